Background: an optimization exercise with open tools, aiming at small area. Do not read the settings as production practice. At most, simulation tests tie the RTL to the original design; equivalence was not proved. Runs are listed by start time; runs that overlapped did not see each other's results, and the first one shown may already differ from the original design. The series may have gaps, and a smaller design here may also do less where the tests do not look. Function not checked in runs 1 to 3 and 15: the RTL went through the layout flow alone. Power is estimated from default activity; no workload was simulated.

==> flow/design.v <==
module fb_port (
    input  wire        clk,
    input  wire        rst,               
    input  wire [35:0] time_now,          
    input  wire [3:0]  fb_in,             
    input  wire [1:0]  cfg_mode,          
    input  wire [7:0]  cfg_filt_n,
    input  wire [3:0]  cfg_pol,
    input  wire        cfg_dir,
    input  wire [7:0]  cfg_err_limit,
    input  wire [15:0] cfg_err_decay,     
    input  wire        cfg_alarm_en,
    input  wire [1:0]  cfg_z_mode,
    input  wire [2:0]  cfg_z_gate,
    input  wire [35:0] cfg_index_period,
    input  wire [15:0] cfg_index_tol,
    input  wire [15:0] cfg_hall_ill_t,    
    input  wire        z_arm,
    input  wire        fault_reset,
    input  wire [1:0]  latch_clr,
    output reg  [35:0] pos,
    output reg  [35:0] edge_time,
    output wire [3:0]  lines,
    output reg  [7:0]  hall_sector,
    output reg  [7:0]  err_level,
    output reg  [35:0] err_count,
    output reg  [1:0]  latch,
    output reg  [35:0] index_pos,
    output reg  [35:0] index_time,
    output reg  [35:0] index_count,
    output wire [13:0] status
);
    reg  [6:0] us_cnt;
    wire       us_tick = (us_cnt == 7'd99);
    always @(posedge clk) begin
        if (rst)          us_cnt <= 7'd0;
        else if (us_tick) us_cnt <= 7'd0;
        else              us_cnt <= us_cnt + 7'd1;
    end
    reg  [1:0] mode_q;
    wire       mode_entry = (cfg_mode != mode_q);
    wire       dec_en     = !mode_entry;
    always @(posedge clk) begin
        if (rst) mode_q <= 2'd0;
        else     mode_q <= cfg_mode;
    end
    reg  [3:0]  samp;
    reg  [35:0] t_samp;
    always @(posedge clk) begin
        if (rst) begin
            samp   <= 4'd0;
            t_samp <= 36'd0;
        end else begin
            samp   <= fb_in ^ cfg_pol;
            t_samp <= time_now;
        end
    end
    reg  [3:0]  filt;
    reg  [7:0]  run_cnt   [0:3];
    reg  [35:0] run_start [0:3];
    reg  [3:0]  filt_nx;
    reg  [35:0] stamp [0:3];
    integer     l;
    always @(*) begin
        for (l = 0; l < 4; l = l + 1) begin
            filt_nx[l] = filt[l];
            stamp[l]   = (run_cnt[l] == 8'd0) ? t_samp : run_start[l];
            if (samp[l] != filt[l] && ({1'b0, run_cnt[l]} + 9'd1 >= {1'b0, cfg_filt_n}))
                filt_nx[l] = samp[l];
        end
    end
    always @(posedge clk) begin
        for (l = 0; l < 4; l = l + 1) begin
            if (rst) begin
                run_cnt[l]   <= 8'd0;
                run_start[l] <= 36'd0;
            end else if (samp[l] == filt[l] || filt_nx[l] != filt[l]) begin
                run_cnt[l]   <= 8'd0;
            end else begin
                if (run_cnt[l] == 8'd0)
                    run_start[l] <= t_samp;
                run_cnt[l] <= run_cnt[l] + 8'd1;
            end
        end
    end
    always @(posedge clk) begin
        if (rst) filt <= 4'd0;
        else     filt <= filt_nx;
    end
    assign lines = filt;
    wire [3:0] chg = filt_nx ^ filt;
    wire [1:0] ph_old = {filt[1],    filt[0]    ^ filt[1]};
    wire [1:0] ph_new = {filt_nx[1], filt_nx[0] ^ filt_nx[1]};
    wire [1:0] ph_d   = ph_new - ph_old;
    wire q_mode = dec_en && (cfg_mode == 2'd1);
    wire q_step = q_mode && (ph_d == 2'd1 || ph_d == 2'd3);
    wire q_neg  = (ph_d == 2'd3);
    wire q_err  = q_mode && (ph_d == 2'd2);
    wire [35:0] q_stamp = chg[0] ? stamp[0] : stamp[1];
    reg        hall_invalid;
    reg [15:0] hall_ill_cnt;
    wire [2:0] hcode = {filt_nx[0], filt_nx[1], filt_nx[2]};    
    reg  [2:0] hsec;
    reg        hlegal;
    always @(*) begin
        hlegal = 1'b1;
        case (hcode)
            3'b100:  hsec = 3'd0;
            3'b110:  hsec = 3'd1;
            3'b010:  hsec = 3'd2;
            3'b011:  hsec = 3'd3;
            3'b001:  hsec = 3'd4;
            3'b101:  hsec = 3'd5;
            default: begin hsec = 3'd0; hlegal = 1'b0; end
        endcase
    end
    wire       h_mode   = dec_en && (cfg_mode == 2'd2);
    wire       h_change = h_mode && (chg[2:0] != 3'd0);
    wire       h_none   = (hall_sector == 8'hFF);
    wire [3:0] h_sum    = {1'b0, hsec} + 4'd6 - {1'b0, hall_sector[2:0]};
    wire [3:0] h_mod    = (h_sum >= 4'd6) ? h_sum - 4'd6 : h_sum;
    wire [2:0] h_diff   = h_mod[2:0];    
    wire h_take = h_change && hlegal;
    wire h_step = h_take && !h_none && (h_diff == 3'd1 || h_diff == 3'd5);
    wire h_neg  = (h_diff == 3'd5);
    wire h_err  = h_take && !h_none && (h_diff == 3'd2 || h_diff == 3'd3 || h_diff == 3'd4);
    wire [35:0] h_stamp = chg[0] ? stamp[0] : (chg[1] ? stamp[1] : stamp[2]);
    wire h_ill_now  = h_mode && !hlegal;
    wire h_ill_done = h_ill_now && !h_change && !hall_invalid && us_tick &&
                      ({1'b0, hall_ill_cnt} + 17'd1 >= {1'b0, cfg_hall_ill_t});
    always @(posedge clk) begin
        if (rst || mode_entry || !h_ill_now || h_change || hall_invalid)
            hall_ill_cnt <= 16'd0;
        else if (us_tick)
            hall_ill_cnt <= hall_ill_cnt + 16'd1;
    end
    always @(posedge clk) begin
        if (rst || mode_entry) begin
            hall_sector  <= 8'hFF;
            hall_invalid <= 1'b0;
        end else if (h_take) begin
            hall_sector  <= {5'd0, hsec};
            hall_invalid <= 1'b0;
        end else if (h_ill_done) begin
            hall_sector  <= 8'hFF;
            hall_invalid <= 1'b1;
        end
    end
    wire        step     = q_step || h_step;
    wire        step_neg = (q_step ? q_neg : h_neg) ^ cfg_dir;
    wire        err      = q_err || h_err;
    wire [35:0] pos_nx   = !step ? pos : (step_neg ? pos - 36'd1 : pos + 36'd1);
    reg dir_neg;
    always @(posedge clk) begin
        if (rst) begin
            pos       <= 36'd0;
            edge_time <= 36'd0;
            dir_neg   <= 1'b0;
        end else if (step) begin
            pos       <= pos_nx;
            edge_time <= q_step ? q_stamp : h_stamp;
            dir_neg   <= step_neg;
        end
    end
    reg [15:0] decay_cnt;
    wire       decay_due = (err_level != 8'd0) && us_tick &&
                           ({1'b0, decay_cnt} + 17'd1 >= {1'b0, cfg_err_decay});
    reg [7:0] lvl_dec;
    reg [7:0] lvl_nx;
    always @(*) begin
        lvl_dec = decay_due ? err_level - 8'd1 : err_level;
        lvl_nx  = (err && lvl_dec != 8'hFF) ? lvl_dec + 8'd1 : lvl_dec;
    end
    always @(posedge clk) begin
        if (rst || mode_entry || fault_reset) begin
            err_level <= 8'd0;
            decay_cnt <= 16'd0;
        end else begin
            err_level <= lvl_nx;
            if (err_level == 8'd0 || decay_due)
                decay_cnt <= 16'd0;
            else if (us_tick)
                decay_cnt <= decay_cnt + 16'd1;
        end
    end
    always @(posedge clk) begin
        if (rst)      err_count <= 36'd0;
        else if (err) err_count <= err_count + 36'd1;
    end
    wire alarm     = cfg_alarm_en && (cfg_mode != 2'd0) && filt[3];
    wire lvl_fault = (cfg_err_limit != 8'd0) && (err_level >= cfg_err_limit);
    reg fault, fs_level, fs_alarm;
    always @(posedge clk) begin
        if (rst || mode_entry || fault_reset) begin
            fault    <= 1'b0;
            fs_level <= 1'b0;
            fs_alarm <= 1'b0;
        end else begin
            if (lvl_fault || alarm) fault <= 1'b1;
            if (lvl_fault)          fs_level <= 1'b1;
            if (alarm)              fs_alarm <= 1'b1;
        end
    end
    reg        z_armed, index_seen;
    reg        idx_ref_valid;
    reg [35:0] idx_ref_pos;
    wire z_gate_ok = cfg_z_gate[2] || ({filt_nx[0], filt_nx[1]} == cfg_z_gate[1:0]);
    wire z_qual    = q_mode && chg[2] && filt_nx[2] && z_gate_ok;
    wire z_act     = z_qual && ((cfg_z_mode == 2'd1) || (cfg_z_mode == 2'd2 && z_armed));
    wire dir_change = step && (step_neg != dir_neg);
    wire ref_ok     = idx_ref_valid && !err && !dir_change;
    reg        chk_pend;
    reg [35:0] chk_d;
    always @(posedge clk) begin
        if (rst) begin
            chk_pend <= 1'b0;
            chk_d    <= 36'd0;
        end else begin
            chk_pend <= z_act && (cfg_z_mode == 2'd1) && (cfg_index_period != 36'd0) && ref_ok;
            chk_d    <= pos_nx - idx_ref_pos;
        end
    end
    wire [35:0] d_abs    = chk_d[35] ? -chk_d : chk_d;
    wire [37:0] win_hi   = {2'b00, cfg_index_period} + {22'd0, cfg_index_tol};
    wire [37:0] win_lo   = {2'b00, cfg_index_period} - {22'd0, cfg_index_tol};
    wire        dist_bad = ({2'b00, d_abs} > win_hi) ||
                           (!win_lo[37] && ({2'b00, d_abs} < win_lo));
    wire        dist_set = chk_pend && dist_bad;
    always @(posedge clk) begin
        if (rst) begin
            index_pos   <= 36'd0;
            index_time  <= 36'd0;
            index_count <= 36'd0;
        end else if (z_act) begin
            index_pos   <= pos_nx;
            index_time  <= stamp[2];
            index_count <= index_count + 36'd1;
        end
    end
    always @(posedge clk) begin
        if (rst || mode_entry) begin
            z_armed       <= 1'b0;
            index_seen    <= 1'b0;
            idx_ref_valid <= 1'b0;
            idx_ref_pos   <= 36'd0;
        end else begin
            if (z_arm && cfg_z_mode == 2'd2)
                z_armed <= 1'b1;
            else if (z_act && cfg_z_mode == 2'd2)
                z_armed <= 1'b0;
            if (z_act) begin
                index_seen    <= 1'b1;
                idx_ref_valid <= 1'b1;
                idx_ref_pos   <= pos_nx;
            end else if (err || dir_change) begin
                idx_ref_valid <= 1'b0;
            end
        end
    end
    always @(posedge clk) begin
        if (rst) latch <= 2'd0;
        else     latch <= (latch & ~latch_clr) | {dist_set, err};
    end
    assign status = {fs_alarm, fs_level, 3'b000, 1'b0, alarm, index_seen, z_armed,
                     hall_invalid, fault, dir_neg, 2'b00};
endmodule
==> flow/run.sh <==
#!/bin/bash
# synth_recipe.tcl (not shown) runs the flow's synth.tcl, then flattens the netlist and writes it again
# the make line also repeats each setting of config.mk as NAME=value (left out here)
make -C /OpenROAD-flow-scripts/flow DESIGN_CONFIG=/design/flow/config.mk WORK_HOME=/design/flow/orfs CLKGATE_MAP_FILE= SYNTH_SCRIPT=/design/flow/synth_recipe.tcl finish
==> flow/config.mk <==
export PLATFORM = sky130hd
export DESIGN_NAME = fb_port
export DESIGN_NICKNAME = fb_port
export VERILOG_FILES = /design/flow/design.v
export SDC_FILE = /design/flow/constraint.sdc
export NUM_CORES = 4
export LEC_CHECK = 0
export CAP_MARGIN = 20
export CORE_MARGIN = 2
export CORE_UTILIZATION = 40
export SLEW_MARGIN = 20
==> flow/constraint.sdc <==
create_clock -name core_clock -period 12.0 [get_ports {clk}]
set_input_delay 2.4000 -clock core_clock [delete_from_list [all_inputs] [get_ports {clk}]]
set_output_delay 2.4000 -clock core_clock [all_outputs]
set_load 0.01 [all_outputs]
==> qor.txt, run 1 <==
R2r endpoint -> chk_d[34]
Layout cell share with drive strength beyond 1 -> 5.264%
Worst Setup End Kind -> flop
Die width -> 282.8 um
Largest net degree at the start of global routing -> 90
Filler cells -> 7,517
Critical R2R Launch -> run_cnt[0][0]
Max Cap Violations -> 0
CP arrival -> 11.63 ns
Gate Count Post-Synth -> 3,851
Async set-or-reset flop fraction in the synthesized netlist -> 0%
First-pass DRT Iterations -> 5
Hold path startpoint -> us_cnt[0]
CP dominant cell by count -> ha_1
CTS H-tree depth -> 2
RSZ-0062 raised after global routing -> false
GRT overflow -> 0
CP bufs+invs -> 6
Slowest cell on the critical path -> fa_1
Antenna viol nets, final -> 0
Final setup fails -> 0
Warnings, synthesis -> 4
Hold endpoint -> us_cnt[0]
Area grow syn2layout -> 23.78%
Worst-Skew Late Latency -> 0.68 ns
Initial antenna violation count -> 4
Number of global-route vias before repair -> 26,578
CTS Buf Count -> 60
Die height -> 282.8 um
CTS tree -> done
Status -> finished clean
Leak pwr -> 15.58 nW
DRC -> 0
Die ar. -> 0.08000 mm2
Slew headroom -> 19.31%
VDD IR-drop max -> 0.1168 mV
Max frequency -> 89.70 MHz
Worst-Margin Slew -> 1.180 ns
Via-per-instance ratio -> 5.254
Number of flops mapped to enable cells by yosys -> 0
WHS Path Cells -> 1
Hold WC Path Type -> flop to flop
PortBufs -> 404
Core ar. -> 0.07721 mm2
Ports -> 411
WL/cell -> 18.29 um
Worst setup SP type -> input pin
CP delay by family, top -> compound AO/OA/AOI/OAI gates
Detailed placement HPWL -> 69,610 um
Clock slew at reported path FFs -> 0.06 ns
Syn Std Cell Area -> 0.03110 mm2
Tmin final -> 11.15 ns
Avg Inst Size Synth -> 8.076 um2
Global-route wire length before repair -> 148,300 um
Final wirelength -> 96,580 um
1st-iter DRT viols -> 1,618
Dpl ws -> -0.2570 ns
FP Rows -> 102
CP required -> 12.48 ns
Worst-path fanout max -> 16
Final Wtd Congestion -> 0.8999
Clock Sinks -> 536
Clock skew -> 0.08061 ns
Layout Nets -> 4,615
Worst hold margin -> 0.4437 ns
Via count -> 27,735
Slew Viols, Final -> 0
Final WS setup -> 0.8513 ns
FF-to-FF setup slack -> 1.96 ns
Crit Path Category -> input pin to flop
Power Density -> 112.2 mW/mm2
Crit share post-route -> 92.91%
Hold_buf cts -> 0
Netlist cell types -> 80
GR Util All Layers -> 23.46%
Fin. Hold Viols -> 0
Root Driver -> clkbuf_16
Worst Reg2Reg Path Length in Cells -> 45
Clk buf depth -> 3
Sequential share of the synthesized area -> 34.50%
Prevailing post-synth register cell -> dfxtp_1
Initial core utilization -> 40.28%
Slowest cell delay on critical path -> 0.54 ns
Number of synthesized register bits -> 536
## per-layer routing
metal	GRT usage [%]	up-vias	part of all wire (%)
met2	40.04	606	47
met5	0	-	0.012
met3	5.030	121	6.2
li1	-	14035	-
met4	6.173	2	2.1
met1	29.89	12971	45
## through the flow
| stage | TNS, ns | util (%) | total power [mW] | std cells | area [um2] |
|---|---|---|---|---|---|
| detailed placement | -0.7593 | 46.86 | 2.288 | 5162 | 36180 |
| finish | 0 | 49.86 | 4.319 | 5279 | 38500 |
| floorplan | 0 | - | 2.130 | 3856 | 31120 |
| global placement | -0.06337 | 46.86 | 2.287 | 5162 | 36180 |
| CTS | 0 | 49.80 | 4.362 | 5275 | 38450 |
| global route | 0 | 49.86 | 4.485 | 5278 | 38500 |
## repair_timing
action | 4_1_cts | 5_1_grt
setup endpoints to repair | 0 | 11
setup buffers | 0 | 1
resized for setup | 0 | 8
## flip-flops by register name (all words and copies together) (netlist names), 16 cells and up
signal,count
index_count,36
index_time,36
run_start,108
index_pos,36
edge_time,36
idx_ref_pos,36
chk_d,36
err_count,36
t_samp,36
run_cnt,32
pos,36
decay_cnt,16
hall_ill_cnt,16
## worst max-delay path by stage
stage / to / from / slack [ns] / depth (start not counted)
floorplan: chk_d[31] / cfg_filt_n[4] / 0.93 / 43
global placement: chk_d[34] / cfg_filt_n[4] / -0.06 / 45
detailed placement: chk_d[34] / cfg_filt_n[4] / -0.26 / 45
CTS: chk_d[34] / cfg_filt_n[4] / 0.40 / 45
global route: chk_d[34] / cfg_filt_n[4] / 0.04 / 43
finish: chk_d[34] / cfg_filt_n[4] / 0.85 / 43
## cells in the mapped netlist, types with 8 or more instances
cell type | count | area share [%]
inv_1 | 178 | 2.1
buf_4 | 18 | 0.43
nor2b_1 | 81 | 1.6
a31oi_1 | 19 | 0.38
o211ai_1 | 50 | 1.2
mux2i_1 | 50 | 1.6
nand3_1 | 95 | 1.5
o21a_1 | 9 | 0.22
and3_1 | 65 | 1.3
nor2_1 | 420 | 5.1
o21bai_1 | 16 | 0.39
or3_1 | 33 | 0.66
or4_1 | 10 | 0.24
xnor2_1 | 179 | 5.0
o21ai_0 | 98 | 1.6
nand4_1 | 45 | 0.91
o41ai_1 | 9 | 0.25
nor4_1 | 27 | 0.54
buf_1 | 8 | 0.097
ha_1 | 266 | 11
nand2_1 | 456 | 5.5
and2_1 | 29 | 0.58
clkbuf_1 | 165 | 2.0
dfxtp_1 | 536 | 34
xor2_1 | 149 | 4.2
or2_2 | 14 | 0.28
a211oi_1 | 93 | 2.2
o31ai_1 | 19 | 0.46
nor3_1 | 86 | 1.4
a21o_1 | 87 | 2.1
nand2b_1 | 35 | 0.70
o22ai_1 | 37 | 0.74
a21oi_1 | 349 | 5.6
nor4b_1 | 12 | 0.34
## final cells by class
type | count | area (um2) | share of cell area (%)
clock inverter | 33 | 533.0 | 1.384
antenna | 3 | 7.507 | 0.01950
timing repair buffer | 460 | 4469 | 11.61
multi-input combinational | 2948 | 19050 | 49.48
tap | 1040 | 1301 | 3.380
clock buffer | 80 | 1737 | 4.511
inverter | 179 | 671.9 | 1.745
sequential | 536 | 10730 | 27.87
## logic make-up (layout without fill, tap and decap cells)
group	Yosys count	in the layout	share of synthesized area [%]
other	1	9	0.01206
AO/OA/AOI/OAI	849	849	17.03
multiplexers	56	56	1.834
adder cells (fa/ha/maj)	271	271	11.02
XOR/XNOR	329	329	9.309
buffers and inverters	372	752	4.715
AND/OR/NAND/NOR	1437	1437	21.57
flip-flops	536	536	34.50
## where the power goes
| group | leakage, nW | internal (mW) | switching (mW) | total [mW] |
|---|---|---|---|---|
| logic | 10.1 | 0.178 | 0.247 | 0.425 |
| clock network | 1.12 | 1.26 | 0.805 | 2.07 |
| registers | 4.34 | 1.80 | 0.0230 | 1.83 |
## worst reg2reg max path: cells and delay by family, from the launching register on
kind | cells | cell delay, ns
AOI/OAI and AO/OA | 20 | 4.57
adders and majority gates | 7 | 2.19
and+or+nand+nor | 9 | 1.00
xor gates and xnor gates | 4 | 0.98
buffers and inverters | 4 | 0.51
DFF | 1 | 0.47
muxes | 1 | 0.15
## placed cells by master (no fill, tap or decap), types with 19 or more instances in the layout
cell type | netlist | final
inv_1 | 178 | 177
clkbuf_16 | 0 | 60
nand2b_1 | 35 | 35
o31ai_1 | 19 | 19
a211oi_1 | 93 | 92
a21oi_1 | 349 | 349
or3_1 | 33 | 32
and3_1 | 65 | 64
clkdlybuf4s50_1 | 0 | 403
nor3_1 | 86 | 83
buf_4 | 18 | 56
nand2_1 | 456 | 455
xor2_1 | 149 | 148
o21ai_0 | 98 | 97
nor2_1 | 420 | 419
nor4_1 | 27 | 26
nand4_1 | 45 | 45
nand3_1 | 95 | 94
o22ai_1 | 37 | 37
dfxtp_1 | 536 | 536
ha_1 | 266 | 266
and2_1 | 29 | 29
a21o_1 | 87 | 87
mux2i_1 | 50 | 50
o211ai_1 | 50 | 50
xnor2_1 | 179 | 179
nor2b_1 | 81 | 81
==> run 2: changes to the inputs <==
==> flow/design.v (replaced) <==
module fb_port (
    input  wire        clk,
    input  wire        rst,               
    input  wire [35:0] time_now,          
    input  wire [3:0]  fb_in,             
    input  wire [1:0]  cfg_mode,          
    input  wire [7:0]  cfg_filt_n,
    input  wire [3:0]  cfg_pol,
    input  wire        cfg_dir,
    input  wire [7:0]  cfg_err_limit,
    input  wire [15:0] cfg_err_decay,     
    input  wire        cfg_alarm_en,
    input  wire [1:0]  cfg_z_mode,
    input  wire [2:0]  cfg_z_gate,
    input  wire [35:0] cfg_index_period,
    input  wire [15:0] cfg_index_tol,
    input  wire [15:0] cfg_hall_ill_t,    
    input  wire        z_arm,
    input  wire        fault_reset,
    input  wire [1:0]  latch_clr,
    output reg  [35:0] pos,
    output reg  [35:0] edge_time,
    output wire [3:0]  lines,
    output wire [7:0]  hall_sector,
    output reg  [7:0]  err_level,
    output reg  [35:0] err_count,
    output reg  [1:0]  latch,
    output reg  [35:0] index_pos,
    output reg  [35:0] index_time,
    output reg  [35:0] index_count,
    output wire [13:0] status
);
    reg  [6:0] us_cnt;
    wire       us_tick = (us_cnt == 7'd99);
    wire [7:0] us_c;
    wire [6:0] us_inc;
    assign us_c[0] = 1'b1;
    genvar gi;
    generate for (gi = 0; gi < 7; gi = gi + 1) begin : g_us
        assign us_inc[gi]  = us_cnt[gi] ^ us_c[gi];
        assign us_c[gi+1]  = us_cnt[gi] & us_c[gi];
    end endgenerate
    always @(posedge clk) begin
        if (rst || us_tick) us_cnt <= 7'd0;
        else                us_cnt <= us_inc;
    end
    reg  [1:0] mode_q;
    wire       mode_entry = (cfg_mode != mode_q);
    always @(posedge clk) begin
        if (rst) mode_q <= 2'd0;
        else     mode_q <= cfg_mode;
    end
    reg  [3:0]  samp;
    reg  [3:0]  filt;
    reg  [7:0]  run_k [0:3];
    reg  [35:0] run_t [0:2];
    wire [3:0]  run_done;
    wire [3:0]  restart;
    wire [3:0]  filt_nx;
    wire [7:0]  run_inc [0:3];
    generate for (gi = 0; gi < 4; gi = gi + 1) begin : g_line
        wire [8:0] ic;
        wire [8:0] gc;
        assign ic[0] = 1'b1;
        assign gc[0] = 1'b1;
        genvar gj;
        for (gj = 0; gj < 8; gj = gj + 1) begin : g_bit
            assign run_inc[gi][gj] = run_k[gi][gj] ^ ic[gj];
            assign ic[gj+1]        = run_k[gi][gj] & ic[gj];
            assign gc[gj+1] = (run_k[gi][gj] & ~cfg_filt_n[gj]) |
                              ((run_k[gi][gj] | ~cfg_filt_n[gj]) & gc[gj]);
        end
        assign run_done[gi] = gc[8];
        assign restart[gi]  = (samp[gi] == filt[gi]) || run_done[gi];
        assign filt_nx[gi]  = run_done[gi] ? samp[gi] : filt[gi];
        always @(posedge clk) begin
            if (rst || restart[gi]) run_k[gi] <= 8'd1;
            else                    run_k[gi] <= run_inc[gi];
        end
        if (gi < 3) begin : g_t
            always @(posedge clk)
                if (restart[gi]) run_t[gi] <= time_now;
        end
    end endgenerate
    always @(posedge clk) begin
        if (rst) begin
            samp <= 4'd0;
            filt <= 4'd0;
        end else begin
            samp <= fb_in ^ cfg_pol;
            filt <= filt_nx;
        end
    end
    assign lines = filt;
    wire [3:0] chg = filt_nx ^ filt;
    wire [1:0] ph_old = {filt[1],    filt[0]    ^ filt[1]};
    wire [1:0] ph_new = {filt_nx[1], filt_nx[0] ^ filt_nx[1]};
    wire [1:0] ph_d   = ph_new - ph_old;
    wire q_mode = !mode_entry && (cfg_mode == 2'd1);
    wire q_step = q_mode && ph_d[0];
    wire q_neg  = ph_d[1];
    wire q_err  = q_mode && (ph_d == 2'd2);
    reg  [2:0]  hs;
    wire        h_none       = hs[2] & hs[1];
    wire        hall_invalid = h_none & !hs[0];
    wire [2:0] hcode = {filt_nx[0], filt_nx[1], filt_nx[2]};    
    reg  [2:0] hsec;
    reg        hlegal;
    always @(*) begin
        hlegal = 1'b1;
        case (hcode)
            3'b100:  hsec = 3'd0;
            3'b110:  hsec = 3'd1;
            3'b010:  hsec = 3'd2;
            3'b011:  hsec = 3'd3;
            3'b001:  hsec = 3'd4;
            3'b101:  hsec = 3'd5;
            default: begin hsec = 3'd0; hlegal = 1'b0; end
        endcase
    end
    wire [3:0] h_dd  = {1'b0, hsec} - {1'b0, hs};
    wire       h_fwd = (h_dd == 4'd1) || (h_dd == 4'b1011);
    wire       h_bwd = (h_dd == 4'b1111) || (h_dd == 4'd5);
    wire h_mode   = !mode_entry && (cfg_mode == 2'd2);
    wire h_change = h_mode && (chg[2:0] != 3'd0);
    wire h_take   = h_change && hlegal;
    wire h_step   = h_take && !h_none && (h_fwd || h_bwd);
    wire h_neg    = h_bwd;
    wire h_err    = h_take && !h_none && !h_fwd && !h_bwd && (h_dd != 4'd0);
    reg  [15:0] hill_c;
    wire [16:0] hill_ic;
    wire [15:0] hill_inc;
    wire [16:0] hill_gc;
    assign hill_ic[0] = 1'b1;
    assign hill_gc[0] = 1'b1;
    generate for (gi = 0; gi < 16; gi = gi + 1) begin : g_hill
        assign hill_inc[gi]  = hill_c[gi] ^ hill_ic[gi];
        assign hill_ic[gi+1] = hill_c[gi] & hill_ic[gi];
        assign hill_gc[gi+1] = (hill_c[gi] & ~cfg_hall_ill_t[gi]) |
                               ((hill_c[gi] | ~cfg_hall_ill_t[gi]) & hill_gc[gi]);
    end endgenerate
    wire h_ill_run  = h_mode && !hlegal && !h_change && !hall_invalid;
    wire h_ill_done = h_ill_run && us_tick && hill_gc[16];
    always @(posedge clk) begin
        if (rst || !h_ill_run) hill_c <= 16'd1;
        else if (us_tick)      hill_c <= hill_inc;
    end
    always @(posedge clk) begin
        if (rst || mode_entry) hs <= 3'd7;
        else if (h_take)       hs <= hsec;
        else if (h_ill_done)   hs <= 3'd6;
    end
    assign hall_sector = {{5{h_none}}, hs[2:1], hs[0] | h_none};
    wire        step     = q_step || h_step;
    wire        step_neg = (q_step ? q_neg : h_neg) ^ cfg_dir;
    wire        err      = q_err || h_err;
    wire [35:0] stamp    = chg[0] ? run_t[0] : (chg[1] ? run_t[1] : run_t[2]);
    wire [35:0] pos_nx;
    wire [36:0] pos_t;
    assign pos_t[0] = step;
    generate for (gi = 0; gi < 36; gi = gi + 1) begin : g_pos
        assign pos_nx[gi]  = pos[gi] ^ pos_t[gi];
        assign pos_t[gi+1] = pos_t[gi] & (pos[gi] ^ step_neg);
    end endgenerate
    reg dir_neg;
    always @(posedge clk) begin
        if (rst) begin
            pos       <= 36'd0;
            edge_time <= 36'd0;
            dir_neg   <= 1'b0;
        end else begin
            pos <= pos_nx;
            if (step) begin
                edge_time <= stamp;
                dir_neg   <= step_neg;
            end
        end
    end
    reg  [15:0] decay_c;
    wire [16:0] dc_ic;
    wire [15:0] dc_inc;
    wire [16:0] dc_gc;
    assign dc_ic[0] = 1'b1;
    assign dc_gc[0] = 1'b1;
    generate for (gi = 0; gi < 16; gi = gi + 1) begin : g_dc
        assign dc_inc[gi]  = decay_c[gi] ^ dc_ic[gi];
        assign dc_ic[gi+1] = decay_c[gi] & dc_ic[gi];
        assign dc_gc[gi+1] = (decay_c[gi] & ~cfg_err_decay[gi]) |
                             ((decay_c[gi] | ~cfg_err_decay[gi]) & dc_gc[gi]);
    end endgenerate
    wire lvl_zero  = (err_level == 8'd0);
    wire lvl_full  = (err_level == 8'hFF);
    wire decay_due = !lvl_zero && us_tick && dc_gc[16];
    wire       lvl_up = err && !decay_due && !lvl_full;
    wire       lvl_dn = decay_due && !err;
    wire [7:0] lvl_nx;
    wire [8:0] lvl_t;
    assign lvl_t[0] = lvl_up | lvl_dn;
    generate for (gi = 0; gi < 8; gi = gi + 1) begin : g_lvl
        assign lvl_nx[gi]  = err_level[gi] ^ lvl_t[gi];
        assign lvl_t[gi+1] = lvl_t[gi] & (err_level[gi] ^ lvl_dn);
    end endgenerate
    always @(posedge clk) begin
        if (rst || mode_entry || fault_reset) begin
            err_level <= 8'd0;
            decay_c   <= 16'd1;
        end else begin
            err_level <= lvl_nx;
            if (lvl_zero || decay_due)
                decay_c <= 16'd1;
            else if (us_tick)
                decay_c <= dc_inc;
        end
    end
    wire [35:0] ec_nx;
    wire [36:0] ec_c;
    assign ec_c[0] = err;
    generate for (gi = 0; gi < 36; gi = gi + 1) begin : g_ec
        assign ec_nx[gi]  = err_count[gi] ^ ec_c[gi];
        assign ec_c[gi+1] = err_count[gi] & ec_c[gi];
    end endgenerate
    always @(posedge clk) begin
        if (rst) err_count <= 36'd0;
        else     err_count <= ec_nx;
    end
    wire [8:0] lf_gc;
    assign lf_gc[0] = 1'b1;
    generate for (gi = 0; gi < 8; gi = gi + 1) begin : g_lf
        assign lf_gc[gi+1] = (err_level[gi] & ~cfg_err_limit[gi]) |
                             ((err_level[gi] | ~cfg_err_limit[gi]) & lf_gc[gi]);
    end endgenerate
    wire alarm     = cfg_alarm_en && (cfg_mode != 2'd0) && filt[3];
    wire lvl_fault = (cfg_err_limit != 8'd0) && lf_gc[8];
    reg fs_level, fs_alarm;
    always @(posedge clk) begin
        if (rst || mode_entry || fault_reset) begin
            fs_level <= 1'b0;
            fs_alarm <= 1'b0;
        end else begin
            if (lvl_fault) fs_level <= 1'b1;
            if (alarm)     fs_alarm <= 1'b1;
        end
    end
    wire fault = fs_level | fs_alarm;
    reg z_armed, index_seen, idx_ref_valid;
    wire z_gate_ok = cfg_z_gate[2] || ({filt_nx[0], filt_nx[1]} == cfg_z_gate[1:0]);
    wire z_qual    = q_mode && chg[2] && filt_nx[2] && z_gate_ok;
    wire z_act     = z_qual && ((cfg_z_mode == 2'd1) || (cfg_z_mode == 2'd2 && z_armed));
    wire dir_change = step && (step_neg != dir_neg);
    wire ref_ok     = idx_ref_valid && !err && !dir_change;
    reg        z_act_q;
    reg        chk_pend;
    reg [35:0] nsteps;      
    wire [35:0] ns_nx;
    wire [36:0] ns_c;
    assign ns_c[0] = step;
    generate for (gi = 0; gi < 36; gi = gi + 1) begin : g_ns
        wire a = nsteps[gi] & !z_act_q;
        assign ns_nx[gi]  = a ^ ns_c[gi];
        assign ns_c[gi+1] = a & ns_c[gi];
    end endgenerate
    always @(posedge clk) begin
        z_act_q <= z_act;
        nsteps  <= ns_nx;
        if (rst) chk_pend <= 1'b0;
        else     chk_pend <= z_act && (cfg_z_mode == 2'd1) && (cfg_index_period != 36'd0) && ref_ok;
    end
    wire        d_neg = nsteps[35];
    wire [36:0] g;
    wire [37:0] g_c;
    assign g_c[0] = 1'b1;
    generate for (gi = 0; gi < 36; gi = gi + 1) begin : g_g
        wire a = (gi < 35) ? (nsteps[gi] ^ d_neg) : 1'b0;
        wire b = ~cfg_index_period[gi];
        assign g[gi]     = a ^ b ^ g_c[gi];
        assign g_c[gi+1] = (a & b) | ((a | b) & g_c[gi]);
    end endgenerate
    assign g[36] = ~g_c[36];
    wire        g_neg = g[36];
    wire        hi_ok = (&g[36:16]) || !(|g[36:16]);
    wire [16:0] t_c;
    assign t_c[0] = g_neg ^ d_neg;
    generate for (gi = 0; gi < 16; gi = gi + 1) begin : g_t
        wire a = g[gi] ^ g_neg;
        wire b = ~cfg_index_tol[gi];
        assign t_c[gi+1] = (a & b) | ((a | b) & t_c[gi]);
    end endgenerate
    wire        dist_bad = !hi_ok || t_c[16];
    wire        dist_set = chk_pend && dist_bad;
    wire [35:0] ic_nx;
    wire [36:0] ic_c;
    assign ic_c[0] = z_act;
    generate for (gi = 0; gi < 36; gi = gi + 1) begin : g_ic
        assign ic_nx[gi]  = index_count[gi] ^ ic_c[gi];
        assign ic_c[gi+1] = index_count[gi] & ic_c[gi];
    end endgenerate
    always @(posedge clk) begin
        if (rst) begin
            index_pos   <= 36'd0;
            index_time  <= 36'd0;
            index_count <= 36'd0;
        end else begin
            if (z_act) begin
                index_pos  <= pos_nx;
                index_time <= run_t[2];
            end
            index_count <= ic_nx;
        end
    end
    always @(posedge clk) begin
        if (rst || mode_entry) begin
            z_armed       <= 1'b0;
            index_seen    <= 1'b0;
            idx_ref_valid <= 1'b0;
        end else begin
            if (z_arm && cfg_z_mode == 2'd2)
                z_armed <= 1'b1;
            else if (z_act && cfg_z_mode == 2'd2)
                z_armed <= 1'b0;
            if (z_act) begin
                index_seen    <= 1'b1;
                idx_ref_valid <= 1'b1;
            end else if (err || dir_change) begin
                idx_ref_valid <= 1'b0;
            end
        end
    end
    always @(posedge clk) begin
        if (rst) latch <= 2'd0;
        else     latch <= (latch & ~latch_clr) | {dist_set, err};
    end
    assign status = {fs_alarm, fs_level, 3'b000, 1'b0, alarm, index_seen, z_armed,
                     hall_invalid, fault, dir_neg, 2'b00};
endmodule
==> qor.txt, run 2 <==
1st-iter DRT viols -> 752 (was 1,618)
Layout Nets -> 2,936 (was 4,615)
Clk buf depth -> 3 (unchanged)
Max Cap Violations -> 0 (unchanged)
Largest net degree at the start of global routing -> 92 (was 90)
CP required -> 12.49 ns (was 12.48 ns)
Reg power frac -> 49.3% (was 42.3%)
Avg Inst Size Synth -> 10.12 um2 (was 8.076 um2)
VDD IR-drop max -> 0.1191 mV (was 0.1168 mV)
Detailed placement HPWL -> 42,580 um (was 69,610 um)
Initial core utilization -> 40.42% (was 40.28%)
Fin. Hold Viols -> 0 (unchanged)
Clock power frac -> 44.6% (was 47.8%)
First-pass DRT Iterations -> 5 (unchanged)
Number of synthesized register bits -> 462 (was 536)
Die height -> 237.2 um (was 282.8 um)
CP arrival -> 17.28 ns (was 11.63 ns)
Number of global-route vias before repair -> 16,381 (was 26,578)
Sequential share of the synthesized area -> 47.49% (was 34.50%)
DRC -> 0 (unchanged)
Final WS setup -> -4.794 ns (was 0.8513 ns)
Worst-path fanout max -> 6 (was 16)
Max frequency -> 59.55 MHz (was 89.70 MHz)
Switching part of the total -> 22.63% (was 24.91%)
Most common cell after layout, fill and taps aside -> clkdlybuf4s50_1 (was dfxtp_1)
CTS tree -> done (unchanged)
Worst setup SP type -> input pin (unchanged)
Warnings, synthesis -> 3 (was 4)
Worst-Margin Slew -> 1.007 ns (was 1.180 ns)
Final wirelength -> 59,210 um (was 96,580 um)
Synth top cells by count -> dfxtp_1 (354), nand2_1 (292), ha_1 (169) (was dfxtp_1 (536), nand2_1 (456), nor2_1 (420))
Slowest cell on the critical path -> fa_2 (was fa_1)
Post-synth top area share -> 32.58% (was 34.50%)
Hold WC Path Type -> flop to flop (unchanged)
CTS Buf Count -> 50 (was 60)
CP startpoint -> cfg_index_period[0] (was cfg_filt_n[4])
GRT overflow -> 0 (unchanged)
Final setup fails -> 1 (was 0)
Gate Count Post-Synth -> 2,149 (was 3,851)
Leak pwr -> 11.48 nW (was 15.58 nW)
Max reg flops -> 108 (unchanged)
Die width -> 237.2 um (was 282.8 um)
Via count -> 16,608 (was 27,735)
Clock Sinks -> 462 (was 536)
FP Rows -> 85 (was 102)
Crit share post-route -> 140.0% (was 92.91%)
Largest register by flop count -> run_t (was run_start)
Fin area -> 0.02863 mm2 (was 0.03850 mm2)
GR Util All Layers -> 20.54% (was 23.46%)
P_sw -> 755.4 uW (was 1.076 mW)
Root Driver -> clkbuf_16 (unchanged)
Worst Setup End Kind -> flop (unchanged)
Slew Viols, Final -> 0 (unchanged)
Slowest cell delay on critical path -> 0.40 ns (was 0.54 ns)
Post-Place Cell Area -> 0.02684 mm2 (was 0.03618 mm2)
Via-per-instance ratio -> 5.016 (was 5.254)
RSZ-0062 raised after global routing -> true (was false)
Clock skew -> 0.02061 ns (was 0.08061 ns)
CP dominant cell by count -> fa_2 (was ha_1)
Cell Int Power -> 2.582 mW (was 3.244 mW)
Layout cell share with drive strength beyond 1 -> 10.68% (was 5.264%)
Antenna viol nets, final -> 0 (unchanged)
Most frequent cells in the layout -> clkdlybuf4s50_1 (393), dfxtp_1 (353), nand2_1 (289), ha_1 (162), nor2_1 (148) (was dfxtp_1 (536), nand2_1 (455), nor2_1 (419), clkdlybuf4s50_1 (403), a21oi_1 (349))
Dpl ws -> -5.686 ns (was -0.2570 ns)
Cell accounting for the most synthesized area -> dfxtp_1 (unchanged)
Status -> complete, but fails checks (was finished clean)
Core ar. -> 0.05381 mm2 (was 0.07721 mm2)
Most common cell in the netlist -> dfxtp_1 (unchanged)
Tmin final -> 16.79 ns (was 11.15 ns)
Ranking of synthesized cells by area -> dfxtp_1 (33%), edfxtp_1 (15%), ha_1 (9.7%) (was dfxtp_1 (34%), ha_1 (11%), a21oi_1 (5.6%))
Layout check faults -> setup timing
Initial antenna violation count -> 11 (was 4)
Slew headroom -> 32.89% (was 19.31%)
Critical R2R Launch -> nsteps[35] (was run_cnt[0][0])
Netlist cell types -> 86 (was 80)
Power Density -> 116.6 mW/mm2 (was 112.2 mW/mm2)
Ports -> 411 (unchanged)
Combinational Power Share -> 6.1% (was 9.8%)
Clock slew at reported path FFs -> 0.06 ns (about the same)
Syn Std Cell Area -> 0.02175 mm2 (was 0.03110 mm2)
Final Wtd Congestion -> 0.8695 (was 0.8999)
Worst-Skew Late Latency -> 0.60 ns (was 0.68 ns)
PortBufs -> 404 (unchanged)
Crit Path Category -> input pin to flop (unchanged)
Prevailing post-synth register cell -> dfxtp_1 (unchanged)
Async set-or-reset flop fraction in the synthesized netlist -> 0% (unchanged)
Hold path startpoint -> run_k[3][0] (was us_cnt[0])
CTS H-tree depth -> 2 (unchanged)
Die ar. -> 0.05625 mm2 (was 0.08000 mm2)
Number of flops mapped to enable cells by yosys -> 108 (was 0)
Area grow syn2layout -> 31.63% (was 23.78%)
Global-route wire length before repair -> 91,010 um (was 148,300 um)
WL/cell -> 17.88 um (was 18.29 um)
## run 2: cell count changes after synthesis, sizes merged, moves of 55 or more
cell	delta
and3	-55
inv	-119
nand3	-72
edfxtp	+108
xor2	-120
clkbuf	-91
nor3	-68
nand2	-164
dfxtp	-182
xnor2	-81
ha	-97
a21o	-85
a21oi	-211
nor2	-273
## run 2: final timing paths
kind                                    end  slack, ns  cells after the start
worst min register to register  run_k[3][0]       0.41                      1
worst min-delay path            run_k[3][0]       0.41                      1
worst max-delay path               latch[1]      -4.79                     52
worst max register to register     latch[1]      -3.21                     52
## run 2: worst max-delay path: cells and delay by family
kind,cells,cell delay (ns)
AOI/OAI and AO/OA,8,1.56
buffers and inverters,6,0.74
adders and majority gates,36,12.13
muxes,1,0.15
and+or+nand+nor,1,0.30
## run 2: cells by family after synthesis
family / Yosys count / share of synthesized area, %
XOR/XNOR: 128 / 5.252
buffers and inverters: 177 / 3.521
multiplexers: 58 / 2.790
other: 1 / 0.01724
flip-flops: 462 / 47.49
AO/OA/AOI/OAI: 325 / 9.504
adder cells (fa/ha/maj): 227 / 14.01
AND/OR/NAND/NOR: 771 / 17.41
## run 2: repair_timing
action,4_1_cts,5_1_grt
setup buffers,0,4
hold buffers,0,0
gates resized for setup,31,33
endpoints found under the setup margin,8,9
gates cloned,0,0
pin swaps,11,13
## run 2: power groups by stage
stage	Combinational, mW	Clock (mW)	Sequential [mW]
after floorplan	0.0943	0	1.68
after CTS	0.205	1.53	1.64
after detailed placement	0.202	0	1.68
after global routing	0.224	1.59	1.65
after global placement	0.198	0	1.68
final	0.205	1.49	1.65
## run 2: metrics by stage
stage | power, mW | utilization, % | instances | setup TNS (ns) | hold WS [ns]
6_report | 3.338 | 53.20 | 3311 | -4.794 | 0.4053
3_3_place_gp | 1.874 | 49.88 | 3213 | -12.35 | 0.3825
4_1_cts | 3.385 | 52.97 | 3304 | -4.661 | 0.4039
5_1_grt | 3.463 | 53.19 | 3308 | -5.254 | 0.4202
2_1_floorplan | 1.771 | - | 2154 | -4.606 | 0.3702
3_5_place_dp | 1.881 | 49.88 | 3213 | -14.46 | 0.3899
## run 2: routing by layer
metal  share of wire (%)  track usage (%)  routed length (um)
met2                  48            35.44               28600
met5                0.16                0                  93
met1                  43            25.70               25610
met4                 2.1            5.279                1237
met3                 6.2            5.133                3664
## run 2: final cells by class
| type | instances | area (um2) |
|---|---|---|
| fillers | 4797 | 25190 |
| multi-input cells | 1515 | 10940 |
| flip-flops and latches | 462 | 10330 |
| repair buffers | 485 | 4666 |
| clock buffers | 69 | 1383 |
| well taps | 696 | 870.8 |
| inverters | 59 | 224.0 |
| clock inverters | 22 | 202.7 |
| diodes | 3 | 7.507 |
==> run 3: changes to the inputs <==
--- a/flow/design.v
+++ b/flow/design.v
@@ -131,7 +131,7 @@
     wire [16:0] hill_ic;
     wire [15:0] hill_inc;
     wire [16:0] hill_gc;
-    assign hill_ic[0] = 1'b1;
+    assign hill_ic[0] = us_tick;
     assign hill_gc[0] = 1'b1;
     generate for (gi = 0; gi < 16; gi = gi + 1) begin : g_hill
         assign hill_inc[gi]  = hill_c[gi] ^ hill_ic[gi];
@@ -143,7 +143,7 @@
     wire h_ill_done = h_ill_run && us_tick && hill_gc[16];
     always @(posedge clk) begin
         if (rst || !h_ill_run) hill_c <= 16'd1;
-        else if (us_tick)      hill_c <= hill_inc;
+        else                   hill_c <= hill_inc;
     end
     always @(posedge clk) begin
         if (rst || mode_entry) hs <= 3'd7;
@@ -154,7 +154,6 @@
     wire        step     = q_step || h_step;
     wire        step_neg = (q_step ? q_neg : h_neg) ^ cfg_dir;
     wire        err      = q_err || h_err;
-    wire [35:0] stamp    = chg[0] ? run_t[0] : (chg[1] ? run_t[1] : run_t[2]);
     wire [35:0] pos_nx;
     wire [36:0] pos_t;
     assign pos_t[0] = step;
@@ -163,24 +162,27 @@
         assign pos_t[gi+1] = pos_t[gi] & (pos[gi] ^ step_neg);
     end endgenerate
     reg dir_neg;
+    wire        et_s0 = !rst && step && chg[0];
+    wire        et_s1 = !rst && step && !chg[0] && chg[1];
+    wire        et_s2 = !rst && step && !chg[0] && !chg[1];
+    wire        et_sh = !rst && !step;
+    wire [35:0] et_nx = ({36{et_s0}} & run_t[0]) | ({36{et_s1}} & run_t[1]) |
+                        ({36{et_s2}} & run_t[2]) | ({36{et_sh}} & edge_time);
     always @(posedge clk) begin
+        edge_time <= et_nx;
         if (rst) begin
-            pos       <= 36'd0;
-            edge_time <= 36'd0;
-            dir_neg   <= 1'b0;
+            pos     <= 36'd0;
+            dir_neg <= 1'b0;
         end else begin
             pos <= pos_nx;
-            if (step) begin
-                edge_time <= stamp;
-                dir_neg   <= step_neg;
-            end
+            if (step) dir_neg <= step_neg;
         end
     end
     reg  [15:0] decay_c;
     wire [16:0] dc_ic;
     wire [15:0] dc_inc;
     wire [16:0] dc_gc;
-    assign dc_ic[0] = 1'b1;
+    assign dc_ic[0] = us_tick;
     assign dc_gc[0] = 1'b1;
     generate for (gi = 0; gi < 16; gi = gi + 1) begin : g_dc
         assign dc_inc[gi]  = decay_c[gi] ^ dc_ic[gi];
@@ -208,16 +210,19 @@
             err_level <= lvl_nx;
             if (lvl_zero || decay_due)
                 decay_c <= 16'd1;
-            else if (us_tick)
+            else
                 decay_c <= dc_inc;
         end
     end
+    wire ec_lo = &err_count[17:0];
     wire [35:0] ec_nx;
     wire [36:0] ec_c;
     assign ec_c[0] = err;
     generate for (gi = 0; gi < 36; gi = gi + 1) begin : g_ec
-        assign ec_nx[gi]  = err_count[gi] ^ ec_c[gi];
-        assign ec_c[gi+1] = err_count[gi] & ec_c[gi];
+        wire a = err_count[gi];
+        wire c = (gi == 18) ? (err & ec_lo) : ec_c[gi];
+        assign ec_nx[gi]  = a ^ c;
+        assign ec_c[gi+1] = a & c;
     end endgenerate
     always @(posedge clk) begin
         if (rst) err_count <= 36'd0;
@@ -251,13 +256,15 @@
     reg        z_act_q;
     reg        chk_pend;
     reg [35:0] nsteps;      
+    wire ns_lo = !z_act_q && (&nsteps[17:0]);
     wire [35:0] ns_nx;
     wire [36:0] ns_c;
     assign ns_c[0] = step;
     generate for (gi = 0; gi < 36; gi = gi + 1) begin : g_ns
         wire a = nsteps[gi] & !z_act_q;
-        assign ns_nx[gi]  = a ^ ns_c[gi];
-        assign ns_c[gi+1] = a & ns_c[gi];
+        wire c = (gi == 18) ? (step & ns_lo) : ns_c[gi];
+        assign ns_nx[gi]  = a ^ c;
+        assign ns_c[gi+1] = a & c;
     end endgenerate
     always @(posedge clk) begin
         z_act_q <= z_act;
@@ -266,46 +273,64 @@
         else     chk_pend <= z_act && (cfg_z_mode == 2'd1) && (cfg_index_period != 36'd0) && ref_ok;
     end
     wire        d_neg = nsteps[35];
-    wire [36:0] g;
-    wire [37:0] g_c;
-    assign g_c[0] = 1'b1;
-    generate for (gi = 0; gi < 36; gi = gi + 1) begin : g_g
-        wire a = (gi < 35) ? (nsteps[gi] ^ d_neg) : 1'b0;
-        wire b = ~cfg_index_period[gi];
-        assign g[gi]     = a ^ b ^ g_c[gi];
-        assign g_c[gi+1] = (a & b) | ((a | b) & g_c[gi]);
-    end endgenerate
-    assign g[36] = ~g_c[36];
-    wire        g_neg = g[36];
-    wire        hi_ok = (&g[36:16]) || !(|g[36:16]);
-    wire [16:0] t_c;
-    assign t_c[0] = g_neg ^ d_neg;
-    generate for (gi = 0; gi < 16; gi = gi + 1) begin : g_t
-        wire a = g[gi] ^ g_neg;
-        wire b = ~cfg_index_tol[gi];
-        assign t_c[gi+1] = (a & b) | ((a | b) & t_c[gi]);
-    end endgenerate
-    wire        dist_bad = !hi_ok || t_c[16];
+    wire [34:0] d_a   = nsteps[34:0] ^ {35{d_neg}};
+    wire [15:0] al    = d_a[15:0];
+    wire [19:0] ah    = {1'b0, d_a[34:16]};
+    wire [15:0] npl   = ~cfg_index_period[15:0];
+    wire [19:0] ph    = cfg_index_period[35:16];
+    wire [15:0] tl    = cfg_index_tol;
+    wire [16:0] cb, c0, c1, y0, y1;
+    wire [15:0] x;
+    assign cb[0] = 1'b1;
+    assign c0[0] = 1'b1;
+    assign c1[0] = 1'b1;
+    assign y0[0] = d_neg;
+    assign y1[0] = d_neg;
+    generate for (gi = 0; gi < 16; gi = gi + 1) begin : g_lo
+        assign cb[gi+1] = (al[gi] & npl[gi]) | ((al[gi] | npl[gi]) & cb[gi]);
+        assign x[gi]    = al[gi] ^ npl[gi] ^ ~tl[gi];
+        assign y0[gi+1] = (al[gi] & npl[gi]) | ((al[gi] | npl[gi]) & ~tl[gi]);
+        assign y1[gi+1] = (al[gi] & npl[gi]) | ((al[gi] | npl[gi]) & tl[gi]);
+        assign c0[gi+1] = (x[gi] & y0[gi]) | ((x[gi] | y0[gi]) & c0[gi]);
+        assign c1[gi+1] = (~x[gi] & y1[gi]) | ((~x[gi] | y1[gi]) & c1[gi]);
+    end endgenerate
+    wire bl = !cb[16];
+    wire b0 = bl ? (y0[16] | c0[16]) : (y0[16] & c0[16]);
+    wire b1 = bl ? !(y1[16] | c1[16]) : !(y1[16] & c1[16]);
+    wire [10:0] hl = {1'b0, ah[9:0]}   - {1'b0, ph[9:0]};
+    wire [10:0] hu = {1'b0, ah[19:10]} - {1'b0, ph[19:10]};
+    wire hl_z  = (hl == 11'h000);
+    wire hl_p1 = (hl == 11'h001);
+    wire hl_m1 = (hl == 11'h7FF);
+    wire hl_x1 = (hl == 11'h401);    
+    wire hl_x2 = (hl == 11'h3FF);    
+    wire hu_z  = (hu == 11'h000);
+    wire hu_p1 = (hu == 11'h001);
+    wire hu_m1 = (hu == 11'h7FF);
+    wire h_z   = hu_z & hl_z;
+    wire h_p1  = (hu_z & hl_p1) | (hu_p1 & hl_x1);
+    wire h_m1  = (hu_z & hl_m1) | (hu_m1 & hl_x2);
+    wire g_hi0  = bl ? h_p1 : h_z;
+    wire g_him1 = bl ? h_z  : h_m1;
+    wire        dist_bad = !(g_hi0 || g_him1) || (g_hi0 && b0) || (g_him1 && b1);
     wire        dist_set = chk_pend && dist_bad;
+    wire ic_lo = &index_count[17:0];
+    wire ix_s  = !rst && z_act;
+    wire ix_h  = !rst && !z_act;
     wire [35:0] ic_nx;
     wire [36:0] ic_c;
     assign ic_c[0] = z_act;
     generate for (gi = 0; gi < 36; gi = gi + 1) begin : g_ic
-        assign ic_nx[gi]  = index_count[gi] ^ ic_c[gi];
-        assign ic_c[gi+1] = index_count[gi] & ic_c[gi];
+        wire a = index_count[gi];
+        wire c = (gi == 18) ? (z_act & ic_lo) : ic_c[gi];
+        assign ic_nx[gi]  = a ^ c;
+        assign ic_c[gi+1] = a & c;
     end endgenerate
     always @(posedge clk) begin
-        if (rst) begin
-            index_pos   <= 36'd0;
-            index_time  <= 36'd0;
-            index_count <= 36'd0;
-        end else begin
-            if (z_act) begin
-                index_pos  <= pos_nx;
-                index_time <= run_t[2];
-            end
-            index_count <= ic_nx;
-        end
+        index_pos  <= ({36{ix_s}} & pos_nx)   | ({36{ix_h}} & index_pos);
+        index_time <= ({36{ix_s}} & run_t[2]) | ({36{ix_h}} & index_time);
+        if (rst) index_count <= 36'd0;
+        else     index_count <= ic_nx;
     end
     always @(posedge clk) begin
         if (rst || mode_entry) begin
==> flow/flow/run.sh (new file) <==
#!/bin/bash
# Standard layout, with the smallest buffer on the ports and no dummy
# clock-tree loads.
set -euo pipefail
export BUFFER_PORTS_ARGS="-buffer_cell sky130_fd_sc_hd__buf_1"
export CTS_ARGS="-sink_clustering_enable -repair_clock_nets -dont_use_dummy_load"
bash standard.sh > standard.log 2>&1
==> flow/standard.sh (new file) <==
#!/bin/bash
# synth_recipe.tcl (not shown) runs the flow's synth.tcl, then flattens the netlist and writes it again
# the make line also repeats each setting of config.mk as NAME=value (left out here)
make -C /OpenROAD-flow-scripts/flow DESIGN_CONFIG=/design/flow/config.mk WORK_HOME=/design/flow/orfs CLKGATE_MAP_FILE= SYNTH_SCRIPT=/design/flow/synth_recipe.tcl "${@:-finish}"
removed: flow/run.sh
==> qor.txt, run 3 <==
GRT overflow -> 0 (unchanged)
Crit Path Category -> input pin to flop (unchanged)
Layout Nets -> 3,093 (was 2,936)
Largest register by flop count -> run_t (unchanged)
Worst-Margin Slew -> 1.077 ns (was 1.007 ns)
Netlist cell types -> 95 (was 86)
Grt met1 use -> 23.85% (was 25.70%)
Tmin final -> 9.642 ns (was 16.79 ns)
Cell accounting for the most synthesized area -> dfxtp_1 (unchanged)
CP arrival -> 10.06 ns (was 17.28 ns)
Final wirelength -> 63,180 um (was 59,210 um)
Via-per-instance ratio -> 5.314 (was 5.016)
CP startpoint -> cfg_filt_n[2] (was cfg_index_period[0])
Hold path startpoint -> run_k[1][0] (was run_k[3][0])
Worst-Skew Late Latency -> 0.59 ns (was 0.60 ns)
Post-CTS setup buffers -> 0 (unchanged)
DRC -> 0 (unchanged)
Slew Viols, Final -> 0 (unchanged)
Worst Setup End Kind -> flop (unchanged)
CTS H-tree depth -> 2 (unchanged)
Root Driver -> clkbuf_16 (unchanged)
Die width -> 247.7 um (was 237.2 um)
Final Wtd Congestion -> 0.8633 (was 0.8695)
Placed cells -> 3,405 (was 3,213)
GR Layer Usage met2 -> 34.39% (was 35.44%)
Initial antenna violation count -> 9 (was 11)
Initial core utilization -> 40.32% (was 40.42%)
CTS tree -> done (unchanged)
Area grow syn2layout -> 12.24% (was 31.63%)
Non-Filler Instances -> 3,457 (was 3,311)
Number of synthesized register bits -> 462 (unchanged)
Slew headroom -> 27.52% (was 32.89%)
RSZ-0062 raised after global routing -> false (was true)
Global-route wire length before repair -> 97,300 um (was 91,010 um)
Slowest cell delay on critical path -> 0.60 ns (was 0.40 ns)
Max reg flops -> 108 (unchanged)
Most common cell after layout, fill and taps aside -> buf_1 (was clkdlybuf4s50_1)
VDD IR-drop max -> 0.1123 mV (was 0.1191 mV)
Clock skew -> 0.07447 ns (was 0.02061 ns)
Hold WC Path Type -> flop to flop (unchanged)
Synth top cells by count -> dfxtp_1 (354), ha_1 (215), nand2_1 (170) (was dfxtp_1 (354), nand2_1 (292), ha_1 (169))
WL/cell -> 18.28 um (was 17.88 um)
Max Cap Violations -> 0 (unchanged)
Ports -> 411 (unchanged)
Die ar. -> 0.06135 mm2 (was 0.05625 mm2)
Worst setup SP type -> input pin (unchanged)
Total power -> 3.135 mW (was 3.338 mW)
Setup TNS -> 0 ns (was -4.794 ns)
GR Util All Layers -> 19.96% (was 20.54%)
Syn Std Cell Area -> 0.02375 mm2 (was 0.02175 mm2)
Final WS setup -> 2.358 ns (was -4.794 ns)
Sequential share of the synthesized area -> 43.49% (was 47.49%)
Layout cell share with drive strength beyond 1 -> 4.251% (was 10.68%)
Crit share post-route -> 80.35% (was 140.0%)
Ranking of synthesized cells by area -> dfxtp_1 (30%), edfxtp_1 (14%), ha_1 (11%) (was dfxtp_1 (33%), edfxtp_1 (15%), ha_1 (9.7%))
PortBufs -> 404 (unchanged)
Number of global-route vias before repair -> 18,032 (was 16,381)
Clock slew at reported path FFs -> 0.06 ns (about the same)
Post-synth top area share -> 29.84% (was 32.58%)
Antenna viol nets, final -> 0 (unchanged)
First-pass DRT Iterations -> 5 (unchanged)
Avg Inst Size Synth -> 9.951 um2 (was 10.12 um2)
Leak pwr -> 10.94 nW (was 11.48 nW)
CP required -> 12.42 ns (was 12.49 ns)
FP Rows -> 89 (was 85)
Prevailing post-synth register cell -> dfxtp_1 (unchanged)
Max frequency -> 103.7 MHz (was 59.55 MHz)
Status -> finished clean (was complete, but fails checks)
Via count -> 18,369 (was 16,608)
Warnings, synthesis -> 3 (unchanged)
Number of flops mapped to enable cells by yosys -> 108 (unchanged)
Busiest grt layer -> met2 (unchanged)
Critical R2R Launch -> run_k[2][1] (was nsteps[35])
Largest net degree at the start of global routing -> 165 (was 92)
Most common cell in the netlist -> dfxtp_1 (unchanged)
1st-iter DRT viols -> 979 (was 752)
Final setup fails -> 0 (was 1)
GRT met3 Usage -> 5.688% (was 5.133%)
Gate Count Post-Synth -> 2,387 (was 2,149)
Fin. Hold Viols -> 0 (unchanged)
Most frequent cells in the layout -> buf_1 (403), dfxtp_1 (353), ha_1 (215), nand2_1 (170), nor2_1 (162) (was clkdlybuf4s50_1 (393), dfxtp_1 (353), nand2_1 (289), ha_1 (162), nor2_1 (148))
Async set-or-reset flop fraction in the synthesized netlist -> 0% (unchanged)
Worst-path fanout max -> 34 (was 6)
Core ar. -> 0.05891 mm2 (was 0.05381 mm2)
Dpl ws -> 1.890 ns (was -5.686 ns)
CP dominant cell by count -> ha_1 (was fa_2)
Detailed placement HPWL -> 46,290 um (was 42,580 um)
Power Density -> 117.6 mW/mm2 (was 116.6 mW/mm2)
Worst hold margin -> 0.4008 ns (was 0.4053 ns)
Hold_buf cts -> 0 (unchanged)
Clock Sinks -> 462 (unchanged)
CTS Buf Count -> 50 (unchanged)
Die height -> 247.7 um (was 237.2 um)
Slowest cell on the critical path -> a2111oi_0 (was fa_2)
Clk buf depth -> 3 (unchanged)
Post-CTS resize count -> 0 (was 31)
-- run 3: cell types whose count changed in the layout (fill, tap and decap cells not counted), moves of 40 or more --
cell	change
clkdlybuf4s50_1	-393
ha_1	+53
a21oi_1	-49
xnor2_1	-40
nand2_1	-119
a22oi_1	+77
buf_1	+403
buf_4	-62
inv_1	+83
-- run 3: report_power, final --
part	switching, mW	internal, mW	total, mW
combinational	0.132	0.0680	0.200
clock	0.562	0.726	1.29
sequential	0.0136	1.63	1.65
total	0.708	2.43	3.13
-- run 3: routing by layer --
metal,part of all wire (%),vias up
li1,-,8897
met1,40,8777
met2,48,551
met3,8.0,130
met4,3.1,14
met5,0.14,-
-- run 3: worst paths after layout --
path / end / slack (ns) / cells after the start
max: nsteps[17] / 2.36 / 34
min: run_k[1][0] / 0.40 / 1
max reg2reg: nsteps[17] / 4.06 / 32
min reg2reg: run_k[1][0] / 0.40 / 1
-- run 3: area by class of cell --
class / count / area, um2
flip-flops and latches: 462 / 10330
multi-input cells: 1610 / 11920
fillers: 5605 / 32250
well taps: 773 / 967.2
clock buffers: 50 / 1251
inverters: 138 / 519.2
repair buffers: 422 / 1668
diodes: 2 / 5.005
-- run 3: logic make-up after synthesis --
family | count (synthesis) | share of synthesized area (%)
AO/OA/AOI/OAI | 415 | 12.33
XOR/XNOR | 116 | 4.277
adder cells (fa/ha/maj) | 280 | 15.54
buffers and inverters | 320 | 6.632
flip-flops | 462 | 43.49
multiplexers | 13 | 0.5636
other | 1 | 0.01579
AND/OR/NAND/NOR | 780 | 17.15
-- run 3: worst max-delay path: cells and delay by family --
family                     cells  cell delay [ns]
and+or+nand+nor                3             0.31
xor gates and xnor gates       3             0.47
adders and majority gates     19             4.26
AOI/OAI and AO/OA              5             1.74
buffers and inverters          4             0.86
-- run 3: stage by stage --
step                util, %  instance area, um2
floorplan                 -               23770
global placement      43.12               25400
detailed placement    43.13               25400
CTS                   45.25               26660
global route          45.26               26660
finish                45.26               26660
==> run 4: changes to the inputs <==
--- a/flow/design.v
+++ b/flow/design.v
@@ -276,47 +276,55 @@
     wire [34:0] d_a   = nsteps[34:0] ^ {35{d_neg}};
     wire [15:0] al    = d_a[15:0];
     wire [19:0] ah    = {1'b0, d_a[34:16]};
-    wire [15:0] npl   = ~cfg_index_period[15:0];
+    wire [15:0] pl    = cfg_index_period[15:0];
     wire [19:0] ph    = cfg_index_period[35:16];
     wire [15:0] tl    = cfg_index_tol;
-    wire [16:0] cb, c0, c1, y0, y1;
-    wire [15:0] x;
-    assign cb[0] = 1'b1;
-    assign c0[0] = 1'b1;
-    assign c1[0] = 1'b1;
-    assign y0[0] = d_neg;
-    assign y1[0] = d_neg;
+    wire [16:0] lc, k0, k1;
+    wire [15:0] dl;
+    assign lc[0] = 1'b1;
+    assign k0[0] = d_neg;
+    assign k1[0] = d_neg;
     generate for (gi = 0; gi < 16; gi = gi + 1) begin : g_lo
-        assign cb[gi+1] = (al[gi] & npl[gi]) | ((al[gi] | npl[gi]) & cb[gi]);
-        assign x[gi]    = al[gi] ^ npl[gi] ^ ~tl[gi];
-        assign y0[gi+1] = (al[gi] & npl[gi]) | ((al[gi] | npl[gi]) & ~tl[gi]);
-        assign y1[gi+1] = (al[gi] & npl[gi]) | ((al[gi] | npl[gi]) & tl[gi]);
-        assign c0[gi+1] = (x[gi] & y0[gi]) | ((x[gi] | y0[gi]) & c0[gi]);
-        assign c1[gi+1] = (~x[gi] & y1[gi]) | ((~x[gi] | y1[gi]) & c1[gi]);
+        wire b = ~pl[gi];
+        assign dl[gi]   = al[gi] ^ b ^ lc[gi];
+        assign lc[gi+1] = (al[gi] & b) | (al[gi] & lc[gi]) | (b & lc[gi]);
+        assign k0[gi+1] = (dl[gi] & ~tl[gi]) | (dl[gi] & k0[gi]) | (~tl[gi] & k0[gi]);
+        assign k1[gi+1] = (dl[gi] & tl[gi]) | (dl[gi] & k1[gi]) | (tl[gi] & k1[gi]);
     end endgenerate
-    wire bl = !cb[16];
-    wire b0 = bl ? (y0[16] | c0[16]) : (y0[16] & c0[16]);
-    wire b1 = bl ? !(y1[16] | c1[16]) : !(y1[16] & c1[16]);
-    wire [10:0] hl = {1'b0, ah[9:0]}   - {1'b0, ph[9:0]};
-    wire [10:0] hu = {1'b0, ah[19:10]} - {1'b0, ph[19:10]};
-    wire hl_z  = (hl == 11'h000);
-    wire hl_p1 = (hl == 11'h001);
-    wire hl_m1 = (hl == 11'h7FF);
-    wire hl_x1 = (hl == 11'h401);    
-    wire hl_x2 = (hl == 11'h3FF);    
-    wire hu_z  = (hu == 11'h000);
-    wire hu_p1 = (hu == 11'h001);
-    wire hu_m1 = (hu == 11'h7FF);
-    wire h_z   = hu_z & hl_z;
-    wire h_p1  = (hu_z & hl_p1) | (hu_p1 & hl_x1);
-    wire h_m1  = (hu_z & hl_m1) | (hu_m1 & hl_x2);
+    wire bl = !lc[16];
+    wire b0 = k0[16];
+    wire b1 = !k1[16];
+    wire [10:0] hl, hu;
+    wire [10:0] hlc, huc;
+    assign hlc[0] = 1'b1;
+    assign huc[0] = 1'b1;
+    generate for (gi = 0; gi < 10; gi = gi + 1) begin : g_hi
+        wire bl_ = ~ph[gi];
+        wire bu_ = ~ph[gi+10];
+        assign hl[gi]    = ah[gi] ^ bl_ ^ hlc[gi];
+        assign hlc[gi+1] = (ah[gi] & bl_) | (ah[gi] & hlc[gi]) | (bl_ & hlc[gi]);
+        assign hu[gi]    = ah[gi+10] ^ bu_ ^ huc[gi];
+        assign huc[gi+1] = (ah[gi+10] & bu_) | (ah[gi+10] & huc[gi]) | (bu_ & huc[gi]);
+    end endgenerate
+    assign hl[10] = ~hlc[10];
+    assign hu[10] = ~huc[10];
+    wire hl_z9 = ~|hl[9:1];
+    wire hl_o9 = &hl[9:1];
+    wire hu_z  = ~|hu[10:1];
+    wire hu_o  = &hu[10:1];
+    wire hl_z  = hl_z9 & !hl[10] & !hl[0];
+    wire hl_p1 = hl_z9 & !hl[10] &  hl[0];
+    wire hl_x1 = hl_z9 &  hl[10] &  hl[0];    
+    wire hl_m1 = hl_o9 &  hl[10] &  hl[0];
+    wire hl_x2 = hl_o9 & !hl[10] &  hl[0];    
+    wire h_z   = hu_z & !hu[0] & hl_z;
+    wire h_p1  = (hu_z & !hu[0] & hl_p1) | (hu_z & hu[0] & hl_x1);
+    wire h_m1  = (hu_z & !hu[0] & hl_m1) | (hu_o & hu[0] & hl_x2);
     wire g_hi0  = bl ? h_p1 : h_z;
     wire g_him1 = bl ? h_z  : h_m1;
     wire        dist_bad = !(g_hi0 || g_him1) || (g_hi0 && b0) || (g_him1 && b1);
     wire        dist_set = chk_pend && dist_bad;
     wire ic_lo = &index_count[17:0];
-    wire ix_s  = !rst && z_act;
-    wire ix_h  = !rst && !z_act;
     wire [35:0] ic_nx;
     wire [36:0] ic_c;
     assign ic_c[0] = z_act;
@@ -327,8 +335,13 @@
         assign ic_c[gi+1] = a & c;
     end endgenerate
     always @(posedge clk) begin
-        index_pos  <= ({36{ix_s}} & pos_nx)   | ({36{ix_h}} & index_pos);
-        index_time <= ({36{ix_s}} & run_t[2]) | ({36{ix_h}} & index_time);
+        if (rst) begin
+            index_pos   <= 36'd0;
+            index_time  <= 36'd0;
+        end else if (z_act) begin
+            index_pos   <= pos_nx;
+            index_time  <= run_t[2];
+        end
         if (rst) index_count <= 36'd0;
         else     index_count <= ic_nx;
     end
==> qor.txt, run 4 <==
Status -> finished clean (unchanged)
Worst-path fanout max -> 4 (was 34)
Number of synthesized register bits -> 462 (unchanged)
Placed cells -> 3,034 (was 3,405)
Max frequency -> 98.75 MHz (was 103.7 MHz)
Post-synthesis simple-gate area fraction -> 16.59% (was 17.15%)
GR Util All Layers -> 18.96% (was 19.96%)
Detailed placement HPWL -> 38,830 um (was 46,290 um)
Via count -> 16,015 (was 18,369)
Crit Path Category -> input pin to flop (unchanged)
Fin. Hold Viols -> 0 (unchanged)
Max Cap Violations -> 0 (unchanged)
Largest register by flop count -> run_t (unchanged)
CTS H-tree depth -> 2 (unchanged)
Area grow syn2layout -> 12.69% (was 12.24%)
Slew Viols, Final -> 0 (unchanged)
Most common cell in the netlist -> dfxtp_1 (unchanged)
Cell accounting for the most synthesized area -> dfxtp_1 (unchanged)
Post-synthesis adder-cell area fraction -> 14.39% (was 15.54%)
Slew headroom -> 34.10% (was 27.52%)
Via-per-instance ratio -> 5.191 (was 5.314)
Hold WC Path Type -> flop to flop (unchanged)
VDD IR-drop max -> 0.1078 mV (was 0.1123 mV)
Fin area -> 0.02456 mm2 (was 0.02666 mm2)
Most frequent cells in the layout -> buf_1 (403), dfxtp_1 (353), ha_1 (169), nand2_1 (159), nor2b_1 (128) (was buf_1 (403), dfxtp_1 (353), ha_1 (215), nand2_1 (170), nor2_1 (162))
Initial antenna violation count -> 7 (was 9)
Worst setup SP type -> input pin (unchanged)
PortBufs -> 404 (unchanged)
Sequential share of the synthesized area -> 47.40% (was 43.49%)
Final setup fails -> 0 (unchanged)
Die ar. -> 0.05636 mm2 (was 0.06135 mm2)
Final Core Density -> 45.64% (was 45.26%)
RSZ-0062 raised after global routing -> false (unchanged)
1st-iter DRT viols -> 789 (was 979)
Number of flops mapped to enable cells by yosys -> 108 (unchanged)
Prevailing post-synth register cell -> dfxtp_1 (unchanged)
Worst Setup End Kind -> flop (unchanged)
Netlist cell types -> 83 (was 95)
Post-synth top area share -> 32.52% (was 29.84%)
Layout cell share with drive strength beyond 1 -> 4.231% (was 4.251%)
Clk buf depth -> 3 (unchanged)
Global-route wire length before repair -> 85,380 um (was 97,300 um)
CTS tree -> done (unchanged)
GRT overflow -> 0 (unchanged)
Synth top cells by count -> dfxtp_1 (354), ha_1 (169), nand2_1 (159) (was dfxtp_1 (354), ha_1 (215), nand2_1 (170))
Xor/xnor cell area share of the yosys netlist -> 3.818% (was 4.277%)
Post-CTS resize count -> 0 (unchanged)
Root Driver -> clkbuf_16 (unchanged)
Final wirelength -> 54,060 um (was 63,180 um)
Die width -> 237.4 um (was 247.7 um)
Initial core utilization -> 40.50% (was 40.32%)
Largest net degree at the start of global routing -> 91 (was 165)
Warnings, synthesis -> 3 (unchanged)
Number of global-route vias before repair -> 15,797 (was 18,032)
Leak pwr -> 9.860 nW (was 10.94 nW)
Most common cell after layout, fill and taps aside -> buf_1 (unchanged)
Gate Count Post-Synth -> 2,088 (was 2,387)
Clock slew at reported path FFs -> 0.06 ns (about the same)
Die height -> 237.4 um (was 247.7 um)
Syn Std Cell Area -> 0.02179 mm2 (was 0.02375 mm2)
Non-Filler Instances -> 3,085 (was 3,457)
Hold_buf cts -> 0 (unchanged)
CP arrival -> 10.60 ns (was 10.06 ns)
Main combinational cell family by area after synthesis -> simple AND/OR/NAND/NOR gates (unchanged)
CP required -> 12.47 ns (was 12.42 ns)
Setup TNS -> 0 ns (unchanged)
Worst-Skew Late Latency -> 0.59 ns (about the same)
Power Density -> 125.2 mW/mm2 (was 117.6 mW/mm2)
Mux cell area share after synthesis -> 0.6832% (was 0.5636%)
FP Rows -> 85 (was 89)
Post-CTS setup buffers -> 0 (unchanged)
Worst-Margin Slew -> 0.9610 ns (was 1.077 ns)
Avg Inst Size Synth -> 10.44 um2 (was 9.951 um2)
First-pass DRT Iterations -> 7 (was 5)
Async set-or-reset flop fraction in the synthesized netlist -> 0% (unchanged)
Core ar. -> 0.05381 mm2 (was 0.05891 mm2)
DRC -> 0 (unchanged)
Final Wtd Congestion -> 0.9068 (was 0.8633)
Clock skew -> 0.05492 ns (was 0.07447 ns)
Antenna viol nets, final -> 0 (unchanged)
Layout Nets -> 2,750 (was 3,093)
Tmin final -> 10.13 ns (was 9.642 ns)
Crit share post-route -> 84.38% (was 80.35%)
Post-Place Cell Area -> 0.02333 mm2 (was 0.02540 mm2)
CTS Buf Count -> 49 (was 50)
Ports -> 411 (unchanged)
Max reg flops -> 108 (unchanged)
Compound-Gate Fraction of Synth Area -> 11.15% (was 12.33%)
Ranking of synthesized cells by area -> dfxtp_1 (33%), edfxtp_1 (15%), ha_1 (9.7%) (was dfxtp_1 (30%), edfxtp_1 (14%), ha_1 (11%))
Clock Sinks -> 462 (unchanged)
WL/cell -> 17.52 um (was 18.28 um)
==> run 4: routing by layer <==
metal	part of all wire [%]	up-vias	track usage (%)
met1	43	7637	23.81
met3	6.6	102	4.552
met5	0.13	-	0
li1	-	7898	-
met2	47	368	31.85
met4	3.1	10	6.651
==> run 4: path summary, 6_finish.rpt <==
check,start,endpoint,slack [ns],depth (start not counted)
worst max-delay path,cfg_index_period[0],latch[1],1.87,26
worst min-delay path,run_k[1][0],run_k[1][0],0.40,1
worst max register to register,nsteps[35],latch[1],3.22,26
worst min register to register,run_k[1][0],run_k[1][0],0.40,1
==> run 4: metrics by stage <==
stage	hold slack (ns)	worst slack, ns	power (mW)
2_1_floorplan	0.3702	1.806	1.766
3_3_place_gp	0.3834	1.388	1.825
3_5_place_dp	0.3922	1.201	1.830
4_1_cts	0.4047	1.828	3.119
5_1_grt	0.4157	1.432	3.193
6_report	0.4004	1.874	3.074
==> run 4: cell families after synthesis <==
kind of cell | after synthesis
buf+inv | 244
simple gates | 687
compound gates | 348
mux | 13
xor+xnor | 95
other cells | 1
fa+ha+maj | 238
flops | 462
==> run 4: area by class of cell <==
type / instances / area, um2
multi-input combinational: 1387 / 10220
timing repair buffer: 422 / 1655
clock buffer: 49 / 1226
antenna: 2 / 5.005
fill: 5103 / 29260
inverter: 67 / 252.7
tap: 696 / 870.8
sequential: 462 / 10330
==> run 4: critical path, stage by stage <==
cell and delay [ns]:
buf_1 0.09, ha_1 0.22, fa_1 0.43, fa_1 0.43
fa_1 0.43, fa_1 0.42, fa_1 0.43, fa_1 0.42
fa_1 0.42, fa_1 0.42, fa_1 0.42, fa_1 0.42
fa_1 0.43, fa_1 0.43, fa_1 0.43, fa_1 0.43
fa_1 0.48, nor3_1 0.20, nand3_1 0.11, nor2_1 0.14
a31oi_1 0.05, o21ai_0 0.31, o22ai_1 0.15, o21ai_0 0.09
o21ai_0 0.11, o31a_1 0.29
==> run 4: power breakdown <==
| group | internal [mW] | total [mW] | switching (mW) |
|---|---|---|---|
| combinational | 0.0505 | 0.149 | 0.0981 |
| sequential | 1.63 | 1.65 | 0.0144 |
| clock | 0.712 | 1.28 | 0.565 |
==> run 5: changes to the inputs <==
==> flow/flow/run.sh (replaced) <==
#!/bin/bash
# Standard layout, with the smallest buffer on the ports, small clock
# buffers and no dummy clock-tree loads.
set -euo pipefail
export BUFFER_PORTS_ARGS="-buffer_cell sky130_fd_sc_hd__buf_1"
export CTS_ARGS="-sink_clustering_enable -repair_clock_nets -dont_use_dummy_load -buf_list sky130_fd_sc_hd__clkbuf_4"
bash standard.sh > standard.log 2>&1
==> qor.txt, run 5 <==
GR Util All Layers -> 19.23% (was 18.96%)
Gate Count Post-Synth -> 2,088 (unchanged)
Syn Std Cell Area -> 0.02179 mm2 (unchanged)
First-pass DRT Iterations -> 7 (unchanged)
Die ar. -> 0.05636 mm2 (unchanged)
Final Core Density -> 45.05% (was 45.64%)
Post-CTS resize count -> 0 (unchanged)
Final Wtd Congestion -> 0.9068 (unchanged)
Max Cap Violations -> 0 (unchanged)
Final wirelength -> 54,420 um (was 54,060 um)
Leak pwr -> 9.813 nW (was 9.860 nW)
CP startpoint -> cfg_index_period[0] (unchanged)
Power Density -> 115.6 mW/mm2 (was 125.2 mW/mm2)
Cell accounting for the most synthesized area -> dfxtp_1 (unchanged)
Status -> finished clean (unchanged)
Worst setup path end -> latch[1] (unchanged)
Final setup fails -> 0 (unchanged)
Filler cells -> 5,221 (was 5,103)
Clock slew at reported path FFs -> 0.06 ns (about the same)
Max frequency -> 100.8 MHz (was 98.75 MHz)
Initial antenna violation count -> 9 (was 7)
Worst hold margin -> 0.3981 ns (was 0.4004 ns)
Avg Inst Size Synth -> 10.44 um2 (unchanged)
Initial core utilization -> 40.50% (unchanged)
Critical R2R Launch -> nsteps[35] (unchanged)
Post-CTS setup buffers -> 0 (unchanged)
Warnings, synthesis -> 3 (unchanged)
Worst setup SP type -> input pin (unchanged)
Busiest grt layer -> met2 (unchanged)
Worst-path fanout max -> 4 (unchanged)
VDD IR-drop max -> 0.09815 mV (was 0.1078 mV)
CP required -> 12.67 ns (was 12.47 ns)
Placed cells -> 3,034 (unchanged)
Largest net degree at the start of global routing -> 91 (unchanged)
Netlist cell types -> 83 (unchanged)
Setup TNS -> 0 ns (unchanged)
GRT met3 Usage -> 6.097% (was 4.552%)
Non-Filler Instances -> 3,157 (was 3,085)
DRC -> 0 (unchanged)
Post-synth top area share -> 32.52% (unchanged)
Tmin final -> 9.922 ns (was 10.13 ns)
Max reg flops -> 108 (unchanged)
Crit Path Category -> input pin to flop (unchanged)
Sequential share of the synthesized area -> 47.40% (unchanged)
Grt met1 use -> 23.07% (was 23.81%)
Number of global-route vias before repair -> 16,434 (was 15,797)
Ranking of synthesized cells by area -> dfxtp_1 (33%), edfxtp_1 (15%), ha_1 (9.7%) (unchanged)
Async set-or-reset flop fraction in the synthesized netlist -> 0% (unchanged)
Clock Sinks -> 462 (unchanged)
Area grow syn2layout -> 11.24% (was 12.69%)
CTS tree -> done (unchanged)
Antenna viol nets, final -> 0 (unchanged)
Most common cell after layout, fill and taps aside -> buf_1 (unchanged)
GR Layer Usage met2 -> 32.20% (was 31.85%)
Worst-Margin Slew -> 0.9863 ns (was 0.9610 ns)
CTS H-tree depth -> 3 (was 2)
Die height -> 237.4 um (unchanged)
1st-iter DRT viols -> 689 (was 789)
WL/cell -> 17.24 um (was 17.52 um)
CP arrival -> 10.59 ns (was 10.60 ns)
FP Rows -> 85 (unchanged)
Via-per-instance ratio -> 5.205 (was 5.191)
GRT overflow -> 0 (unchanged)
Hold_buf cts -> 0 (unchanged)
Via count -> 16,432 (was 16,015)
Number of synthesized register bits -> 462 (unchanged)
Prevailing post-synth register cell -> dfxtp_1 (unchanged)
CTS Buf Count -> 121 (was 49)
Crit share post-route -> 82.69% (was 84.38%)
Number of flops mapped to enable cells by yosys -> 108 (unchanged)
Core ar. -> 0.05381 mm2 (unchanged)
RSZ-0062 raised after global routing -> false (unchanged)
R2r endpoint -> latch[1] (unchanged)
FF-to-FF setup slack -> 3.15 ns (was 3.22 ns)
PortBufs -> 404 (unchanged)
Clk buf depth -> 3 (unchanged)
Detailed placement HPWL -> 38,830 um (unchanged)
Worst Reg2Reg Path Length in Cells -> 26 (unchanged)
Largest register by flop count -> run_t (unchanged)
Most common cell in the netlist -> dfxtp_1 (unchanged)
Slew headroom -> 34.24% (was 34.10%)
Ports -> 411 (unchanged)
Die width -> 237.4 um (unchanged)
Fin. Hold Viols -> 0 (unchanged)
Hold WC Path Type -> flop to flop (unchanged)
Dpl ws -> 1.201 ns (unchanged)
Clock skew -> 0.1442 ns (was 0.05492 ns)
Global-route wire length before repair -> 86,320 um (was 85,380 um)
Worst Setup End Kind -> flop (unchanged)
Slew Viols, Final -> 0 (unchanged)
Final WS setup -> 2.078 ns (was 1.874 ns)
Synth top cells by count -> dfxtp_1 (354), ha_1 (169), nand2_1 (159) (unchanged)
Root Driver -> clkbuf_4 (was clkbuf_16)
Worst-Skew Late Latency -> 0.92 ns (was 0.59 ns)
Most frequent cells in the layout -> buf_1 (403), dfxtp_1 (353), ha_1 (169), nand2_1 (159), nor2b_1 (128) (unchanged)
Layout cell share with drive strength beyond 1 -> 7.035% (was 4.231%)
Layout Nets -> 2,822 (was 2,750)
-- run 5: how the worst min path moves through the flow --
| stage | slack [ns] | to | startpoint | cells past startpoint |
|---|---|---|---|---|
| detailed placement | 0.39 | run_k[1][0] | run_k[1][0] | 1 |
| global route | 0.42 | run_k[1][0] | run_k[1][0] | 1 |
| floorplan | 0.37 | run_k[0][0] | run_k[0][0] | 1 |
| global placement | 0.38 | run_k[2][0] | run_k[2][0] | 1 |
| CTS | 0.40 | run_k[1][0] | run_k[1][0] | 1 |
| finish | 0.40 | run_k[1][0] | run_k[1][0] | 1 |
-- run 5: where the power goes --
part / total, mW / internal (mW) / switching (mW)
clock network: 1.01 / 0.451 / 0.554
registers: 1.65 / 1.63 / 0.0142
logic: 0.149 / 0.0505 / 0.0981
-- run 5: final cells by class --
type / count / area [um2] / share of cell area (%)
clock buffers: 121 / 908.4 / 3.747
flip-flops and latches: 462 / 10330 / 42.62
diodes: 2 / 5.005 / 0.02065
well taps: 696 / 870.8 / 3.592
repair buffers: 422 / 1655 / 6.829
multi-input cells: 1387 / 10220 / 42.15
inverters: 67 / 252.7 / 1.043
-- run 5: cell families after synthesis --
logic type / count (synthesis) / synth area share (%)
flip-flops: 462 / 47.40
adder cells (fa/ha/maj): 238 / 14.39
XOR/XNOR: 95 / 3.818
buffers and inverters: 244 / 5.942
multiplexers: 13 / 0.6832
AO/OA/AOI/OAI: 348 / 11.15
AND/OR/NAND/NOR: 687 / 16.59
other: 1 / 0.01721
-- run 5: metal layers --
metal,share of wire [%],vias to the layer above,wire [um]
met3,7.2,119,3897
met2,48,463,25970
met4,3.0,10,1612
li1,-,8073,-
met1,42,7767,22870
met5,0.13,-,69
-- run 5: per-stage QoR --
| stage | cell area (um2) | power (mW) |
|---|---|---|
| 5_1_grt | 24240 | 2.947 |
| 2_1_floorplan | 21810 | 1.766 |
| 3_5_place_dp | 23330 | 1.830 |
| 4_1_cts | 24240 | 2.857 |
| 6_report | 24240 | 2.802 |
| 3_3_place_gp | 23330 | 1.825 |
-- run 5: critical path: stages --
cell	delay, ns
buf_1	0.09
ha_1	0.22
fa_1	0.43
fa_1	0.43
fa_1	0.43
fa_1	0.42
fa_1	0.43
fa_1	0.42
fa_1	0.42
fa_1	0.42
fa_1	0.42
fa_1	0.42
fa_1	0.43
fa_1	0.43
fa_1	0.43
fa_1	0.43
fa_1	0.48
nor3_1	0.20
nand3_1	0.11
nor2_1	0.14
a31oi_1	0.05
o21ai_0	0.30
o22ai_1	0.15
o21ai_0	0.09
o21ai_0	0.11
o31a_1	0.29
==> run 6: changes to the inputs <==
==> flow/flow/run.sh (replaced) <==
#!/bin/bash
# Standard layout, with the smallest buffer on the ports, small clock
# buffers and no dummy clock-tree loads.
set -euo pipefail
export BUFFER_PORTS_ARGS="-buffer_cell sky130_fd_sc_hd__buf_1"
export CTS_ARGS="-sink_clustering_enable -repair_clock_nets -dont_use_dummy_load -buf_list sky130_fd_sc_hd__clkbuf_8 -sink_clustering_size 14 -sink_clustering_max_diameter 60"
bash standard.sh > standard.log 2>&1
==> qor.txt, run 6 <==
Die ar. -> 0.05636 mm2 (unchanged)
First-pass DRT Iterations -> 8 (was 7)
Initial core utilization -> 40.50% (unchanged)
Antenna viol nets, final -> 0 (unchanged)
Core ar. -> 0.05381 mm2 (unchanged)
Post-synth top area share -> 32.52% (unchanged)
Die width -> 237.4 um (unchanged)
Layout cell share with drive strength beyond 1 -> 4.191% (was 7.035%)
Via-per-instance ratio -> 5.182 (was 5.205)
Status -> finished clean (unchanged)
Worst setup SP type -> input pin (unchanged)
Hold WC Path Type -> flop to flop (unchanged)
RSZ-0062 raised after global routing -> false (unchanged)
Dpl ws -> 1.201 ns (unchanged)
Slew headroom -> 34.70% (was 34.24%)
CP required -> 12.51 ns (was 12.67 ns)
Via count -> 15,982 (was 16,432)
Initial antenna violation count -> 7 (was 9)
DRT met1 WL -> 23,320 um (was 22,870 um)
Sequential share of the synthesized area -> 47.40% (unchanged)
CP bufs+invs -> 1 (unchanged)
WL met3 -> 3683 um (was 3897 um)
Synth top cells by count -> dfxtp_1 (354), ha_1 (169), nand2_1 (159) (unchanged)
Worst-Skew Late Latency -> 0.66 ns (was 0.92 ns)
Worst Setup End Kind -> flop (unchanged)
Crit share post-route -> 84.17% (was 82.69%)
Number of synthesized register bits -> 462 (unchanged)
Clock slew at reported path FFs -> 0.09 ns (was 0.06 ns)
Number of global-route vias before repair -> 15,803 (was 16,434)
Warnings, synthesis -> 3 (unchanged)
CP dominant cell by count -> fa_1 (unchanged)
Worst-path fanout max -> 4 (unchanged)
Clock Sinks -> 462 (unchanged)
Largest register by flop count -> run_t (unchanged)
CTS H-tree depth -> 2 (was 3)
1st-iter DRT viols -> 783 (was 689)
Largest net degree at the start of global routing -> 91 (unchanged)
Most frequent cells in the layout -> buf_1 (403), dfxtp_1 (353), ha_1 (169), nand2_1 (159), nor2b_1 (128) (unchanged)
Final WS setup -> 1.900 ns (was 2.078 ns)
Cell accounting for the most synthesized area -> dfxtp_1 (unchanged)
Filler cells -> 5,179 (was 5,221)
FP Rows -> 85 (unchanged)
Power Density -> 110.9 mW/mm2 (was 115.6 mW/mm2)
CTS tree -> done (unchanged)
Non-Filler Instances -> 3,084 (was 3,157)
Syn Std Cell Area -> 0.02179 mm2 (unchanged)
GRT overflow -> 0 (unchanged)
PortBufs -> 404 (unchanged)
VDD IR-drop max -> 0.08617 mV (was 0.09815 mV)
Worst hold margin -> 0.4078 ns (was 0.3981 ns)
Hold_buf cts -> 0 (unchanged)
CTS Buf Count -> 48 (was 121)
Slowest cell delay on critical path -> 0.48 ns (about the same)
Crit Path Category -> input pin to flop (unchanged)
Most common cell after layout, fill and taps aside -> buf_1 (unchanged)
Max reg flops -> 108 (unchanged)
Placed cells -> 3,034 (unchanged)
Fin. Hold Viols -> 0 (unchanged)
Netlist cell types -> 83 (unchanged)
Detailed placement HPWL -> 38,830 um (unchanged)
Post-CTS resize count -> 0 (unchanged)
Ports -> 411 (unchanged)
Tmin final -> 10.10 ns (was 9.922 ns)
Final wirelength -> 53,990 um (was 54,420 um)
Final setup fails -> 0 (unchanged)
Layout Nets -> 2,749 (was 2,822)
Root Driver -> clkbuf_8 (was clkbuf_4)
Ranking of synthesized cells by area -> dfxtp_1 (33%), edfxtp_1 (15%), ha_1 (9.7%) (unchanged)
Clk buf depth -> 3 (unchanged)
CP arrival -> 10.61 ns (was 10.59 ns)
Clock skew -> 0.07162 ns (was 0.1442 ns)
CP delay by family, top -> adder cells (unchanged)
Area grow syn2layout -> 10.10% (was 11.24%)
DRC -> 0 (unchanged)
Top Layer Used -> met5 (unchanged)
Gate Count Post-Synth -> 2,088 (unchanged)
Prevailing post-synth register cell -> dfxtp_1 (unchanged)
Avg Inst Size Synth -> 10.44 um2 (unchanged)
Most common cell in the netlist -> dfxtp_1 (unchanged)
Die height -> 237.4 um (unchanged)
Final Wtd Congestion -> 0.9068 (unchanged)
Async set-or-reset flop fraction in the synthesized netlist -> 0% (unchanged)
Worst-Margin Slew -> 0.9795 ns (was 0.9863 ns)
Slowest cell on the critical path -> fa_1 (unchanged)
Post-CTS setup buffers -> 0 (unchanged)
Met2 Routed Length -> 25,460 um (was 25,970 um)
Number of flops mapped to enable cells by yosys -> 108 (unchanged)
Setup TNS -> 0 ns (unchanged)
Max frequency -> 99.01 MHz (was 100.8 MHz)
Max Cap Violations -> 0 (unchanged)
Leak pwr -> 9.602 nW (was 9.813 nW)
WL/cell -> 17.51 um (was 17.24 um)
Slew Viols, Final -> 0 (unchanged)
GR Util All Layers -> 18.91% (was 19.23%)
Total power -> 2.661 mW (was 2.802 mW)
Global-route wire length before repair -> 85,300 um (was 86,320 um)
run 6: cell counts after synthesis:
Identical to the previous run, type by type.
run 6: worst reg2reg max path, stage by stage (launching register included):
cell and delay (ns):
dfxtp_2 0.49, xnor2_1 0.13, ha_1 0.21, fa_1 0.43, fa_1 0.43, fa_1 0.43
fa_1 0.42, fa_1 0.43, fa_1 0.42, fa_1 0.42, fa_1 0.42, fa_1 0.42
fa_1 0.42, fa_1 0.43, fa_1 0.43, fa_1 0.43, fa_1 0.43, fa_1 0.48
nor3_1 0.21, nand3_1 0.11, nor2_1 0.14, a31oi_1 0.05, o21ai_0 0.31, o22ai_1 0.15
o21ai_0 0.09, o21ai_0 0.11, o31a_1 0.29
run 6: cell families after synthesis:
| group | share of synthesized area (%) |
|---|---|
| DFF | 47.40 |
| and+or+nand+nor | 16.59 |
| AOI/OAI and AO/OA | 11.15 |
| other | 0.01721 |
| muxes | 0.6832 |
| adders and majority gates | 14.39 |
| xor gates and xnor gates | 3.818 |
| buffers and inverters | 5.942 |
run 6: through the flow:
step,area [um2],util [%]
6_report,23990,44.59
5_1_grt,23990,44.58
3_3_place_gp,23330,43.35
3_5_place_dp,23330,43.35
4_1_cts,23990,44.58
2_1_floorplan,21810,-
run 6: layout make-up:
class                           count  area (um2)  area share, %
Antenna cell                        2       5.005        0.02086
Clock buffer                       48       660.6          2.753
Inverter                           67       252.7          1.053
Multi-Input combinational cell   1387       10220          42.58
Sequential cell                   462       10330          43.06
Tap cell                          696       870.8          3.630
Timing Repair Buffer              422        1655          6.899
run 6: worst paths after layout:
path                        from          end  slack (ns)  cells past startpoint
max          cfg_index_period[0]     latch[1]        1.90                     26
min reg2reg          run_k[1][0]  run_k[1][0]        0.41                      1
max reg2reg           nsteps[35]     latch[1]        3.18                     26
min                  run_k[1][0]  run_k[1][0]        0.41                      1
run 6: power by group:
part / internal (mW) / switching, mW / total, mW
Clock: 0.355 / 0.512 / 0.867
Combinational: 0.0505 / 0.0980 / 0.149
Sequential: 1.63 / 0.0143 / 1.65
Total: 2.04 / 0.625 / 2.66
run 6: routing by layer:
layer  track usage (%)  up-vias
met3             4.808       91
met1             23.61     7611
li1                  -     7875
met2             31.94      397
met5                 0        -
met4             6.194        8
==> run 7: changes to the inputs <==
==> flow/flow/run.sh (replaced) <==
#!/bin/bash
# Standard layout, with the smallest buffer on the ports, small clock
# buffers and no dummy clock-tree loads.
set -euo pipefail
export BUFFER_PORTS_ARGS="-buffer_cell sky130_fd_sc_hd__buf_1"
export CTS_ARGS="-sink_clustering_enable -repair_clock_nets -dont_use_dummy_load -buf_list sky130_fd_sc_hd__clkbuf_4 -sink_clustering_size 9 -sink_clustering_max_diameter 50"
bash standard.sh > standard.log 2>&1
==> qor.txt, run 7 <==
Status -> finished clean (unchanged)
Hold WC Path Type -> flop to flop (unchanged)
Max reg flops -> 108 (unchanged)
Die height -> 237.4 um (unchanged)
Sequential share of the synthesized area -> 47.40% (unchanged)
Root Driver -> clkbuf_4 (was clkbuf_8)
CTS H-tree depth -> 3 (was 2)
Core ar. -> 0.05381 mm2 (unchanged)
Slew headroom -> 35.54% (was 34.70%)
Post-CTS resize count -> 0 (unchanged)
Clk buf depth -> 3 (unchanged)
Warnings, synthesis -> 3 (unchanged)
Initial antenna violation count -> 9 (was 7)
Final WS setup -> 2.017 ns (was 1.900 ns)
CTS tree -> done (unchanged)
Worst Reg2Reg Path Length in Cells -> 26 (unchanged)
Worst-path fanout max -> 4 (unchanged)
Global-route wire length before repair -> 85,850 um (was 85,300 um)
Syn Std Cell Area -> 0.02179 mm2 (unchanged)
Worst-Margin Slew -> 0.9669 ns (was 0.9795 ns)
Avg Inst Size Synth -> 10.44 um2 (unchanged)
Post-CTS setup buffers -> 0 (unchanged)
Most common cell after layout, fill and taps aside -> buf_1 (unchanged)
Ports -> 411 (unchanged)
Async set-or-reset flop fraction in the synthesized netlist -> 0% (unchanged)
Hold path startpoint -> run_k[1][0] (unchanged)
Reg area -> 0.01033 mm2 (unchanged)
Largest net degree at the start of global routing -> 91 (unchanged)
Clock Sinks -> 462 (unchanged)
Slew Viols, Final -> 0 (unchanged)
Number of synthesized register bits -> 462 (unchanged)
Most frequent cells in the layout -> buf_1 (403), dfxtp_1 (353), ha_1 (169), nand2_1 (159), nor2b_1 (128) (unchanged)
Antenna viol nets, final -> 0 (unchanged)
Final Wtd Congestion -> 0.9068 (unchanged)
Initial core utilization -> 40.50% (unchanged)
Max Cap Violations -> 0 (unchanged)
WL/cell -> 17.45 um (was 17.51 um)
Crit share post-route -> 83.19% (was 84.17%)
1st-iter DRT viols -> 767 (was 783)
Number of flops mapped to enable cells by yosys -> 108 (unchanged)
CP startpoint -> cfg_index_period[0] (unchanged)
Worst setup SP type -> input pin (unchanged)
Worst Setup End Kind -> flop (unchanged)
Final wirelength -> 54,170 um (was 53,990 um)
Crit Path Category -> input pin to flop (unchanged)
Post-synth top area share -> 32.52% (unchanged)
CP arrival -> 10.60 ns (was 10.61 ns)
Leak pwr -> 9.565 nW (was 9.602 nW)
FP Rows -> 85 (unchanged)
Clock slew at reported path FFs -> 0.08 ns (was 0.09 ns)
CTS Buf Count -> 67 (was 48)
Gate Count Post-Synth -> 2,088 (unchanged)
Final setup fails -> 0 (unchanged)
Worst-Skew Late Latency -> 0.78 ns (was 0.66 ns)
Layout cell share with drive strength beyond 1 -> 4.948% (was 4.191%)
Prevailing post-synth register cell -> dfxtp_1 (unchanged)
Via-per-instance ratio -> 5.211 (was 5.182)
Hold_buf cts -> 0 (unchanged)
Synth top cells by count -> dfxtp_1 (354), ha_1 (169), nand2_1 (159) (unchanged)
Via count -> 16,176 (was 15,982)
Most common cell in the netlist -> dfxtp_1 (unchanged)
DRC -> 0 (unchanged)
Layout Nets -> 2,768 (was 2,749)
GR Util All Layers -> 19.15% (was 18.91%)
Fin. Hold Viols -> 0 (unchanged)
PortBufs -> 404 (unchanged)
Tmin final -> 9.983 ns (was 10.10 ns)
Netlist cell types -> 83 (unchanged)
Dpl ws -> 1.201 ns (unchanged)
Filler cells -> 5,212 (was 5,179)
Critical R2R Launch -> nsteps[35] (unchanged)
First-pass DRT Iterations -> 7 (was 8)
Cell accounting for the most synthesized area -> dfxtp_1 (unchanged)
Clock skew -> 0.09574 ns (was 0.07162 ns)
WHS Path Cells -> 1 (unchanged)
Multi-input gate area -> 0.01022 mm2 (unchanged)
Die ar. -> 0.05636 mm2 (unchanged)
Number of global-route vias before repair -> 16,000 (was 15,803)
Die width -> 237.4 um (unchanged)
Area grow syn2layout -> 9.388% (was 10.10%)
CP required -> 12.62 ns (was 12.51 ns)
Max frequency -> 100.2 MHz (was 99.01 MHz)
VDD IR-drop max -> 0.09864 mV (was 0.08617 mV)
RSZ-0062 raised after global routing -> false (unchanged)
Ranking of synthesized cells by area -> dfxtp_1 (33%), edfxtp_1 (15%), ha_1 (9.7%) (unchanged)
Power Density -> 107.4 mW/mm2 (was 110.9 mW/mm2)
Detailed placement HPWL -> 38,830 um (unchanged)
Largest register by flop count -> run_t (unchanged)
GRT overflow -> 0 (unchanged)
Setup TNS -> 0 ns (unchanged)
run 7: cell counts after synthesis:
No cell type changed its count.
run 7: cell type report:
type | instances | share of cell area, %
diodes | 3 | 0.03149
well taps | 696 | 3.653
repair buffers | 422 | 6.944
clock buffers | 67 | 2.110
inverters | 67 | 1.060
flip-flops and latches | 462 | 43.34
multi-input cells | 1387 | 42.86
run 7: stage by stage:
step | area [um2] | util, % | std cells | hold WS [ns] | power, mW
after floorplan | 21810 | - | 2093 | 0.3702 | 1.766
after global placement | 23330 | 43.35 | 3034 | 0.3834 | 1.825
after detailed placement | 23330 | 43.35 | 3034 | 0.3922 | 1.830
after CTS | 23830 | 44.28 | 3101 | 0.4136 | 2.608
after global routing | 23840 | 44.29 | 3103 | 0.4274 | 2.690
final | 23840 | 44.30 | 3104 | 0.4074 | 2.559
run 7: final timing paths:
kind         slack (ns)           to
max                2.02     latch[1]
max reg2reg        3.16     latch[1]
min reg2reg        0.41  run_k[1][0]
min                0.41  run_k[1][0]
run 7: critical path, cell delays in order:
cell and delay, ns:
buf_1 0.09, ha_1 0.22, fa_1 0.43, fa_1 0.43, fa_1 0.43, fa_1 0.42
fa_1 0.43, fa_1 0.42, fa_1 0.42, fa_1 0.42, fa_1 0.42, fa_1 0.42
fa_1 0.43, fa_1 0.43, fa_1 0.43, fa_1 0.43, fa_1 0.47, nor3_1 0.21
nand3_1 0.12, nor2_1 0.14, a31oi_1 0.05, o21ai_0 0.31, o22ai_1 0.15, o21ai_0 0.09
o21ai_0 0.11, o31a_1 0.29
run 7: cells by family (layout without fill, tap and decap cells):
| kind of cell | Yosys count | in the layout | share of synthesized area [%] |
|---|---|---|---|
| AO/OA/AOI/OAI | 348 | 348 | 11.15 |
| multiplexers | 13 | 13 | 0.6832 |
| AND/OR/NAND/NOR | 687 | 687 | 16.59 |
| adder cells (fa/ha/maj) | 238 | 238 | 14.39 |
| buffers and inverters | 244 | 556 | 5.942 |
| XOR/XNOR | 95 | 95 | 3.818 |
| flip-flops | 462 | 462 | 47.40 |
| other | 1 | 9 | 0.01721 |
run 7: power breakdown:
group	switching (mW)	leakage, nW	internal, mW
clock	0.509	0.308	0.257
sequential	0.0142	3.95	1.63
combinational	0.0980	5.30	0.0505
total	0.621	9.56	1.94
run 7: per-layer routing:
layer  global-route usage [%]  vias up  wire length (um)
met1                    23.81     7680             23310
met5                        0        -                74
met3                    5.156      108              3744
li1                         -     7955                 -
met4                    7.280       10              1657
met2                    31.77      423             25380
==> run 8: changes to the inputs <==
==> flow/flow/run.sh (replaced) <==
#!/bin/bash
# Standard layout, with the smallest buffer on the ports, small clock
# buffers and no dummy clock-tree loads.
set -euo pipefail
export BUFFER_PORTS_ARGS="-buffer_cell sky130_fd_sc_hd__buf_1"
export CTS_ARGS="-sink_clustering_enable -repair_clock_nets -dont_use_dummy_load -buf_list sky130_fd_sc_hd__clkbuf_4 -sink_clustering_size 10 -sink_clustering_max_diameter 60"
bash standard.sh > standard.log 2>&1
==> qor.txt, run 8 <==
Post-synth top area share -> 32.52% (unchanged)
Worst-path fanout max -> 4 (unchanged)
Worst-Margin Slew -> 0.9420 ns (was 0.9669 ns)
Ports -> 411 (unchanged)
Antenna viol nets, final -> 0 (unchanged)
Slew headroom -> 35.41% (was 35.54%)
Clock skew -> 0.1216 ns (was 0.09574 ns)
CP required -> 12.72 ns (was 12.62 ns)
Via-per-instance ratio -> 5.208 (was 5.211)
PortBufs -> 404 (unchanged)
Worst Reg2Reg Path Length in Cells -> 26 (unchanged)
Post-CTS setup buffers -> 0 (unchanged)
Core ar. -> 0.05381 mm2 (unchanged)
Final setup fails -> 0 (unchanged)
Non-Filler Instances -> 3,096 (was 3,104)
GRT overflow -> 0 (unchanged)
DRC -> 0 (unchanged)
Async set-or-reset flop fraction in the synthesized netlist -> 0% (unchanged)
FP Rows -> 85 (unchanged)
Initial core utilization -> 40.50% (unchanged)
Fin area -> 0.02377 mm2 (was 0.02384 mm2)
First-pass DRT Iterations -> 7 (unchanged)
Sequential share of the synthesized area -> 47.40% (unchanged)
CP startpoint -> cfg_index_period[0] (unchanged)
RSZ-0062 raised after global routing -> false (unchanged)
Post-Place Cell Area -> 0.02333 mm2 (unchanged)
Prevailing post-synth register cell -> dfxtp_1 (unchanged)
Avg Inst Size Synth -> 10.44 um2 (unchanged)
FF-to-FF setup slack -> 3.28 ns (was 3.16 ns)
Ranking of synthesized cells by area -> dfxtp_1 (33%), edfxtp_1 (15%), ha_1 (9.7%) (unchanged)
Filler cells -> 5,221 (was 5,212)
1st-iter DRT viols -> 779 (was 767)
Number of global-route vias before repair -> 15,887 (was 16,000)
Clk buf depth -> 3 (unchanged)
WHS Path Cells -> 1 (unchanged)
CTS Buf Count -> 57 (was 67)
Number of flops mapped to enable cells by yosys -> 108 (unchanged)
Crit Path Category -> input pin to flop (unchanged)
Area grow syn2layout -> 9.066% (was 9.388%)
Initial antenna violation count -> 10 (was 9)
CP arrival -> 10.60 ns (about the same)
Tmin final -> 9.879 ns (was 9.983 ns)
CTS H-tree depth -> 2 (was 3)
Worst-Skew Late Latency -> 0.82 ns (was 0.78 ns)
Largest register by flop count -> run_t (unchanged)
VDD IR-drop max -> 0.08911 mV (was 0.09864 mV)
Via count -> 16,124 (was 16,176)
Slew Viols, Final -> 0 (unchanged)
Max reg flops -> 108 (unchanged)
Fin. Hold Viols -> 0 (unchanged)
Hold WC Path Type -> flop to flop (unchanged)
Status -> finished clean (unchanged)
R2r endpoint -> latch[1] (unchanged)
Syn Std Cell Area -> 0.02179 mm2 (unchanged)
Number of synthesized register bits -> 462 (unchanged)
Hold endpoint -> run_k[1][0] (unchanged)
Die height -> 237.4 um (unchanged)
Most common cell after layout, fill and taps aside -> buf_1 (unchanged)
Worst setup SP type -> input pin (unchanged)
WL/cell -> 17.47 um (was 17.45 um)
Most frequent cells in the layout -> buf_1 (403), dfxtp_1 (353), ha_1 (169), nand2_1 (159), nor2b_1 (128) (unchanged)
Power Density -> 105.5 mW/mm2 (was 107.4 mW/mm2)
GR Util All Layers -> 18.93% (was 19.15%)
Post-CTS resize count -> 0 (unchanged)
Layout cell share with drive strength beyond 1 -> 4.551% (was 4.948%)
Critical R2R Launch -> nsteps[35] (unchanged)
Largest net degree at the start of global routing -> 91 (unchanged)
Crit share post-route -> 82.32% (was 83.19%)
Netlist cell types -> 83 (unchanged)
Clock Sinks -> 462 (unchanged)
CTS tree -> done (unchanged)
Worst Setup End Kind -> flop (unchanged)
Clock slew at reported path FFs -> 0.12 ns (was 0.08 ns)
Synth top cells by count -> dfxtp_1 (354), ha_1 (169), nand2_1 (159) (unchanged)
Final wirelength -> 54,100 um (was 54,170 um)
Placed cells -> 3,034 (unchanged)
Final Wtd Congestion -> 0.9068 (unchanged)
Setup TNS -> 0 ns (unchanged)
Warnings, synthesis -> 3 (unchanged)
Die width -> 237.4 um (unchanged)
Hold_buf cts -> 0 (unchanged)
Layout Nets -> 2,758 (was 2,768)
Detailed placement HPWL -> 38,830 um (unchanged)
Max frequency -> 101.2 MHz (was 100.2 MHz)
Most common cell in the netlist -> dfxtp_1 (unchanged)
Leak pwr -> 9.519 nW (was 9.565 nW)
Cell accounting for the most synthesized area -> dfxtp_1 (unchanged)
Max Cap Violations -> 0 (unchanged)
Root Driver -> clkbuf_4 (unchanged)
Hold path startpoint -> run_k[1][0] (unchanged)
Gate Count Post-Synth -> 2,088 (unchanged)
Die ar. -> 0.05636 mm2 (unchanged)
Global-route wire length before repair -> 85,440 um (was 85,850 um)
==> run 8: cell counts after synthesis <==
No cell type changed its count.
==> run 8: how the worst max path moves through the flow <==
stage	slack (ns)	end
6_report	2.12	latch[1]
3_3_place_gp	1.39	latch[1]
5_1_grt	1.78	latch[1]
3_5_place_dp	1.20	latch[1]
4_1_cts	2.16	latch[1]
2_1_floorplan	1.81	latch[1]
==> run 8: cell type report <==
type / count / area (um2) / share of cell area, %
Sequential cell: 462 / 10330 / 43.47
Multi-Input combinational cell: 1387 / 10220 / 42.99
Timing Repair Buffer: 422 / 1655 / 6.965
Tap cell: 696 / 870.8 / 3.664
Clock buffer: 57 / 427.9 / 1.800
Inverter: 67 / 252.7 / 1.063
Antenna cell: 5 / 12.51 / 0.05264
==> run 8: worst max-delay path, stage by stage <==
cell and delay, ns:
buf_1 0.09, ha_1 0.22, fa_1 0.43, fa_1 0.43, fa_1 0.43, fa_1 0.42, fa_1 0.43, fa_1 0.42
fa_1 0.42, fa_1 0.42, fa_1 0.42, fa_1 0.42, fa_1 0.43, fa_1 0.43, fa_1 0.43, fa_1 0.43
fa_1 0.47, nor3_1 0.21, nand3_1 0.11, nor2_1 0.14, a31oi_1 0.05, o21ai_0 0.31, o22ai_1 0.15, o21ai_0 0.09
o21ai_0 0.11, o31a_1 0.29
==> run 8: kinds of logic after synthesis <==
| group | synth area share (%) |
|---|---|
| fa+ha+maj | 14.39 |
| compound gates | 11.15 |
| xor+xnor | 3.818 |
| other cells | 0.01721 |
| buf+inv | 5.942 |
| flops | 47.40 |
| mux | 0.6832 |
| simple gates | 16.59 |
==> run 8: metrics by stage <==
stage               setup WS (ns)  utilization [%]  hold WS (ns)  power (mW)
global placement            1.388            43.35        0.3834       1.825
CTS                         2.163            44.14        0.4169       2.553
floorplan                   1.806                -        0.3702       1.766
detailed placement          1.201            43.35        0.3922       1.830
finish                      2.121            44.17        0.4109       2.508
global route                1.784            44.15        0.4303       2.630
==> run 8: power by group <==
| group | switching (mW) | internal (mW) |
|---|---|---|
| combinational | 0.0981 | 0.0505 |
| sequential | 0.0142 | 1.63 |
| clock | 0.497 | 0.216 |
==> run 8: routing by layer <==
layer,vias to the layer above,wire (um),track usage [%]
li1,7932,-,-
met1,7653,23070,23.61
met2,411,25540,31.95
met3,116,3833,5.087
met4,12,1564,5.870
met5,-,88,0
==> run 9: changes to the inputs <==
==> flow/flow/run.sh (replaced) <==
#!/bin/bash
# The standard layout (standard.sh) with three changes:
#  - synthesis maps logic with an area-oriented ABC script (flow/synth.tcl),
#  - the ports get the smallest buffer (buf_1),
#  - the clock tree uses clkbuf_4 in clusters of at most 9 sinks, without
#    dummy loads.
set -euo pipefail
export BUFFER_PORTS_ARGS="-buffer_cell sky130_fd_sc_hd__buf_1"
export CTS_ARGS="-sink_clustering_enable -repair_clock_nets -dont_use_dummy_load -buf_list sky130_fd_sc_hd__clkbuf_4 -sink_clustering_size 9 -sink_clustering_max_diameter 50"
bash standard.sh SYNTH_SCRIPT="$PWD/flow/synth.tcl" finish > standard.log 2>&1
==> flow/flow/abc_area.script (new file) <==
&get -n
&st
&syn2
&dch -f
&nf -R 1000
&put
==> flow/flow/synth.tcl (new file) <==
# The standard flow's synthesis (synth_recipe.tcl in the work folder, sourced unchanged)
# with one change: ABC maps the logic with the area-oriented script
# abc_area.script beside this file instead of ORFS's speed script.
set ::area_abc_script [file join [file dirname [file normalize [info script]]] abc_area.script]
proc abc {args} {
  set i [lsearch -exact $args -script]
  if {$i >= 0} { lset args [expr {$i + 1}] $::area_abc_script }
  yosys abc {*}$args
}
source [file join [file dirname [file dirname [file normalize [info script]]]] synth_recipe.tcl]
==> qor.txt, run 9 <==
Status -> finished clean (unchanged)
Power Density -> 111.0 mW/mm2 (was 105.5 mW/mm2)
Cell accounting for the most synthesized area -> dfxtp_1 (unchanged)
Clock skew -> 0.1088 ns (was 0.1216 ns)
CP dominant cell by count -> maj3_1 (was fa_1)
Crit share post-route -> 89.53% (was 82.32%)
Global-route wire length before repair -> 78,560 um (was 85,440 um)
Die ar. -> 0.05288 mm2 (was 0.05636 mm2)
Slowest cell on the critical path -> nor4_1 (was fa_1)
Clock Sinks -> 462 (unchanged)
Max frequency -> 93.08 MHz (was 101.2 MHz)
Worst-Skew Late Latency -> 0.82 ns (about the same)
Die width -> 230.0 um (was 237.4 um)
Layout cell share with drive strength beyond 1 -> 4.340% (was 4.551%)
Number of global-route vias before repair -> 14,691 (was 15,887)
Synth top cells by count -> dfxtp_1 (354), nand2_1 (200), ha_1 (169) (was dfxtp_1 (354), ha_1 (169), nand2_1 (159))
Leak pwr -> 9.113 nW (was 9.519 nW)
Worst Setup End Kind -> flop (unchanged)
Max reg flops -> 108 (unchanged)
Hold_buf cts -> 0 (unchanged)
Initial core utilization -> 40.62% (was 40.50%)
Slew Viols, Final -> 0 (unchanged)
Reg area -> 0.01033 mm2 (unchanged)
Worst-Margin Slew -> 0.8891 ns (was 0.9420 ns)
1st-iter DRT viols -> 787 (was 779)
Post-CTS setup buffers -> 0 (unchanged)
Ranking of synthesized cells by area -> dfxtp_1 (35%), edfxtp_1 (16%), ha_1 (10%) (was dfxtp_1 (33%), edfxtp_1 (15%), ha_1 (9.7%))
Critical R2R Launch -> run_k[1][0] (was nsteps[35])
Tmin final -> 10.74 ns (was 9.879 ns)
Crit Path Category -> input pin to flop (unchanged)
Avg Inst Size Synth -> 10.88 um2 (was 10.44 um2)
Detailed placement HPWL -> 35,600 um (was 38,830 um)
CTS Buf Count -> 67 (was 57)
Sequential share of the synthesized area -> 50.58% (was 47.40%)
WL/cell -> 16.85 um (was 17.47 um)
FP Rows -> 82 (was 85)
Async set-or-reset flop fraction in the synthesized netlist -> 0% (unchanged)
Largest register by flop count -> run_t (unchanged)
CTS tree -> done (unchanged)
Final setup fails -> 0 (unchanged)
DRC -> 0 (unchanged)
Warnings, synthesis -> 3 (unchanged)
Post-synth top area share -> 34.70% (was 32.52%)
Layout Nets -> 2,644 (was 2,758)
Slowest cell delay on critical path -> 0.59 ns (was 0.47 ns)
Hold WC Path Type -> flop to flop (unchanged)
Hold path startpoint -> run_k[2][0] (was run_k[1][0])
Dpl ws -> 0.3499 ns (was 1.201 ns)
Number of flops mapped to enable cells by yosys -> 108 (unchanged)
Worst setup SP type -> input pin (unchanged)
Largest net degree at the start of global routing -> 87 (was 91)
Slew headroom -> 40.72% (was 35.41%)
Max Cap Violations -> 0 (unchanged)
Final WS setup -> 1.256 ns (was 2.121 ns)
Clk buf depth -> 3 (unchanged)
Die height -> 230.0 um (was 237.4 um)
Netlist cell types -> 47 (was 83)
Clock slew at reported path FFs -> 0.11 ns (was 0.12 ns)
Via-per-instance ratio -> 4.975 (was 5.208)
Initial antenna violation count -> 6 (was 10)
Worst-path fanout max -> 6 (was 4)
First-pass DRT Iterations -> 5 (was 7)
Final Wtd Congestion -> 0.8362 (was 0.9068)
Multi-input gate area -> 0.009261 mm2 (was 0.01022 mm2)
PortBufs -> 404 (unchanged)
Fin. Hold Viols -> 0 (unchanged)
Ports -> 411 (unchanged)
Most common cell after layout, fill and taps aside -> buf_1 (unchanged)
Number of synthesized register bits -> 462 (unchanged)
VDD IR-drop max -> 0.06877 mV (was 0.08911 mV)
Core ar. -> 0.05027 mm2 (was 0.05381 mm2)
Root Driver -> clkbuf_4 (unchanged)
Fin area -> 0.02283 mm2 (was 0.02377 mm2)
Post-Place Cell Area -> 0.02231 mm2 (was 0.02333 mm2)
CP startpoint -> cfg_filt_n[0] (was cfg_index_period[0])
CTS H-tree depth -> 3 (was 2)
Syn Std Cell Area -> 0.02042 mm2 (was 0.02179 mm2)
GR Util All Layers -> 18.85% (was 18.93%)
Most common cell in the netlist -> dfxtp_1 (unchanged)
Filler cells -> 4,969 (was 5,221)
CP arrival -> 11.47 ns (was 10.60 ns)
Antenna viol nets, final -> 0 (unchanged)
Via count -> 14,725 (was 16,124)
Setup TNS -> 0 ns (unchanged)
Post-CTS resize count -> 0 (unchanged)
RSZ-0062 raised after global routing -> false (unchanged)
Most frequent cells in the layout -> buf_1 (403), dfxtp_1 (353), nand2_1 (200), ha_1 (169), nor2_1 (159) (was buf_1 (403), dfxtp_1 (353), ha_1 (169), nand2_1 (159), nor2b_1 (128))
GRT overflow -> 0 (unchanged)
CP required -> 12.73 ns (was 12.72 ns)
Prevailing post-synth register cell -> dfxtp_1 (unchanged)
Gate Count Post-Synth -> 1,878 (was 2,088)
Area grow syn2layout -> 11.80% (was 9.066%)
Final wirelength -> 49,890 um (was 54,100 um)
-- run 9: changes by cell type after synthesis, sizes merged, moves of 34 or more --
| cell | change |
|---|---|
| o21ai | -45 |
| nor2 | +45 |
| clkinv | +55 |
| inv | -67 |
| clkbuf | -66 |
| a22oi | -70 |
| a222oi | +34 |
| nand2 | +41 |
-- run 9: power breakdown --
group	switching (mW)	internal (mW)
combinational	0.0824	0.0415
clock	0.511	0.257
sequential	0.0125	1.63
-- run 9: final timing paths --
kind	endpoint	slack [ns]	cells after the start
setup / recovery	index_pos[35]	1.26	34
hold / removal	run_k[2][0]	0.41	1
setup reg to reg	index_pos[35]	2.61	33
hold reg to reg	run_k[2][0]	0.41	1
-- run 9: per-layer routing --
layer	global-route usage [%]	wire length [um]	vias up
li1	-	-	7274
met1	23.33	21320	6941
met2	31.81	23830	402
met3	4.737	3228	106
met4	6.734	1494	2
met5	0	13	-
-- run 9: logic make-up after synthesis --
kind of cell / Yosys count / synth area share, %
AND/OR/NAND/NOR: 667 / 15.78
flip-flops: 462 / 50.58
adder cells (fa/ha/maj): 259 / 16.38
AO/OA/AOI/OAI: 201 / 6.770
buffers and inverters: 148 / 4.429
XOR/XNOR: 133 / 5.704
multiplexers: 7 / 0.3431
other: 1 / 0.01836
-- run 9: area by class of cell --
class,count,share of cell area [%]
multi-input cells,1273,40.56
repair buffers,424,7.315
well taps,672,3.682
clock buffers,67,2.203
inverters,55,0.9151
flip-flops and latches,462,45.25
diodes,7,0.07672
-- run 9: metrics by stage --
step	power [mW]	cells	util, %	hold slack, ns
finish	2.534	2960	45.42	0.4083
CTS	2.577	2953	45.38	0.4119
floorplan	1.734	1883	-	0.3702
global placement	1.799	2886	44.38	0.3845
global route	2.649	2958	45.41	0.4226
detailed placement	1.804	2886	44.38	0.3877
-- run 9: worst max-delay path: cells and delay by family --
family | cells | cell delay, ns
adder cells (fa/ha/maj) | 9 | 3.30
AO/OA/AOI/OAI | 5 | 0.85
buffers and inverters | 1 | 0.16
XOR/XNOR | 5 | 0.99
AND/OR/NAND/NOR | 13 | 3.32
multiplexers | 1 | 0.43
==> run 10: changes to the inputs <==
--- a/flow/design.v
+++ b/flow/design.v
@@ -335,13 +335,8 @@
         assign ic_c[gi+1] = a & c;
     end endgenerate
     always @(posedge clk) begin
-        if (rst) begin
-            index_pos   <= 36'd0;
-            index_time  <= 36'd0;
-        end else if (z_act) begin
-            index_pos   <= pos_nx;
-            index_time  <= run_t[2];
-        end
+        index_pos  <= ({36{!rst && z_act}} & pos_nx)   | ({36{!rst && !z_act}} & index_pos);
+        index_time <= ({36{!rst && z_act}} & run_t[2]) | ({36{!rst && !z_act}} & index_time);
         if (rst) index_count <= 36'd0;
         else     index_count <= ic_nx;
     end
==> flow/flow/abc_area.script (replaced) <==
strash
balance
rewrite
refactor
balance
rewrite -z
refactor -z
rewrite -z
balance
&get -n
&st
&dch -f
&nf -R 1000
&put
==> qor.txt, run 10 <==
Status -> finished clean (unchanged)
Worst-path fanout max -> 15 (was 6)
Crit path depth -> 54 (was 34)
Crit share post-route -> 92.57% (was 89.53%)
Power Density -> 111.6 mW/mm2 (was 111.0 mW/mm2)
Max frequency -> 90.02 MHz (was 93.08 MHz)
Cell accounting for the most synthesized area -> dfxtp_1 (unchanged)
Antenna viol nets, final -> 0 (unchanged)
Tmin final -> 11.11 ns (was 10.74 ns)
Filler cells -> 4,868 (was 4,969)
FF-to-FF setup slack -> 2.29 ns (was 2.61 ns)
Ports -> 411 (unchanged)
Slowest cell on the critical path -> fa_1 (was nor4_1)
Most common cell in the netlist -> dfxtp_1 (unchanged)
Clock skew -> 0.1298 ns (was 0.1088 ns)
CTS tree -> done (unchanged)
FP Rows -> 82 (unchanged)
CP required -> 12.70 ns (was 12.73 ns)
Clk buf depth -> 3 (unchanged)
Critical R2R Launch -> run_k[1][0] (unchanged)
Initial antenna violation count -> 7 (was 6)
Via-per-instance ratio -> 4.922 (was 4.975)
GRT overflow -> 0 (unchanged)
Final wirelength -> 47,670 um (was 49,890 um)
Largest register by flop count -> run_t (unchanged)
Worst-Margin Slew -> 1.005 ns (was 0.8891 ns)
CTS H-tree depth -> 3 (unchanged)
DRC -> 0 (unchanged)
Area grow syn2layout -> 12.76% (was 11.80%)
Final Wtd Congestion -> 0.8716 (was 0.8362)
Initial core utilization -> 40.31% (was 40.62%)
PortBufs -> 404 (unchanged)
Avg Inst Size Synth -> 11.40 um2 (was 10.88 um2)
Most common cell after layout, fill and taps aside -> buf_1 (unchanged)
CP arrival -> 11.81 ns (was 11.47 ns)
Post-synth top area share -> 35.26% (was 34.70%)
Busiest grt layer -> met2 (unchanged)
Hold WC Path Type -> flop to flop (unchanged)
Layout cell share with drive strength beyond 1 -> 5.985% (was 4.340%)
Worst setup SP type -> input pin (unchanged)
Slew Viols, Final -> 0 (unchanged)
Global-route wire length before repair -> 75,320 um (was 78,560 um)
Via count -> 14,019 (was 14,725)
Number of global-route vias before repair -> 14,090 (was 14,691)
CP delay by family, top -> simple AND/OR/NAND/NOR gates (unchanged)
Die height -> 228.2 um (was 230.0 um)
Sequential share of the synthesized area -> 51.40% (was 50.58%)
Number of flops mapped to enable cells by yosys -> 108 (unchanged)
Die width -> 228.2 um (was 230.0 um)
Async set-or-reset flop fraction in the synthesized netlist -> 0% (unchanged)
WHS Path Cells -> 1 (unchanged)
First-pass DRT Iterations -> 6 (was 5)
Prevailing post-synth register cell -> dfxtp_1 (unchanged)
Syn Std Cell Area -> 0.02010 mm2 (was 0.02042 mm2)
Worst-Skew Late Latency -> 0.82 ns (about the same)
Hold path startpoint -> run_k[2][0] (unchanged)
Most frequent cells in the layout -> buf_1 (403), dfxtp_1 (353), ha_1 (169), nand2_1 (161), nor2b_1 (113) (was buf_1 (403), dfxtp_1 (353), nand2_1 (200), ha_1 (169), nor2_1 (159))
1st-iter DRT viols -> 723 (was 787)
Clock slew at reported path FFs -> 0.10 ns (was 0.11 ns)
Fin area -> 0.02266 mm2 (was 0.02283 mm2)
Slowest cell delay on critical path -> 0.47 ns (was 0.59 ns)
GR Layer Usage met2 -> 30.90% (was 31.81%)
CTS Buf Count -> 68 (was 67)
Root Driver -> clkbuf_4 (unchanged)
VDD IR-drop max -> 0.07304 mV (was 0.06877 mV)
GR Util All Layers -> 18.24% (was 18.85%)
Clock Sinks -> 462 (unchanged)
Synth top cells by count -> dfxtp_1 (354), ha_1 (169), nand2_1 (161) (was dfxtp_1 (354), nand2_1 (200), ha_1 (169))
Worst Reg2Reg Path Length in Cells -> 53 (was 33)
Layout Nets -> 2,535 (was 2,644)
Max Cap Violations -> 0 (unchanged)
Final setup fails -> 0 (unchanged)
R2r endpoint -> index_pos[35] (unchanged)
Hold endpoint -> run_k[2][0] (unchanged)
Leak pwr -> 9.225 nW (was 9.113 nW)
Fin. Hold Viols -> 0 (unchanged)
CP bufs+invs -> 3 (was 1)
Crit Path Category -> input pin to flop (unchanged)
Ranking of synthesized cells by area -> dfxtp_1 (35%), edfxtp_1 (16%), ha_1 (11%) (was dfxtp_1 (35%), edfxtp_1 (16%), ha_1 (10%))
Detailed placement HPWL -> 34,550 um (was 35,600 um)
GRT met3 Usage -> 5.650% (was 4.737%)
Post-CTS setup buffers -> 0 (unchanged)
Number of synthesized register bits -> 462 (unchanged)
Die ar. -> 0.05205 mm2 (was 0.05288 mm2)
Core ar. -> 0.04986 mm2 (was 0.05027 mm2)
Max reg flops -> 108 (unchanged)
WL/cell -> 16.74 um (was 16.85 um)
Gate Count Post-Synth -> 1,763 (was 1,878)
Grt met1 use -> 21.69% (was 23.33%)
Worst Setup End Kind -> flop (unchanged)
Post-Place Cell Area -> 0.02214 mm2 (was 0.02231 mm2)
RSZ-0062 raised after global routing -> false (unchanged)
Total power -> 2.530 mW (was 2.534 mW)
Largest net degree at the start of global routing -> 73 (was 87)
Warnings, synthesis -> 3 (unchanged)
Slew headroom -> 32.47% (was 40.72%)
Netlist cell types -> 50 (was 47)
run 10: changes by cell type after synthesis, moves of 14 or more:
cell / before / now
nor2_1: 162 / 95
o21ai_0: 11 / 51
a21oi_1: 77 / 20
nor3_1: 29 / 15
a22o_1: 0 / 37
a211oi_1: 38 / 0
clkinv_1: 55 / 72
nand2_1: 200 / 161
run 10: cell families after synthesis:
logic type	after synthesis	share of synthesized area, %
AND/OR/NAND/NOR	527	13.15
AO/OA/AOI/OAI	188	6.854
multiplexers	4	0.1992
flip-flops	462	51.40
other	1	0.01866
XOR/XNOR	145	6.319
adder cells (fa/ha/maj)	271	17.24
buffers and inverters	165	4.819
run 10: routing by layer:
layer,share of wire [%],up-vias
li1,-,6877
met1,42,6646
met2,47,408
met3,7.9,82
met4,2.5,6
met5,0.080,-
run 10: through the flow:
stage | hold WS (ns) | setup TNS, ns | instances | setup slack, ns | utilization (%)
final | 0.4071 | 0 | 2848 | 0.8910 | 45.45
after global routing | 0.4309 | 0 | 2847 | 0.008908 | 45.45
after CTS | 0.4117 | 0 | 2844 | 0.8911 | 45.42
after detailed placement | 0.3860 | -0.06271 | 2776 | -0.04532 | 44.40
after global placement | 0.3849 | 0 | 2775 | 0.1682 | 44.34
after floorplan | 0.3702 | 0 | 1768 | 0.01038 | -
run 10: power by group:
part           internal, mW  switching (mW)  total [mW]
combinational        0.0424          0.0799       0.122
clock                 0.261           0.504       0.764
sequential             1.63          0.0138        1.64
run 10: layout make-up:
class                           count  area, um2  share of cell area [%]
Timing Repair Buffer              429       1728                   7.624
Antenna cell                        4      10.01                 0.04417
Clock buffer                       68      510.5                   2.253
Multi-Input combinational cell   1141       8972                   39.59
Tap cell                          672      840.8                   3.710
Inverter                           72      270.3                   1.193
Sequential cell                   462      10330                   45.59
run 10: repair_timing:
item                                   CTS  global route
resized for setup                        0             1
setup endpoints to repair                0             2
endpoints found under the hold margin    0             0
hold buffers                             0             0
run 10: worst max-delay path by stage:
stage	to	startpoint	slack, ns
after floorplan	index_pos[35]	cfg_filt_n[1]	0.01
after detailed placement	index_pos[35]	cfg_filt_n[1]	-0.05
final	index_pos[35]	cfg_filt_n[0]	0.89
after global routing	pos[34]	cfg_filt_n[0]	0.009
after global placement	index_pos[35]	cfg_filt_n[1]	0.17
after CTS	pos[34]	cfg_filt_n[1]	0.89
run 10: worst register-to-register path: cells and delay by family (launching register included):
kind	cells	cell delay (ns)
AND/OR/NAND/NOR	33	4.12
XOR/XNOR	4	0.78
buffers and inverters	2	0.42
AO/OA/AOI/OAI	4	0.57
adder cells (fa/ha/maj)	9	3.23
multiplexers	1	0.21
flip-flops	1	0.34
==> run 11: changes to the inputs <==
--- a/flow/design.v
+++ b/flow/design.v
@@ -127,23 +127,23 @@
     wire h_step   = h_take && !h_none && (h_fwd || h_bwd);
     wire h_neg    = h_bwd;
     wire h_err    = h_take && !h_none && !h_fwd && !h_bwd && (h_dd != 4'd0);
-    reg  [15:0] hill_c;
+    reg  [15:0] hill_n;
     wire [16:0] hill_ic;
     wire [15:0] hill_inc;
     wire [16:0] hill_gc;
     assign hill_ic[0] = us_tick;
-    assign hill_gc[0] = 1'b1;
+    assign hill_gc[0] = 1'b0;
     generate for (gi = 0; gi < 16; gi = gi + 1) begin : g_hill
-        assign hill_inc[gi]  = hill_c[gi] ^ hill_ic[gi];
-        assign hill_ic[gi+1] = hill_c[gi] & hill_ic[gi];
-        assign hill_gc[gi+1] = (hill_c[gi] & ~cfg_hall_ill_t[gi]) |
-                               ((hill_c[gi] | ~cfg_hall_ill_t[gi]) & hill_gc[gi]);
+        assign hill_inc[gi]  = hill_n[gi] ^ hill_ic[gi];
+        assign hill_ic[gi+1] = ~hill_n[gi] & hill_ic[gi];
+        assign hill_gc[gi+1] = (hill_n[gi] & cfg_hall_ill_t[gi]) |
+                               ((hill_n[gi] | cfg_hall_ill_t[gi]) & hill_gc[gi]);
     end endgenerate
     wire h_ill_run  = h_mode && !hlegal && !h_change && !hall_invalid;
-    wire h_ill_done = h_ill_run && us_tick && hill_gc[16];
+    wire h_ill_done = h_ill_run && us_tick && !hill_gc[16];
     always @(posedge clk) begin
-        if (rst || !h_ill_run) hill_c <= 16'd1;
-        else                   hill_c <= hill_inc;
+        if (rst || !h_ill_run) hill_n <= 16'hFFFE;
+        else                   hill_n <= hill_inc;
     end
     always @(posedge clk) begin
         if (rst || mode_entry) hs <= 3'd7;
@@ -178,21 +178,21 @@
             if (step) dir_neg <= step_neg;
         end
     end
-    reg  [15:0] decay_c;
+    reg  [15:0] decay_n;
     wire [16:0] dc_ic;
     wire [15:0] dc_inc;
     wire [16:0] dc_gc;
     assign dc_ic[0] = us_tick;
-    assign dc_gc[0] = 1'b1;
+    assign dc_gc[0] = 1'b0;
     generate for (gi = 0; gi < 16; gi = gi + 1) begin : g_dc
-        assign dc_inc[gi]  = decay_c[gi] ^ dc_ic[gi];
-        assign dc_ic[gi+1] = decay_c[gi] & dc_ic[gi];
-        assign dc_gc[gi+1] = (decay_c[gi] & ~cfg_err_decay[gi]) |
-                             ((decay_c[gi] | ~cfg_err_decay[gi]) & dc_gc[gi]);
+        assign dc_inc[gi]  = decay_n[gi] ^ dc_ic[gi];
+        assign dc_ic[gi+1] = ~decay_n[gi] & dc_ic[gi];
+        assign dc_gc[gi+1] = (decay_n[gi] & cfg_err_decay[gi]) |
+                             ((decay_n[gi] | cfg_err_decay[gi]) & dc_gc[gi]);
     end endgenerate
     wire lvl_zero  = (err_level == 8'd0);
     wire lvl_full  = (err_level == 8'hFF);
-    wire decay_due = !lvl_zero && us_tick && dc_gc[16];
+    wire decay_due = !lvl_zero && us_tick && !dc_gc[16];
     wire       lvl_up = err && !decay_due && !lvl_full;
     wire       lvl_dn = decay_due && !err;
     wire [7:0] lvl_nx;
@@ -205,13 +205,13 @@
     always @(posedge clk) begin
         if (rst || mode_entry || fault_reset) begin
             err_level <= 8'd0;
-            decay_c   <= 16'd1;
+            decay_n   <= 16'hFFFE;
         end else begin
             err_level <= lvl_nx;
             if (lvl_zero || decay_due)
-                decay_c <= 16'd1;
+                decay_n <= 16'hFFFE;
             else
-                decay_c <= dc_inc;
+                decay_n <= dc_inc;
         end
     end
     wire ec_lo = &err_count[17:0];
==> qor.txt, run 11 <==
DRC -> 0 (unchanged)
Crit Path Category -> input pin to flop (unchanged)
Critical R2R Launch -> run_k[0][0] (was run_k[1][0])
Crit share post-route -> 94.27% (was 92.57%)
Post-Place Cell Area -> 0.02214 mm2 (about the same)
Post-synth top area share -> 35.39% (was 35.26%)
Die ar. -> 0.05186 mm2 (was 0.05205 mm2)
Die width -> 227.7 um (was 228.2 um)
CP bufs+invs -> 1 (was 3)
Clock skew -> 0.1065 ns (was 0.1298 ns)
Clock Sinks -> 462 (unchanged)
Clock slew at reported path FFs -> 0.09 ns (was 0.10 ns)
Via-per-instance ratio -> 4.961 (was 4.922)
Largest net degree at the start of global routing -> 91 (was 73)
Layout Nets -> 2,550 (was 2,535)
Layout cell share with drive strength beyond 1 -> 6.264% (was 5.985%)
Prevailing post-synth register cell -> dfxtp_1 (unchanged)
Clk buf depth -> 3 (unchanged)
Warnings, synthesis -> 3 (unchanged)
Via count -> 14,163 (was 14,019)
Final setup fails -> 0 (unchanged)
CP required -> 12.68 ns (was 12.70 ns)
Worst hold margin -> 0.4005 ns (was 0.4071 ns)
1st-iter DRT viols -> 617 (was 723)
Setup TNS -> 0 ns (unchanged)
Max reg flops -> 108 (unchanged)
Placed cells -> 2,790 (was 2,776)
PortBufs -> 404 (unchanged)
FF-to-FF setup slack -> 2.08 ns (was 2.29 ns)
CP delay by family, top -> simple AND/OR/NAND/NOR gates (unchanged)
Main combinational cell family by area after synthesis -> adder cells (unchanged)
VDD IR-drop max -> 0.09040 mV (was 0.07304 mV)
RSZ-0062 raised after global routing -> false (unchanged)
Tmin final -> 11.31 ns (was 11.11 ns)
Number of global-route vias before repair -> 14,246 (was 14,090)
Slowest cell delay on critical path -> 0.45 ns (was 0.47 ns)
FP Rows -> 81 (was 82)
Root Driver -> clkbuf_4 (unchanged)
Number of synthesized register bits -> 462 (unchanged)
Die height -> 227.7 um (was 228.2 um)
Ranking of synthesized cells by area -> dfxtp_1 (35%), edfxtp_1 (16%), ha_1 (11%) (unchanged)
Mux cell area share after synthesis -> 0.2000% (was 0.1992%)
First-pass DRT Iterations -> 8 (was 6)
Max Cap Violations -> 0 (unchanged)
Hold_buf cts -> 0 (unchanged)
Gate Count Post-Synth -> 1,778 (was 1,763)
WL/cell -> 16.95 um (was 16.74 um)
Initial core utilization -> 40.74% (was 40.31%)
Synth top cells by count -> dfxtp_1 (354), nand2_1 (192), ha_1 (169) (was dfxtp_1 (354), ha_1 (169), nand2_1 (161))
Filler cells -> 4,722 (was 4,868)
Antenna viol nets, final -> 0 (unchanged)
Ports -> 411 (unchanged)
Slowest cell on the critical path -> fa_1 (unchanged)
Worst Setup End Kind -> flop (unchanged)
Slew Viols, Final -> 0 (unchanged)
Detailed placement HPWL -> 34,710 um (was 34,550 um)
Xor/xnor cell area share of the yosys netlist -> 6.386% (was 6.319%)
Async set-or-reset flop fraction in the synthesized netlist -> 0% (unchanged)
Hold WC Path Type -> flop to flop (unchanged)
Post-synthesis adder-cell area fraction -> 16.26% (was 17.24%)
Post-CTS resize count -> 0 (unchanged)
Final wirelength -> 48,400 um (was 47,670 um)
Largest register by flop count -> run_t (unchanged)
Worst-Margin Slew -> 1.141 ns (was 1.005 ns)
Most common cell in the netlist -> dfxtp_1 (unchanged)
Area grow syn2layout -> 12.91% (was 12.76%)
Worst-path fanout max -> 6 (was 15)
R2r endpoint -> index_pos[35] (unchanged)
Global-route wire length before repair -> 76,340 um (was 75,320 um)
Netlist cell types -> 51 (was 50)
Slew headroom -> 23.79% (was 32.47%)
Power Density -> 110.4 mW/mm2 (was 111.6 mW/mm2)
Most common cell after layout, fill and taps aside -> buf_1 (unchanged)
Worst-Skew Late Latency -> 0.84 ns (was 0.82 ns)
Post-CTS setup buffers -> 0 (unchanged)
Core ar. -> 0.04915 mm2 (was 0.04986 mm2)
Worst Reg2Reg Path Length in Cells -> 55 (was 53)
Fin. Hold Viols -> 0 (unchanged)
GRT overflow -> 0 (unchanged)
GR Util All Layers -> 18.41% (was 18.24%)
WHS Path Cells -> 1 (unchanged)
Sequential share of the synthesized area -> 51.59% (was 51.40%)
Number of flops mapped to enable cells by yosys -> 108 (unchanged)
Avg Inst Size Synth -> 11.26 um2 (was 11.40 um2)
Compound-Gate Fraction of Synth Area -> 7.811% (was 6.854%)
Cell accounting for the most synthesized area -> dfxtp_1 (unchanged)
Worst setup SP type -> input pin (unchanged)
Status -> finished clean (unchanged)
Leak pwr -> 9.306 nW (was 9.225 nW)
Hold path startpoint -> run_k[0][0] (was run_k[2][0])
Hold endpoint -> run_k[0][0] (was run_k[2][0])
Most frequent cells in the layout -> buf_1 (403), dfxtp_1 (353), nand2_1 (191), ha_1 (168), nor2b_1 (110) (was buf_1 (403), dfxtp_1 (353), ha_1 (169), nand2_1 (161), nor2b_1 (113))
Non-Filler Instances -> 2,855 (was 2,848)
CTS tree -> done (unchanged)
Final Core Density -> 45.99% (was 45.45%)
Post-synthesis simple-gate area fraction -> 12.86% (was 13.15%)
Initial antenna violation count -> 5 (was 7)
CP startpoint -> cfg_filt_n[0] (unchanged)
Syn Std Cell Area -> 0.02002 mm2 (was 0.02010 mm2)
CTS Buf Count -> 61 (was 68)
Max frequency -> 88.40 MHz (was 90.02 MHz)
Final Wtd Congestion -> 0.8646 (was 0.8716)
Fin area -> 0.02261 mm2 (was 0.02266 mm2)
CTS H-tree depth -> 2 (was 3)
CP arrival -> 12.00 ns (was 11.81 ns)
## run 11: changes by cell type after synthesis, moves of 3 or more
cell,previous run,this run
nand2_1,161,192
and2_0,58,31
maj3_1,69,48
o22ai_1,9,20
a21oi_1,20,28
xor2_1,49,55
o21ai_0,51,56
xnor2_1,96,91
a22oi_1,7,11
nor2_1,95,99
nor2b_1,115,111
a221oi_1,2,5
## run 11: logic make-up (layout without fill, tap and decap cells)
logic type,after synthesis,in the layout
buf+inv,167,571
fa+ha+maj,250,250
mux,4,4
flops,462,462
compound gates,218,218
simple gates,530,530
xor+xnor,146,146
other cells,1,10
## run 11: metal layers
layer / track usage, % / vias to the layer above / wire (um)
met5: 0 / - / 28
li1: - / 6934 / -
met2: 30.55 / 424 / 22690
met1: 23.06 / 6707 / 20830
met3: 4.708 / 94 / 3279
met4: 6.928 / 4 / 1581
## run 11: worst register-to-register path, delay by kind of cell, from the launching register on
| kind | cells | cell delay [ns] |
|---|---|---|
| DFF | 1 | 0.32 |
| adders and majority gates | 9 | 3.20 |
| muxes | 1 | 0.25 |
| and+or+nand+nor | 37 | 4.51 |
| xor gates and xnor gates | 5 | 1.07 |
| AOI/OAI and AO/OA | 3 | 0.41 |
## run 11: area by class of cell
type	count	area, um2	area share [%]
Antenna cell	4	10.01	0.04427
Clock buffer	61	457.9	2.026
Inverter	74	279.0	1.234
Multi-Input combinational cell	1154	8939	39.54
Sequential cell	462	10330	45.70
Tap cell	664	830.8	3.675
Timing Repair Buffer	436	1760	7.787
## run 11: per-stage QoR
step                      worst slack, ns  total power, mW
after floorplan                   0.01675            1.738
final                              0.6878            2.495
after CTS                          0.7203            2.541
after detailed placement          -0.2228            1.805
after global placement            0.04592            1.801
after global routing              0.01108            2.617
## run 11: where the power goes
| part | total, mW | internal [mW] | switching [mW] |
|---|---|---|---|
| logic | 0.125 | 0.0425 | 0.0824 |
| registers | 1.64 | 1.63 | 0.0134 |
| clock network | 0.727 | 0.231 | 0.496 |
| total | 2.50 | 1.90 | 0.592 |
## run 11: worst max-delay path by stage
stage | end | slack [ns] | cells past startpoint
after floorplan | index_pos[35] | 0.02 | 55
after global placement | index_pos[35] | 0.05 | 56
after detailed placement | index_pos[35] | -0.22 | 56
after CTS | index_pos[35] | 0.72 | 56
after global routing | index_pos[35] | 0.01 | 56
final | index_pos[35] | 0.69 | 56
==> run 12: changes to the inputs <==
--- a/flow/config.mk
+++ b/flow/config.mk
@@ -7,5 +7,5 @@
 export LEC_CHECK = 0
 export CAP_MARGIN = 20
 export CORE_MARGIN = 2
-export CORE_UTILIZATION = 40
+export CORE_UTILIZATION = 60
 export SLEW_MARGIN = 20
==> qor.txt, run 12 <==
Status -> finished clean (unchanged)
GR Util All Layers -> 25.85% (was 18.41%)
Async set-or-reset flop fraction in the synthesized netlist -> 0% (unchanged)
Final setup fails -> 0 (unchanged)
CTS Buf Count -> 59 (was 61)
Cell Int Power -> 1.896 mW (was 1.903 mW)
Syn Std Cell Area -> 0.02002 mm2 (unchanged)
GR Layer Usage met2 -> 44.42% (was 30.55%)
Die height -> 186.7 um (was 227.7 um)
Area grow syn2layout -> 11.46% (was 12.91%)
Total power -> 2.470 mW (was 2.495 mW)
Critical R2R Launch -> run_k[0][0] (unchanged)
Number of synthesized register bits -> 462 (unchanged)
Initial antenna violation count -> 8 (was 5)
Netlist cell types -> 51 (unchanged)
First-pass DRT Iterations -> 8 (unchanged)
Largest register by flop count -> run_t (unchanged)
Final wirelength -> 45,250 um (was 48,400 um)
Placed cells -> 2,560 (was 2,790)
Antenna viol nets, final -> 0 (unchanged)
Slowest cell delay on critical path -> 0.47 ns (was 0.45 ns)
Reg power frac -> 66.5% (was 65.9%)
Core ar. -> 0.03270 mm2 (was 0.04915 mm2)
Synth top cells by count -> dfxtp_1 (354), nand2_1 (192), ha_1 (169) (unchanged)
Avg Inst Size Synth -> 11.26 um2 (unchanged)
Ports -> 411 (unchanged)
GRT overflow -> 0 (unchanged)
Die ar. -> 0.03485 mm2 (was 0.05186 mm2)
Slew Viols, Final -> 0 (unchanged)
Final Wtd Congestion -> 0.8330 (was 0.8646)
Worst-Margin Slew -> 1.060 ns (was 1.141 ns)
Slew headroom -> 29.16% (was 23.79%)
Max Cap Violations -> 0 (unchanged)
GRT met3 Usage -> 6.808% (was 4.708%)
Clock skew -> 0.09229 ns (was 0.1065 ns)
Combinational Power Share -> 4.9% (was 5.0%)
Fin. Hold Viols -> 0 (unchanged)
Number of flops mapped to enable cells by yosys -> 108 (unchanged)
Worst setup SP type -> input pin (unchanged)
Number of global-route vias before repair -> 13,779 (was 14,246)
CP arrival -> 11.86 ns (was 12.00 ns)
Crit share post-route -> 92.85% (was 94.27%)
DRC -> 0 (unchanged)
Global-route wire length before repair -> 71,610 um (was 76,340 um)
CP required -> 12.72 ns (was 12.68 ns)
1st-iter DRT viols -> 691 (was 617)
Die width -> 186.7 um (was 227.7 um)
CP dominant cell by count -> nor2_2
Non-Filler Instances -> 2,629 (was 2,855)
Clock Sinks -> 462 (unchanged)
Switching part of the total -> 23.23% (was 23.72%)
CTS tree -> done (unchanged)
Via-per-instance ratio -> 5.345 (was 4.961)
Worst-path fanout max -> 6 (unchanged)
Worst Setup End Kind -> flop (unchanged)
Max frequency -> 89.75 MHz (was 88.40 MHz)
Grt met1 use -> 30.85% (was 23.06%)
Prevailing post-synth register cell -> dfxtp_1 (unchanged)
Initial core utilization -> 61.23% (was 40.74%)
Final Core Density -> 68.25% (was 45.99%)
Warnings, synthesis -> 3 (unchanged)
Slowest cell on the critical path -> fa_1 (unchanged)
Most common cell after layout, fill and taps aside -> buf_1 (unchanged)
Sequential share of the synthesized area -> 51.59% (unchanged)
CP startpoint -> cfg_filt_n[0] (unchanged)
Cell accounting for the most synthesized area -> dfxtp_1 (unchanged)
Root Driver -> clkbuf_4 (unchanged)
Layout cell share with drive strength beyond 1 -> 6.233% (was 6.264%)
Clock power frac -> 28.5% (was 29.1%)
Ranking of synthesized cells by area -> dfxtp_1 (35%), edfxtp_1 (16%), ha_1 (11%) (unchanged)
WL/cell -> 17.21 um (was 16.95 um)
Via count -> 14,052 (was 14,163)
Max reg flops -> 108 (unchanged)
Busiest grt layer -> met2 (unchanged)
Power Density -> 110.7 mW/mm2 (was 110.4 mW/mm2)
Gate Count Post-Synth -> 1,778 (unchanged)
Layout Nets -> 2,545 (was 2,550)
PortBufs -> 404 (unchanged)
CTS H-tree depth -> 2 (unchanged)
Post-synth top area share -> 35.39% (unchanged)
Most frequent cells in the layout -> buf_1 (402), dfxtp_1 (353), nand2_1 (191), ha_1 (168), nor2b_1 (110) (was buf_1 (403), dfxtp_1 (353), nand2_1 (191), ha_1 (168), nor2b_1 (110))
Crit Path Category -> input pin to flop (unchanged)
Largest net degree at the start of global routing -> 73 (was 91)
Worst-Skew Late Latency -> 0.83 ns (was 0.84 ns)
Most common cell in the netlist -> dfxtp_1 (unchanged)
Leak pwr -> 9.291 nW (was 9.306 nW)
VDD IR-drop max -> 0.07769 mV (was 0.09040 mV)
Detailed placement HPWL -> 33,410 um (was 34,710 um)
FP Rows -> 66 (was 81)
Clock slew at reported path FFs -> 0.10 ns (was 0.09 ns)
Clk buf depth -> 3 (unchanged)
Hold WC Path Type -> flop to flop (unchanged)
Hold path startpoint -> run_t[1][9] (was run_k[0][0])
Tmin final -> 11.14 ns (was 11.31 ns)
P_sw -> 573.7 uW (was 591.8 uW)
==> run 12: cell count changes in the layout (fill, tap and decap cells not counted), sizes merged <==
cell	previous run	this run
clkbuf	62	61
buf	435	431
diode	4	5
==> run 12: path summary, 6_finish.rpt <==
kind	depth (start not counted)	slack (ns)	endpoint
min reg2reg	2	0.39	edge_time[9]
min	2	0.39	edge_time[9]
max reg2reg	55	2.17	index_pos[35]
max	56	0.86	index_pos[35]
==> run 12: what timing repair did <==
item	4_1_cts	5_1_grt
gates resized for setup	0	5
setup buffers	0	5
hold buffers	0	0
endpoints found under the setup margin	0	6
==> run 12: kinds of logic (layout without fill, tap and decap cells) <==
kind of cell	count (synthesis)	count (layout)	synth area share, %
AOI/OAI and AO/OA	218	218	7.811
xor gates and xnor gates	146	146	6.386
adders and majority gates	250	250	16.26
buffers and inverters	167	566	4.874
DFF	462	462	51.59
muxes	4	4	0.2000
other	1	11	0.01873
and+or+nand+nor	530	530	12.86
==> run 12: cell type report <==
class                           count  area [um2]
Fill cell                        2694       10380
Antenna cell                        5       12.51
Clock buffer                       59       442.9
Sequential cell                   462       10330
Multi-Input combinational cell   1154        8956
Inverter                           74       279.0
Timing Repair Buffer              433        1743
Tap cell                          442       553.0
==> run 12: metrics by stage <==
stage	hold slack (ns)	setup slack [ns]	area, um2	setup TNS, ns
floorplan	0.3702	0.01675	20200	0
global placement	0.3885	0.1159	21800	0
detailed placement	0.3847	-0.2024	21800	-0.5965
CTS	0.3996	0.7144	22250	0
global route	0.4074	-0.008836	22320	-0.008836
finish	0.3933	0.8583	22320	0
==> run 12: metal layers <==
metal  part of all wire (%)  wire length [um]  up-vias
li1                       -                 -     6934
met1                     41             18490     6572
met2                     48             21690      439
met3                    7.5              3403      101
met4                    3.6              1618        6
met5                   0.10                46        -
==> run 12: worst max-delay path, delay by kind of cell <==
family	cells	cell delay [ns]
buffers and inverters	2	0.27
XOR/XNOR	4	0.90
AND/OR/NAND/NOR	37	4.40
AO/OA/AOI/OAI	3	0.41
adder cells (fa/ha/maj)	9	3.20
multiplexers	1	0.22
==> run 12: power by group through the flow <==
stage                     Clock, mW  Sequential (mW)  Combinational, mW
final                         0.705             1.64              0.122
after global routing          0.792             1.65              0.136
after CTS                     0.732             1.64              0.122
after detailed placement          0             1.68              0.122
after global placement            0             1.68              0.119
after floorplan                   0             1.68             0.0613
==> run 13: changes to the inputs <==
--- a/flow/design.v
+++ b/flow/design.v
@@ -127,24 +127,15 @@
     wire h_step   = h_take && !h_none && (h_fwd || h_bwd);
     wire h_neg    = h_bwd;
     wire h_err    = h_take && !h_none && !h_fwd && !h_bwd && (h_dd != 4'd0);
-    reg  [15:0] hill_n;
-    wire [16:0] hill_ic;
-    wire [15:0] hill_inc;
+    reg  [35:0] cnt;
     wire [16:0] hill_gc;
-    assign hill_ic[0] = us_tick;
-    assign hill_gc[0] = 1'b0;
+    assign hill_gc[0] = 1'b1;
     generate for (gi = 0; gi < 16; gi = gi + 1) begin : g_hill
-        assign hill_inc[gi]  = hill_n[gi] ^ hill_ic[gi];
-        assign hill_ic[gi+1] = ~hill_n[gi] & hill_ic[gi];
-        assign hill_gc[gi+1] = (hill_n[gi] & cfg_hall_ill_t[gi]) |
-                               ((hill_n[gi] | cfg_hall_ill_t[gi]) & hill_gc[gi]);
+        assign hill_gc[gi+1] = (cnt[gi] & ~cfg_hall_ill_t[gi]) |
+                               ((cnt[gi] | ~cfg_hall_ill_t[gi]) & hill_gc[gi]);
     end endgenerate
     wire h_ill_run  = h_mode && !hlegal && !h_change && !hall_invalid;
-    wire h_ill_done = h_ill_run && us_tick && !hill_gc[16];
-    always @(posedge clk) begin
-        if (rst || !h_ill_run) hill_n <= 16'hFFFE;
-        else                   hill_n <= hill_inc;
-    end
+    wire h_ill_done = h_ill_run && us_tick && hill_gc[16];
     always @(posedge clk) begin
         if (rst || mode_entry) hs <= 3'd7;
         else if (h_take)       hs <= hsec;
@@ -255,25 +246,27 @@
     wire ref_ok     = idx_ref_valid && !err && !dir_change;
     reg        z_act_q;
     reg        chk_pend;
-    reg [35:0] nsteps;      
-    wire ns_lo = !z_act_q && (&nsteps[17:0]);
+    wire m_hall  = (cfg_mode == 2'd2);
+    wire cnt_clr = m_hall ? (rst || !h_ill_run) : z_act_q;
+    wire cnt_ci  = cnt_clr ? (m_hall || step) : (m_hall ? us_tick : step);
+    wire ns_lo   = !cnt_clr && (&cnt[17:0]);
     wire [35:0] ns_nx;
     wire [36:0] ns_c;
-    assign ns_c[0] = step;
+    assign ns_c[0] = cnt_ci;
     generate for (gi = 0; gi < 36; gi = gi + 1) begin : g_ns
-        wire a = nsteps[gi] & !z_act_q;
-        wire c = (gi == 18) ? (step & ns_lo) : ns_c[gi];
+        wire a = cnt[gi] & !cnt_clr;
+        wire c = (gi == 18) ? (cnt_ci & ns_lo) : ns_c[gi];
         assign ns_nx[gi]  = a ^ c;
         assign ns_c[gi+1] = a & c;
     end endgenerate
     always @(posedge clk) begin
         z_act_q <= z_act;
-        nsteps  <= ns_nx;
+        cnt     <= ns_nx;
         if (rst) chk_pend <= 1'b0;
         else     chk_pend <= z_act && (cfg_z_mode == 2'd1) && (cfg_index_period != 36'd0) && ref_ok;
     end
-    wire        d_neg = nsteps[35];
-    wire [34:0] d_a   = nsteps[34:0] ^ {35{d_neg}};
+    wire        d_neg = cnt[35];
+    wire [34:0] d_a   = cnt[34:0] ^ {35{d_neg}};
     wire [15:0] al    = d_a[15:0];
     wire [19:0] ah    = {1'b0, d_a[34:16]};
     wire [15:0] pl    = cfg_index_period[15:0];
--- a/flow/config.mk
+++ b/flow/config.mk
@@ -7,5 +7,5 @@
 export LEC_CHECK = 0
 export CAP_MARGIN = 20
 export CORE_MARGIN = 2
-export CORE_UTILIZATION = 60
+export CORE_UTILIZATION = 40
 export SLEW_MARGIN = 20
==> qor.txt, run 13 <==
Main combinational cell family by area after synthesis -> adder cells (unchanged)
Async set-or-reset flop fraction in the synthesized netlist -> 0% (unchanged)
Power Density -> 112.2 mW/mm2 (was 110.7 mW/mm2)
Antenna viol nets, final -> 0 (unchanged)
Global-route wire length before repair -> 73,280 um (was 71,610 um)
Xor/xnor cell area share of the yosys netlist -> 5.767% (was 6.386%)
Worst-Margin Slew -> 1.125 ns (was 1.060 ns)
Slowest cell on the critical path -> fa_1 (unchanged)
Max Cap Violations -> 0 (unchanged)
R2r endpoint -> index_pos[35] (unchanged)
Worst setup SP type -> input pin (unchanged)
WHS Path Cells -> 1 (was 2)
Hold_buf cts -> 0 (unchanged)
Most common cell after layout, fill and taps aside -> buf_1 (unchanged)
GR Util All Layers -> 18.44% (was 25.85%)
Initial core utilization -> 40.27% (was 61.23%)
Avg Inst Size Synth -> 11.20 um2 (was 11.26 um2)
Cell accounting for the most synthesized area -> dfxtp_1 (unchanged)
Compound-Gate Fraction of Synth Area -> 8.226% (was 7.811%)
CP arrival -> 11.86 ns (about the same)
WL/cell -> 17.32 um (was 17.21 um)
Die height -> 225.3 um (was 186.7 um)
Post-synthesis simple-gate area fraction -> 13.60% (was 12.86%)
Prevailing post-synth register cell -> dfxtp_1 (unchanged)
Clk buf depth -> 3 (unchanged)
Netlist cell types -> 54 (was 51)
Final Core Density -> 45.20% (was 68.25%)
FP Rows -> 81 (was 66)
Slew headroom -> 24.84% (was 29.16%)
PortBufs -> 404 (unchanged)
Final wirelength -> 48,170 um (was 45,250 um)
Clock slew at reported path FFs -> 0.09 ns (was 0.10 ns)
Tmin final -> 11.16 ns (was 11.14 ns)
Layout cell share with drive strength beyond 1 -> 5.056% (was 6.233%)
Hold WC Path Type -> flop to flop (unchanged)
Leak pwr -> 8.662 nW (was 9.291 nW)
VDD IR-drop max -> 0.06291 mV (was 0.07769 mV)
Final Wtd Congestion -> 0.8329 (was 0.8330)
Number of global-route vias before repair -> 13,796 (was 13,779)
Sequential share of the synthesized area -> 51.09% (was 51.59%)
Post-synth top area share -> 34.54% (was 35.39%)
Slowest cell delay on critical path -> 0.55 ns (was 0.47 ns)
CTS H-tree depth -> 2 (unchanged)
Worst Reg2Reg Path Length in Cells -> 40 (was 55)
Worst-path fanout max -> 27 (was 6)
Core ar. -> 0.04865 mm2 (was 0.03270 mm2)
Root Driver -> clkbuf_4 (unchanged)
Warnings, synthesis -> 3 (unchanged)
Largest net degree at the start of global routing -> 89 (was 73)
RSZ-0062 raised after global routing -> false
Worst setup path end -> index_pos[35] (unchanged)
Total power -> 2.468 mW (was 2.470 mW)
Largest register by flop count -> run_t (unchanged)
Crit share post-route -> 92.99% (was 92.85%)
Fin. Hold Viols -> 0 (unchanged)
Worst hold margin -> 0.4109 ns (was 0.3933 ns)
FF-to-FF setup slack -> 2.23 ns (was 2.17 ns)
Final setup fails -> 0 (unchanged)
1st-iter DRT viols -> 703 (was 691)
Non-Filler Instances -> 2,782 (was 2,629)
Layout Nets -> 2,504 (was 2,545)
Final WS setup -> 0.8416 ns (was 0.8583 ns)
Clock skew -> 0.1136 ns (was 0.09229 ns)
Max reg flops -> 108 (unchanged)
DRC -> 0 (unchanged)
Status -> finished clean (unchanged)
Die ar. -> 0.05076 mm2 (was 0.03485 mm2)
Most common cell in the netlist -> dfxtp_1 (unchanged)
Dpl ws -> -0.1509 ns (was -0.2024 ns)
Most frequent cells in the layout -> buf_1 (403), dfxtp_1 (337), nand2_1 (167), ha_1 (154), nor2b_1 (115) (was buf_1 (402), dfxtp_1 (353), nand2_1 (191), ha_1 (168), nor2b_1 (110))
Ports -> 411 (unchanged)
CTS tree -> done (unchanged)
Worst-Skew Late Latency -> 0.83 ns (about the same)
Slew Viols, Final -> 0 (unchanged)
Max frequency -> 89.62 MHz (was 89.75 MHz)
Crit Path Category -> input pin to flop (unchanged)
Mux cell area share after synthesis -> 0.3193% (was 0.2000%)
GRT overflow -> 0 (unchanged)
Area grow syn2layout -> 12.23% (was 11.46%)
Critical R2R Launch -> run_k[1][0] (was run_k[0][0])
Number of flops mapped to enable cells by yosys -> 108 (unchanged)
Gate Count Post-Synth -> 1,750 (was 1,778)
Detailed placement HPWL -> 34,940 um (was 33,410 um)
Placed cells -> 2,717 (was 2,560)
Initial antenna violation count -> 8 (unchanged)
Filler cells -> 4,688 (was 2,694)
Die width -> 225.3 um (was 186.7 um)
Worst Setup End Kind -> flop (unchanged)
CTS Buf Count -> 61 (was 59)
Number of synthesized register bits -> 446 (was 462)
CP dominant cell by count -> maj3_1 (was nor2_2)
CP startpoint -> cfg_filt_n[1] (was cfg_filt_n[0])
First-pass DRT Iterations -> 5 (was 8)
CP required -> 12.70 ns (was 12.72 ns)
Synth top cells by count -> dfxtp_1 (338), nand2_1 (167), ha_1 (154) (was dfxtp_1 (354), nand2_1 (192), ha_1 (169))
Clock Sinks -> 446 (was 462)
Ranking of synthesized cells by area -> dfxtp_1 (35%), edfxtp_1 (17%), ha_1 (9.8%) (was dfxtp_1 (35%), edfxtp_1 (16%), ha_1 (11%))
Post-synthesis adder-cell area fraction -> 16.07% (was 16.26%)
Via-per-instance ratio -> 5.019 (was 5.345)
Syn Std Cell Area -> 0.01959 mm2 (was 0.02002 mm2)
Via count -> 13,963 (was 14,052)
run 13: cell types whose count changed in the layout (fill, tap and decap cells not counted), sizes merged, moves of 8 or more:
cell,before,now
or3,1,11
maj3,48,56
and3,4,13
nand2,192,167
nand3,9,22
ha,169,154
xor2,55,33
o22ai,20,12
dfxtp,354,338
run 13: worst max-delay path: cells and delay by family:
family,cells,cell delay (ns)
AO/OA/AOI/OAI,17,3.42
XOR/XNOR,3,0.50
adder cells (fa/ha/maj),9,3.39
buffers and inverters,4,0.65
multiplexers,2,0.55
AND/OR/NAND/NOR,6,0.90
run 13: through the flow:
| step | area (um2) | setup TNS [ns] |
|---|---|---|
| after CTS | 21970 | 0 |
| after global routing | 21990 | 0 |
| after floorplan | 19650 | 0 |
| final | 21990 | 0 |
| after global placement | 21510 | 0 |
| after detailed placement | 21510 | -0.3477 |
run 13: metal layers:
layer | routed length [um] | part of all wire, % | up-vias | global-route usage, %
met1 | 20230 | 42 | 6630 | 21.89
met5 | 52 | 0.11 | - | 0
met2 | 23340 | 48 | 346 | 31.95
met4 | 1481 | 3.1 | 8 | 6.687
li1 | - | - | 6881 | -
met3 | 3074 | 6.4 | 98 | 4.980
run 13: timing repair:
action / CTS / global route
hold endpoints to repair: 0 / 0
setup buffers: 0 / 0
gates resized for setup: 0 / 2
endpoints found under the setup margin: 0 / 4
run 13: cell type report:
cell class / instances / area (um2) / area share [%]
Sequential cell: 446 / 10010 / 45.53
Antenna cell: 4 / 10.01 / 0.04552
Tap cell: 622 / 778.2 / 3.540
Clock buffer: 61 / 457.9 / 2.083
Timing Repair Buffer: 433 / 1742 / 7.921
Inverter: 70 / 262.8 / 1.195
Multi-Input combinational cell: 1146 / 8726 / 39.69
run 13: power breakdown:
group	total, mW	internal (mW)	switching, mW
Combinational	0.161	0.0620	0.0993
Clock	0.710	0.231	0.479
Sequential	1.60	1.58	0.0170
Total	2.47	1.87	0.595
run 13: worst min path at each step:
| stage | to | from |
|---|---|---|
| 5_1_grt | run_k[0][0] | run_k[0][0] |
| 4_1_cts | run_k[0][0] | run_k[0][0] |
| 6_report | run_k[0][0] | run_k[0][0] |
| 3_3_place_gp | run_k[0][0] | run_k[0][0] |
| 2_1_floorplan | run_k[0][0] | run_k[0][0] |
| 3_5_place_dp | run_k[2][0] | run_k[2][0] |
run 13: cells by family (layout without fill, tap and decap cells):
| logic type | count (synthesis) | count (layout) |
|---|---|---|
| buffers and inverters | 163 | 564 |
| XOR/XNOR | 129 | 129 |
| AND/OR/NAND/NOR | 535 | 535 |
| multiplexers | 6 | 6 |
| other | 1 | 10 |
| adder cells (fa/ha/maj) | 243 | 243 |
| flip-flops | 446 | 446 |
| AO/OA/AOI/OAI | 227 | 227 |
==> run 14: changes to the inputs <==
--- a/flow/flow/run.sh
+++ b/flow/flow/run.sh
@@ -1,6 +1,7 @@
 #!/bin/bash
 # The standard layout (standard.sh) with three changes:
-#  - synthesis maps logic with an area-oriented ABC script (flow/synth.tcl),
+#  - synthesis maps logic with an area-oriented ABC script and without
+#    adder extraction (flow/synth.tcl),
 #  - the ports get the smallest buffer (buf_1),
 #  - the clock tree uses clkbuf_4 in clusters of at most 9 sinks, without
 #    dummy loads.
==> flow/flow/abc_area.script (replaced) <==
strash
balance
rewrite
refactor
balance
rewrite -z
refactor -z
rewrite -z
balance
rewrite
refactor
balance
rewrite -z
refactor -z
rewrite -z
balance
&get -n
&st
&dch -f
&nf -R 1000
&put
==> flow/flow/synth.tcl (replaced) <==
# The standard flow's synthesis (synth_recipe.tcl in the work folder, sourced unchanged)
# with two changes to how logic is mapped (registers are untouched):
#  - no adder extraction: ABC maps the arithmetic together with the rest,
#  - ABC uses the area-oriented script abc_area.script beside this file
#    instead of ORFS's speed script.
set ::env(ADDER_MAP_FILE) ""
set ::area_abc_script [file join [file dirname [file normalize [info script]]] abc_area.script]
proc abc {args} {
  set i [lsearch -exact $args -script]
  if {$i >= 0} { lset args [expr {$i + 1}] $::area_abc_script }
  yosys abc {*}$args
}
source [file join [file dirname [file dirname [file normalize [info script]]]] synth_recipe.tcl]
==> qor.txt, run 14 <==
Number of flops mapped to enable cells by yosys -> 108 (unchanged)
Hold path startpoint -> run_t[1][28] (was run_k[0][0])
Synth top cells by count -> dfxtp_1 (338), nand2_1 (211), nor2_1 (202) (was dfxtp_1 (338), nand2_1 (167), ha_1 (154))
Number of synthesized register bits -> 446 (unchanged)
WHS Path Cells -> 2 (was 1)
Main combinational cell family by area after synthesis -> simple AND/OR/NAND/NOR gates (was adder cells)
FF-to-FF setup slack -> 2.13 ns (was 2.23 ns)
Critical R2R Launch -> run_k[1][0] (unchanged)
Max Cap Violations -> 0 (unchanged)
1st-iter DRT viols -> 801 (was 703)
CP dominant cell by count -> nand2_1 (was maj3_1)
Detailed placement HPWL -> 37,080 um (was 34,940 um)
Antenna viol nets, final -> 0 (unchanged)
Largest register by flop count -> run_t (unchanged)
Layout Nets -> 2,517 (was 2,504)
Gate Count Post-Synth -> 1,953 (was 1,750)
Post-synthesis simple-gate area fraction -> 17.24% (was 13.60%)
Placed cells -> 2,909 (was 2,717)
Clock Sinks -> 446 (unchanged)
Core ar. -> 0.04765 mm2 (was 0.04865 mm2)
Slowest cell delay on critical path -> 0.40 ns (was 0.55 ns)
Hold endpoint -> edge_time[28] (was run_k[0][0])
Fin area -> 0.02167 mm2 (was 0.02199 mm2)
Clk buf depth -> 3 (unchanged)
Worst setup SP type -> input pin (unchanged)
Ports -> 411 (unchanged)
Clock skew -> 0.09371 ns (was 0.1136 ns)
Most frequent cells in the layout -> buf_1 (402), dfxtp_1 (337), nand2_1 (211), nor2_1 (183), xnor2_1 (134) (was buf_1 (403), dfxtp_1 (337), nand2_1 (167), ha_1 (154), nor2b_1 (115))
Layout cell share with drive strength beyond 1 -> 5.178% (was 5.056%)
Root Driver -> clkbuf_4 (unchanged)
CTS Buf Count -> 60 (was 61)
Fin. Hold Viols -> 0 (unchanged)
Syn Std Cell Area -> 0.01925 mm2 (was 0.01959 mm2)
Worst-path fanout max -> 4 (was 27)
Prevailing post-synth register cell -> dfxtp_1 (unchanged)
Largest net degree at the start of global routing -> 74 (was 89)
DRC -> 0 (unchanged)
Hold WC Path Type -> flop to flop (unchanged)
Worst-Margin Slew -> 0.9892 ns (was 1.125 ns)
Warnings, synthesis -> 3 (unchanged)
Final wirelength -> 51,070 um (was 48,170 um)
GRT overflow -> 0 (unchanged)
CP required -> 12.65 ns (was 12.70 ns)
Reg area -> 0.01001 mm2 (unchanged)
GR Util All Layers -> 19.85% (was 18.44%)
WL/cell -> 17.16 um (was 17.32 um)
Leak pwr -> 7.474 nW (was 8.662 nW)
Most common cell after layout, fill and taps aside -> buf_1 (unchanged)
Via-per-instance ratio -> 5.132 (was 5.019)
Most common cell in the netlist -> dfxtp_1 (unchanged)
Worst Reg2Reg Path Length in Cells -> 56 (was 40)
Compound-Gate Fraction of Synth Area -> 11.24% (was 8.226%)
Multi-input gate area -> 0.008489 mm2 (was 0.008726 mm2)
Max reg flops -> 108 (unchanged)
Async set-or-reset flop fraction in the synthesized netlist -> 0% (unchanged)
CTS H-tree depth -> 2 (unchanged)
VDD IR-drop max -> 0.07573 mV (was 0.06291 mV)
Status -> finished clean (unchanged)
Xor/xnor cell area share of the yosys netlist -> 10.69% (was 5.767%)
Die height -> 223.4 um (was 225.3 um)
Hold_buf cts -> 0 (unchanged)
Number of global-route vias before repair -> 14,546 (was 13,796)
Worst-Skew Late Latency -> 0.82 ns (was 0.83 ns)
Cell accounting for the most synthesized area -> dfxtp_1 (unchanged)
Post-synth top area share -> 35.15% (was 34.54%)
Slew Viols, Final -> 0 (unchanged)
R2r endpoint -> index_pos[35] (unchanged)
Final setup fails -> 0 (unchanged)
Post-synthesis adder-cell area fraction -> 3.744% (was 16.07%)
Ranking of synthesized cells by area -> dfxtp_1 (35%), edfxtp_1 (17%), xnor2_1 (6.1%) (was dfxtp_1 (35%), edfxtp_1 (17%), ha_1 (9.8%))
Die ar. -> 0.04989 mm2 (was 0.05076 mm2)
CP arrival -> 11.81 ns (was 11.86 ns)
Slowest cell on the critical path -> maj3_1 (was fa_1)
Setup TNS -> 0 ns (unchanged)
Power Density -> 113.7 mW/mm2 (was 112.2 mW/mm2)
Area grow syn2layout -> 12.60% (was 12.23%)
Netlist cell types -> 49 (was 54)
FP Rows -> 80 (was 81)
Avg Inst Size Synth -> 9.856 um2 (was 11.20 um2)
Die width -> 223.4 um (was 225.3 um)
Final Wtd Congestion -> 0.8730 (was 0.8329)
Total power -> 2.463 mW (was 2.468 mW)
Clock slew at reported path FFs -> 0.10 ns (was 0.09 ns)
Non-Filler Instances -> 2,976 (was 2,782)
Tmin final -> 11.15 ns (was 11.16 ns)
Post-Place Cell Area -> 0.02118 mm2 (was 0.02151 mm2)
Sequential share of the synthesized area -> 52.00% (was 51.09%)
Global-route wire length before repair -> 78,660 um (was 73,280 um)
Via count -> 15,273 (was 13,963)
PortBufs -> 404 (unchanged)
Initial antenna violation count -> 8 (unchanged)
Filler cells -> 4,672 (was 4,688)
CTS tree -> done (unchanged)
Slew headroom -> 33.90% (was 24.84%)
Initial core utilization -> 40.40% (was 40.27%)
Mux cell area share after synthesis -> 0.3250% (was 0.3193%)
First-pass DRT Iterations -> 5 (unchanged)
Final Core Density -> 45.49% (was 45.20%)
Worst Setup End Kind -> flop (unchanged)
Crit Path Category -> input pin to flop (unchanged)
Crit share post-route -> 92.95% (was 92.99%)
Max frequency -> 89.65 MHz (was 89.62 MHz)
## run 14: cell count changes in the layout (fill, tap and decap cells not counted), sizes merged, moves of 37 or more
cell and change:
nor3 +57, xor2 +67, nand2 +44, xnor2 +39, and3 +37, nor2 +110, a21oi +92, ha -154
nor2b -96
## run 14: how the worst max path moves through the flow
stage | startpoint | to | slack (ns) | depth (start not counted)
after floorplan | cfg_filt_n[1] | index_pos[35] | 0.005 | 55
after global placement | cfg_filt_n[0] | index_pos[35] | 0.02 | 57
after detailed placement | cfg_filt_n[0] | index_pos[35] | -0.18 | 57
after CTS | cfg_filt_n[0] | index_pos[35] | 0.72 | 57
after global routing | cfg_filt_n[1] | index_pos[35] | -0.01 | 57
final | cfg_filt_n[1] | index_pos[35] | 0.85 | 57
## run 14: kinds of logic after synthesis
kind of cell,Yosys count
other,1
XOR/XNOR,235
flip-flops,446
AO/OA/AOI/OAI,331
multiplexers,6
buffers and inverters,150
AND/OR/NAND/NOR,712
adder cells (fa/ha/maj),72
## run 14: routing by layer
| layer | GRT usage, % | routed length [um] |
|---|---|---|
| met5 | 0 | 13 |
| met4 | 7.355 | 1750 |
| met3 | 4.478 | 2991 |
| met1 | 24.57 | 21740 |
| met2 | 33.85 | 24580 |
## run 14: critical path: cells and delay by family
kind,cells,cell delay (ns)
AO/OA/AOI/OAI,7,1.14
XOR/XNOR,4,0.63
adder cells (fa/ha/maj),7,2.63
buffers and inverters,2,0.19
multiplexers,1,0.31
AND/OR/NAND/NOR,36,4.49
## run 14: what timing repair did
item,in CTS,in global routing
setup endpoints to repair,0,4
resized for setup,0,5
setup buffers,0,2
## run 14: area by class of cell
class	count	share of cell area (%)
Timing Repair Buffer	431	7.972
Tap cell	615	3.550
Antenna cell	5	0.05773
Inverter	57	0.9871
Multi-Input combinational cell	1362	39.17
Sequential cell	446	46.19
Clock buffer	60	2.078
## run 14: report_power, final
group	internal [mW]	leakage [nW]	switching, mW	total, mW
clock	0.228	0.276	0.477	0.704
sequential	1.58	3.83	0.0183	1.60
combinational	0.0607	3.37	0.102	0.163
total	1.87	7.47	0.597	2.46
## run 14: per-stage QoR
stage | setup WS, ns | hold WS (ns)
6_report | 0.8458 | 0.4218
4_1_cts | 0.7228 | 0.4306
3_3_place_gp | 0.02077 | 0.4120
3_5_place_dp | -0.1842 | 0.4145
2_1_floorplan | 0.004502 | 0.3986
5_1_grt | -0.01125 | 0.4443
==> run 15: changes to the inputs <==
--- a/flow/design.v
+++ b/flow/design.v
@@ -266,53 +266,53 @@
         else     chk_pend <= z_act && (cfg_z_mode == 2'd1) && (cfg_index_period != 36'd0) && ref_ok;
     end
     wire        d_neg = cnt[35];
-    wire [34:0] d_a   = cnt[34:0] ^ {35{d_neg}};
-    wire [15:0] al    = d_a[15:0];
-    wire [19:0] ah    = {1'b0, d_a[34:16]};
+    wire [34:0] d_na  = cnt[34:0] ^ {35{!d_neg}};
+    wire [15:0] nal   = d_na[15:0];
+    wire [19:0] nah   = {1'b1, d_na[34:16]};
     wire [15:0] pl    = cfg_index_period[15:0];
     wire [19:0] ph    = cfg_index_period[35:16];
     wire [15:0] tl    = cfg_index_tol;
     wire [16:0] lc, k0, k1;
-    wire [15:0] dl;
-    assign lc[0] = 1'b1;
-    assign k0[0] = d_neg;
-    assign k1[0] = d_neg;
+    wire [15:0] sl;
+    assign lc[0] = 1'b0;
+    assign k0[0] = !d_neg;
+    assign k1[0] = !d_neg;
     generate for (gi = 0; gi < 16; gi = gi + 1) begin : g_lo
-        wire b = ~pl[gi];
-        assign dl[gi]   = al[gi] ^ b ^ lc[gi];
-        assign lc[gi+1] = (al[gi] & b) | (al[gi] & lc[gi]) | (b & lc[gi]);
-        assign k0[gi+1] = (dl[gi] & ~tl[gi]) | (dl[gi] & k0[gi]) | (~tl[gi] & k0[gi]);
-        assign k1[gi+1] = (dl[gi] & tl[gi]) | (dl[gi] & k1[gi]) | (tl[gi] & k1[gi]);
+        assign sl[gi]   = nal[gi] ^ pl[gi] ^ lc[gi];
+        assign lc[gi+1] = (nal[gi] & pl[gi]) | (nal[gi] & lc[gi]) | (pl[gi] & lc[gi]);
+        assign k0[gi+1] = (sl[gi] & tl[gi]) | (sl[gi] & k0[gi]) | (tl[gi] & k0[gi]);
+        assign k1[gi+1] = (sl[gi] & ~tl[gi]) | (sl[gi] & k1[gi]) | (~tl[gi] & k1[gi]);
     end endgenerate
-    wire bl = !lc[16];
-    wire b0 = k0[16];
-    wire b1 = !k1[16];
-    wire [10:0] hl, hu;
+    wire bl = lc[16];
+    wire b0 = !k0[16];
+    wire b1 = k1[16];
+    wire [10:0] sh_l, sh_u;
     wire [10:0] hlc, huc;
-    assign hlc[0] = 1'b1;
-    assign huc[0] = 1'b1;
+    assign hlc[0] = 1'b0;
+    assign huc[0] = 1'b0;
     generate for (gi = 0; gi < 10; gi = gi + 1) begin : g_hi
-        wire bl_ = ~ph[gi];
-        wire bu_ = ~ph[gi+10];
-        assign hl[gi]    = ah[gi] ^ bl_ ^ hlc[gi];
-        assign hlc[gi+1] = (ah[gi] & bl_) | (ah[gi] & hlc[gi]) | (bl_ & hlc[gi]);
-        assign hu[gi]    = ah[gi+10] ^ bu_ ^ huc[gi];
-        assign huc[gi+1] = (ah[gi+10] & bu_) | (ah[gi+10] & huc[gi]) | (bu_ & huc[gi]);
+        assign sh_l[gi]  = nah[gi] ^ ph[gi] ^ hlc[gi];
+        assign hlc[gi+1] = (nah[gi] & ph[gi]) | (nah[gi] & hlc[gi]) | (ph[gi] & hlc[gi]);
+        assign sh_u[gi]  = nah[gi+10] ^ ph[gi+10] ^ huc[gi];
+        assign huc[gi+1] = (nah[gi+10] & ph[gi+10]) | (nah[gi+10] & huc[gi]) | (ph[gi+10] & huc[gi]);
     end endgenerate
-    assign hl[10] = ~hlc[10];
-    assign hu[10] = ~huc[10];
-    wire hl_z9 = ~|hl[9:1];
-    wire hl_o9 = &hl[9:1];
-    wire hu_z  = ~|hu[10:1];
-    wire hu_o  = &hu[10:1];
-    wire hl_z  = hl_z9 & !hl[10] & !hl[0];
-    wire hl_p1 = hl_z9 & !hl[10] &  hl[0];
-    wire hl_x1 = hl_z9 &  hl[10] &  hl[0];    
-    wire hl_m1 = hl_o9 &  hl[10] &  hl[0];
-    wire hl_x2 = hl_o9 & !hl[10] &  hl[0];    
-    wire h_z   = hu_z & !hu[0] & hl_z;
-    wire h_p1  = (hu_z & !hu[0] & hl_p1) | (hu_z & hu[0] & hl_x1);
-    wire h_m1  = (hu_z & !hu[0] & hl_m1) | (hu_o & hu[0] & hl_x2);
+    assign sh_l[10] = hlc[10];
+    assign sh_u[10] = huc[10];
+    wire l_o8  = &sh_l[8:1];
+    wire l_z8  = ~|sh_l[8:1];
+    wire u_o8  = &sh_u[8:1];
+    wire u_z8  = ~|sh_u[8:1];
+    wire hl_z  = !sh_l[10] &  sh_l[9] & l_o8 &  sh_l[0];    
+    wire hl_p1 = !sh_l[10] &  sh_l[9] & l_o8 & !sh_l[0];    
+    wire hl_m1 =  sh_l[10] & !sh_l[9] & l_z8 & !sh_l[0];    
+    wire hl_x1 =  sh_l[10] &  sh_l[9] & l_o8 & !sh_l[0];    
+    wire hl_x2 = !sh_l[10] & !sh_l[9] & l_z8 & !sh_l[0];    
+    wire hu_z  = !sh_u[10] &  sh_u[9] & u_o8 &  sh_u[0];
+    wire hu_p1 = !sh_u[10] &  sh_u[9] & u_o8 & !sh_u[0];
+    wire hu_m1 =  sh_u[10] & !sh_u[9] & u_z8 & !sh_u[0];
+    wire h_z   = hu_z & hl_z;
+    wire h_p1  = (hu_z & hl_p1) | (hu_p1 & hl_x1);
+    wire h_m1  = (hu_z & hl_m1) | (hu_m1 & hl_x2);
     wire g_hi0  = bl ? h_p1 : h_z;
     wire g_him1 = bl ? h_z  : h_m1;
     wire        dist_bad = !(g_hi0 || g_him1) || (g_hi0 && b0) || (g_him1 && b1);
==> qor.txt, run 15 <==
CP required -> 12.63 ns (was 12.65 ns)
Leak pwr -> 7.546 nW (was 7.474 nW)
Status -> finished clean (unchanged)
Core ar. -> 0.04755 mm2 (was 0.04765 mm2)
FP Rows -> 80 (unchanged)
Avg Inst Size Synth -> 9.817 um2 (was 9.856 um2)
Slew Viols, Final -> 0 (unchanged)
Tmin final -> 11.05 ns (was 11.15 ns)
Most common cell after layout, fill and taps aside -> buf_1 (unchanged)
Root Driver -> clkbuf_4 (unchanged)
Placed cells -> 2,908 (was 2,909)
Worst setup SP type -> input pin (unchanged)
Netlist cell types -> 49 (unchanged)
DRC -> 0 (unchanged)
Clk buf depth -> 3 (unchanged)
Synth top cells by count -> dfxtp_1 (338), nand2_1 (236), nor2_1 (193) (was dfxtp_1 (338), nand2_1 (211), nor2_1 (202))
Warnings, synthesis -> 3 (unchanged)
PortBufs -> 404 (unchanged)
Final wirelength -> 50,180 um (was 51,070 um)
1st-iter DRT viols -> 869 (was 801)
Slowest cell delay on critical path -> 0.41 ns (was 0.40 ns)
Max frequency -> 90.51 MHz (was 89.65 MHz)
Cell accounting for the most synthesized area -> dfxtp_1 (unchanged)
Post-synth top area share -> 35.27% (was 35.15%)
VDD IR-drop max -> 0.09450 mV (was 0.07573 mV)
Antenna viol nets, final -> 0 (unchanged)
Die ar. -> 0.04972 mm2 (was 0.04989 mm2)
Filler cells -> 4,635 (was 4,672)
Slowest cell on the critical path -> maj3_1 (unchanged)
Ports -> 411 (unchanged)
Final Wtd Congestion -> 0.8707 (was 0.8730)
Hold WC Path Type -> flop to flop (unchanged)
Multi-input gate area -> 0.008464 mm2 (was 0.008489 mm2)
Final WS setup -> 0.9517 ns (was 0.8458 ns)
Power Density -> 113.8 mW/mm2 (was 113.7 mW/mm2)
Clock slew at reported path FFs -> 0.09 ns (was 0.10 ns)
Max reg flops -> 108 (unchanged)
Setup TNS -> 0 ns (unchanged)
Worst-path fanout max -> 4 (unchanged)
Initial antenna violation count -> 4 (was 8)
Post-synthesis adder-cell area fraction -> 3.392% (was 3.744%)
CTS Buf Count -> 60 (unchanged)
Prevailing post-synth register cell -> dfxtp_1 (unchanged)
Mux cell area share after synthesis -> 0.3718% (was 0.3250%)
Worst-Margin Slew -> 1.126 ns (was 0.9892 ns)
Via count -> 15,253 (was 15,273)
Number of global-route vias before repair -> 15,032 (was 14,546)
GRT overflow -> 0 (unchanged)
Global-route wire length before repair -> 78,690 um (was 78,660 um)
Die width -> 223.0 um (was 223.4 um)
Gate Count Post-Synth -> 1,954 (was 1,953)
Clock Sinks -> 446 (unchanged)
Largest register by flop count -> run_t (unchanged)
Ranking of synthesized cells by area -> dfxtp_1 (35%), edfxtp_1 (17%), xnor2_1 (6.1%) (unchanged)
Most common cell in the netlist -> dfxtp_1 (unchanged)
GR Util All Layers -> 19.74% (was 19.85%)
Max Cap Violations -> 0 (unchanged)
Syn Std Cell Area -> 0.01918 mm2 (was 0.01925 mm2)
Most frequent cells in the layout -> buf_1 (402), dfxtp_1 (337), nand2_1 (233), nor2_1 (174), xnor2_1 (132) (was buf_1 (402), dfxtp_1 (337), nand2_1 (211), nor2_1 (183), xnor2_1 (134))
Initial core utilization -> 40.34% (was 40.40%)
Async set-or-reset flop fraction in the synthesized netlist -> 0% (unchanged)
Crit share post-route -> 92.07% (was 92.95%)
Worst Setup End Kind -> flop (unchanged)
Detailed placement HPWL -> 36,030 um (was 37,080 um)
Fin. Hold Viols -> 0 (unchanged)
CTS H-tree depth -> 2 (unchanged)
Slew headroom -> 24.78% (was 33.90%)
Via-per-instance ratio -> 5.120 (was 5.132)
Main combinational cell family by area after synthesis -> simple AND/OR/NAND/NOR gates (unchanged)
Number of synthesized register bits -> 446 (unchanged)
Die height -> 223.0 um (was 223.4 um)
Hold_buf cts -> 0 (unchanged)
Post-synthesis simple-gate area fraction -> 17.03% (was 17.24%)
Sequential share of the synthesized area -> 52.18% (was 52.00%)
CTS tree -> done (unchanged)
Compound-Gate Fraction of Synth Area -> 11.79% (was 11.24%)
Worst-Skew Late Latency -> 0.81 ns (was 0.82 ns)
Dpl ws -> -0.1476 ns (was -0.1842 ns)
Xor/xnor cell area share of the yosys netlist -> 10.46% (was 10.69%)
Clock skew -> 0.1175 ns (was 0.09371 ns)
Layout Nets -> 2,522 (was 2,517)
Final setup fails -> 0 (unchanged)
WL/cell -> 16.85 um (was 17.16 um)
Area grow syn2layout -> 13.16% (was 12.60%)
Reg area -> 0.01001 mm2 (unchanged)
CP arrival -> 11.68 ns (was 11.81 ns)
CP dominant cell by count -> nand2_1 (unchanged)
Number of flops mapped to enable cells by yosys -> 108 (unchanged)
Non-Filler Instances -> 2,979 (was 2,976)
Crit Path Category -> input pin to flop (unchanged)
Largest net degree at the start of global routing -> 82 (was 74)
Layout cell share with drive strength beyond 1 -> 5.718% (was 5.178%)
First-pass DRT Iterations -> 8 (was 5)
[run 15: changes by cell type in the layout (fill, tap and decap cells not counted), moves of 4 or more]
cell | before | now
a21o_1 | 2 | 11
o21ai_0 | 61 | 85
xor2_1 | 99 | 93
nand2_1 | 211 | 233
nor2_1 | 183 | 174
maj3_1 | 71 | 64
a31oi_1 | 1 | 5
nor3_1 | 77 | 69
nand3_1 | 36 | 27
o21a_1 | 27 | 21
a21oi_1 | 120 | 105
and4_1 | 8 | 4
[run 15: worst paths after layout]
check                start       endpoint  slack, ns  depth (start not counted)
min           run_t[1][16]  edge_time[16]       0.42                          2
max          cfg_filt_n[1]  index_pos[35]       0.95                         57
min reg2reg   run_t[1][16]  edge_time[16]       0.42                          2
max reg2reg    run_k[0][0]  index_pos[35]       2.26                         56
[run 15: report_power, final]
part / internal, mW / leakage (nW) / switching, mW
combinational: 0.0640 / 3.44 / 0.104
sequential: 1.58 / 3.83 / 0.0188
clock: 0.227 / 0.276 / 0.477
total: 1.87 / 7.55 / 0.600
[run 15: metal layers]
metal | part of all wire (%) | vias up | track usage, %
met5 | 0 | - | 0
met4 | 3.5 | 0 | 7.967
met3 | 7.0 | 101 | 5.545
met2 | 47 | 378 | 33.31
met1 | 43 | 7173 | 23.77
li1 | - | 7601 | -
[run 15: final cells by class]
cell class              count  share of cell area, %
diodes                      3                0.03458
clock buffers              60                  2.075
inverters                  57                 0.9856
multi-input cells        1363                  38.99
flip-flops and latches    446                  46.12
well taps                 615                  3.545
repair buffers            435                  8.248
[run 15: what timing repair did]
action	CTS	global route
setup buffers	0	8
setup endpoints to repair	0	10
gates resized for setup	0	11
[run 15: through the flow]
stage | hold WS (ns) | cell area (um2) | util (%) | power [mW]
2_1_floorplan | 0.3986 | 19300 | - | 1.724
3_3_place_gp | 0.4101 | 21090 | 44.36 | 1.792
3_5_place_dp | 0.4150 | 21140 | 44.46 | 1.800
4_1_cts | 0.4195 | 21590 | 45.41 | 2.516
5_1_grt | 0.4194 | 21710 | 45.66 | 2.584
6_report | 0.4166 | 21710 | 45.66 | 2.470
[run 15: critical path, delay by kind of cell]
family          cells  cell delay [ns]
compound gates      5             0.64
fa+ha+maj           7             2.62
mux                 1             0.27
buf+inv             2             0.21
simple gates       38             4.73
xor+xnor            4             0.80
[run 15: logic make-up (layout without fill, tap and decap cells)]
kind of cell,after synthesis,after routing
flip-flops,446,446
AO/OA/AOI/OAI,347,347
other,1,9
XOR/XNOR,229,229
AND/OR/NAND/NOR,709,709
multiplexers,7,7
buffers and inverters,150,552
adder cells (fa/ha/maj),65,65
==> run 16: changes to the inputs <==
==> flow/design.v: back to that of run 13 <==
--- a/flow/config.mk
+++ b/flow/config.mk
@@ -5,7 +5,7 @@
 export SDC_FILE = /design/flow/constraint.sdc
 export NUM_CORES = 4
 export LEC_CHECK = 0
-export CAP_MARGIN = 20
+export CAP_MARGIN = 5
 export CORE_MARGIN = 2
 export CORE_UTILIZATION = 40
-export SLEW_MARGIN = 20
+export SLEW_MARGIN = 5
==> qor.txt, run 16 <==
Root Driver -> clkbuf_4 (unchanged)
Reg power frac -> 64.8% (was 64.7%)
Ranking of synthesized cells by area -> dfxtp_1 (35%), edfxtp_1 (17%), xnor2_1 (6.1%) (unchanged)
Crit share post-route -> 92.95% (was 92.07%)
Largest net degree at the start of global routing -> 74 (was 82)
Worst-Skew Late Latency -> 0.82 ns (was 0.81 ns)
Via count -> 15,273 (was 15,253)
Grt met1 use -> 24.57% (was 23.77%)
Async set-or-reset flop fraction in the synthesized netlist -> 0% (unchanged)
Worst-path fanout max -> 4 (unchanged)
CP arrival -> 11.81 ns (was 11.68 ns)
Cell accounting for the most synthesized area -> dfxtp_1 (unchanged)
Max reg flops -> 108 (unchanged)
Area grow syn2layout -> 12.60% (was 13.16%)
Sequential share of the synthesized area -> 52.00% (was 52.18%)
Syn Std Cell Area -> 0.01925 mm2 (was 0.01918 mm2)
Layout Nets -> 2,517 (was 2,522)
Final wirelength -> 51,070 um (was 50,180 um)
Warnings, synthesis -> 3 (unchanged)
CP required -> 12.65 ns (was 12.63 ns)
Placed cells -> 2,909 (was 2,908)
Max frequency -> 89.65 MHz (was 90.51 MHz)
DRC -> 0 (unchanged)
VDD IR-drop max -> 0.07573 mV (was 0.09450 mV)
Largest register by flop count -> run_t (unchanged)
First-pass DRT Iterations -> 5 (was 8)
GR Layer Usage met2 -> 33.85% (was 33.31%)
Most common cell after layout, fill and taps aside -> buf_1 (unchanged)
Clk buf depth -> 3 (unchanged)
Detailed placement HPWL -> 37,080 um (was 36,030 um)
Netlist cell types -> 49 (unchanged)
Post-Place Cell Area -> 0.02118 mm2 (was 0.02114 mm2)
Slowest cell delay on critical path -> 0.40 ns (was 0.41 ns)
Busiest grt layer -> met2 (unchanged)
CTS H-tree depth -> 2 (unchanged)
PortBufs -> 404 (unchanged)
GR Util All Layers -> 19.85% (was 19.74%)
GRT met3 Usage -> 4.478% (was 5.545%)
Crit Path Category -> input pin to flop (unchanged)
P_sw -> 596.8 uW (was 600.3 uW)
Combinational Power Share -> 6.6% (was 6.8%)
Total power -> 2.463 mW (was 2.470 mW)
Initial antenna violation count -> 8 (was 4)
Clock power frac -> 28.6% (was 28.5%)
CTS tree -> done (unchanged)
Fin. Hold Viols -> 0 (unchanged)
CP delay by family, top -> simple AND/OR/NAND/NOR gates (unchanged)
Die height -> 223.4 um (was 223.0 um)
Reg area -> 0.01001 mm2 (unchanged)
Leak pwr -> 7.474 nW (was 7.546 nW)
FP Rows -> 80 (unchanged)
Slew Viols, Final -> 0 (unchanged)
Fin area -> 0.02167 mm2 (was 0.02171 mm2)
Post-synth top area share -> 35.15% (was 35.27%)
Final Wtd Congestion -> 0.8730 (was 0.8707)
Avg Inst Size Synth -> 9.856 um2 (was 9.817 um2)
Non-Filler Instances -> 2,976 (was 2,979)
Setup TNS -> 0 ns (unchanged)
Tmin final -> 11.15 ns (was 11.05 ns)
Slowest cell on the critical path -> maj3_1 (unchanged)
Final Core Density -> 45.49% (was 45.66%)
Power Density -> 113.7 mW/mm2 (was 113.8 mW/mm2)
Die ar. -> 0.04989 mm2 (was 0.04972 mm2)
Switching part of the total -> 24.23% (was 24.30%)
Worst hold margin -> 0.4218 ns (was 0.4166 ns)
Most common cell in the netlist -> dfxtp_1 (unchanged)
Clock skew -> 0.09371 ns (was 0.1175 ns)
Status -> finished clean (unchanged)
Synth top cells by count -> dfxtp_1 (338), nand2_1 (211), nor2_1 (202) (was dfxtp_1 (338), nand2_1 (236), nor2_1 (193))
Clock slew at reported path FFs -> 0.10 ns (was 0.09 ns)
Number of global-route vias before repair -> 14,546 (was 15,032)
CTS Buf Count -> 60 (unchanged)
Dpl ws -> -0.1842 ns (was -0.1476 ns)
Cell Int Power -> 1.867 mW (was 1.870 mW)
Number of synthesized register bits -> 446 (unchanged)
CP bufs+invs -> 2 (unchanged)
Final setup fails -> 0 (unchanged)
GRT overflow -> 0 (unchanged)
Worst setup SP type -> input pin (unchanged)
Worst Setup End Kind -> flop (unchanged)
Slew headroom -> 33.90% (was 24.78%)
Final WS setup -> 0.8458 ns (was 0.9517 ns)
Prevailing post-synth register cell -> dfxtp_1 (unchanged)
Initial core utilization -> 40.40% (was 40.34%)
Die width -> 223.4 um (was 223.0 um)
Via-per-instance ratio -> 5.132 (was 5.120)
Gate Count Post-Synth -> 1,953 (was 1,954)
Multi-input gate area -> 0.008489 mm2 (was 0.008464 mm2)
CP dominant cell by count -> nand2_1 (unchanged)
Clock Sinks -> 446 (unchanged)
1st-iter DRT viols -> 801 (was 869)
Global-route wire length before repair -> 78,660 um (was 78,690 um)
Antenna viol nets, final -> 0 (unchanged)
Number of flops mapped to enable cells by yosys -> 108 (unchanged)
Hold_buf cts -> 0 (unchanged)
Layout cell share with drive strength beyond 1 -> 5.178% (was 5.718%)
Max Cap Violations -> 0 (unchanged)
Worst-Margin Slew -> 0.9892 ns (was 1.126 ns)
Core ar. -> 0.04765 mm2 (was 0.04755 mm2)
Hold WC Path Type -> flop to flop (unchanged)
Most frequent cells in the layout -> buf_1 (402), dfxtp_1 (337), nand2_1 (211), nor2_1 (183), xnor2_1 (134) (was buf_1 (402), dfxtp_1 (337), nand2_1 (233), nor2_1 (174), xnor2_1 (132))
Filler cells -> 4,672 (was 4,635)
WL/cell -> 17.16 um (was 16.85 um)
Ports -> 411 (unchanged)
-- run 16: cell types whose count changed in the layout (fill, tap and decap cells not counted), sizes merged, moves of 6 or more --
cell | before | now
o21a | 21 | 27
nand2 | 236 | 211
o21ai | 86 | 62
a21o | 11 | 2
maj3 | 65 | 72
nor3 | 70 | 77
nand3 | 28 | 36
a21oi | 108 | 123
nor2 | 193 | 202
-- run 16: cells by family (layout without fill, tap and decap cells) --
family | Yosys count | after routing | share of synthesized area [%]
compound gates | 331 | 331 | 11.24
flops | 446 | 446 | 52.00
xor+xnor | 235 | 235 | 10.69
other cells | 1 | 11 | 0.01948
mux | 6 | 6 | 0.3250
fa+ha+maj | 72 | 72 | 3.744
buf+inv | 150 | 548 | 4.739
simple gates | 712 | 712 | 17.24
-- run 16: worst paths after layout --
kind,slack [ns],to,start,cells past startpoint
max,0.85,index_pos[35],cfg_filt_n[1],57
min reg2reg,0.42,edge_time[28],run_t[1][28],2
min,0.42,edge_time[28],run_t[1][28],2
max reg2reg,2.13,index_pos[35],run_k[1][0],56
-- run 16: metal layers --
layer / wire length, um / part of all wire (%)
met4: 1750 / 3.4
met2: 24580 / 48
met5: 13 / 0.025
met1: 21740 / 43
met3: 2991 / 5.9
-- run 16: power groups by stage --
stage                     Sequential, mW  Clock [mW]  Combinational [mW]
after global routing                1.60       0.802               0.182
after detailed placement            1.63           0               0.164
after global placement              1.63           0               0.160
after floorplan                     1.63           0              0.0959
after CTS                           1.60       0.748               0.164
final                               1.60       0.704               0.163
-- run 16: tightest hold or removal path, delay by kind of cell, from the launching register on --
kind / cells / cell delay (ns)
DFF: 1 / 0.33
and+or+nand+nor: 2 / 0.08
-- run 16: area by class of cell --
class / count / share of cell area [%]
diodes: 5 / 0.05773
clock buffers: 60 / 2.078
inverters: 57 / 0.9871
multi-input cells: 1362 / 39.17
flip-flops and latches: 446 / 46.19
well taps: 615 / 3.550
repair buffers: 431 / 7.972
-- run 16: repair_timing --
action                     in CTS  in global routing
setup buffers                   0                  2
gates resized for setup         0                  5
setup endpoints to repair       0                  4

[separate check: timing with driven ports]
Ports are ideal in the flow. The routed layouts listed here were re-timed in OpenROAD. Step 1, drivers: a clkbuf_16 drives clk and a buf_2 each remaining input, both assumed. Step 2, shift: input delay + t, output delay - t, t = (earliest + latest rising clock arrival at the registers) / 2. This alone moves slack from input paths to output paths. Three values: no drivers, after step 1, after step 2; two values: the first two.
run	shift t [ns]	setup WS [ns]	worst setup path at the end	slew at the worst register clock pin (ns)	cell pins on the clock port's net
run 1	0.702	0.851 / 0.895 / 0.194	input to register	0.06 / 0.06	1
run 2	0.641	-4.794 / -4.754 / -5.395	input to register	0.06 / 0.06	1
run 3	0.620	2.358 / 2.377 / 1.757	input to register	0.06 / 0.06	1
run 4	0.623	1.874 / 1.909 / 1.287	input to register	0.06 / 0.06	1
run 5	0.900	2.078 / 2.110 / 1.210	input to register	0.07 / 0.07	1
run 6	0.665	1.900 / 1.933 / 1.267	input to register	0.09 / 0.09	1
run 7	0.782	2.017 / 2.049 / 1.266	input to register	0.11 / 0.11	1
run 8	0.806	2.121 / 2.153 / 1.347	input to register	0.12 / 0.12	1
run 9	0.825	1.256 / 1.275 / 0.450	input to register	0.11 / 0.11	1
run 10	0.805	0.891 / 0.902 / 0.097	input to register	0.10 / 0.10	1
run 11	0.827	0.688 / 0.712 / -0.115	input to register	0.11 / 0.11	1
run 12	0.821	0.858 / 0.885 / 0.064	input to register	0.11 / 0.11	1
run 13	0.823	0.842 / 0.874 / 0.051	input to register	0.11 / 0.11	1
run 14	0.822	0.846 / 0.871 / 0.049	input to register	0.11 / 0.11	1
run 15	0.820	0.952 / 0.980 / 0.160	input to register	0.11 / 0.11	1
run 16	0.822	0.846 / 0.871 / 0.049	input to register	0.11 / 0.11	1
With both steps, setup timing fails in run 11, where it was met with ideal ports. The setup slack of run 5, which loses most, moves by +0.032 ns with the drivers and by -0.868 ns with both steps.
